What follows belongs to an exercise in optimizing a design on an open flow for small area, a short achievable clock period and few clock cycles per item; a production flow would make more cautious choices. RTL that was checked went through simulation tests only; none was proved equivalent to the original. The runs stand in the order in which they began. Some may have run side by side, so a run need not build on the results above it, and the first need not be the original design. The series may have gaps, and a smaller design here may also do less where the tests do not look. For runs 1 and 3 to 6, only the layout was checked, not whether the RTL still works.

==> config.mk <==
export PLATFORM = sky130hd
export DESIGN_NAME = nsu_top
export DESIGN_NICKNAME = nsu_top
export VERILOG_FILES = /design/flow/design.v
export SDC_FILE = /design/flow/constraint.sdc
export NUM_CORES = 4
export LEC_CHECK = 0
export CAP_MARGIN = 20
export CORE_MARGIN = 2
export CORE_UTILIZATION = 40
export SLEW_MARGIN = 20
==> constraint.sdc <==
create_clock -name core_clock -period 85.0 [get_ports {clk}]
set_input_delay 17.0000 -clock core_clock [delete_from_list [all_inputs] [get_ports {clk}]]
set_output_delay 17.0000 -clock core_clock [all_outputs]
set_load 0.01 [all_outputs]
==> design.v <==
module nsu_edge (
    input  wire signed [13:0] a,
    input  wire signed [13:0] b,
    input  wire        [5:0]  blend_l,
    input  wire        [5:0]  blend_h,
    output reg         [8:0]  ew,        
    output reg                pre_ok,    
    output wire               nz         
);
    wire        in_range = (a >= 0) && (b >= 0);
    wire        lo_ramp  = a < $signed({8'd0, blend_l});
    wire        hi_ramp  = b < $signed({8'd0, blend_h});
    wire [14:0] num_lo = {a[6:0], 1'b1} * 15'd256;
    wire [14:0] num_hi = {b[6:0], 1'b1} * 15'd256;
    wire [6:0]  den_lo = {blend_l, 1'b0};
    wire [6:0]  den_hi = {blend_h, 1'b0};
    wire [14:0] q_lo   = num_lo / den_lo;
    wire [14:0] q_hi   = num_hi / den_hi;
    wire [8:0]  w_lo   = lo_ramp ? q_lo[8:0] : 9'd256;
    wire [8:0]  w_hi   = hi_ramp ? q_hi[8:0] : 9'd256;
    assign nz = in_range;
    always @(*) begin
        if (!in_range) begin
            ew     = 9'd0;
            pre_ok = 1'b0;
        end else begin
            ew     = (w_hi < w_lo) ? w_hi : w_lo;
            pre_ok = (!lo_ramp || w_lo > 9'd128) && (!hi_ramp || w_hi >= 9'd128);
        end
    end
endmodule
module nsu_dens (
    input  wire [11:0] tone,    
    input  wire [8:0]  ew,      
    input  wire [8:0]  rw,      
    output wire [11:0] dens
);
    wire [20:0] p_ew = tone * ew + 21'd128;
    wire [11:0] d_ew = p_ew[19:8];
    wire [20:0] p_rw = d_ew * rw + 21'd128;
    assign dens = p_rw[19:8];
endmodule
module nsu_share (
    input  wire        dead,       
    input  wire        same,       
    input  wire        elig_q,     
    input  wire        elig_o,     
    input  wire [7:0]  w_facing,   
    input  wire [7:0]  w_other,    
    input  wire [11:0] dens,       
    output wire [13:0] share
);
    reg  [8:0]  w;
    always @(*) begin
        w = 9'd0;
        if (elig_q) begin
            w = {1'b0, w_facing};
            if (!elig_o)
                w = w + {1'b0, w_other};
        end
    end
    wire [20:0] d   = (dead && same) ? {9'd0, dens} : 21'd0;
    wire [20:0] p   = d * w + 21'd64;
    assign share = p[20:7];
endmodule
module nsu_top (
    input  wire        clk,
    input  wire        rst,             
    input  wire        in_valid,
    output wire        in_ready,
    input  wire [1:0]  in_pair_mode,    
    input  wire [2:0]  in_rows_m1,      
    input  wire [11:0] in_npr_m1,       
    input  wire [2:0]  in_row,          
    input  wire [11:0] in_col,          
    input  wire [23:0] in_edge,         
    input  wire [23:0] in_noz,          
    input  wire [3:0]  in_st_l,         
    input  wire [3:0]  in_st_r,         
    input  wire [3:0]  in_st_ll,        
    input  wire [3:0]  in_st_rr,        
    input  wire [3:0]  in_st_tq,        
    input  wire [3:0]  in_st_tl,        
    input  wire [3:0]  in_st_tr,        
    input  wire [2:0]  in_own_q,
    input  wire [2:0]  in_own_l,
    input  wire [2:0]  in_own_r,
    input  wire [2:0]  in_own_ll,
    input  wire [2:0]  in_own_rr,
    input  wire [3:0]  in_ln_par,       
    input  wire [3:0]  in_live,         
    input  wire [11:0] in_tone_q,
    input  wire [11:0] in_tone_l,
    input  wire [11:0] in_tone_r,
    input  wire [15:0] in_take_w,       
    input  wire [83:0] in_thr,          
    input  wire [1:0]  in_rung,
    input  wire [23:0] in_rung_map,     
    input  wire [2:0]  in_pre,          
    output reg         out_valid,
    input  wire        out_ready,
    output reg  [2:0]  out_code
);
    localparam [3:0] ST_OK = 4'd0, ST_WEAK = 4'd1, ST_DEAD = 4'd2, ST_TRT = 4'd4;
    assign in_ready = !out_valid || out_ready;
    wire take = in_valid && in_ready;
    wire ex_l  = in_col != 12'd0;
    wire ex_r  = in_col < in_npr_m1;
    wire ex_ll = in_col > 12'd1;
    wire ex_rr = ({1'b0, in_col} + 13'd2) <= {1'b0, in_npr_m1};
    wire has_tw = (in_pair_mode != 2'd0) && ((in_row ^ 3'd1) <= in_rows_m1);
    wire [3:0] st_q = in_noz[3:0];
    wire acc_q  = st_q == ST_OK;
    wire acc_l  = in_st_l == ST_OK;
    wire acc_r  = in_st_r == ST_OK;
    wire acc_ll = in_st_ll == ST_OK;
    wire acc_rr = in_st_rr == ST_OK;
    wire own_ql  = (in_own_q[2] == in_own_l[2])  && (!in_own_q[2] || in_own_q[1:0] == in_own_l[1:0]);
    wire own_qr  = (in_own_q[2] == in_own_r[2])  && (!in_own_q[2] || in_own_q[1:0] == in_own_r[1:0]);
    wire own_lll = (in_own_l[2] == in_own_ll[2]) && (!in_own_l[2] || in_own_l[1:0] == in_own_ll[1:0]);
    wire own_rrr = (in_own_r[2] == in_own_rr[2]) && (!in_own_r[2] || in_own_r[1:0] == in_own_rr[1:0]);
    wire [5:0] trim_l  = in_edge[23:18];
    wire [5:0] blend_l = in_edge[17:12];
    wire [5:0] trim_h  = in_edge[11:6];
    wire [5:0] blend_h = in_edge[5:0];
    wire signed [13:0] a_q = $signed({2'b00, in_col}) - $signed({8'd0, trim_l});
    wire signed [13:0] b_q = $signed({2'b00, in_npr_m1}) - $signed({2'b00, in_col})
                           - $signed({8'd0, trim_h});
    wire [8:0] ew_q, ew_l, ew_r;
    wire       pre_ok_q, pre_ok_l_unused, pre_ok_r_unused;
    wire       nz_q, nz_l_unused, nz_r_unused;
    nsu_edge u_edge_q (.a(a_q), .b(b_q), .blend_l(blend_l), .blend_h(blend_h),
                       .ew(ew_q), .pre_ok(pre_ok_q), .nz(nz_q));
    nsu_edge u_edge_l (.a(a_q - 14'sd1), .b(b_q + 14'sd1), .blend_l(blend_l), .blend_h(blend_h),
                       .ew(ew_l), .pre_ok(pre_ok_l_unused), .nz(nz_l_unused));
    nsu_edge u_edge_r (.a(a_q + 14'sd1), .b(b_q - 14'sd1), .blend_l(blend_l), .blend_h(blend_h),
                       .ew(ew_r), .pre_ok(pre_ok_r_unused), .nz(nz_r_unused));
    wire nz_ll = (a_q - 14'sd2 >= 0) && (b_q + 14'sd2 >= 0);
    wire nz_rr = (a_q + 14'sd2 >= 0) && (b_q - 14'sd2 >= 0);
    wire gives_q = has_tw && (in_st_tq == ST_DEAD || in_st_tq == ST_TRT) && acc_q;
    wire gives_l = has_tw && (in_st_tl == ST_DEAD || in_st_tl == ST_TRT) && acc_l;
    wire gives_r = has_tw && (in_st_tr == ST_DEAD || in_st_tr == ST_TRT) && acc_r;
    wire par_q = (in_row[0] == in_ln_par[in_own_q[1:0]]);
    wire par_l = (in_row[0] == in_ln_par[in_own_l[1:0]]);
    wire par_r = (in_row[0] == in_ln_par[in_own_r[1:0]]);
    reg [8:0] rw_q, rw_l, rw_r;
    always @(*) begin
        if (!has_tw || gives_q)         rw_q = 9'd256;
        else if (in_pair_mode == 2'd1)  rw_q = in_row[0] ? 9'd0 : 9'd256;
        else if (in_pair_mode == 2'd2)  rw_q = 9'd128;
        else                            rw_q = par_q ? 9'd256 : 9'd0;
        if (!has_tw || gives_l)         rw_l = 9'd256;
        else if (in_pair_mode == 2'd1)  rw_l = in_row[0] ? 9'd0 : 9'd256;
        else if (in_pair_mode == 2'd2)  rw_l = 9'd128;
        else                            rw_l = par_l ? 9'd256 : 9'd0;
        if (!has_tw || gives_r)         rw_r = 9'd256;
        else if (in_pair_mode == 2'd1)  rw_r = in_row[0] ? 9'd0 : 9'd256;
        else if (in_pair_mode == 2'd2)  rw_r = 9'd128;
        else                            rw_r = par_r ? 9'd256 : 9'd0;
    end
    wire dead_l = ex_l && in_st_l == ST_DEAD && (!has_tw || in_st_tl != ST_OK);
    wire dead_r = ex_r && in_st_r == ST_DEAD && (!has_tw || in_st_tr != ST_OK);
    wire elig_q_l  = acc_q  && nz_q  && own_ql;               
    wire elig_q_r  = acc_q  && nz_q  && own_qr;               
    wire elig_ll_l = ex_ll  && acc_ll && nz_ll && own_lll;    
    wire elig_rr_r = ex_rr  && acc_rr && nz_rr && own_rrr;    
    wire [11:0] dens_q, dens_l, dens_r;
    nsu_dens u_dens_q (.tone(in_tone_q), .ew(ew_q), .rw(rw_q), .dens(dens_q));
    nsu_dens u_dens_l (.tone(in_tone_l), .ew(ew_l), .rw(rw_l), .dens(dens_l));
    nsu_dens u_dens_r (.tone(in_tone_r), .ew(ew_r), .rw(rw_r), .dens(dens_r));
    wire [7:0] left_w  = in_take_w[15:8];
    wire [7:0] right_w = in_take_w[7:0];
    wire [13:0] share_l, share_r;
    nsu_share u_share_l (.dead(dead_l), .same(own_ql), .elig_q(elig_q_l), .elig_o(elig_ll_l),
                         .w_facing(right_w), .w_other(left_w), .dens(dens_l), .share(share_l));
    nsu_share u_share_r (.dead(dead_r), .same(own_qr), .elig_q(elig_q_r), .elig_o(elig_rr_r),
                         .w_facing(left_w), .w_other(right_w), .dens(dens_r), .share(share_r));
    wire [15:0] d_sum = {4'd0, dens_q} + {2'd0, share_l} + {2'd0, share_r};
    wire [11:0] d_cap = (d_sum > 16'd4095) ? 12'd4095 : d_sum[11:0];
    wire [11:0] gain   = in_noz[23:12];
    wire signed [7:0] offset = in_noz[11:4];
    wire [24:0] p_gain = d_cap * gain + 25'd1024;
    wire signed [15:0] d_corr = $signed({2'b00, p_gain[24:11]}) + ($signed(offset) * 16'sd4);
    reg  [11:0] d_fin;
    always @(*) begin
        if (d_cap == 12'd0)           d_fin = 12'd0;
        else if (d_corr < 0)          d_fin = 12'd0;
        else if (d_corr > 16'sd4095)  d_fin = 12'd4095;
        else                          d_fin = d_corr[11:0];
    end
    integer i;
    reg [2:0] lvl;
    always @(*) begin
        lvl = 3'd0;
        for (i = 0; i < 7; i = i + 1)
            if (d_fin > in_thr[12*i +: 12])
                lvl = lvl + 3'd1;
    end
    reg [2:0] cmax;
    always @(*) begin
        case (in_rung)
            2'd0:    cmax = 3'd7;
            2'd1:    cmax = 3'd3;
            default: cmax = 3'd1;
        endcase
    end
    wire [2:0] map_code = (lvl == 3'd0) ? 3'd0 : in_rung_map[3*lvl +: 3];
    wire [2:0] scr_code = (map_code > cmax) ? cmax : map_code;
    wire pre_twin = !has_tw || gives_q || (in_pair_mode == 2'd1 && !in_row[0])
                  || (in_pair_mode[1] && par_q);
    wire [2:0] pre_raw  = (pre_ok_q && pre_twin) ? in_pre : 3'd0;
    wire [2:0] pre_code = (pre_raw > cmax) ? cmax : pre_raw;
    wire fires  = (st_q == ST_OK) || (st_q == ST_WEAK);
    wire live_q = in_own_q[2] && in_live[in_own_q[1:0]];
    wire [2:0] code = (!fires || !live_q) ? 3'd0
                    : ((scr_code > pre_code) ? scr_code : pre_code);
    always @(posedge clk) begin
        if (rst) begin
            out_valid <= 1'b0;
            out_code  <= 3'd0;
        end else begin
            if (take) begin
                out_valid <= 1'b1;
                out_code  <= code;
            end else if (out_ready) begin
                out_valid <= 1'b0;
            end
        end
    end
endmodule
==> run.sh <==
#!/bin/bash
# synth_recipe.tcl (not shown) runs the flow's synth.tcl, then flattens the netlist and writes it again
# the make line also repeats each setting of config.mk as NAME=value (left out here)
make -C /OpenROAD-flow-scripts/flow DESIGN_CONFIG=/design/flow/config.mk WORK_HOME=/design/flow/orfs CLKGATE_MAP_FILE= SYNTH_SCRIPT=/design/flow/synth_recipe.tcl finish
==> results of run 1 <==
==> through the flow <==
stage	worst slack [ns]	std cells
after floorplan	13.15	7822
after global placement	5.195	9918
after detailed placement	4.192	9918
after CTS	4.138	9921
after global routing	0.1362	9921
final	5.311	9924
==> sequential cells by signal, indices dropped and copies added (netlist names) <==
| register | flops |
|---|---|
| out_valid | 1 |
| out_code | 3 |
==> worst max-delay path, delay by kind of cell <==
family,cells,cell delay [ns]
AO/OA/AOI/OAI,108,23.90
XOR/XNOR,6,1.39
AND/OR/NAND/NOR,62,13.41
buffers and inverters,20,2.22
adder cells (fa/ha/maj),54,18.85
multiplexers,8,2.83
==> worst paths after layout <==
kind                                  start           to  slack (ns)  cells after the start
worst min register to register  out_code[2]  out_code[2]        0.48                      1
worst max-delay path              in_col[0]  out_code[0]        5.31                    258
worst min-delay path            out_code[2]  out_code[2]        0.48                      1
worst max register to register    out_valid  out_code[1]       83.64                      5
==> cell type report <==
class                           instances  share of cell area
Timing Repair Buffer                  375             0.05503
Clock buffer                            3            0.001161
Inverter                              794             0.04609
Antenna cell                            3           0.0001161
Sequential cell                         4            0.001238
Multi-Input combinational cell       6815              0.8590
Tap cell                             1930             0.03735
==> cells in the mapped netlist, types with 17 or more instances <==
library cell	n	area [sq um]
o21ai_0	320	1602
nor2_1	654	2455
o31ai_1	74	555.5
nor3_1	225	1126
nand2b_1	140	875.8
a21o_1	215	1614
nand2_1	753	2826
or3_1	82	513.0
a21oi_1	412	2062
o211ai_1	58	435.4
o22ai_1	27	168.9
fa_1	474	9489
buf_1	26	97.59
inv_1	787	2954
nor2b_1	103	644.4
a32oi_1	17	148.9
o2111ai_1	25	219.0
mux2i_1	101	1011
and3_1	178	1114
a221oi_1	19	166.4
buf_2	17	85.08
a211o_1	25	219.0
mux2_2	89	1002
or2_2	58	362.9
nand3b_1	17	127.6
a2111oi_0	22	192.7
a31oi_1	58	362.9
nand3_1	148	740.7
a21boi_0	34	255.2
a211oi_1	59	442.9
o31a_1	21	183.9
ha_1	1067	13350
o21bai_1	56	420.4
nor4_1	32	200.2
nand4_1	70	437.9
o211a_1	17	170.2
o21a_1	227	1704
clkbuf_1	163	611.8
and2_1	154	963.4
xnor2_1	275	2409
xor2_1	115	1007
o21ai_1	26	130.1
or4_1	20	150.1
==> per-layer routing <==
layer  global-route usage  up-vias
met3              0.01365      179
met5                    0        -
li1                     -    28170
met1               0.3125    27390
met2               0.4167     1441
met4              0.04708        8
==> what timing repair did <==
item                                    in CTS  in global routing
endpoints found under the hold margin        0                  0
endpoints found under the setup margin       0                  3
resized for setup                            0                 10
==> kinds of logic (layout without fill, tap and decap cells) <==
| group | Yosys count | after routing |
|---|---|---|
| muxes | 200 | 200 |
| buffers and inverters | 1003 | 1172 |
| xor gates and xnor gates | 404 | 404 |
| other | 1 | 9 |
| adders and majority gates | 1547 | 1547 |
| DFF | 4 | 4 |
| and+or+nand+nor | 2726 | 2726 |
| AOI/OAI and AO/OA | 1932 | 1932 |
==> results.cfg, run 1 <==
[yosys]
ys_types = 119
synth_compound_gate_area_share = 0.2214
async_flop_share = 0
ys_ff_latch = 4
synthAdderAreaFrac = 0.3864
synth_area_sq_um = 59270
synth_edf_count = 0
synth-xor-area-share = 0.06293
synth_comb_area_leader = adder cells
yosysWarningCount = 3
synth.area.mux_share = 0.03743
seq_area_frac_synth = 0.001351
netlist_instances = 7817
synth.avg_cell_area_sq_um = 7.582
synth-simple-area-share = 0.2263
synth_ff_type = dfxtp_1

[global_route]
grt_pass1_vias = 56520
overflow = 0
antenna_found_initial = 8
track_usage = 0.2343
grt_max_degree = 60
grt_pass1_wl_mm = 295.0

[timing]
fin_tns_setup_ns = 0
worst_slew_pin_slew_ns = 1.105
rsz0062_at_grt = false
fin_hold_ws_ns = 0.4821
period_share = 0.9375
finClkSkew_ns = 0.002562
drv_slew = 0
period_needed_ns = 79.69
setup_violations = 0
hold_viol_final = 0
fmax_mhz = 12.55
relSlewSlack = 0.2630

[clock_tree]
cts_buffers = 3
cts_tree = done
clk_latency_ns = 0.22
cts_sinks = 4
cts_root_buf = clkbuf_16
cts_setup_buffers = 0
clk_pin_slew_worst_paths_ns = 0.03
cts.path.max_buffers = 2
hold_buffers = 0
cts.htree.levels = 1

[drt]
num_vias = 57190
drt_wl_total_mm = 180.2
ant_nets = 0
met2WireLength_mm = 86.50
dr.max_layer_used = met5
drtIter0Drc = 3598
wl_met3_mm = 8.182
wl_per_cell_microns = 18.16
drt_first_pass_iters = 6
via_per_inst = 5.763
met1Wirelength_mm = 81.63
drc_errors = 0

[setup_path]
crit_path_end_kind = flip-flop
cp-start-kind = primary input
path_max_fanout = 14
max_stage_delay_ns = 0.91
cp_slowest_cell = fa_1
crit_type = primary input to flip-flop
cp_data_required_time_ns = 85.11
crit_top_cell = ha_1
crit_arrival_ns = 79.80

[floorplan]
start_util = 0.4019
fp-row-count = 141
die_w_microns = 388.9
die_h_microns = 388.9
core_area_sq_um = 147500
ioPinCount = 305
dieArea_sq_um = 151300

[finish]
post-route-util = 0.4384
syn_to_final_growth_pct = 9.097
finalNetCount = 9834
multi_input_area_sq_um = 55540
layout_commonest_cell = ha_1
final-seq-area_sq_um = 80.08
layout_common_cells = 1,067 x ha_1, 780 x inv_1, 751 x nand2_1
fin_area_sq_um = 64660
drive_gt1_frac = 0.04242
fillers = 15010

[worst_hold_path]
min_path_type = flip-flop to flip-flop

[placement]
place_area_sq_um = 64530
port_buffers = 301
gp_congestion = 0.9148
dp_hpwl_mm = 151.5

[run_status]
outcome = complete, no violations

[job]
cap_violations = 0
Power of run 1 is left out: the tool's default activity adds up to more than one toggle a clock period on the data nets, which glitch-free logic cannot reach.
==> run 2, diff against run 1 <==
==> design.v (replaced) <==
module nsu_ramp_div (
    input  wire signed [13:0] x,
    input  wire        [5:0]  bl,
    output wire        [7:0]  q,
    output wire        [5:0]  r,
    output wire               ge0,    
    output wire               gep,    
    output wire               gem,    
    output wire               xm1,    
    output wire               xeq     
);
    wire signed [14:0] c = {x[13], x} - $signed({9'd0, bl});
    assign ge0 = !c[14];
    assign gep = !c[14] || (c == -15'sd1);
    assign gem = !c[14] && (c != 15'sd0);
    assign xeq = c == 15'sd0;
    assign xm1 = x == -14'sd1;
    reg [6:0] rem;
    reg [7:0] t;
    reg [7:0] qq;
    integer i;
    always @(*) begin
        t     = {1'b0, x[5:0], 1'b1} - {2'b00, bl};
        qq[7] = !t[7];
        rem   = qq[7] ? t[6:0] : {x[5:0], 1'b1};
        for (i = 6; i >= 0; i = i - 1) begin
            t     = {rem[5:0], 1'b0} - {2'b00, bl};
            qq[i] = !t[7];
            rem   = qq[i] ? t[6:0] : {rem[5:0], 1'b0};
        end
    end
    assign q = qq;
    assign r = rem[5:0];
endmodule
module nsu_ramp_adj (
    input  wire [5:0] bl,
    input  wire [7:0] q,
    input  wire [5:0] r,
    input  wire       ge0, gep, gem, xm1, xeq,
    output wire [8:0] w_m,
    output wire [8:0] w_0,
    output wire [8:0] w_p
);
    reg [7:0] k, f, g;
    reg [5:0] s, t;
    integer j;
    always @(*) begin
        k = 8'd0; s = 6'd0; t = 6'd0; f = 8'd0; g = 8'd0;
        for (j = 1; j < 64; j = j + 1)
            if (bl == j) begin
                k = (256 / j) % 256;
                s = 256 % j;
                t = j - (256 % j);
                f = 128 / j;
                g = ((2 * j - 1) * 128) / j;
            end
    end
    wire [7:0] up = q + k + {7'd0, r >= t};
    wire [7:0] dn = q - k - {7'd0, r < s};
    assign w_0 = ge0 ? 9'd256 : {1'b0, q};
    assign w_p = gep ? 9'd256 : xm1 ? {1'b0, f} : {1'b0, up};
    assign w_m = gem ? 9'd256 : xeq ? {1'b0, g} : {1'b0, dn};
endmodule
module nsu_ew (
    input  wire       in_range,
    input  wire [8:0] w_lo,
    input  wire [8:0] w_hi,
    output wire [8:0] ew
);
    assign ew = !in_range ? 9'd0 : (w_hi < w_lo) ? w_hi : w_lo;
endmodule
module nsu_dens (
    input  wire [11:0] tone,
    input  wire [8:0]  ew,
    input  wire        half,
    output wire [11:0] dens
);
    wire [19:0] p  = tone * ew[7:0] + 20'd128;
    wire [11:0] d1 = ew[8] ? tone : p[19:8];
    wire [12:0] d2 = {1'b0, d1} + 13'd1;
    assign dens = half ? d2[12:1] : d1;
endmodule
module nsu_share (
    input  wire [11:0] dens,
    input  wire [8:0]  w,
    output wire [13:0] share
);
    wire [20:0] p = dens * w + 21'd64;
    assign share = p[20:7];
endmodule
module nsu_top (
    input  wire        clk,
    input  wire        rst,             
    input  wire        in_valid,
    output reg         in_ready,
    input  wire [1:0]  in_pair_mode,
    input  wire [2:0]  in_rows_m1,
    input  wire [11:0] in_npr_m1,
    input  wire [2:0]  in_row,
    input  wire [11:0] in_col,
    input  wire [23:0] in_edge,
    input  wire [23:0] in_noz,
    input  wire [3:0]  in_st_l,
    input  wire [3:0]  in_st_r,
    input  wire [3:0]  in_st_ll,
    input  wire [3:0]  in_st_rr,
    input  wire [3:0]  in_st_tq,
    input  wire [3:0]  in_st_tl,
    input  wire [3:0]  in_st_tr,
    input  wire [2:0]  in_own_q,
    input  wire [2:0]  in_own_l,
    input  wire [2:0]  in_own_r,
    input  wire [2:0]  in_own_ll,
    input  wire [2:0]  in_own_rr,
    input  wire [3:0]  in_ln_par,
    input  wire [3:0]  in_live,
    input  wire [11:0] in_tone_q,
    input  wire [11:0] in_tone_l,
    input  wire [11:0] in_tone_r,
    input  wire [15:0] in_take_w,
    input  wire [83:0] in_thr,
    input  wire [1:0]  in_rung,
    input  wire [23:0] in_rung_map,
    input  wire [2:0]  in_pre,
    output reg         out_valid,
    input  wire        out_ready,
    output wire [2:0]  out_code
);
    localparam [3:0] ST_OK = 4'd0, ST_WEAK = 4'd1, ST_DEAD = 4'd2, ST_TRT = 4'd4;
    reg [1:0]  pm;   reg [2:0] rows_m1; reg [11:0] npr_m1; reg [2:0] row;
    reg [11:0] col;  reg [23:0] edge_w; reg [23:0] noz;
    reg [3:0]  st_l, st_r, st_ll, st_rr, st_tq, st_tl, st_tr;
    reg [2:0]  own_q, own_l, own_r, own_ll, own_rr;
    reg [3:0]  ln_par, live;
    reg [11:0] tone_q, tone_l, tone_r;
    reg [15:0] take_w; reg [83:0] thr0; reg [1:0] rung; reg [23:0] rmap; reg [2:0] pre;
    always @(posedge clk) begin
        pm <= in_pair_mode; rows_m1 <= in_rows_m1; npr_m1 <= in_npr_m1; row <= in_row;
        col <= in_col; edge_w <= in_edge; noz <= in_noz;
        st_l <= in_st_l; st_r <= in_st_r; st_ll <= in_st_ll; st_rr <= in_st_rr;
        st_tq <= in_st_tq; st_tl <= in_st_tl; st_tr <= in_st_tr;
        own_q <= in_own_q; own_l <= in_own_l; own_r <= in_own_r; own_ll <= in_own_ll; own_rr <= in_own_rr;
        ln_par <= in_ln_par; live <= in_live;
        tone_q <= in_tone_q; tone_l <= in_tone_l; tone_r <= in_tone_r;
        take_w <= in_take_w; thr0 <= in_thr; rung <= in_rung; rmap <= in_rung_map; pre <= in_pre;
    end
    wire ex_l  = col != 12'd0;
    wire ex_r  = col < npr_m1;
    wire ex_ll = col > 12'd1;
    wire ex_rr = ({1'b0, col} + 13'd2) <= {1'b0, npr_m1};
    wire has_tw = (pm != 2'd0) && ((row ^ 3'd1) <= rows_m1);
    wire [3:0] st_q = noz[3:0];
    wire acc_q  = st_q  == ST_OK;
    wire acc_l  = st_l  == ST_OK;
    wire acc_r  = st_r  == ST_OK;
    wire acc_ll = st_ll == ST_OK;
    wire acc_rr = st_rr == ST_OK;
    wire own_ql  = (own_q[2] == own_l[2])  && (!own_q[2] || own_q[1:0] == own_l[1:0]);
    wire own_qr  = (own_q[2] == own_r[2])  && (!own_q[2] || own_q[1:0] == own_r[1:0]);
    wire own_lll = (own_l[2] == own_ll[2]) && (!own_l[2] || own_l[1:0] == own_ll[1:0]);
    wire own_rrr = (own_r[2] == own_rr[2]) && (!own_r[2] || own_r[1:0] == own_rr[1:0]);
    wire [5:0] trim_l  = edge_w[23:18];
    wire [5:0] blend_l = edge_w[17:12];
    wire [5:0] trim_h  = edge_w[11:6];
    wire [5:0] blend_h = edge_w[5:0];
    wire signed [13:0] a_q = $signed({2'b00, col}) - $signed({8'd0, trim_l});
    wire signed [13:0] b_q = $signed({2'b00, npr_m1}) - $signed({2'b00, col})
                           - $signed({8'd0, trim_h});
    wire rng_q  = !a_q[13] && !b_q[13];
    wire rng_l  = (a_q >= 14'sd1)  && (b_q >= -14'sd1);
    wire rng_r  = (a_q >= -14'sd1) && (b_q >= 14'sd1);
    wire rng_ll = (a_q >= 14'sd2)  && (b_q >= -14'sd2);
    wire rng_rr = (a_q >= -14'sd2) && (b_q >= 14'sd2);
    wire [7:0] dq_lo, dq_hi;
    wire [5:0] dr_lo, dr_hi;
    wire ge0_lo, gep_lo, gem_lo, xm1_lo, xeq_lo;
    wire ge0_hi, gep_hi, gem_hi, xm1_hi, xeq_hi;
    nsu_ramp_div u_div_lo (.x(a_q), .bl(blend_l), .q(dq_lo), .r(dr_lo),
        .ge0(ge0_lo), .gep(gep_lo), .gem(gem_lo), .xm1(xm1_lo), .xeq(xeq_lo));
    nsu_ramp_div u_div_hi (.x(b_q), .bl(blend_h), .q(dq_hi), .r(dr_hi),
        .ge0(ge0_hi), .gep(gep_hi), .gem(gem_hi), .xm1(xm1_hi), .xeq(xeq_hi));
    wire pre_ok_q = rng_q && (ge0_lo || dq_lo > 8'd128) && (ge0_hi || dq_hi >= 8'd128);
    wire gives_q = has_tw && (st_tq == ST_DEAD || st_tq == ST_TRT) && acc_q;
    wire gives_l = has_tw && (st_tl == ST_DEAD || st_tl == ST_TRT) && acc_l;
    wire gives_r = has_tw && (st_tr == ST_DEAD || st_tr == ST_TRT) && acc_r;
    wire par_q = (row[0] == ln_par[own_q[1:0]]);
    wire par_l = (row[0] == ln_par[own_l[1:0]]);
    wire par_r = (row[0] == ln_par[own_r[1:0]]);
    wire rwf_q = !has_tw || gives_q || (pm == 2'd1 && !row[0]) || (pm == 2'd3 && par_q);
    wire rwf_l = !has_tw || gives_l || (pm == 2'd1 && !row[0]) || (pm == 2'd3 && par_l);
    wire rwf_r = !has_tw || gives_r || (pm == 2'd1 && !row[0]) || (pm == 2'd3 && par_r);
    wire rwh_q = has_tw && !gives_q && pm == 2'd2;
    wire rwh_l = has_tw && !gives_l && pm == 2'd2;
    wire rwh_r = has_tw && !gives_r && pm == 2'd2;
    wire dead_l = ex_l && st_l == ST_DEAD && (!has_tw || st_tl != ST_OK);
    wire dead_r = ex_r && st_r == ST_DEAD && (!has_tw || st_tr != ST_OK);
    wire elig_q_l  = acc_q  && rng_q  && own_ql;
    wire elig_q_r  = acc_q  && rng_q  && own_qr;
    wire elig_ll_l = ex_ll  && acc_ll && rng_ll && own_lll;
    wire elig_rr_r = ex_rr  && acc_rr && rng_rr && own_rrr;
    wire [7:0] left_w  = take_w[15:8];
    wire [7:0] right_w = take_w[7:0];
    wire [8:0] wsh_l = !(dead_l && elig_q_l) ? 9'd0
                     : {1'b0, right_w} + (elig_ll_l ? 9'd0 : {1'b0, left_w});
    wire [8:0] wsh_r = !(dead_r && elig_q_r) ? 9'd0
                     : {1'b0, left_w} + (elig_rr_r ? 9'd0 : {1'b0, right_w});
    reg [2:0] cmax;
    always @(*) begin
        case (rung)
            2'd0:    cmax = 3'd7;
            2'd1:    cmax = 3'd3;
            default: cmax = 3'd1;
        endcase
    end
    wire pre_twin = !has_tw || gives_q || (pm == 2'd1 && !row[0]) || (pm[1] && par_q);
    wire [2:0] pre_raw  = (pre_ok_q && pre_twin) ? pre : 3'd0;
    wire [2:0] pre_code = (pre_raw > cmax) ? cmax : pre_raw;
    wire fires  = (st_q == ST_OK) || (st_q == ST_WEAK);
    wire gate   = fires && own_q[2] && live[own_q[1:0]];
    reg  [23:0] table1;
    reg  [2:0]  mc;
    integer j;
    always @(*) begin
        table1[2:0] = gate ? pre_code : 3'd0;
        for (j = 1; j < 8; j = j + 1) begin
            mc = (rmap[3*j +: 3] > cmax) ? cmax : rmap[3*j +: 3];
            table1[3*j +: 3] = !gate ? 3'd0 : (mc > pre_code) ? mc : pre_code;
        end
    end
    reg [11:0] a_tone_q, a_tone_l, a_tone_r;
    reg [7:0]  a_dq_lo, a_dq_hi;
    reg [5:0]  a_dr_lo, a_dr_hi, a_bl, a_bh;
    reg [4:0]  a_fl_lo, a_fl_hi;
    reg        a_rng_q, a_rng_l, a_rng_r;
    reg        a_zq, a_zl, a_zr, a_hq, a_hl, a_hr;
    reg [8:0]  a_wsh_l, a_wsh_r;
    reg [11:0] a_gain; reg [7:0] a_off;
    reg [83:0] a_thr; reg [23:0] a_table;
    always @(posedge clk) begin
        a_tone_q <= tone_q; a_tone_l <= tone_l; a_tone_r <= tone_r;
        a_dq_lo <= dq_lo; a_dq_hi <= dq_hi; a_dr_lo <= dr_lo; a_dr_hi <= dr_hi;
        a_bl <= blend_l; a_bh <= blend_h;
        a_fl_lo <= {ge0_lo, gep_lo, gem_lo, xm1_lo, xeq_lo};
        a_fl_hi <= {ge0_hi, gep_hi, gem_hi, xm1_hi, xeq_hi};
        a_rng_q <= rng_q; a_rng_l <= rng_l; a_rng_r <= rng_r;
        a_zq <= !(rwf_q || rwh_q);
        a_zl <= !(rwf_l || rwh_l) || !own_ql;
        a_zr <= !(rwf_r || rwh_r) || !own_qr;
        a_hq <= rwh_q; a_hl <= rwh_l; a_hr <= rwh_r;
        a_wsh_l <= wsh_l; a_wsh_r <= wsh_r;
        a_gain <= noz[23:12]; a_off <= noz[11:4];
        a_thr <= thr0; a_table <= table1;
    end
    wire [8:0] wlo_m, wlo_0, wlo_p, whi_m, whi_0, whi_p;
    nsu_ramp_adj u_adj_lo (.bl(a_bl), .q(a_dq_lo), .r(a_dr_lo),
        .ge0(a_fl_lo[4]), .gep(a_fl_lo[3]), .gem(a_fl_lo[2]), .xm1(a_fl_lo[1]), .xeq(a_fl_lo[0]),
        .w_m(wlo_m), .w_0(wlo_0), .w_p(wlo_p));
    nsu_ramp_adj u_adj_hi (.bl(a_bh), .q(a_dq_hi), .r(a_dr_hi),
        .ge0(a_fl_hi[4]), .gep(a_fl_hi[3]), .gem(a_fl_hi[2]), .xm1(a_fl_hi[1]), .xeq(a_fl_hi[0]),
        .w_m(whi_m), .w_0(whi_0), .w_p(whi_p));
    wire [8:0] ew_q, ew_l, ew_r;
    nsu_ew u_ew_q (.in_range(a_rng_q && !a_zq), .w_lo(wlo_0), .w_hi(whi_0), .ew(ew_q));
    nsu_ew u_ew_l (.in_range(a_rng_l && !a_zl), .w_lo(wlo_m), .w_hi(whi_p), .ew(ew_l));
    nsu_ew u_ew_r (.in_range(a_rng_r && !a_zr), .w_lo(wlo_p), .w_hi(whi_m), .ew(ew_r));
    wire [11:0] dens_q, dens_l, dens_r;
    nsu_dens u_dens_q (.tone(a_tone_q), .ew(ew_q), .half(a_hq), .dens(dens_q));
    nsu_dens u_dens_l (.tone(a_tone_l), .ew(ew_l), .half(a_hl), .dens(dens_l));
    nsu_dens u_dens_r (.tone(a_tone_r), .ew(ew_r), .half(a_hr), .dens(dens_r));
    wire [13:0] share_l, share_r;
    nsu_share u_share_l (.dens(dens_l), .w(a_wsh_l), .share(share_l));
    nsu_share u_share_r (.dens(dens_r), .w(a_wsh_r), .share(share_r));
    wire [15:0] d_sum = {4'd0, dens_q} + {2'd0, share_l} + {2'd0, share_r};
    wire [11:0] d_cap = (d_sum > 16'd4095) ? 12'd4095 : d_sum[11:0];
    reg [11:0] b_d, b_gain; reg [7:0] b_off; reg [83:0] b_thr; reg [23:0] b_table;
    always @(posedge clk) begin
        b_d <= d_cap; b_gain <= a_gain; b_off <= a_off; b_thr <= a_thr; b_table <= a_table;
    end
    wire [24:0] p_gain = b_d * b_gain + 25'd1024;
    wire signed [15:0] d_corr = $signed({2'b00, p_gain[24:11]}) + ($signed(b_off) * 16'sd4);
    reg  [11:0] d_fin;
    always @(*) begin
        if (b_d == 12'd0)             d_fin = 12'd0;
        else if (d_corr < 0)          d_fin = 12'd0;
        else if (d_corr > 16'sd4095)  d_fin = 12'd4095;
        else                          d_fin = d_corr[11:0];
    end
    integer i;
    reg [2:0] lvl;
    always @(*) begin
        lvl = 3'd0;
        for (i = 0; i < 7; i = i + 1)
            if (d_fin > b_thr[12*i +: 12])
                lvl = lvl + 3'd1;
    end
    wire [2:0] code = b_table[3*lvl +: 3];
    localparam integer QN = 5;
    wire acc  = in_valid && in_ready;
    wire take = out_valid && out_ready;
    reg  v0, va, vb;
    reg  [2:0] cnt;                  
    reg  [2:0] qcnt;                 
    reg  [2:0] qe [0:QN-1];
    wire [2:0] cnt_n  = cnt + {2'd0, acc} - {2'd0, take};
    wire [2:0] qcnt_t = qcnt - {2'd0, take};
    wire [2:0] qcnt_n = qcnt_t + {2'd0, vb};
    integer m;
    always @(posedge clk) begin
        if (rst) begin
            v0 <= 1'b0; va <= 1'b0; vb <= 1'b0;
            cnt <= 3'd0; in_ready <= 1'b1;
            qcnt <= 3'd0; out_valid <= 1'b0;
        end else begin
            v0 <= acc; va <= v0; vb <= va;
            cnt <= cnt_n;
            in_ready <= cnt_n < QN;
            qcnt <= qcnt_n;
            out_valid <= qcnt_n != 3'd0;
        end
    end
    always @(posedge clk) begin
        for (m = 0; m < QN; m = m + 1) begin
            if (vb && qcnt_t == m)
                qe[m] <= code;
            else if (take)
                qe[m] <= (m < QN - 1) ? qe[(m < QN - 1) ? m + 1 : m] : qe[m];
        end
    end
    assign out_code = qe[0];
endmodule
==> results.cfg, run 2 <==
[placement]
gp_congestion = 0.8854
dp_hpwl_mm = 105.2
dp.cells = 8002
port_buffers = 301

[drt]
ant_nets = 0
drc_errors = 0
drt_first_pass_iters = 7
via_per_inst = 5.123
wl_per_cell_microns = 16.33
drt_wl_total_mm = 133.0
drtIter0Drc = 2364
num_vias = 41730

[timing]
fmax_mhz = 44.59
rsz0062_at_grt = false
setup_violations = 0
hold_viol_final = 0
period_needed_ns = 22.43
period_share = 0.2639
relSlewSlack = 0.2936
fin_hold_ws_ns = 0.3207
drv_slew = 0
worst_slew_pin_slew_ns = 1.055
finClkSkew_ns = 0.03314
fin_tns_setup_ns = 0

[clock_tree]
cts_root_buf = clkbuf_16
cts_setup_buffers = 0
cts_tree = done
cts.path.max_buffers = 3
clk_latency_ns = 0.69
cts_sinks = 700
cts_resized = 0
cts_buffers = 80
hold_buffers = 0
cts.htree.levels = 3
clk_pin_slew_worst_paths_ns = 0.06

[floorplan]
die_w_microns = 374.8
ioPinCount = 305
start_util = 0.4015
dieArea_sq_um = 140500
die_h_microns = 374.8
core_area_sq_um = 137000
fp-row-count = 136

[worst_hold_path]
min_path_type = flip-flop to flip-flop
hold_start = tone_r[11]
whs_endpoint = a_tone_r[11]
whs_path_depth = 0

[yosys]
synth-simple-area-share = 0.1600
synth_area_sq_um = 55000
synth_compound_gate_area_share = 0.1307
ys_types = 101
synth.avg_cell_area_sq_um = 9.096
seq_area_frac_synth = 0.2575
netlist_instances = 6046
synth.area.top_cells = dfxtp_1 25%, fa_1 16%, ha_1 16%, inv_1 5.3%, and2_1 3.9%
yosys.area.top_type = dfxtp_1
synth.area.mux_share = 0.02239
synthAdderAreaFrac = 0.3231
synth_commonest_cells = 781 x inv_1, 697 x ha_1, 685 x dfxtp_1, 480 x nand2_1, 452 x fa_1
synth_comb_area_leader = adder cells
synth_ff_type = dfxtp_1
async_flop_share = 0
synth_top_area_share = 0.2494
yosysWarningCount = 4
ys_ff_latch = 700
synth_edf_count = 15
synthMostInstantiatedCell = inv_1
synth-xor-area-share = 0.03950

[finish]
syn_to_final_growth_pct = 14.13
post-route-util = 0.4582
layout_commonest_cell = inv_1
antenna-diode-count = 0
finalNetCount = 7739
drive_gt1_frac = 0.04943
reg.largest.list = a_thr (84), b_thr (84), thr0 (84)
layout_common_cells = 781 x inv_1, 697 x ha_1, 685 x dfxtp_1
fin_cells = 8146

[setup_path]
crit_arrival_ns = 22.99
reg2reg_to = b_d[2]
r2r_cells = 86
max_stage_delay_ns = 0.79
crit_type = flip-flop to flip-flop
path_max_fanout = 54
r2r_slack_ns = 62.57
cp-start-kind = flip-flop
crit_path_end_kind = flip-flop
reg2reg_from = a_bh[3]
path_buf_inv = 7
cp_data_required_time_ns = 85.56
cp_top_family = adder cells
cp_slowest_cell = nor2_1

[run_status]
outcome = complete, no violations

[global_route]
overflow = 0
antenna_found_initial = 5
grt_pass1_wl_mm = 216.7
grt_max_degree = 59
track_usage = 0.1901
grt_pass1_vias = 41920

[job]
cap_violations = 0
run 2: cells by family (layout without fill, tap and decap cells):
logic type | Yosys count | after routing
buf+inv | 976 | 1282
xor+xnor | 248 | 248
simple gates | 1764 | 1764
mux | 103 | 103
flops | 700 | 700
compound gates | 1106 | 1106
fa+ha+maj | 1149 | 1149
run 2: worst max-delay path by stage:
stage	endpoint	from	cells after the start
after floorplan	qe[2][0]	out_ready	7
after global placement	b_d[0]	a_bh[3]	86
final	b_d[2]	a_bh[3]	86
after global routing	b_d[0]	a_bh[3]	87
after CTS	b_d[2]	a_bh[3]	86
after detailed placement	b_d[0]	a_bh[3]	86
run 2: through the flow:
step	setup WS [ns]	cell area (sq um)
after floorplan	66.22	55000
after global placement	62.90	59910
after detailed placement	62.69	59910
after CTS	62.61	62760
after global routing	61.02	62770
final	62.57	62770
run 2: routing by layer:
| metal | global-route usage | up-vias | wire length (microns) |
|---|---|---|---|
| li1 | - | 20690 | - |
| met1 | 0.2503 | 19870 | 60620 |
| met2 | 0.3158 | 961 | 61590 |
| met3 | 0.03462 | 203 | 7083 |
| met4 | 0.05889 | 6 | 3700 |
| met5 | 0 | - | 40 |
run 2: area by class of cell:
type                       count  area (sq um)
clock inverter                48         663.1
timing repair buffer         347          3358
tap                         1794          2245
multi-input combinational   4370         37180
clock buffer                  96          2183
sequential                   700         14160
inverter                     791          2969
fill                       13080         74220
Testbench counts for the RTL of run 2, summed over its fixed seeds: cycles 24,032, items 24,000.
Power of run 2 is left out for the same reason.
==> run 3, diff against run 2 <==
--- a/design.v
+++ b/design.v
@@ -1,73 +1,125 @@
-module nsu_ramp_div (
+module nsu_ramp (
     input  wire signed [13:0] x,
     input  wire        [5:0]  bl,
-    output wire        [7:0]  q,
-    output wire        [5:0]  r,
-    output wire               ge0,    
-    output wire               gep,    
-    output wire               gem,    
-    output wire               xm1,    
-    output wire               xeq     
+    output wire        [8:0]  w_m,     
+    output wire        [8:0]  w_0,     
+    output wire        [8:0]  w_p,     
+    output wire        [7:0]  q        
 );
     wire signed [14:0] c = {x[13], x} - $signed({9'd0, bl});
-    assign ge0 = !c[14];
-    assign gep = !c[14] || (c == -15'sd1);
-    assign gem = !c[14] && (c != 15'sd0);
-    assign xeq = c == 15'sd0;
-    assign xm1 = x == -14'sd1;
-    reg [6:0] rem;
-    reg [7:0] t;
-    reg [7:0] qq;
+    wire ge0 = !c[14];                          
+    wire gep = !c[14] || (c == -15'sd1);        
+    wire gem = !c[14] && (c != 15'sd0);         
+    wire xeq = c == 15'sd0;                     
+    wire xm1 = x == -14'sd1;
+    wire [7:0] b1 = {2'b00, bl};
+    wire [7:0] b2 = {1'b0, bl, 1'b0};
+    wire [7:0] b3 = b1 + b2;
+    reg  [7:0] rem, t, qq;
+    reg  [8:0] d1, d2, d3;
     integer i;
     always @(*) begin
-        t     = {1'b0, x[5:0], 1'b1} - {2'b00, bl};
-        qq[7] = !t[7];
-        rem   = qq[7] ? t[6:0] : {x[5:0], 1'b1};
-        for (i = 6; i >= 0; i = i - 1) begin
-            t     = {rem[5:0], 1'b0} - {2'b00, bl};
-            qq[i] = !t[7];
-            rem   = qq[i] ? t[6:0] : {rem[5:0], 1'b0};
+        rem = 8'd0;
+        for (i = 3; i >= 0; i = i - 1) begin
+            t  = (i == 3) ? {1'b0, x[5:0], 1'b1} << 1 : {rem[5:0], 2'b00};
+            d1 = {1'b0, t} - {1'b0, b1};
+            d2 = {1'b0, t} - {1'b0, b2};
+            d3 = {1'b0, t} - {1'b0, b3};
+            if (!d3[8])      begin qq[2*i +: 2] = 2'd3; rem = d3[7:0]; end
+            else if (!d2[8]) begin qq[2*i +: 2] = 2'd2; rem = d2[7:0]; end
+            else if (!d1[8]) begin qq[2*i +: 2] = 2'd1; rem = d1[7:0]; end
+            else             begin qq[2*i +: 2] = 2'd0; rem = t;        end
         end
     end
+    wire [5:0] r = rem[5:0];
     assign q = qq;
-    assign r = rem[5:0];
-endmodule
-module nsu_ramp_adj (
-    input  wire [5:0] bl,
-    input  wire [7:0] q,
-    input  wire [5:0] r,
-    input  wire       ge0, gep, gem, xm1, xeq,
-    output wire [8:0] w_m,
-    output wire [8:0] w_0,
-    output wire [8:0] w_p
-);
-    reg [7:0] k, f, g;
-    reg [5:0] s, t;
-    integer j;
+    reg [8:0] k;
+    reg [5:0] s;
     always @(*) begin
-        k = 8'd0; s = 6'd0; t = 6'd0; f = 8'd0; g = 8'd0;
-        for (j = 1; j < 64; j = j + 1)
-            if (bl == j) begin
-                k = (256 / j) % 256;
-                s = 256 % j;
-                t = j - (256 % j);
-                f = 128 / j;
-                g = ((2 * j - 1) * 128) / j;
-            end
+        case (bl)
+            6'd1:  begin k = 9'd256; s = 6'd0;  end
+            6'd2:  begin k = 9'd128; s = 6'd0;  end
+            6'd3:  begin k = 9'd85;  s = 6'd1;  end
+            6'd4:  begin k = 9'd64;  s = 6'd0;  end
+            6'd5:  begin k = 9'd51;  s = 6'd1;  end
+            6'd6:  begin k = 9'd42;  s = 6'd4;  end
+            6'd7:  begin k = 9'd36;  s = 6'd4;  end
+            6'd8:  begin k = 9'd32;  s = 6'd0;  end
+            6'd9:  begin k = 9'd28;  s = 6'd4;  end
+            6'd10: begin k = 9'd25;  s = 6'd6;  end
+            6'd11: begin k = 9'd23;  s = 6'd3;  end
+            6'd12: begin k = 9'd21;  s = 6'd4;  end
+            6'd13: begin k = 9'd19;  s = 6'd9;  end
+            6'd14: begin k = 9'd18;  s = 6'd4;  end
+            6'd15: begin k = 9'd17;  s = 6'd1;  end
+            6'd16: begin k = 9'd16;  s = 6'd0;  end
+            6'd17: begin k = 9'd15;  s = 6'd1;  end
+            6'd18: begin k = 9'd14;  s = 6'd4;  end
+            6'd19: begin k = 9'd13;  s = 6'd9;  end
+            6'd20: begin k = 9'd12;  s = 6'd16; end
+            6'd21: begin k = 9'd12;  s = 6'd4;  end
+            6'd22: begin k = 9'd11;  s = 6'd14; end
+            6'd23: begin k = 9'd11;  s = 6'd3;  end
+            6'd24: begin k = 9'd10;  s = 6'd16; end
+            6'd25: begin k = 9'd10;  s = 6'd6;  end
+            6'd26: begin k = 9'd9;   s = 6'd22; end
+            6'd27: begin k = 9'd9;   s = 6'd13; end
+            6'd28: begin k = 9'd9;   s = 6'd4;  end
+            6'd29: begin k = 9'd8;   s = 6'd24; end
+            6'd30: begin k = 9'd8;   s = 6'd16; end
+            6'd31: begin k = 9'd8;   s = 6'd8;  end
+            6'd32: begin k = 9'd8;   s = 6'd0;  end
+            6'd33: begin k = 9'd7;   s = 6'd25; end
+            6'd34: begin k = 9'd7;   s = 6'd18; end
+            6'd35: begin k = 9'd7;   s = 6'd11; end
+            6'd36: begin k = 9'd7;   s = 6'd4;  end
+            6'd37: begin k = 9'd6;   s = 6'd34; end
+            6'd38: begin k = 9'd6;   s = 6'd28; end
+            6'd39: begin k = 9'd6;   s = 6'd22; end
+            6'd40: begin k = 9'd6;   s = 6'd16; end
+            6'd41: begin k = 9'd6;   s = 6'd10; end
+            6'd42: begin k = 9'd6;   s = 6'd4;  end
+            6'd43: begin k = 9'd5;   s = 6'd41; end
+            6'd44: begin k = 9'd5;   s = 6'd36; end
+            6'd45: begin k = 9'd5;   s = 6'd31; end
+            6'd46: begin k = 9'd5;   s = 6'd26; end
+            6'd47: begin k = 9'd5;   s = 6'd21; end
+            6'd48: begin k = 9'd5;   s = 6'd16; end
+            6'd49: begin k = 9'd5;   s = 6'd11; end
+            6'd50: begin k = 9'd5;   s = 6'd6;  end
+            6'd51: begin k = 9'd5;   s = 6'd1;  end
+            6'd52: begin k = 9'd4;   s = 6'd48; end
+            6'd53: begin k = 9'd4;   s = 6'd44; end
+            6'd54: begin k = 9'd4;   s = 6'd40; end
+            6'd55: begin k = 9'd4;   s = 6'd36; end
+            6'd56: begin k = 9'd4;   s = 6'd32; end
+            6'd57: begin k = 9'd4;   s = 6'd28; end
+            6'd58: begin k = 9'd4;   s = 6'd24; end
+            6'd59: begin k = 9'd4;   s = 6'd20; end
+            6'd60: begin k = 9'd4;   s = 6'd16; end
+            6'd61: begin k = 9'd4;   s = 6'd12; end
+            6'd62: begin k = 9'd4;   s = 6'd8;  end
+            6'd63: begin k = 9'd4;   s = 6'd4;  end
+            default: begin k = 9'd0; s = 6'd0;  end
+        endcase
     end
-    wire [7:0] up = q + k + {7'd0, r >= t};
-    wire [7:0] dn = q - k - {7'd0, r < s};
+    wire [7:0] f    = k[8:1];                                   
+    wire       pow2 = (bl & (bl - 6'd1)) == 6'd0;
+    wire [7:0] g    = 8'd0 - f - {7'd0, !pow2};                 
+    wire [6:0] rs   = {1'b0, r} + {1'b0, s};
+    wire [7:0] up   = q + k[7:0] + {7'd0, rs >= {1'b0, bl}};
+    wire [7:0] dn   = q - k[7:0] - {7'd0, r < s};
     assign w_0 = ge0 ? 9'd256 : {1'b0, q};
     assign w_p = gep ? 9'd256 : xm1 ? {1'b0, f} : {1'b0, up};
     assign w_m = gem ? 9'd256 : xeq ? {1'b0, g} : {1'b0, dn};
 endmodule
 module nsu_ew (
-    input  wire       in_range,
+    input  wire       on,
     input  wire [8:0] w_lo,
     input  wire [8:0] w_hi,
     output wire [8:0] ew
 );
-    assign ew = !in_range ? 9'd0 : (w_hi < w_lo) ? w_hi : w_lo;
+    assign ew = !on ? 9'd0 : (w_hi < w_lo) ? w_hi : w_lo;
 endmodule
 module nsu_dens (
     input  wire [11:0] tone,
@@ -75,10 +127,8 @@
     input  wire        half,
     output wire [11:0] dens
 );
-    wire [19:0] p  = tone * ew[7:0] + 20'd128;
-    wire [11:0] d1 = ew[8] ? tone : p[19:8];
-    wire [12:0] d2 = {1'b0, d1} + 13'd1;
-    assign dens = half ? d2[12:1] : d1;
+    wire [20:0] p = tone * ew + {12'd0, half, 8'd128};
+    assign dens = half ? p[20:9] : p[19:8];
 endmodule
 module nsu_share (
     input  wire [11:0] dens,
@@ -171,15 +221,11 @@
     wire rng_r  = (a_q >= -14'sd1) && (b_q >= 14'sd1);
     wire rng_ll = (a_q >= 14'sd2)  && (b_q >= -14'sd2);
     wire rng_rr = (a_q >= -14'sd2) && (b_q >= 14'sd2);
+    wire [8:0] wlo_m, wlo_0, wlo_p, whi_m, whi_0, whi_p;
     wire [7:0] dq_lo, dq_hi;
-    wire [5:0] dr_lo, dr_hi;
-    wire ge0_lo, gep_lo, gem_lo, xm1_lo, xeq_lo;
-    wire ge0_hi, gep_hi, gem_hi, xm1_hi, xeq_hi;
-    nsu_ramp_div u_div_lo (.x(a_q), .bl(blend_l), .q(dq_lo), .r(dr_lo),
-        .ge0(ge0_lo), .gep(gep_lo), .gem(gem_lo), .xm1(xm1_lo), .xeq(xeq_lo));
-    nsu_ramp_div u_div_hi (.x(b_q), .bl(blend_h), .q(dq_hi), .r(dr_hi),
-        .ge0(ge0_hi), .gep(gep_hi), .gem(gem_hi), .xm1(xm1_hi), .xeq(xeq_hi));
-    wire pre_ok_q = rng_q && (ge0_lo || dq_lo > 8'd128) && (ge0_hi || dq_hi >= 8'd128);
+    nsu_ramp u_ramp_lo (.x(a_q), .bl(blend_l), .w_m(wlo_m), .w_0(wlo_0), .w_p(wlo_p), .q(dq_lo));
+    nsu_ramp u_ramp_hi (.x(b_q), .bl(blend_h), .w_m(whi_m), .w_0(whi_0), .w_p(whi_p), .q(dq_hi));
+    wire pre_ok_q = rng_q && (wlo_0[8] || dq_lo > 8'd128) && (whi_0[8] || dq_hi[7]);
     wire gives_q = has_tw && (st_tq == ST_DEAD || st_tq == ST_TRT) && acc_q;
     wire gives_l = has_tw && (st_tl == ST_DEAD || st_tl == ST_TRT) && acc_l;
     wire gives_r = has_tw && (st_tr == ST_DEAD || st_tr == ST_TRT) && acc_r;
@@ -227,45 +273,31 @@
             table1[3*j +: 3] = !gate ? 3'd0 : (mc > pre_code) ? mc : pre_code;
         end
     end
+    wire on_q = rng_q && (rwf_q || rwh_q);
+    wire on_l = rng_l && (rwf_l || rwh_l) && own_ql;
+    wire on_r = rng_r && (rwf_r || rwh_r) && own_qr;
+    wire [8:0] ew_q, ew_l, ew_r;
+    nsu_ew u_ew_q (.on(on_q), .w_lo(wlo_0), .w_hi(whi_0), .ew(ew_q));
+    nsu_ew u_ew_l (.on(on_l), .w_lo(wlo_m), .w_hi(whi_p), .ew(ew_l));
+    nsu_ew u_ew_r (.on(on_r), .w_lo(wlo_p), .w_hi(whi_m), .ew(ew_r));
     reg [11:0] a_tone_q, a_tone_l, a_tone_r;
-    reg [7:0]  a_dq_lo, a_dq_hi;
-    reg [5:0]  a_dr_lo, a_dr_hi, a_bl, a_bh;
-    reg [4:0]  a_fl_lo, a_fl_hi;
-    reg        a_rng_q, a_rng_l, a_rng_r;
-    reg        a_zq, a_zl, a_zr, a_hq, a_hl, a_hr;
+    reg [8:0]  a_ew_q, a_ew_l, a_ew_r;
+    reg        a_hq, a_hl, a_hr;
     reg [8:0]  a_wsh_l, a_wsh_r;
     reg [11:0] a_gain; reg [7:0] a_off;
     reg [83:0] a_thr; reg [23:0] a_table;
     always @(posedge clk) begin
         a_tone_q <= tone_q; a_tone_l <= tone_l; a_tone_r <= tone_r;
-        a_dq_lo <= dq_lo; a_dq_hi <= dq_hi; a_dr_lo <= dr_lo; a_dr_hi <= dr_hi;
-        a_bl <= blend_l; a_bh <= blend_h;
-        a_fl_lo <= {ge0_lo, gep_lo, gem_lo, xm1_lo, xeq_lo};
-        a_fl_hi <= {ge0_hi, gep_hi, gem_hi, xm1_hi, xeq_hi};
-        a_rng_q <= rng_q; a_rng_l <= rng_l; a_rng_r <= rng_r;
-        a_zq <= !(rwf_q || rwh_q);
-        a_zl <= !(rwf_l || rwh_l) || !own_ql;
-        a_zr <= !(rwf_r || rwh_r) || !own_qr;
+        a_ew_q <= ew_q; a_ew_l <= ew_l; a_ew_r <= ew_r;
         a_hq <= rwh_q; a_hl <= rwh_l; a_hr <= rwh_r;
         a_wsh_l <= wsh_l; a_wsh_r <= wsh_r;
         a_gain <= noz[23:12]; a_off <= noz[11:4];
         a_thr <= thr0; a_table <= table1;
     end
-    wire [8:0] wlo_m, wlo_0, wlo_p, whi_m, whi_0, whi_p;
-    nsu_ramp_adj u_adj_lo (.bl(a_bl), .q(a_dq_lo), .r(a_dr_lo),
-        .ge0(a_fl_lo[4]), .gep(a_fl_lo[3]), .gem(a_fl_lo[2]), .xm1(a_fl_lo[1]), .xeq(a_fl_lo[0]),
-        .w_m(wlo_m), .w_0(wlo_0), .w_p(wlo_p));
-    nsu_ramp_adj u_adj_hi (.bl(a_bh), .q(a_dq_hi), .r(a_dr_hi),
-        .ge0(a_fl_hi[4]), .gep(a_fl_hi[3]), .gem(a_fl_hi[2]), .xm1(a_fl_hi[1]), .xeq(a_fl_hi[0]),
-        .w_m(whi_m), .w_0(whi_0), .w_p(whi_p));
-    wire [8:0] ew_q, ew_l, ew_r;
-    nsu_ew u_ew_q (.in_range(a_rng_q && !a_zq), .w_lo(wlo_0), .w_hi(whi_0), .ew(ew_q));
-    nsu_ew u_ew_l (.in_range(a_rng_l && !a_zl), .w_lo(wlo_m), .w_hi(whi_p), .ew(ew_l));
-    nsu_ew u_ew_r (.in_range(a_rng_r && !a_zr), .w_lo(wlo_p), .w_hi(whi_m), .ew(ew_r));
     wire [11:0] dens_q, dens_l, dens_r;
-    nsu_dens u_dens_q (.tone(a_tone_q), .ew(ew_q), .half(a_hq), .dens(dens_q));
-    nsu_dens u_dens_l (.tone(a_tone_l), .ew(ew_l), .half(a_hl), .dens(dens_l));
-    nsu_dens u_dens_r (.tone(a_tone_r), .ew(ew_r), .half(a_hr), .dens(dens_r));
+    nsu_dens u_dens_q (.tone(a_tone_q), .ew(a_ew_q), .half(a_hq), .dens(dens_q));
+    nsu_dens u_dens_l (.tone(a_tone_l), .ew(a_ew_l), .half(a_hl), .dens(dens_l));
+    nsu_dens u_dens_r (.tone(a_tone_r), .ew(a_ew_r), .half(a_hr), .dens(dens_r));
     wire [13:0] share_l, share_r;
     nsu_share u_share_l (.dens(dens_l), .w(a_wsh_l), .share(share_l));
     nsu_share u_share_r (.dens(dens_r), .w(a_wsh_r), .share(share_r));
@@ -297,12 +329,11 @@
     wire acc  = in_valid && in_ready;
     wire take = out_valid && out_ready;
     reg  v0, va, vb;
-    reg  [2:0] cnt;                  
-    reg  [2:0] qcnt;                 
+    reg  [2:0] cnt;
+    reg  [2:0] qcnt;
     reg  [2:0] qe [0:QN-1];
-    wire [2:0] cnt_n  = cnt + {2'd0, acc} - {2'd0, take};
-    wire [2:0] qcnt_t = qcnt - {2'd0, take};
-    wire [2:0] qcnt_n = qcnt_t + {2'd0, vb};
+    wire rdy_a  = cnt < QN;                
+    wire rdy_ap = cnt < QN - 1;            
     integer m;
     always @(posedge clk) begin
         if (rst) begin
@@ -311,18 +342,24 @@
             qcnt <= 3'd0; out_valid <= 1'b0;
         end else begin
             v0 <= acc; va <= v0; vb <= va;
-            cnt <= cnt_n;
-            in_ready <= cnt_n < QN;
-            qcnt <= qcnt_n;
-            out_valid <= qcnt_n != 3'd0;
+            case ({acc, take})
+                2'b10:   begin cnt <= cnt + 3'd1; in_ready <= rdy_ap; end
+                2'b01:   begin cnt <= cnt - 3'd1; in_ready <= 1'b1;   end
+                default: begin                    in_ready <= rdy_a;  end
+            endcase
+            case ({vb, take})
+                2'b10:   begin qcnt <= qcnt + 3'd1; out_valid <= 1'b1;           end
+                2'b01:   begin qcnt <= qcnt - 3'd1; out_valid <= qcnt > 3'd1;    end
+                default: begin                      out_valid <= qcnt != 3'd0;   end
+            endcase
         end
     end
     always @(posedge clk) begin
         for (m = 0; m < QN; m = m + 1) begin
-            if (vb && qcnt_t == m)
+            if (vb && (take ? qcnt == m + 1 : qcnt == m))
                 qe[m] <= code;
-            else if (take)
-                qe[m] <= (m < QN - 1) ? qe[(m < QN - 1) ? m + 1 : m] : qe[m];
+            else if (take && m < QN - 1)
+                qe[m] <= qe[(m < QN - 1) ? m + 1 : m];
         end
     end
     assign out_code = qe[0];
==> results.cfg, run 3 <==
[clock_tree]
cts_root_buf = clkbuf_16
cts_setup_buffers = 0
clk_latency_ns = 0.69
cts_resized = 0
cts.htree.levels = 3
hold_buffers = 0
cts.path.max_buffers = 3
cts_buffers = 78
cts_sinks = 701
cts_tree = done
clk_pin_slew_worst_paths_ns = 0.06

[placement]
gp_congestion = 0.8945
dp_hpwl_mm = 113.6
port_buffers = 301
place_area_sq_um = 62530

[setup_path]
cp-start-kind = flip-flop
crit_path_end_kind = flip-flop
reg2reg_from = col[1]
cp_data_required_time_ns = 85.57
max_stage_delay_ns = 0.69
cp_slowest_cell = a21oi_1
r2r_slack_ns = 65.91
reg2reg_to = a_ew_l[7]
path_max_fanout = 17
r2r_cells = 74
crit_type = flip-flop to flip-flop
crit_arrival_ns = 19.65

[timing]
worst_slew_pin_slew_ns = 1.141
relSlewSlack = 0.2343
drv_slew = 0
fin_tns_setup_ns = 0
fmax_mhz = 52.40
period_share = 0.2245
hold_viol_final = 0
period_needed_ns = 19.09
setup_violations = 0
finClkSkew_ns = 0.02545
rsz0062_at_grt = false

[drt]
drt_first_pass_iters = 6
ant_nets = 0
via_per_inst = 5.097
num_vias = 43410
drtIter0Drc = 2324
drt_wl_total_mm = 142.3
drc_errors = 0
wl_per_cell_microns = 16.71

[yosys]
synth_ff_type = dfxtp_1
seq_area_frac_synth = 0.2461
synth_edf_count = 15
synth_commonest_cells = 824 x inv_1, 820 x ha_1, 686 x dfxtp_1, 669 x nand2_1, 495 x fa_1
ys_types = 123
yosys.area.top_type = dfxtp_1
synth_top_area_share = 0.2383
synth_area_sq_um = 57630
async_flop_share = 0
synthMostInstantiatedCell = inv_1
synth.avg_cell_area_sq_um = 9.119
ys_ff_latch = 701
netlist_instances = 6320
synth.area.top_cells = dfxtp_1 24%, ha_1 18%, fa_1 17%, inv_1 5.4%, nand2_1 4.4%
yosysWarningCount = 3

[finish]
fin_area_sq_um = 65220
syn_to_final_growth_pct = 13.18
layout_commonest_cell = inv_1
drive_gt1_frac = 0.04343
finalNetCount = 8166
post-route-util = 0.4551
reg.largest.list = a_thr (84), b_thr (84), thr0 (84)
fillers = 13870
layout_common_cells = 824 x inv_1, 820 x ha_1, 686 x dfxtp_1

[worst_hold_path]
min_path_type = flip-flop to flip-flop
hold_start = thr0[24]
whs_endpoint = a_thr[24]
whs_path_depth = 0

[job]
cap_violations = 0

[global_route]
grt_pass1_wl_mm = 230.4
grt_pass1_vias = 44050
grt_max_degree = 51
antenna_found_initial = 7
track_usage = 0.1943
overflow = 0

[floorplan]
start_util = 0.4021
dieArea_sq_um = 147100
die_w_microns = 383.6
die_h_microns = 383.6
ioPinCount = 305
fp-row-count = 139
core_area_sq_um = 143300

[run_status]
outcome = complete, no violations
[run 3: changes by cell type after synthesis, moves of 19 or more]
cell	change
a211oi_1	-19
o21ai_0	-30
mux2_2	-23
o22ai_1	+22
o21bai_1	+21
a21oi_1	+57
inv_1	+43
nand2_1	+189
and2_1	-113
ha_1	+123
xnor2_1	+35
fa_1	+43
[run 3: worst max-delay path by stage]
| stage | start | endpoint | slack [ns] | cells past startpoint |
|---|---|---|---|---|
| 3_3_place_gp | in_edge[13] | u_ramp_lo.s[4] | 65.34 | 8 |
| 5_1_grt | col[1] | a_ew_l[7] | 64.63 | 74 |
| 4_1_cts | col[1] | a_ew_l[7] | 66.01 | 74 |
| 2_1_floorplan | in_edge[13] | u_ramp_lo.s[4] | 66.38 | 8 |
| 3_5_place_dp | in_edge[13] | u_ramp_lo.s[4] | 65.34 | 8 |
| 6_report | col[1] | a_ew_l[7] | 65.91 | 74 |
[run 3: worst max-delay path, delay by kind of cell, from the launching register on]
kind	cells	cell delay [ns]
compound gates	36	9.32
simple gates	20	3.98
fa+ha+maj	11	3.90
buf+inv	4	0.67
flops	1	0.54
xor+xnor	3	0.50
[run 3: cells by family after synthesis]
family	after synthesis	share of synthesized area
xor+xnor	286	0.04360
fa+ha+maj	1315	0.3500
flops	701	0.2461
buf+inv	1022	0.06819
compound gates	1151	0.1301
mux	64	0.01363
simple gates	1781	0.1484
[run 3: metal layers]
metal / GRT usage / share of wire / vias to the layer above
met2: 0.3366 / 0.49 / 816
li1: - / - / 21430
met3: 0.02512 / 0.040 / 209
met5: 0 / 0 / -
met4: 0.07052 / 0.033 / 0
met1: 0.2467 / 0.44 / 20950
[run 3: cell type report]
cell class,instances,area (sq um),share of cell area
Clock buffer,103,2230,0.03418
Sequential cell,701,14180,0.2175
Tap cell,1903,2381,0.03651
Antenna cell,4,10.01,0.0001535
Multi-Input combinational cell,4597,39540,0.6062
Timing Repair Buffer,336,3276,0.05022
Inverter,837,3154,0.04836
Clock inverter,35,452.9,0.006944
[run 3: metrics by stage]
stage	cells	setup slack (ns)	hold WS, ns
2_1_floorplan	6320	66.38	0.3096
3_3_place_gp	8374	65.34	0.3096
3_5_place_dp	8374	65.34	0.3121
4_1_cts	8512	66.01	0.3115
5_1_grt	8516	64.63	0.3266
6_report	8516	65.91	0.3134
Power of run 3 is left out for the same reason.
==> run 4, diff against run 3 <==
--- a/design.v
+++ b/design.v
@@ -1,5 +1,6 @@
 module nsu_ramp (
     input  wire signed [13:0] x,
+    input  wire        [5:0]  x6,      
     input  wire        [5:0]  bl,
     output wire        [8:0]  w_m,     
     output wire        [8:0]  w_0,     
@@ -21,7 +22,7 @@
     always @(*) begin
         rem = 8'd0;
         for (i = 3; i >= 0; i = i - 1) begin
-            t  = (i == 3) ? {1'b0, x[5:0], 1'b1} << 1 : {rem[5:0], 2'b00};
+            t  = (i == 3) ? {1'b0, x6, 1'b1} << 1 : {rem[5:0], 2'b00};
             d1 = {1'b0, t} - {1'b0, b1};
             d2 = {1'b0, t} - {1'b0, b2};
             d3 = {1'b0, t} - {1'b0, b3};
@@ -33,76 +34,10 @@
     end
     wire [5:0] r = rem[5:0];
     assign q = qq;
-    reg [8:0] k;
-    reg [5:0] s;
-    always @(*) begin
-        case (bl)
-            6'd1:  begin k = 9'd256; s = 6'd0;  end
-            6'd2:  begin k = 9'd128; s = 6'd0;  end
-            6'd3:  begin k = 9'd85;  s = 6'd1;  end
-            6'd4:  begin k = 9'd64;  s = 6'd0;  end
-            6'd5:  begin k = 9'd51;  s = 6'd1;  end
-            6'd6:  begin k = 9'd42;  s = 6'd4;  end
-            6'd7:  begin k = 9'd36;  s = 6'd4;  end
-            6'd8:  begin k = 9'd32;  s = 6'd0;  end
-            6'd9:  begin k = 9'd28;  s = 6'd4;  end
-            6'd10: begin k = 9'd25;  s = 6'd6;  end
-            6'd11: begin k = 9'd23;  s = 6'd3;  end
-            6'd12: begin k = 9'd21;  s = 6'd4;  end
-            6'd13: begin k = 9'd19;  s = 6'd9;  end
-            6'd14: begin k = 9'd18;  s = 6'd4;  end
-            6'd15: begin k = 9'd17;  s = 6'd1;  end
-            6'd16: begin k = 9'd16;  s = 6'd0;  end
-            6'd17: begin k = 9'd15;  s = 6'd1;  end
-            6'd18: begin k = 9'd14;  s = 6'd4;  end
-            6'd19: begin k = 9'd13;  s = 6'd9;  end
-            6'd20: begin k = 9'd12;  s = 6'd16; end
-            6'd21: begin k = 9'd12;  s = 6'd4;  end
-            6'd22: begin k = 9'd11;  s = 6'd14; end
-            6'd23: begin k = 9'd11;  s = 6'd3;  end
-            6'd24: begin k = 9'd10;  s = 6'd16; end
-            6'd25: begin k = 9'd10;  s = 6'd6;  end
-            6'd26: begin k = 9'd9;   s = 6'd22; end
-            6'd27: begin k = 9'd9;   s = 6'd13; end
-            6'd28: begin k = 9'd9;   s = 6'd4;  end
-            6'd29: begin k = 9'd8;   s = 6'd24; end
-            6'd30: begin k = 9'd8;   s = 6'd16; end
-            6'd31: begin k = 9'd8;   s = 6'd8;  end
-            6'd32: begin k = 9'd8;   s = 6'd0;  end
-            6'd33: begin k = 9'd7;   s = 6'd25; end
-            6'd34: begin k = 9'd7;   s = 6'd18; end
-            6'd35: begin k = 9'd7;   s = 6'd11; end
-            6'd36: begin k = 9'd7;   s = 6'd4;  end
-            6'd37: begin k = 9'd6;   s = 6'd34; end
-            6'd38: begin k = 9'd6;   s = 6'd28; end
-            6'd39: begin k = 9'd6;   s = 6'd22; end
-            6'd40: begin k = 9'd6;   s = 6'd16; end
-            6'd41: begin k = 9'd6;   s = 6'd10; end
-            6'd42: begin k = 9'd6;   s = 6'd4;  end
-            6'd43: begin k = 9'd5;   s = 6'd41; end
-            6'd44: begin k = 9'd5;   s = 6'd36; end
-            6'd45: begin k = 9'd5;   s = 6'd31; end
-            6'd46: begin k = 9'd5;   s = 6'd26; end
-            6'd47: begin k = 9'd5;   s = 6'd21; end
-            6'd48: begin k = 9'd5;   s = 6'd16; end
-            6'd49: begin k = 9'd5;   s = 6'd11; end
-            6'd50: begin k = 9'd5;   s = 6'd6;  end
-            6'd51: begin k = 9'd5;   s = 6'd1;  end
-            6'd52: begin k = 9'd4;   s = 6'd48; end
-            6'd53: begin k = 9'd4;   s = 6'd44; end
-            6'd54: begin k = 9'd4;   s = 6'd40; end
-            6'd55: begin k = 9'd4;   s = 6'd36; end
-            6'd56: begin k = 9'd4;   s = 6'd32; end
-            6'd57: begin k = 9'd4;   s = 6'd28; end
-            6'd58: begin k = 9'd4;   s = 6'd24; end
-            6'd59: begin k = 9'd4;   s = 6'd20; end
-            6'd60: begin k = 9'd4;   s = 6'd16; end
-            6'd61: begin k = 9'd4;   s = 6'd12; end
-            6'd62: begin k = 9'd4;   s = 6'd8;  end
-            6'd63: begin k = 9'd4;   s = 6'd4;  end
-            default: begin k = 9'd0; s = 6'd0;  end
-        endcase
-    end
+    localparam [575:0] KT = 576'h020100804020100804020100804028140a05028140a05028180c06030180c070381c0e0804020100904824140a0582c180c068381e100884826150b8643820120a866402aa020000;
+    localparam [383:0] ST = 384'h108310518720928b300462d055a7e4a4429059c8842d26402106043561900ce1102440400442440c6100104040040000;
+    wire [8:0] k = KT[9*bl +: 9];
+    wire [5:0] s = ST[6*bl +: 6];
     wire [7:0] f    = k[8:1];                                   
     wire       pow2 = (bl & (bl - 6'd1)) == 6'd0;
     wire [7:0] g    = 8'd0 - f - {7'd0, !pow2};                 
@@ -127,15 +62,602 @@
     input  wire        half,
     output wire [11:0] dens
 );
-    wire [20:0] p = tone * ew + {12'd0, half, 8'd128};
+    wire [20:0] p;
+    nsu_mul_dens u_mul (.a(tone), .b(ew), .h(half), .p(p));
     assign dens = half ? p[20:9] : p[19:8];
 endmodule
+module nsu_mul_dens (
+    input  wire [11:0] a,
+    input  wire [8:0] b,
+    input  wire [0:0] h,
+    output wire [20:0] p
+);
+    wire n1 = (a[0] & b[8]) ^ (a[1] & b[7]);
+    wire n2 = (a[0] & b[8]) & (a[1] & b[7]);
+    wire n3 = (a[1] & b[8]) ^ (a[2] & b[7]);
+    wire n4 = (a[1] & b[8]) & (a[2] & b[7]);
+    wire n5 = (a[2] & b[8]) ^ (a[3] & b[7]);
+    wire n6 = (a[2] & b[8]) & (a[3] & b[7]);
+    wire n7 = (a[3] & b[8]) ^ (a[4] & b[7]);
+    wire n8 = (a[3] & b[8]) & (a[4] & b[7]);
+    wire n9 = (a[0] & b[6]) ^ (a[1] & b[5]);
+    wire n10 = (a[0] & b[6]) & (a[1] & b[5]);
+    wire n11 = (a[0] & b[7]) ^ (a[1] & b[6]) ^ (a[2] & b[5]);
+    wire n12 = ((a[0] & b[7]) & (a[1] & b[6])) | ((a[0] & b[7]) & (a[2] & b[5])) | ((a[1] & b[6]) & (a[2] & b[5]));
+    wire n13 = (a[3] & b[4]) ^ (a[4] & b[3]) ^ (a[5] & b[2]);
+    wire n14 = ((a[3] & b[4]) & (a[4] & b[3])) | ((a[3] & b[4]) & (a[5] & b[2])) | ((a[4] & b[3]) & (a[5] & b[2]));
+    wire n15 = n1 ^ (a[2] & b[6]) ^ (a[3] & b[5]);
+    wire n16 = (n1 & (a[2] & b[6])) | (n1 & (a[3] & b[5])) | ((a[2] & b[6]) & (a[3] & b[5]));
+    wire n17 = (a[4] & b[4]) ^ (a[5] & b[3]) ^ (a[6] & b[2]);
+    wire n18 = ((a[4] & b[4]) & (a[5] & b[3])) | ((a[4] & b[4]) & (a[6] & b[2])) | ((a[5] & b[3]) & (a[6] & b[2]));
+    wire n19 = (a[7] & b[1]) ^ (a[8] & b[0]);
+    wire n20 = (a[7] & b[1]) & (a[8] & b[0]);
+    wire n21 = n2 ^ n3 ^ (a[3] & b[6]);
+    wire n22 = (n2 & n3) | (n2 & (a[3] & b[6])) | (n3 & (a[3] & b[6]));
+    wire n23 = (a[4] & b[5]) ^ (a[5] & b[4]) ^ (a[6] & b[3]);
+    wire n24 = ((a[4] & b[5]) & (a[5] & b[4])) | ((a[4] & b[5]) & (a[6] & b[3])) | ((a[5] & b[4]) & (a[6] & b[3]));
+    wire n25 = (a[7] & b[2]) ^ (a[8] & b[1]) ^ (a[9] & b[0]);
+    wire n26 = ((a[7] & b[2]) & (a[8] & b[1])) | ((a[7] & b[2]) & (a[9] & b[0])) | ((a[8] & b[1]) & (a[9] & b[0]));
+    wire n27 = n4 ^ n5 ^ (a[4] & b[6]);
+    wire n28 = (n4 & n5) | (n4 & (a[4] & b[6])) | (n5 & (a[4] & b[6]));
+    wire n29 = (a[5] & b[5]) ^ (a[6] & b[4]) ^ (a[7] & b[3]);
+    wire n30 = ((a[5] & b[5]) & (a[6] & b[4])) | ((a[5] & b[5]) & (a[7] & b[3])) | ((a[6] & b[4]) & (a[7] & b[3]));
+    wire n31 = (a[8] & b[2]) ^ (a[9] & b[1]) ^ (a[10] & b[0]);
+    wire n32 = ((a[8] & b[2]) & (a[9] & b[1])) | ((a[8] & b[2]) & (a[10] & b[0])) | ((a[9] & b[1]) & (a[10] & b[0]));
+    wire n33 = n6 ^ n7 ^ (a[5] & b[6]);
+    wire n34 = (n6 & n7) | (n6 & (a[5] & b[6])) | (n7 & (a[5] & b[6]));
+    wire n35 = (a[6] & b[5]) ^ (a[7] & b[4]) ^ (a[8] & b[3]);
+    wire n36 = ((a[6] & b[5]) & (a[7] & b[4])) | ((a[6] & b[5]) & (a[8] & b[3])) | ((a[7] & b[4]) & (a[8] & b[3]));
+    wire n37 = (a[9] & b[2]) ^ (a[10] & b[1]) ^ (a[11] & b[0]);
+    wire n38 = ((a[9] & b[2]) & (a[10] & b[1])) | ((a[9] & b[2]) & (a[11] & b[0])) | ((a[10] & b[1]) & (a[11] & b[0]));
+    wire n39 = n8 ^ (a[4] & b[8]) ^ (a[5] & b[7]);
+    wire n40 = (n8 & (a[4] & b[8])) | (n8 & (a[5] & b[7])) | ((a[4] & b[8]) & (a[5] & b[7]));
+    wire n41 = (a[6] & b[6]) ^ (a[7] & b[5]) ^ (a[8] & b[4]);
+    wire n42 = ((a[6] & b[6]) & (a[7] & b[5])) | ((a[6] & b[6]) & (a[8] & b[4])) | ((a[7] & b[5]) & (a[8] & b[4]));
+    wire n43 = (a[9] & b[3]) ^ (a[10] & b[2]) ^ (a[11] & b[1]);
+    wire n44 = ((a[9] & b[3]) & (a[10] & b[2])) | ((a[9] & b[3]) & (a[11] & b[1])) | ((a[10] & b[2]) & (a[11] & b[1]));
+    wire n45 = (a[5] & b[8]) ^ (a[6] & b[7]) ^ (a[7] & b[6]);
+    wire n46 = ((a[5] & b[8]) & (a[6] & b[7])) | ((a[5] & b[8]) & (a[7] & b[6])) | ((a[6] & b[7]) & (a[7] & b[6]));
+    wire n47 = (a[8] & b[5]) ^ (a[9] & b[4]) ^ (a[10] & b[3]);
+    wire n48 = ((a[8] & b[5]) & (a[9] & b[4])) | ((a[8] & b[5]) & (a[10] & b[3])) | ((a[9] & b[4]) & (a[10] & b[3]));
+    wire n49 = (a[6] & b[8]) ^ (a[7] & b[7]) ^ (a[8] & b[6]);
+    wire n50 = ((a[6] & b[8]) & (a[7] & b[7])) | ((a[6] & b[8]) & (a[8] & b[6])) | ((a[7] & b[7]) & (a[8] & b[6]));
+    wire n51 = (a[0] & b[4]) ^ (a[1] & b[3]);
+    wire n52 = (a[0] & b[4]) & (a[1] & b[3]);
+    wire n53 = (a[0] & b[5]) ^ (a[1] & b[4]) ^ (a[2] & b[3]);
+    wire n54 = ((a[0] & b[5]) & (a[1] & b[4])) | ((a[0] & b[5]) & (a[2] & b[3])) | ((a[1] & b[4]) & (a[2] & b[3]));
+    wire n55 = (a[3] & b[2]) ^ (a[4] & b[1]);
+    wire n56 = (a[3] & b[2]) & (a[4] & b[1]);
+    wire n57 = n9 ^ (a[2] & b[4]) ^ (a[3] & b[3]);
+    wire n58 = (n9 & (a[2] & b[4])) | (n9 & (a[3] & b[3])) | ((a[2] & b[4]) & (a[3] & b[3]));
+    wire n59 = (a[4] & b[2]) ^ (a[5] & b[1]) ^ (a[6] & b[0]);
+    wire n60 = ((a[4] & b[2]) & (a[5] & b[1])) | ((a[4] & b[2]) & (a[6] & b[0])) | ((a[5] & b[1]) & (a[6] & b[0]));
+    wire n61 = n10 ^ n11 ^ n13;
+    wire n62 = (n10 & n11) | (n10 & n13) | (n11 & n13);
+    wire n63 = (a[6] & b[1]) ^ (a[7] & b[0]) ^ 1'b1;
+    wire n64 = ((a[6] & b[1]) & (a[7] & b[0])) | ((a[6] & b[1]) & 1'b1) | ((a[7] & b[0]) & 1'b1);
+    wire n65 = n12 ^ n14 ^ n15;
+    wire n66 = (n12 & n14) | (n12 & n15) | (n14 & n15);
+    wire n67 = n17 ^ n19 ^ h[0];
+    wire n68 = (n17 & n19) | (n17 & h[0]) | (n19 & h[0]);
+    wire n69 = n16 ^ n18 ^ n20;
+    wire n70 = (n16 & n18) | (n16 & n20) | (n18 & n20);
+    wire n71 = n21 ^ n23 ^ n25;
+    wire n72 = (n21 & n23) | (n21 & n25) | (n23 & n25);
+    wire n73 = n22 ^ n24 ^ n26;
+    wire n74 = (n22 & n24) | (n22 & n26) | (n24 & n26);
+    wire n75 = n27 ^ n29 ^ n31;
+    wire n76 = (n27 & n29) | (n27 & n31) | (n29 & n31);
+    wire n77 = n28 ^ n30 ^ n32;
+    wire n78 = (n28 & n30) | (n28 & n32) | (n30 & n32);
+    wire n79 = n33 ^ n35 ^ n37;
+    wire n80 = (n33 & n35) | (n33 & n37) | (n35 & n37);
+    wire n81 = n34 ^ n36 ^ n38;
+    wire n82 = (n34 & n36) | (n34 & n38) | (n36 & n38);
+    wire n83 = n39 ^ n41 ^ n43;
+    wire n84 = (n39 & n41) | (n39 & n43) | (n41 & n43);
+    wire n85 = n40 ^ n42 ^ n44;
+    wire n86 = (n40 & n42) | (n40 & n44) | (n42 & n44);
+    wire n87 = n45 ^ n47 ^ (a[11] & b[2]);
+    wire n88 = (n45 & n47) | (n45 & (a[11] & b[2])) | (n47 & (a[11] & b[2]));
+    wire n89 = n46 ^ n48 ^ n49;
+    wire n90 = (n46 & n48) | (n46 & n49) | (n48 & n49);
+    wire n91 = (a[9] & b[5]) ^ (a[10] & b[4]) ^ (a[11] & b[3]);
+    wire n92 = ((a[9] & b[5]) & (a[10] & b[4])) | ((a[9] & b[5]) & (a[11] & b[3])) | ((a[10] & b[4]) & (a[11] & b[3]));
+    wire n93 = n50 ^ (a[7] & b[8]) ^ (a[8] & b[7]);
+    wire n94 = (n50 & (a[7] & b[8])) | (n50 & (a[8] & b[7])) | ((a[7] & b[8]) & (a[8] & b[7]));
+    wire n95 = (a[9] & b[6]) ^ (a[10] & b[5]) ^ (a[11] & b[4]);
+    wire n96 = ((a[9] & b[6]) & (a[10] & b[5])) | ((a[9] & b[6]) & (a[11] & b[4])) | ((a[10] & b[5]) & (a[11] & b[4]));
+    wire n97 = (a[8] & b[8]) ^ (a[9] & b[7]) ^ (a[10] & b[6]);
+    wire n98 = ((a[8] & b[8]) & (a[9] & b[7])) | ((a[8] & b[8]) & (a[10] & b[6])) | ((a[9] & b[7]) & (a[10] & b[6]));
+    wire n99 = (a[0] & b[3]) ^ (a[1] & b[2]);
+    wire n100 = (a[0] & b[3]) & (a[1] & b[2]);
+    wire n101 = n51 ^ (a[2] & b[2]) ^ (a[3] & b[1]);
+    wire n102 = (n51 & (a[2] & b[2])) | (n51 & (a[3] & b[1])) | ((a[2] & b[2]) & (a[3] & b[1]));
+    wire n103 = n52 ^ n53 ^ n55;
+    wire n104 = (n52 & n53) | (n52 & n55) | (n53 & n55);
+    wire n105 = n54 ^ n56 ^ n57;
+    wire n106 = (n54 & n56) | (n54 & n57) | (n56 & n57);
+    wire n107 = n58 ^ n60 ^ n61;
+    wire n108 = (n58 & n60) | (n58 & n61) | (n60 & n61);
+    wire n109 = n62 ^ n64 ^ n65;
+    wire n110 = (n62 & n64) | (n62 & n65) | (n64 & n65);
+    wire n111 = n66 ^ n68 ^ n69;
+    wire n112 = (n66 & n68) | (n66 & n69) | (n68 & n69);
+    wire n113 = n70 ^ n72 ^ n73;
+    wire n114 = (n70 & n72) | (n70 & n73) | (n72 & n73);
+    wire n115 = n74 ^ n76 ^ n77;
+    wire n116 = (n74 & n76) | (n74 & n77) | (n76 & n77);
+    wire n117 = n78 ^ n80 ^ n81;
+    wire n118 = (n78 & n80) | (n78 & n81) | (n80 & n81);
+    wire n119 = n82 ^ n84 ^ n85;
+    wire n120 = (n82 & n84) | (n82 & n85) | (n84 & n85);
+    wire n121 = n86 ^ n88 ^ n89;
+    wire n122 = (n86 & n88) | (n86 & n89) | (n88 & n89);
+    wire n123 = n90 ^ n92 ^ n93;
+    wire n124 = (n90 & n92) | (n90 & n93) | (n92 & n93);
+    wire n125 = n94 ^ n96 ^ n97;
+    wire n126 = (n94 & n96) | (n94 & n97) | (n96 & n97);
+    wire n127 = n98 ^ (a[9] & b[8]) ^ (a[10] & b[7]);
+    wire n128 = (n98 & (a[9] & b[8])) | (n98 & (a[10] & b[7])) | ((a[9] & b[8]) & (a[10] & b[7]));
+    wire n129 = (a[0] & b[2]) ^ (a[1] & b[1]);
+    wire n130 = (a[0] & b[2]) & (a[1] & b[1]);
+    wire n131 = n99 ^ (a[2] & b[1]) ^ (a[3] & b[0]);
+    wire n132 = (n99 & (a[2] & b[1])) | (n99 & (a[3] & b[0])) | ((a[2] & b[1]) & (a[3] & b[0]));
+    wire n133 = n100 ^ n101 ^ (a[4] & b[0]);
+    wire n134 = (n100 & n101) | (n100 & (a[4] & b[0])) | (n101 & (a[4] & b[0]));
+    wire n135 = n102 ^ n103 ^ (a[5] & b[0]);
+    wire n136 = (n102 & n103) | (n102 & (a[5] & b[0])) | (n103 & (a[5] & b[0]));
+    wire n137 = n104 ^ n105 ^ n59;
+    wire n138 = (n104 & n105) | (n104 & n59) | (n105 & n59);
+    wire n139 = n106 ^ n107 ^ n63;
+    wire n140 = (n106 & n107) | (n106 & n63) | (n107 & n63);
+    wire n141 = n108 ^ n109 ^ n67;
+    wire n142 = (n108 & n109) | (n108 & n67) | (n109 & n67);
+    wire n143 = n110 ^ n111 ^ n71;
+    wire n144 = (n110 & n111) | (n110 & n71) | (n111 & n71);
+    wire n145 = n112 ^ n113 ^ n75;
+    wire n146 = (n112 & n113) | (n112 & n75) | (n113 & n75);
+    wire n147 = n114 ^ n115 ^ n79;
+    wire n148 = (n114 & n115) | (n114 & n79) | (n115 & n79);
+    wire n149 = n116 ^ n117 ^ n83;
+    wire n150 = (n116 & n117) | (n116 & n83) | (n117 & n83);
+    wire n151 = n118 ^ n119 ^ n87;
+    wire n152 = (n118 & n119) | (n118 & n87) | (n119 & n87);
+    wire n153 = n120 ^ n121 ^ n91;
+    wire n154 = (n120 & n121) | (n120 & n91) | (n121 & n91);
+    wire n155 = n122 ^ n123 ^ n95;
+    wire n156 = (n122 & n123) | (n122 & n95) | (n123 & n95);
+    wire n157 = n124 ^ n125 ^ (a[11] & b[5]);
+    wire n158 = (n124 & n125) | (n124 & (a[11] & b[5])) | (n125 & (a[11] & b[5]));
+    wire n159 = n126 ^ n127 ^ (a[11] & b[6]);
+    wire n160 = (n126 & n127) | (n126 & (a[11] & b[6])) | (n127 & (a[11] & b[6]));
+    wire n161 = n128 ^ (a[10] & b[8]) ^ (a[11] & b[7]);
+    wire n162 = (n128 & (a[10] & b[8])) | (n128 & (a[11] & b[7])) | ((a[10] & b[8]) & (a[11] & b[7]));
+    wire [20:0] r0 = {1'b0, n162, n160, n158, n156, n154, n152, n150, n148, n146, n144, n142, n140, n138, n136, n134, n132, n130, n129, (a[0] & b[1]), (a[0] & b[0])};
+    wire [20:0] r1 = {1'b0, (a[11] & b[8]), n161, n159, n157, n155, n153, n151, n149, n147, n145, n143, n141, n139, n137, n135, n133, n131, (a[2] & b[0]), (a[1] & b[0]), 1'b0};
+    wire [8:0] cy;
+    assign cy[0] = 1'b0;
+    genvar g;
+    generate for (g = 0; g < 8; g = g + 1) begin : rc
+        assign p[g] = r0[g] ^ r1[g] ^ cy[g];
+        assign cy[g+1] = (r0[g] & r1[g]) | (cy[g] & (r0[g] ^ r1[g]));
+    end endgenerate
+    assign p[20:8] = r0[20:8] + r1[20:8] + {12'd0, cy[8]};
+endmodule
+module nsu_mul_share (
+    input  wire [11:0] a,
+    input  wire [8:0] b,
+    output wire [20:0] p
+);
+    wire n1 = (a[0] & b[6]) ^ (a[1] & b[5]) ^ (a[2] & b[4]);
+    wire n2 = ((a[0] & b[6]) & (a[1] & b[5])) | ((a[0] & b[6]) & (a[2] & b[4])) | ((a[1] & b[5]) & (a[2] & b[4]));
+    wire n3 = (a[0] & b[7]) ^ (a[1] & b[6]) ^ (a[2] & b[5]);
+    wire n4 = ((a[0] & b[7]) & (a[1] & b[6])) | ((a[0] & b[7]) & (a[2] & b[5])) | ((a[1] & b[6]) & (a[2] & b[5]));
+    wire n5 = (a[3] & b[4]) ^ (a[4] & b[3]);
+    wire n6 = (a[3] & b[4]) & (a[4] & b[3]);
+    wire n7 = (a[0] & b[8]) ^ (a[1] & b[7]) ^ (a[2] & b[6]);
+    wire n8 = ((a[0] & b[8]) & (a[1] & b[7])) | ((a[0] & b[8]) & (a[2] & b[6])) | ((a[1] & b[7]) & (a[2] & b[6]));
+    wire n9 = (a[3] & b[5]) ^ (a[4] & b[4]) ^ (a[5] & b[3]);
+    wire n10 = ((a[3] & b[5]) & (a[4] & b[4])) | ((a[3] & b[5]) & (a[5] & b[3])) | ((a[4] & b[4]) & (a[5] & b[3]));
+    wire n11 = (a[6] & b[2]) ^ (a[7] & b[1]);
+    wire n12 = (a[6] & b[2]) & (a[7] & b[1]);
+    wire n13 = (a[1] & b[8]) ^ (a[2] & b[7]) ^ (a[3] & b[6]);
+    wire n14 = ((a[1] & b[8]) & (a[2] & b[7])) | ((a[1] & b[8]) & (a[3] & b[6])) | ((a[2] & b[7]) & (a[3] & b[6]));
+    wire n15 = (a[4] & b[5]) ^ (a[5] & b[4]) ^ (a[6] & b[3]);
+    wire n16 = ((a[4] & b[5]) & (a[5] & b[4])) | ((a[4] & b[5]) & (a[6] & b[3])) | ((a[5] & b[4]) & (a[6] & b[3]));
+    wire n17 = (a[7] & b[2]) ^ (a[8] & b[1]) ^ (a[9] & b[0]);
+    wire n18 = ((a[7] & b[2]) & (a[8] & b[1])) | ((a[7] & b[2]) & (a[9] & b[0])) | ((a[8] & b[1]) & (a[9] & b[0]));
+    wire n19 = (a[2] & b[8]) ^ (a[3] & b[7]) ^ (a[4] & b[6]);
+    wire n20 = ((a[2] & b[8]) & (a[3] & b[7])) | ((a[2] & b[8]) & (a[4] & b[6])) | ((a[3] & b[7]) & (a[4] & b[6]));
+    wire n21 = (a[5] & b[5]) ^ (a[6] & b[4]) ^ (a[7] & b[3]);
+    wire n22 = ((a[5] & b[5]) & (a[6] & b[4])) | ((a[5] & b[5]) & (a[7] & b[3])) | ((a[6] & b[4]) & (a[7] & b[3]));
+    wire n23 = (a[8] & b[2]) ^ (a[9] & b[1]) ^ (a[10] & b[0]);
+    wire n24 = ((a[8] & b[2]) & (a[9] & b[1])) | ((a[8] & b[2]) & (a[10] & b[0])) | ((a[9] & b[1]) & (a[10] & b[0]));
+    wire n25 = (a[3] & b[8]) ^ (a[4] & b[7]) ^ (a[5] & b[6]);
+    wire n26 = ((a[3] & b[8]) & (a[4] & b[7])) | ((a[3] & b[8]) & (a[5] & b[6])) | ((a[4] & b[7]) & (a[5] & b[6]));
+    wire n27 = (a[6] & b[5]) ^ (a[7] & b[4]) ^ (a[8] & b[3]);
+    wire n28 = ((a[6] & b[5]) & (a[7] & b[4])) | ((a[6] & b[5]) & (a[8] & b[3])) | ((a[7] & b[4]) & (a[8] & b[3]));
+    wire n29 = (a[9] & b[2]) ^ (a[10] & b[1]) ^ (a[11] & b[0]);
+    wire n30 = ((a[9] & b[2]) & (a[10] & b[1])) | ((a[9] & b[2]) & (a[11] & b[0])) | ((a[10] & b[1]) & (a[11] & b[0]));
+    wire n31 = (a[4] & b[8]) ^ (a[5] & b[7]) ^ (a[6] & b[6]);
+    wire n32 = ((a[4] & b[8]) & (a[5] & b[7])) | ((a[4] & b[8]) & (a[6] & b[6])) | ((a[5] & b[7]) & (a[6] & b[6]));
+    wire n33 = (a[7] & b[5]) ^ (a[8] & b[4]) ^ (a[9] & b[3]);
+    wire n34 = ((a[7] & b[5]) & (a[8] & b[4])) | ((a[7] & b[5]) & (a[9] & b[3])) | ((a[8] & b[4]) & (a[9] & b[3]));
+    wire n35 = (a[10] & b[2]) ^ (a[11] & b[1]);
+    wire n36 = (a[10] & b[2]) & (a[11] & b[1]);
+    wire n37 = (a[5] & b[8]) ^ (a[6] & b[7]) ^ (a[7] & b[6]);
+    wire n38 = ((a[5] & b[8]) & (a[6] & b[7])) | ((a[5] & b[8]) & (a[7] & b[6])) | ((a[6] & b[7]) & (a[7] & b[6]));
+    wire n39 = (a[8] & b[5]) ^ (a[9] & b[4]) ^ (a[10] & b[3]);
+    wire n40 = ((a[8] & b[5]) & (a[9] & b[4])) | ((a[8] & b[5]) & (a[10] & b[3])) | ((a[9] & b[4]) & (a[10] & b[3]));
+    wire n41 = (a[6] & b[8]) ^ (a[7] & b[7]) ^ (a[8] & b[6]);
+    wire n42 = ((a[6] & b[8]) & (a[7] & b[7])) | ((a[6] & b[8]) & (a[8] & b[6])) | ((a[7] & b[7]) & (a[8] & b[6]));
+    wire n43 = (a[0] & b[4]) ^ (a[1] & b[3]);
+    wire n44 = (a[0] & b[4]) & (a[1] & b[3]);
+    wire n45 = (a[0] & b[5]) ^ (a[1] & b[4]) ^ (a[2] & b[3]);
+    wire n46 = ((a[0] & b[5]) & (a[1] & b[4])) | ((a[0] & b[5]) & (a[2] & b[3])) | ((a[1] & b[4]) & (a[2] & b[3]));
+    wire n47 = (a[3] & b[2]) ^ (a[4] & b[1]);
+    wire n48 = (a[3] & b[2]) & (a[4] & b[1]);
+    wire n49 = n1 ^ (a[3] & b[3]) ^ (a[4] & b[2]);
+    wire n50 = (n1 & (a[3] & b[3])) | (n1 & (a[4] & b[2])) | ((a[3] & b[3]) & (a[4] & b[2]));
+    wire n51 = (a[5] & b[1]) ^ (a[6] & b[0]) ^ 1'b1;
+    wire n52 = ((a[5] & b[1]) & (a[6] & b[0])) | ((a[5] & b[1]) & 1'b1) | ((a[6] & b[0]) & 1'b1);
+    wire n53 = n2 ^ n3 ^ n5;
+    wire n54 = (n2 & n3) | (n2 & n5) | (n3 & n5);
+    wire n55 = (a[5] & b[2]) ^ (a[6] & b[1]) ^ (a[7] & b[0]);
+    wire n56 = ((a[5] & b[2]) & (a[6] & b[1])) | ((a[5] & b[2]) & (a[7] & b[0])) | ((a[6] & b[1]) & (a[7] & b[0]));
+    wire n57 = n4 ^ n6 ^ n7;
+    wire n58 = (n4 & n6) | (n4 & n7) | (n6 & n7);
+    wire n59 = n9 ^ n11 ^ (a[8] & b[0]);
+    wire n60 = (n9 & n11) | (n9 & (a[8] & b[0])) | (n11 & (a[8] & b[0]));
+    wire n61 = n8 ^ n10 ^ n12;
+    wire n62 = (n8 & n10) | (n8 & n12) | (n10 & n12);
+    wire n63 = n13 ^ n15 ^ n17;
+    wire n64 = (n13 & n15) | (n13 & n17) | (n15 & n17);
+    wire n65 = n14 ^ n16 ^ n18;
+    wire n66 = (n14 & n16) | (n14 & n18) | (n16 & n18);
+    wire n67 = n19 ^ n21 ^ n23;
+    wire n68 = (n19 & n21) | (n19 & n23) | (n21 & n23);
+    wire n69 = n20 ^ n22 ^ n24;
+    wire n70 = (n20 & n22) | (n20 & n24) | (n22 & n24);
+    wire n71 = n25 ^ n27 ^ n29;
+    wire n72 = (n25 & n27) | (n25 & n29) | (n27 & n29);
+    wire n73 = n26 ^ n28 ^ n30;
+    wire n74 = (n26 & n28) | (n26 & n30) | (n28 & n30);
+    wire n75 = n31 ^ n33 ^ n35;
+    wire n76 = (n31 & n33) | (n31 & n35) | (n33 & n35);
+    wire n77 = n32 ^ n34 ^ n36;
+    wire n78 = (n32 & n34) | (n32 & n36) | (n34 & n36);
+    wire n79 = n37 ^ n39 ^ (a[11] & b[2]);
+    wire n80 = (n37 & n39) | (n37 & (a[11] & b[2])) | (n39 & (a[11] & b[2]));
+    wire n81 = n38 ^ n40 ^ n41;
+    wire n82 = (n38 & n40) | (n38 & n41) | (n40 & n41);
+    wire n83 = (a[9] & b[5]) ^ (a[10] & b[4]) ^ (a[11] & b[3]);
+    wire n84 = ((a[9] & b[5]) & (a[10] & b[4])) | ((a[9] & b[5]) & (a[11] & b[3])) | ((a[10] & b[4]) & (a[11] & b[3]));
+    wire n85 = n42 ^ (a[7] & b[8]) ^ (a[8] & b[7]);
+    wire n86 = (n42 & (a[7] & b[8])) | (n42 & (a[8] & b[7])) | ((a[7] & b[8]) & (a[8] & b[7]));
+    wire n87 = (a[9] & b[6]) ^ (a[10] & b[5]) ^ (a[11] & b[4]);
+    wire n88 = ((a[9] & b[6]) & (a[10] & b[5])) | ((a[9] & b[6]) & (a[11] & b[4])) | ((a[10] & b[5]) & (a[11] & b[4]));
+    wire n89 = (a[8] & b[8]) ^ (a[9] & b[7]) ^ (a[10] & b[6]);
+    wire n90 = ((a[8] & b[8]) & (a[9] & b[7])) | ((a[8] & b[8]) & (a[10] & b[6])) | ((a[9] & b[7]) & (a[10] & b[6]));
+    wire n91 = (a[0] & b[3]) ^ (a[1] & b[2]);
+    wire n92 = (a[0] & b[3]) & (a[1] & b[2]);
+    wire n93 = n43 ^ (a[2] & b[2]) ^ (a[3] & b[1]);
+    wire n94 = (n43 & (a[2] & b[2])) | (n43 & (a[3] & b[1])) | ((a[2] & b[2]) & (a[3] & b[1]));
+    wire n95 = n44 ^ n45 ^ n47;
+    wire n96 = (n44 & n45) | (n44 & n47) | (n45 & n47);
+    wire n97 = n46 ^ n48 ^ n49;
+    wire n98 = (n46 & n48) | (n46 & n49) | (n48 & n49);
+    wire n99 = n50 ^ n52 ^ n53;
+    wire n100 = (n50 & n52) | (n50 & n53) | (n52 & n53);
+    wire n101 = n54 ^ n56 ^ n57;
+    wire n102 = (n54 & n56) | (n54 & n57) | (n56 & n57);
+    wire n103 = n58 ^ n60 ^ n61;
+    wire n104 = (n58 & n60) | (n58 & n61) | (n60 & n61);
+    wire n105 = n62 ^ n64 ^ n65;
+    wire n106 = (n62 & n64) | (n62 & n65) | (n64 & n65);
+    wire n107 = n66 ^ n68 ^ n69;
+    wire n108 = (n66 & n68) | (n66 & n69) | (n68 & n69);
+    wire n109 = n70 ^ n72 ^ n73;
+    wire n110 = (n70 & n72) | (n70 & n73) | (n72 & n73);
+    wire n111 = n74 ^ n76 ^ n77;
+    wire n112 = (n74 & n76) | (n74 & n77) | (n76 & n77);
+    wire n113 = n78 ^ n80 ^ n81;
+    wire n114 = (n78 & n80) | (n78 & n81) | (n80 & n81);
+    wire n115 = n82 ^ n84 ^ n85;
+    wire n116 = (n82 & n84) | (n82 & n85) | (n84 & n85);
+    wire n117 = n86 ^ n88 ^ n89;
+    wire n118 = (n86 & n88) | (n86 & n89) | (n88 & n89);
+    wire n119 = n90 ^ (a[9] & b[8]) ^ (a[10] & b[7]);
+    wire n120 = (n90 & (a[9] & b[8])) | (n90 & (a[10] & b[7])) | ((a[9] & b[8]) & (a[10] & b[7]));
+    wire n121 = (a[0] & b[2]) ^ (a[1] & b[1]);
+    wire n122 = (a[0] & b[2]) & (a[1] & b[1]);
+    wire n123 = n91 ^ (a[2] & b[1]) ^ (a[3] & b[0]);
+    wire n124 = (n91 & (a[2] & b[1])) | (n91 & (a[3] & b[0])) | ((a[2] & b[1]) & (a[3] & b[0]));
+    wire n125 = n92 ^ n93 ^ (a[4] & b[0]);
+    wire n126 = (n92 & n93) | (n92 & (a[4] & b[0])) | (n93 & (a[4] & b[0]));
+    wire n127 = n94 ^ n95 ^ (a[5] & b[0]);
+    wire n128 = (n94 & n95) | (n94 & (a[5] & b[0])) | (n95 & (a[5] & b[0]));
+    wire n129 = n96 ^ n97 ^ n51;
+    wire n130 = (n96 & n97) | (n96 & n51) | (n97 & n51);
+    wire n131 = n98 ^ n99 ^ n55;
+    wire n132 = (n98 & n99) | (n98 & n55) | (n99 & n55);
+    wire n133 = n100 ^ n101 ^ n59;
+    wire n134 = (n100 & n101) | (n100 & n59) | (n101 & n59);
+    wire n135 = n102 ^ n103 ^ n63;
+    wire n136 = (n102 & n103) | (n102 & n63) | (n103 & n63);
+    wire n137 = n104 ^ n105 ^ n67;
+    wire n138 = (n104 & n105) | (n104 & n67) | (n105 & n67);
+    wire n139 = n106 ^ n107 ^ n71;
+    wire n140 = (n106 & n107) | (n106 & n71) | (n107 & n71);
+    wire n141 = n108 ^ n109 ^ n75;
+    wire n142 = (n108 & n109) | (n108 & n75) | (n109 & n75);
+    wire n143 = n110 ^ n111 ^ n79;
+    wire n144 = (n110 & n111) | (n110 & n79) | (n111 & n79);
+    wire n145 = n112 ^ n113 ^ n83;
+    wire n146 = (n112 & n113) | (n112 & n83) | (n113 & n83);
+    wire n147 = n114 ^ n115 ^ n87;
+    wire n148 = (n114 & n115) | (n114 & n87) | (n115 & n87);
+    wire n149 = n116 ^ n117 ^ (a[11] & b[5]);
+    wire n150 = (n116 & n117) | (n116 & (a[11] & b[5])) | (n117 & (a[11] & b[5]));
+    wire n151 = n118 ^ n119 ^ (a[11] & b[6]);
+    wire n152 = (n118 & n119) | (n118 & (a[11] & b[6])) | (n119 & (a[11] & b[6]));
+    wire n153 = n120 ^ (a[10] & b[8]) ^ (a[11] & b[7]);
+    wire n154 = (n120 & (a[10] & b[8])) | (n120 & (a[11] & b[7])) | ((a[10] & b[8]) & (a[11] & b[7]));
+    wire [20:0] r0 = {1'b0, n154, n152, n150, n148, n146, n144, n142, n140, n138, n136, n134, n132, n130, n128, n126, n124, n122, n121, (a[0] & b[1]), (a[0] & b[0])};
+    wire [20:0] r1 = {1'b0, (a[11] & b[8]), n153, n151, n149, n147, n145, n143, n141, n139, n137, n135, n133, n131, n129, n127, n125, n123, (a[2] & b[0]), (a[1] & b[0]), 1'b0};
+    wire [7:0] cy;
+    assign cy[0] = 1'b0;
+    genvar g;
+    generate for (g = 0; g < 7; g = g + 1) begin : rc
+        assign p[g] = r0[g] ^ r1[g] ^ cy[g];
+        assign cy[g+1] = (r0[g] & r1[g]) | (cy[g] & (r0[g] ^ r1[g]));
+    end endgenerate
+    assign p[20:7] = r0[20:7] + r1[20:7] + {13'd0, cy[7]};
+endmodule
+module nsu_mul_gain (
+    input  wire [11:0] a,
+    input  wire [11:0] b,
+    output wire [24:0] p
+);
+    wire n1 = (a[0] & b[9]) ^ (a[1] & b[8]);
+    wire n2 = (a[0] & b[9]) & (a[1] & b[8]);
+    wire n3 = (a[0] & b[10]) ^ (a[1] & b[9]) ^ (a[2] & b[8]);
+    wire n4 = ((a[0] & b[10]) & (a[1] & b[9])) | ((a[0] & b[10]) & (a[2] & b[8])) | ((a[1] & b[9]) & (a[2] & b[8]));
+    wire n5 = (a[3] & b[7]) ^ (a[4] & b[6]) ^ (a[5] & b[5]);
+    wire n6 = ((a[3] & b[7]) & (a[4] & b[6])) | ((a[3] & b[7]) & (a[5] & b[5])) | ((a[4] & b[6]) & (a[5] & b[5]));
+    wire n7 = (a[0] & b[11]) ^ (a[1] & b[10]) ^ (a[2] & b[9]);
+    wire n8 = ((a[0] & b[11]) & (a[1] & b[10])) | ((a[0] & b[11]) & (a[2] & b[9])) | ((a[1] & b[10]) & (a[2] & b[9]));
+    wire n9 = (a[3] & b[8]) ^ (a[4] & b[7]) ^ (a[5] & b[6]);
+    wire n10 = ((a[3] & b[8]) & (a[4] & b[7])) | ((a[3] & b[8]) & (a[5] & b[6])) | ((a[4] & b[7]) & (a[5] & b[6]));
+    wire n11 = (a[6] & b[5]) ^ (a[7] & b[4]);
+    wire n12 = (a[6] & b[5]) & (a[7] & b[4]);
+    wire n13 = (a[1] & b[11]) ^ (a[2] & b[10]) ^ (a[3] & b[9]);
+    wire n14 = ((a[1] & b[11]) & (a[2] & b[10])) | ((a[1] & b[11]) & (a[3] & b[9])) | ((a[2] & b[10]) & (a[3] & b[9]));
+    wire n15 = (a[4] & b[8]) ^ (a[5] & b[7]) ^ (a[6] & b[6]);
+    wire n16 = ((a[4] & b[8]) & (a[5] & b[7])) | ((a[4] & b[8]) & (a[6] & b[6])) | ((a[5] & b[7]) & (a[6] & b[6]));
+    wire n17 = (a[7] & b[5]) ^ (a[8] & b[4]);
+    wire n18 = (a[7] & b[5]) & (a[8] & b[4]);
+    wire n19 = (a[2] & b[11]) ^ (a[3] & b[10]) ^ (a[4] & b[9]);
+    wire n20 = ((a[2] & b[11]) & (a[3] & b[10])) | ((a[2] & b[11]) & (a[4] & b[9])) | ((a[3] & b[10]) & (a[4] & b[9]));
+    wire n21 = (a[5] & b[8]) ^ (a[6] & b[7]) ^ (a[7] & b[6]);
+    wire n22 = ((a[5] & b[8]) & (a[6] & b[7])) | ((a[5] & b[8]) & (a[7] & b[6])) | ((a[6] & b[7]) & (a[7] & b[6]));
+    wire n23 = (a[3] & b[11]) ^ (a[4] & b[10]) ^ (a[5] & b[9]);
+    wire n24 = ((a[3] & b[11]) & (a[4] & b[10])) | ((a[3] & b[11]) & (a[5] & b[9])) | ((a[4] & b[10]) & (a[5] & b[9]));
+    wire n25 = (a[0] & b[6]) ^ (a[1] & b[5]);
+    wire n26 = (a[0] & b[6]) & (a[1] & b[5]);
+    wire n27 = (a[0] & b[7]) ^ (a[1] & b[6]) ^ (a[2] & b[5]);
+    wire n28 = ((a[0] & b[7]) & (a[1] & b[6])) | ((a[0] & b[7]) & (a[2] & b[5])) | ((a[1] & b[6]) & (a[2] & b[5]));
+    wire n29 = (a[3] & b[4]) ^ (a[4] & b[3]);
+    wire n30 = (a[3] & b[4]) & (a[4] & b[3]);
+    wire n31 = (a[0] & b[8]) ^ (a[1] & b[7]) ^ (a[2] & b[6]);
+    wire n32 = ((a[0] & b[8]) & (a[1] & b[7])) | ((a[0] & b[8]) & (a[2] & b[6])) | ((a[1] & b[7]) & (a[2] & b[6]));
+    wire n33 = (a[3] & b[5]) ^ (a[4] & b[4]) ^ (a[5] & b[3]);
+    wire n34 = ((a[3] & b[5]) & (a[4] & b[4])) | ((a[3] & b[5]) & (a[5] & b[3])) | ((a[4] & b[4]) & (a[5] & b[3]));
+    wire n35 = (a[6] & b[2]) ^ (a[7] & b[1]);
+    wire n36 = (a[6] & b[2]) & (a[7] & b[1]);
+    wire n37 = n1 ^ (a[2] & b[7]) ^ (a[3] & b[6]);
+    wire n38 = (n1 & (a[2] & b[7])) | (n1 & (a[3] & b[6])) | ((a[2] & b[7]) & (a[3] & b[6]));
+    wire n39 = (a[4] & b[5]) ^ (a[5] & b[4]) ^ (a[6] & b[3]);
+    wire n40 = ((a[4] & b[5]) & (a[5] & b[4])) | ((a[4] & b[5]) & (a[6] & b[3])) | ((a[5] & b[4]) & (a[6] & b[3]));
+    wire n41 = (a[7] & b[2]) ^ (a[8] & b[1]) ^ (a[9] & b[0]);
+    wire n42 = ((a[7] & b[2]) & (a[8] & b[1])) | ((a[7] & b[2]) & (a[9] & b[0])) | ((a[8] & b[1]) & (a[9] & b[0]));
+    wire n43 = n2 ^ n3 ^ n5;
+    wire n44 = (n2 & n3) | (n2 & n5) | (n3 & n5);
+    wire n45 = (a[6] & b[4]) ^ (a[7] & b[3]) ^ (a[8] & b[2]);
+    wire n46 = ((a[6] & b[4]) & (a[7] & b[3])) | ((a[6] & b[4]) & (a[8] & b[2])) | ((a[7] & b[3]) & (a[8] & b[2]));
+    wire n47 = (a[9] & b[1]) ^ (a[10] & b[0]) ^ 1'b1;
+    wire n48 = ((a[9] & b[1]) & (a[10] & b[0])) | ((a[9] & b[1]) & 1'b1) | ((a[10] & b[0]) & 1'b1);
+    wire n49 = n4 ^ n6 ^ n7;
+    wire n50 = (n4 & n6) | (n4 & n7) | (n6 & n7);
+    wire n51 = n9 ^ n11 ^ (a[8] & b[3]);
+    wire n52 = (n9 & n11) | (n9 & (a[8] & b[3])) | (n11 & (a[8] & b[3]));
+    wire n53 = (a[9] & b[2]) ^ (a[10] & b[1]) ^ (a[11] & b[0]);
+    wire n54 = ((a[9] & b[2]) & (a[10] & b[1])) | ((a[9] & b[2]) & (a[11] & b[0])) | ((a[10] & b[1]) & (a[11] & b[0]));
+    wire n55 = n8 ^ n10 ^ n12;
+    wire n56 = (n8 & n10) | (n8 & n12) | (n10 & n12);
+    wire n57 = n13 ^ n15 ^ n17;
+    wire n58 = (n13 & n15) | (n13 & n17) | (n15 & n17);
+    wire n59 = (a[9] & b[3]) ^ (a[10] & b[2]) ^ (a[11] & b[1]);
+    wire n60 = ((a[9] & b[3]) & (a[10] & b[2])) | ((a[9] & b[3]) & (a[11] & b[1])) | ((a[10] & b[2]) & (a[11] & b[1]));
+    wire n61 = n14 ^ n16 ^ n18;
+    wire n62 = (n14 & n16) | (n14 & n18) | (n16 & n18);
+    wire n63 = n19 ^ n21 ^ (a[8] & b[5]);
+    wire n64 = (n19 & n21) | (n19 & (a[8] & b[5])) | (n21 & (a[8] & b[5]));
+    wire n65 = (a[9] & b[4]) ^ (a[10] & b[3]) ^ (a[11] & b[2]);
+    wire n66 = ((a[9] & b[4]) & (a[10] & b[3])) | ((a[9] & b[4]) & (a[11] & b[2])) | ((a[10] & b[3]) & (a[11] & b[2]));
+    wire n67 = n20 ^ n22 ^ n23;
+    wire n68 = (n20 & n22) | (n20 & n23) | (n22 & n23);
+    wire n69 = (a[6] & b[8]) ^ (a[7] & b[7]) ^ (a[8] & b[6]);
+    wire n70 = ((a[6] & b[8]) & (a[7] & b[7])) | ((a[6] & b[8]) & (a[8] & b[6])) | ((a[7] & b[7]) & (a[8] & b[6]));
+    wire n71 = (a[9] & b[5]) ^ (a[10] & b[4]) ^ (a[11] & b[3]);
+    wire n72 = ((a[9] & b[5]) & (a[10] & b[4])) | ((a[9] & b[5]) & (a[11] & b[3])) | ((a[10] & b[4]) & (a[11] & b[3]));
+    wire n73 = n24 ^ (a[4] & b[11]) ^ (a[5] & b[10]);
+    wire n74 = (n24 & (a[4] & b[11])) | (n24 & (a[5] & b[10])) | ((a[4] & b[11]) & (a[5] & b[10]));
+    wire n75 = (a[6] & b[9]) ^ (a[7] & b[8]) ^ (a[8] & b[7]);
+    wire n76 = ((a[6] & b[9]) & (a[7] & b[8])) | ((a[6] & b[9]) & (a[8] & b[7])) | ((a[7] & b[8]) & (a[8] & b[7]));
+    wire n77 = (a[9] & b[6]) ^ (a[10] & b[5]) ^ (a[11] & b[4]);
+    wire n78 = ((a[9] & b[6]) & (a[10] & b[5])) | ((a[9] & b[6]) & (a[11] & b[4])) | ((a[10] & b[5]) & (a[11] & b[4]));
+    wire n79 = (a[5] & b[11]) ^ (a[6] & b[10]) ^ (a[7] & b[9]);
+    wire n80 = ((a[5] & b[11]) & (a[6] & b[10])) | ((a[5] & b[11]) & (a[7] & b[9])) | ((a[6] & b[10]) & (a[7] & b[9]));
+    wire n81 = (a[8] & b[8]) ^ (a[9] & b[7]) ^ (a[10] & b[6]);
+    wire n82 = ((a[8] & b[8]) & (a[9] & b[7])) | ((a[8] & b[8]) & (a[10] & b[6])) | ((a[9] & b[7]) & (a[10] & b[6]));
+    wire n83 = (a[6] & b[11]) ^ (a[7] & b[10]) ^ (a[8] & b[9]);
+    wire n84 = ((a[6] & b[11]) & (a[7] & b[10])) | ((a[6] & b[11]) & (a[8] & b[9])) | ((a[7] & b[10]) & (a[8] & b[9]));
+    wire n85 = (a[0] & b[4]) ^ (a[1] & b[3]);
+    wire n86 = (a[0] & b[4]) & (a[1] & b[3]);
+    wire n87 = (a[0] & b[5]) ^ (a[1] & b[4]) ^ (a[2] & b[3]);
+    wire n88 = ((a[0] & b[5]) & (a[1] & b[4])) | ((a[0] & b[5]) & (a[2] & b[3])) | ((a[1] & b[4]) & (a[2] & b[3]));
+    wire n89 = (a[3] & b[2]) ^ (a[4] & b[1]);
+    wire n90 = (a[3] & b[2]) & (a[4] & b[1]);
+    wire n91 = n25 ^ (a[2] & b[4]) ^ (a[3] & b[3]);
+    wire n92 = (n25 & (a[2] & b[4])) | (n25 & (a[3] & b[3])) | ((a[2] & b[4]) & (a[3] & b[3]));
+    wire n93 = (a[4] & b[2]) ^ (a[5] & b[1]) ^ (a[6] & b[0]);
+    wire n94 = ((a[4] & b[2]) & (a[5] & b[1])) | ((a[4] & b[2]) & (a[6] & b[0])) | ((a[5] & b[1]) & (a[6] & b[0]));
+    wire n95 = n26 ^ n27 ^ n29;
+    wire n96 = (n26 & n27) | (n26 & n29) | (n27 & n29);
+    wire n97 = (a[5] & b[2]) ^ (a[6] & b[1]) ^ (a[7] & b[0]);
+    wire n98 = ((a[5] & b[2]) & (a[6] & b[1])) | ((a[5] & b[2]) & (a[7] & b[0])) | ((a[6] & b[1]) & (a[7] & b[0]));
+    wire n99 = n28 ^ n30 ^ n31;
+    wire n100 = (n28 & n30) | (n28 & n31) | (n30 & n31);
+    wire n101 = n33 ^ n35 ^ (a[8] & b[0]);
+    wire n102 = (n33 & n35) | (n33 & (a[8] & b[0])) | (n35 & (a[8] & b[0]));
+    wire n103 = n32 ^ n34 ^ n36;
+    wire n104 = (n32 & n34) | (n32 & n36) | (n34 & n36);
+    wire n105 = n37 ^ n39 ^ n41;
+    wire n106 = (n37 & n39) | (n37 & n41) | (n39 & n41);
+    wire n107 = n38 ^ n40 ^ n42;
+    wire n108 = (n38 & n40) | (n38 & n42) | (n40 & n42);
+    wire n109 = n43 ^ n45 ^ n47;
+    wire n110 = (n43 & n45) | (n43 & n47) | (n45 & n47);
+    wire n111 = n44 ^ n46 ^ n48;
+    wire n112 = (n44 & n46) | (n44 & n48) | (n46 & n48);
+    wire n113 = n49 ^ n51 ^ n53;
+    wire n114 = (n49 & n51) | (n49 & n53) | (n51 & n53);
+    wire n115 = n50 ^ n52 ^ n54;
+    wire n116 = (n50 & n52) | (n50 & n54) | (n52 & n54);
+    wire n117 = n55 ^ n57 ^ n59;
+    wire n118 = (n55 & n57) | (n55 & n59) | (n57 & n59);
+    wire n119 = n56 ^ n58 ^ n60;
+    wire n120 = (n56 & n58) | (n56 & n60) | (n58 & n60);
+    wire n121 = n61 ^ n63 ^ n65;
+    wire n122 = (n61 & n63) | (n61 & n65) | (n63 & n65);
+    wire n123 = n62 ^ n64 ^ n66;
+    wire n124 = (n62 & n64) | (n62 & n66) | (n64 & n66);
+    wire n125 = n67 ^ n69 ^ n71;
+    wire n126 = (n67 & n69) | (n67 & n71) | (n69 & n71);
+    wire n127 = n68 ^ n70 ^ n72;
+    wire n128 = (n68 & n70) | (n68 & n72) | (n70 & n72);
+    wire n129 = n73 ^ n75 ^ n77;
+    wire n130 = (n73 & n75) | (n73 & n77) | (n75 & n77);
+    wire n131 = n74 ^ n76 ^ n78;
+    wire n132 = (n74 & n76) | (n74 & n78) | (n76 & n78);
+    wire n133 = n79 ^ n81 ^ (a[11] & b[5]);
+    wire n134 = (n79 & n81) | (n79 & (a[11] & b[5])) | (n81 & (a[11] & b[5]));
+    wire n135 = n80 ^ n82 ^ n83;
+    wire n136 = (n80 & n82) | (n80 & n83) | (n82 & n83);
+    wire n137 = (a[9] & b[8]) ^ (a[10] & b[7]) ^ (a[11] & b[6]);
+    wire n138 = ((a[9] & b[8]) & (a[10] & b[7])) | ((a[9] & b[8]) & (a[11] & b[6])) | ((a[10] & b[7]) & (a[11] & b[6]));
+    wire n139 = n84 ^ (a[7] & b[11]) ^ (a[8] & b[10]);
+    wire n140 = (n84 & (a[7] & b[11])) | (n84 & (a[8] & b[10])) | ((a[7] & b[11]) & (a[8] & b[10]));
+    wire n141 = (a[9] & b[9]) ^ (a[10] & b[8]) ^ (a[11] & b[7]);
+    wire n142 = ((a[9] & b[9]) & (a[10] & b[8])) | ((a[9] & b[9]) & (a[11] & b[7])) | ((a[10] & b[8]) & (a[11] & b[7]));
+    wire n143 = (a[8] & b[11]) ^ (a[9] & b[10]) ^ (a[10] & b[9]);
+    wire n144 = ((a[8] & b[11]) & (a[9] & b[10])) | ((a[8] & b[11]) & (a[10] & b[9])) | ((a[9] & b[10]) & (a[10] & b[9]));
+    wire n145 = (a[0] & b[3]) ^ (a[1] & b[2]);
+    wire n146 = (a[0] & b[3]) & (a[1] & b[2]);
+    wire n147 = n85 ^ (a[2] & b[2]) ^ (a[3] & b[1]);
+    wire n148 = (n85 & (a[2] & b[2])) | (n85 & (a[3] & b[1])) | ((a[2] & b[2]) & (a[3] & b[1]));
+    wire n149 = n86 ^ n87 ^ n89;
+    wire n150 = (n86 & n87) | (n86 & n89) | (n87 & n89);
+    wire n151 = n88 ^ n90 ^ n91;
+    wire n152 = (n88 & n90) | (n88 & n91) | (n90 & n91);
+    wire n153 = n92 ^ n94 ^ n95;
+    wire n154 = (n92 & n94) | (n92 & n95) | (n94 & n95);
+    wire n155 = n96 ^ n98 ^ n99;
+    wire n156 = (n96 & n98) | (n96 & n99) | (n98 & n99);
+    wire n157 = n100 ^ n102 ^ n103;
+    wire n158 = (n100 & n102) | (n100 & n103) | (n102 & n103);
+    wire n159 = n104 ^ n106 ^ n107;
+    wire n160 = (n104 & n106) | (n104 & n107) | (n106 & n107);
+    wire n161 = n108 ^ n110 ^ n111;
+    wire n162 = (n108 & n110) | (n108 & n111) | (n110 & n111);
+    wire n163 = n112 ^ n114 ^ n115;
+    wire n164 = (n112 & n114) | (n112 & n115) | (n114 & n115);
+    wire n165 = n116 ^ n118 ^ n119;
+    wire n166 = (n116 & n118) | (n116 & n119) | (n118 & n119);
+    wire n167 = n120 ^ n122 ^ n123;
+    wire n168 = (n120 & n122) | (n120 & n123) | (n122 & n123);
+    wire n169 = n124 ^ n126 ^ n127;
+    wire n170 = (n124 & n126) | (n124 & n127) | (n126 & n127);
+    wire n171 = n128 ^ n130 ^ n131;
+    wire n172 = (n128 & n130) | (n128 & n131) | (n130 & n131);
+    wire n173 = n132 ^ n134 ^ n135;
+    wire n174 = (n132 & n134) | (n132 & n135) | (n134 & n135);
+    wire n175 = n136 ^ n138 ^ n139;
+    wire n176 = (n136 & n138) | (n136 & n139) | (n138 & n139);
+    wire n177 = n140 ^ n142 ^ n143;
+    wire n178 = (n140 & n142) | (n140 & n143) | (n142 & n143);
+    wire n179 = n144 ^ (a[9] & b[11]) ^ (a[10] & b[10]);
+    wire n180 = (n144 & (a[9] & b[11])) | (n144 & (a[10] & b[10])) | ((a[9] & b[11]) & (a[10] & b[10]));
+    wire n181 = (a[0] & b[2]) ^ (a[1] & b[1]);
+    wire n182 = (a[0] & b[2]) & (a[1] & b[1]);
+    wire n183 = n145 ^ (a[2] & b[1]) ^ (a[3] & b[0]);
+    wire n184 = (n145 & (a[2] & b[1])) | (n145 & (a[3] & b[0])) | ((a[2] & b[1]) & (a[3] & b[0]));
+    wire n185 = n146 ^ n147 ^ (a[4] & b[0]);
+    wire n186 = (n146 & n147) | (n146 & (a[4] & b[0])) | (n147 & (a[4] & b[0]));
+    wire n187 = n148 ^ n149 ^ (a[5] & b[0]);
+    wire n188 = (n148 & n149) | (n148 & (a[5] & b[0])) | (n149 & (a[5] & b[0]));
+    wire n189 = n150 ^ n151 ^ n93;
+    wire n190 = (n150 & n151) | (n150 & n93) | (n151 & n93);
+    wire n191 = n152 ^ n153 ^ n97;
+    wire n192 = (n152 & n153) | (n152 & n97) | (n153 & n97);
+    wire n193 = n154 ^ n155 ^ n101;
+    wire n194 = (n154 & n155) | (n154 & n101) | (n155 & n101);
+    wire n195 = n156 ^ n157 ^ n105;
+    wire n196 = (n156 & n157) | (n156 & n105) | (n157 & n105);
+    wire n197 = n158 ^ n159 ^ n109;
+    wire n198 = (n158 & n159) | (n158 & n109) | (n159 & n109);
+    wire n199 = n160 ^ n161 ^ n113;
+    wire n200 = (n160 & n161) | (n160 & n113) | (n161 & n113);
+    wire n201 = n162 ^ n163 ^ n117;
+    wire n202 = (n162 & n163) | (n162 & n117) | (n163 & n117);
+    wire n203 = n164 ^ n165 ^ n121;
+    wire n204 = (n164 & n165) | (n164 & n121) | (n165 & n121);
+    wire n205 = n166 ^ n167 ^ n125;
+    wire n206 = (n166 & n167) | (n166 & n125) | (n167 & n125);
+    wire n207 = n168 ^ n169 ^ n129;
+    wire n208 = (n168 & n169) | (n168 & n129) | (n169 & n129);
+    wire n209 = n170 ^ n171 ^ n133;
+    wire n210 = (n170 & n171) | (n170 & n133) | (n171 & n133);
+    wire n211 = n172 ^ n173 ^ n137;
+    wire n212 = (n172 & n173) | (n172 & n137) | (n173 & n137);
+    wire n213 = n174 ^ n175 ^ n141;
+    wire n214 = (n174 & n175) | (n174 & n141) | (n175 & n141);
+    wire n215 = n176 ^ n177 ^ (a[11] & b[8]);
+    wire n216 = (n176 & n177) | (n176 & (a[11] & b[8])) | (n177 & (a[11] & b[8]));
+    wire n217 = n178 ^ n179 ^ (a[11] & b[9]);
+    wire n218 = (n178 & n179) | (n178 & (a[11] & b[9])) | (n179 & (a[11] & b[9]));
+    wire n219 = n180 ^ (a[10] & b[11]) ^ (a[11] & b[10]);
+    wire n220 = (n180 & (a[10] & b[11])) | (n180 & (a[11] & b[10])) | ((a[10] & b[11]) & (a[11] & b[10]));
+    wire [24:0] r0 = {1'b0, 1'b0, n220, n218, n216, n214, n212, n210, n208, n206, n204, n202, n200, n198, n196, n194, n192, n190, n188, n186, n184, n182, n181, (a[0] & b[1]), (a[0] & b[0])};
+    wire [24:0] r1 = {1'b0, 1'b0, (a[11] & b[11]), n219, n217, n215, n213, n211, n209, n207, n205, n203, n201, n199, n197, n195, n193, n191, n189, n187, n185, n183, (a[2] & b[0]), (a[1] & b[0]), 1'b0};
+    wire [11:0] cy;
+    assign cy[0] = 1'b0;
+    genvar g;
+    generate for (g = 0; g < 11; g = g + 1) begin : rc
+        assign p[g] = r0[g] ^ r1[g] ^ cy[g];
+        assign cy[g+1] = (r0[g] & r1[g]) | (cy[g] & (r0[g] ^ r1[g]));
+    end endgenerate
+    assign p[24:11] = r0[24:11] + r1[24:11] + {13'd0, cy[11]};
+endmodule
 module nsu_share (
     input  wire [11:0] dens,
     input  wire [8:0]  w,
     output wire [13:0] share
 );
-    wire [20:0] p = dens * w + 21'd64;
+    wire [20:0] p;
+    nsu_mul_share u_mul (.a(dens), .b(w), .p(p));
     assign share = p[20:7];
 endmodule
 module nsu_top (
@@ -223,8 +745,10 @@
     wire rng_rr = (a_q >= -14'sd2) && (b_q >= 14'sd2);
     wire [8:0] wlo_m, wlo_0, wlo_p, whi_m, whi_0, whi_p;
     wire [7:0] dq_lo, dq_hi;
-    nsu_ramp u_ramp_lo (.x(a_q), .bl(blend_l), .w_m(wlo_m), .w_0(wlo_0), .w_p(wlo_p), .q(dq_lo));
-    nsu_ramp u_ramp_hi (.x(b_q), .bl(blend_h), .w_m(whi_m), .w_0(whi_0), .w_p(whi_p), .q(dq_hi));
+    wire [5:0] xlo6 = col[5:0] - trim_l;
+    wire [5:0] xhi6 = npr_m1[5:0] - col[5:0] - trim_h;
+    nsu_ramp u_ramp_lo (.x(a_q), .x6(xlo6), .bl(blend_l), .w_m(wlo_m), .w_0(wlo_0), .w_p(wlo_p), .q(dq_lo));
+    nsu_ramp u_ramp_hi (.x(b_q), .x6(xhi6), .bl(blend_h), .w_m(whi_m), .w_0(whi_0), .w_p(whi_p), .q(dq_hi));
     wire pre_ok_q = rng_q && (wlo_0[8] || dq_lo > 8'd128) && (whi_0[8] || dq_hi[7]);
     wire gives_q = has_tw && (st_tq == ST_DEAD || st_tq == ST_TRT) && acc_q;
     wire gives_l = has_tw && (st_tl == ST_DEAD || st_tl == ST_TRT) && acc_l;
@@ -276,28 +800,31 @@
     wire on_q = rng_q && (rwf_q || rwh_q);
     wire on_l = rng_l && (rwf_l || rwh_l) && own_ql;
     wire on_r = rng_r && (rwf_r || rwh_r) && own_qr;
-    wire [8:0] ew_q, ew_l, ew_r;
-    nsu_ew u_ew_q (.on(on_q), .w_lo(wlo_0), .w_hi(whi_0), .ew(ew_q));
-    nsu_ew u_ew_l (.on(on_l), .w_lo(wlo_m), .w_hi(whi_p), .ew(ew_l));
-    nsu_ew u_ew_r (.on(on_r), .w_lo(wlo_p), .w_hi(whi_m), .ew(ew_r));
     reg [11:0] a_tone_q, a_tone_l, a_tone_r;
-    reg [8:0]  a_ew_q, a_ew_l, a_ew_r;
+    reg [8:0]  a_wlo_m, a_wlo_0, a_wlo_p, a_whi_m, a_whi_0, a_whi_p;
+    reg        a_on_q, a_on_l, a_on_r;
     reg        a_hq, a_hl, a_hr;
     reg [8:0]  a_wsh_l, a_wsh_r;
     reg [11:0] a_gain; reg [7:0] a_off;
     reg [83:0] a_thr; reg [23:0] a_table;
     always @(posedge clk) begin
         a_tone_q <= tone_q; a_tone_l <= tone_l; a_tone_r <= tone_r;
-        a_ew_q <= ew_q; a_ew_l <= ew_l; a_ew_r <= ew_r;
+        a_wlo_m <= wlo_m; a_wlo_0 <= wlo_0; a_wlo_p <= wlo_p;
+        a_whi_m <= whi_m; a_whi_0 <= whi_0; a_whi_p <= whi_p;
+        a_on_q <= on_q; a_on_l <= on_l; a_on_r <= on_r;
         a_hq <= rwh_q; a_hl <= rwh_l; a_hr <= rwh_r;
         a_wsh_l <= wsh_l; a_wsh_r <= wsh_r;
         a_gain <= noz[23:12]; a_off <= noz[11:4];
         a_thr <= thr0; a_table <= table1;
     end
+    wire [8:0] ew_q, ew_l, ew_r;
+    nsu_ew u_ew_q (.on(a_on_q), .w_lo(a_wlo_0), .w_hi(a_whi_0), .ew(ew_q));
+    nsu_ew u_ew_l (.on(a_on_l), .w_lo(a_wlo_m), .w_hi(a_whi_p), .ew(ew_l));
+    nsu_ew u_ew_r (.on(a_on_r), .w_lo(a_wlo_p), .w_hi(a_whi_m), .ew(ew_r));
     wire [11:0] dens_q, dens_l, dens_r;
-    nsu_dens u_dens_q (.tone(a_tone_q), .ew(a_ew_q), .half(a_hq), .dens(dens_q));
-    nsu_dens u_dens_l (.tone(a_tone_l), .ew(a_ew_l), .half(a_hl), .dens(dens_l));
-    nsu_dens u_dens_r (.tone(a_tone_r), .ew(a_ew_r), .half(a_hr), .dens(dens_r));
+    nsu_dens u_dens_q (.tone(a_tone_q), .ew(ew_q), .half(a_hq), .dens(dens_q));
+    nsu_dens u_dens_l (.tone(a_tone_l), .ew(ew_l), .half(a_hl), .dens(dens_l));
+    nsu_dens u_dens_r (.tone(a_tone_r), .ew(ew_r), .half(a_hr), .dens(dens_r));
     wire [13:0] share_l, share_r;
     nsu_share u_share_l (.dens(dens_l), .w(a_wsh_l), .share(share_l));
     nsu_share u_share_r (.dens(dens_r), .w(a_wsh_r), .share(share_r));
@@ -307,7 +834,8 @@
     always @(posedge clk) begin
         b_d <= d_cap; b_gain <= a_gain; b_off <= a_off; b_thr <= a_thr; b_table <= a_table;
     end
-    wire [24:0] p_gain = b_d * b_gain + 25'd1024;
+    wire [24:0] p_gain;
+    nsu_mul_gain u_mul_gain (.a(b_d), .b(b_gain), .p(p_gain));
     wire signed [15:0] d_corr = $signed({2'b00, p_gain[24:11]}) + ($signed(b_off) * 16'sd4);
     reg  [11:0] d_fin;
     always @(*) begin
@@ -326,15 +854,31 @@
     end
     wire [2:0] code = b_table[3*lvl +: 3];
     localparam integer QN = 5;
-    wire acc  = in_valid && in_ready;
-    wire take = out_valid && out_ready;
+    wire acc = in_valid && in_ready;
     reg  v0, va, vb;
     reg  [2:0] cnt;
     reg  [2:0] qcnt;
     reg  [2:0] qe [0:QN-1];
-    wire rdy_a  = cnt < QN;                
-    wire rdy_ap = cnt < QN - 1;            
+    wire [2:0] cnt_0  = cnt + {2'd0, acc};
+    wire       rdy_0  = acc ? (cnt < QN - 1) : (cnt < QN);
+    wire [2:0] qcnt_0 = qcnt + {2'd0, vb};
+    wire       ov_0   = vb || (qcnt != 3'd0);
+    wire [2:0] cnt_1  = cnt + {2'd0, acc} - {2'd0, out_valid};
+    wire       rdy_1  = out_valid ? (!acc || cnt < QN) : rdy_0;
+    wire [2:0] qcnt_1 = qcnt + {2'd0, vb} - {2'd0, out_valid};
+    wire       ov_1   = vb || (qcnt > {2'd0, out_valid});
+    reg  [2:0] qn0 [0:QN-1];
+    reg  [2:0] qn1 [0:QN-1];
     integer m;
+    always @(*) begin
+        for (m = 0; m < QN; m = m + 1) begin
+            qn0[m] = (vb && qcnt == m) ? code : qe[m];
+            if (out_valid)
+                qn1[m] = (vb && qcnt == m + 1) ? code : qe[(m < QN - 1) ? m + 1 : m];
+            else
+                qn1[m] = qn0[m];
+        end
+    end
     always @(posedge clk) begin
         if (rst) begin
             v0 <= 1'b0; va <= 1'b0; vb <= 1'b0;
@@ -342,25 +886,15 @@
             qcnt <= 3'd0; out_valid <= 1'b0;
         end else begin
             v0 <= acc; va <= v0; vb <= va;
-            case ({acc, take})
-                2'b10:   begin cnt <= cnt + 3'd1; in_ready <= rdy_ap; end
-                2'b01:   begin cnt <= cnt - 3'd1; in_ready <= 1'b1;   end
-                default: begin                    in_ready <= rdy_a;  end
-            endcase
-            case ({vb, take})
-                2'b10:   begin qcnt <= qcnt + 3'd1; out_valid <= 1'b1;           end
-                2'b01:   begin qcnt <= qcnt - 3'd1; out_valid <= qcnt > 3'd1;    end
-                default: begin                      out_valid <= qcnt != 3'd0;   end
-            endcase
+            cnt       <= out_ready ? cnt_1  : cnt_0;
+            in_ready  <= out_ready ? rdy_1  : rdy_0;
+            qcnt      <= out_ready ? qcnt_1 : qcnt_0;
+            out_valid <= out_ready ? ov_1   : ov_0;
         end
     end
     always @(posedge clk) begin
-        for (m = 0; m < QN; m = m + 1) begin
-            if (vb && (take ? qcnt == m + 1 : qcnt == m))
-                qe[m] <= code;
-            else if (take && m < QN - 1)
-                qe[m] <= qe[(m < QN - 1) ? m + 1 : m];
-        end
+        for (m = 0; m < QN; m = m + 1)
+            qe[m] <= out_ready ? qn1[m] : qn0[m];
     end
     assign out_code = qe[0];
 endmodule
==> results.cfg, run 4 <==
[clock_tree]
cts.path.max_buffers = 3
clk_latency_ns = 0.71
cts_setup_buffers = 0
cts.htree.levels = 3
cts_sinks = 701
cts_root_buf = clkbuf_16
cts_resized = 0
cts_buffers = 76
clk_pin_slew_worst_paths_ns = 0.06
hold_buffers = 0
cts_tree = done

[yosys]
synth_commonest_cells = 884 x inv_1, 698 x dfxtp_1, 641 x ha_1, 520 x fa_1, 460 x and2_1
yosysWarningCount = 5
synth.avg_cell_area_sq_um = 9.264
ys_ff_latch = 701
async_flop_share = 0
yosys.area.top_type = dfxtp_1
netlist_instances = 6115
synth.area.top_cells = dfxtp_1 25%, fa_1 18%, ha_1 14%, inv_1 5.9%, and2_1 5.1%
synth_ff_type = dfxtp_1
synth_top_area_share = 0.2467
synth_edf_count = 3
ys_types = 121
synthMostInstantiatedCell = inv_1
synth_area_sq_um = 56650
seq_area_frac_synth = 0.2483

[setup_path]
r2r_cells = 64
path_cells = clkdlybuf4s50_1
cp_top_family = buffers and inverters
path_buf_inv = 1
r2r_slack_ns = 68.42
cp_slowest_cell = clkdlybuf4s50_1
crit_path_end_kind = output port
crit_type = flip-flop to output port
cp_data_required_time_ns = 68.00
path_max_fanout = 7
reg2reg_to = a_whi_p[7]
cp-start-kind = flip-flop
max_stage_delay_ns = 0.62
reg2reg_from = edge_w[3]
crit_arrival_ns = 1.79

[global_route]
overflow = 0
grt_max_degree = 36
grt_pass1_wl_mm = 228.9
antenna_found_initial = 5
track_usage = 0.1967
grt_pass1_vias = 43350

[floorplan]
fp-row-count = 138
core_area_sq_um = 141100
dieArea_sq_um = 144700
die_h_microns = 380.3
ioPinCount = 305
die_w_microns = 380.3
start_util = 0.4016

[timing]
finClkSkew_ns = 0.03945
period_share = 0.2210
worst_slew_pin_slew_ns = 1.292
rsz0062_at_grt = false
hold_viol_final = 0
fmax_mhz = 53.23
relSlewSlack = 0.1308
fin_tns_setup_ns = 0
setup_violations = 0
drv_slew = 0
period_needed_ns = 18.79

[drt]
drtIter0Drc = 2337
drt_first_pass_iters = 5
wl_per_cell_microns = 17.00
ant_nets = 0
drc_errors = 0
via_per_inst = 5.068
num_vias = 42310
drt_wl_total_mm = 141.9

[placement]
gp_congestion = 0.8963
place_area_sq_um = 61840
dp_hpwl_mm = 113.0
port_buffers = 301

[finish]
multi_input_area_sq_um = 38650
finalNetCount = 7855
final-seq-area_sq_um = 14060
reg.largest.list = a_thr (84), b_thr (84), thr0 (84)
drive_gt1_frac = 0.05098
fillers = 13580
fin_area_sq_um = 64500
layout_commonest_cell = inv_1
layout_common_cells = 884 x inv_1, 698 x dfxtp_1, 641 x ha_1
syn_to_final_growth_pct = 13.86

[worst_hold_path]
min_path_type = flip-flop to flip-flop
hold_start = a_thr[78]
whs_path_depth = 0
whs_endpoint = b_thr[78]

[run_status]
outcome = complete, no violations

[job]
cap_violations = 0
-- run 4: cell count changes in the layout (fill, tap and decap cells not counted), moves of 46 or more --
cell     before  now
nor3_1       98   52
ha_1        820  641
nand2_1     669  366
inv_1       824  884
and2_1      234  460
a21oi_1     374  312
-- run 4: area by class of cell --
class,count,share of cell area
repair buffers,356,0.05307
clock buffers,98,0.03216
flip-flops and latches,701,0.2180
inverters,891,0.05185
multi-input cells,4368,0.5991
clock inverters,40,0.008903
well taps,1890,0.03666
diodes,5,0.0001940
-- run 4: metal layers --
layer	global-route usage	routed length, microns
met1	0.2581	64190
met2	0.3213	64580
met3	0.03864	8033
met4	0.07003	5041
met5	0	58
-- run 4: logic make-up (layout without fill, tap and decap cells) --
group           after synthesis  after routing  share of synthesized area
mux                         112            112                    0.02237
xor+xnor                    281            281                    0.04428
fa+ha+maj                  1164           1164                     0.3259
other cells                   0              5                          0
flops                       701            701                     0.2483
compound gates             1105           1105                     0.1304
buf+inv                    1046           1385                    0.07008
simple gates               1706           1706                     0.1588
-- run 4: per-stage QoR --
stage | hold WS [ns] | setup slack (ns) | std cells | utilization
4_1_cts | 0.2918 | 66.11 | 8344 | 0.4571
5_1_grt | 0.3082 | 66.09 | 8345 | 0.4572
3_5_place_dp | 0.3121 | 65.71 | 8206 | 0.4383
2_1_floorplan | 0.3096 | 66.83 | 6115 | -
6_report | 0.3023 | 66.21 | 8349 | 0.4572
3_3_place_gp | 0.3108 | 65.77 | 8205 | 0.4383
-- run 4: worst max-delay path by stage --
| stage | from | end | slack [ns] | cells past startpoint |
|---|---|---|---|---|
| finish | out_valid | out_valid | 66.21 | 1 |
| global route | out_valid | out_valid | 66.09 | 1 |
| CTS | out_valid | out_valid | 66.11 | 1 |
| detailed placement | out_ready | qe[2][1] | 65.71 | 6 |
| global placement | out_ready | in_ready | 65.77 | 4 |
| floorplan | out_ready | qe[4][0] | 66.83 | 4 |
Power of run 4 is left out for the same reason.
==> run 5, diff against run 4 <==
--- a/config.mk
+++ b/config.mk
@@ -8,4 +8,5 @@
 export CAP_MARGIN = 20
 export CORE_MARGIN = 2
 export CORE_UTILIZATION = 40
+export CTS_BUF_LIST = sky130_fd_sc_hd__clkbuf_4
 export SLEW_MARGIN = 20
==> results.cfg, run 5 <==
[run_status]
outcome = complete, no violations

[clock_tree]
cts_sinks = 701
cts_buffers = 181
cts_setup_buffers = 0
cts_resized = 0
clk_latency_ns = 1.18
cts_tree = done
cts.path.max_buffers = 3
hold_buffers = 0
cts.htree.levels = 4
clk_pin_slew_worst_paths_ns = 0.07
cts_root_buf = clkbuf_4

[drt]
drtIter0Drc = 2278
num_vias = 43040
via_per_inst = 5.046
wl_per_cell_microns = 16.75
ant_nets = 0
drt_first_pass_iters = 5
drc_errors = 0
drt_wl_total_mm = 142.8

[setup_path]
cp_slowest_cell = clkdlybuf4s50_1
path_cells = clkdlybuf4s50_1
crit_arrival_ns = 2.26
crit_path_end_kind = output port
cp_top_family = buffers and inverters
r2r_slack_ns = 68.40
cp-start-kind = flip-flop
path_buf_inv = 1
cp_data_required_time_ns = 68.00
crit_type = flip-flop to output port
path_max_fanout = 7
max_stage_delay_ns = 0.62

[finish]
syn_to_final_growth_pct = 13.65
layout_commonest_cell = inv_1
layout_common_cells = 884 x inv_1, 698 x dfxtp_1, 641 x ha_1
finalNetCount = 7960
fin_cells = 8529
reg.largest.list = a_thr (84), b_thr (84), thr0 (84)
drive_gt1_frac = 0.07242

[floorplan]
die_w_microns = 380.3
fp-row-count = 138
ioPinCount = 305
die_h_microns = 380.3
core_area_sq_um = 141100
start_util = 0.4016
dieArea_sq_um = 144700

[global_route]
track_usage = 0.1987
overflow = 0
grt_pass1_vias = 44320
antenna_found_initial = 7
grt_pass1_wl_mm = 231.3
grt_max_degree = 36

[placement]
post-place-ws_ns = 65.71
dp.cells = 8206
gp_congestion = 0.8963
port_buffers = 301
dp_hpwl_mm = 113.0

[yosys]
yosys.area.top_type = dfxtp_1
netlist_instances = 6115
synth_edf_count = 3
synth_area_sq_um = 56650
synth_top_area_share = 0.2467
ys_types = 121
synth.avg_cell_area_sq_um = 9.264
synthMostInstantiatedCell = inv_1
async_flop_share = 0
synth_commonest_cells = 884 x inv_1, 698 x dfxtp_1, 641 x ha_1, 520 x fa_1, 460 x and2_1
seq_area_frac_synth = 0.2483
synth.area.top_cells = dfxtp_1 25%, fa_1 18%, ha_1 14%, inv_1 5.9%, and2_1 5.1%
ys_ff_latch = 701
yosysWarningCount = 5
synth_ff_type = dfxtp_1

[timing]
drv_slew = 0
setup_violations = 0
finClkSkew_ns = 0.07166
fmax_mhz = 51.92
period_share = 0.2266
fin_tns_setup_ns = 0
worst_slew_pin_slew_ns = 1.187
hold_viol_final = 0
relSlewSlack = 0.2011
finalWorstSetupSlack_ns = 65.74
rsz0062_at_grt = false
period_needed_ns = 19.26

[job]
cap_violations = 0

[worst_hold_path]
min_path_type = flip-flop to flip-flop
-- run 5: cell counts after synthesis --
No cell type changed its count.
-- run 5: worst paths after layout --
path,start,endpoint,cells after the start
worst min-delay path,a_thr[59],b_thr[59],0
worst max register to register,edge_w[14],a_wlo_p[6],69
worst max-delay path,out_valid,out_valid,1
worst min register to register,a_thr[59],b_thr[59],0
-- run 5: cell type report --
| type | count | area, sq um |
|---|---|---|
| diodes | 11 | 27.53 |
| inverters | 891 | 3344 |
| fillers | 13690 | 76690 |
| flip-flops and latches | 701 | 14060 |
| repair buffers | 356 | 3423 |
| clock buffers | 239 | 1794 |
| multi-input cells | 4368 | 38640 |
| well taps | 1890 | 2365 |
| clock inverters | 73 | 719.4 |
-- run 5: metal layers --
layer / GRT usage / up-vias / share of wire
li1: - / 21030 / -
met3: 0.03886 / 206 / 0.056
met5: 0 / - / 0.00017
met1: 0.2618 / 20770 / 0.45
met2: 0.3280 / 1028 / 0.46
met4: 0.06129 / 4 / 0.025
-- run 5: cell families after synthesis --
kind of cell               after synthesis  synth area share
xor gates and xnor gates               281           0.04428
buffers and inverters                 1046           0.07008
adders and majority gates             1164            0.3259
and+or+nand+nor                       1706            0.1588
DFF                                    701            0.2483
AOI/OAI and AO/OA                     1105            0.1304
muxes                                  112           0.02237
-- run 5: stage by stage --
stage	utilization	hold WS (ns)	instance area, sq um
3_3_place_gp	0.4383	0.3108	61830
4_1_cts	0.4562	0.2566	64350
2_1_floorplan	-	0.3096	56650
5_1_grt	0.4563	0.2856	64370
3_5_place_dp	0.4383	0.3121	61840
6_report	0.4564	0.2699	64380
-- run 5: worst register-to-register path: cells and delay by family (launching register included) --
family	cells	cell delay (ns)
and+or+nand+nor	17	2.91
DFF	1	0.32
xor gates and xnor gates	1	0.16
adders and majority gates	9	3.05
AOI/OAI and AO/OA	32	7.96
buffers and inverters	10	2.13
Power of run 5 is left out for the same reason.
==> run 6, diff against run 5 <==
--- a/design.v
+++ b/design.v
@@ -699,38 +699,63 @@
     output wire [2:0]  out_code
 );
     localparam [3:0] ST_OK = 4'd0, ST_WEAK = 4'd1, ST_DEAD = 4'd2, ST_TRT = 4'd4;
-    reg [1:0]  pm;   reg [2:0] rows_m1; reg [11:0] npr_m1; reg [2:0] row;
-    reg [11:0] col;  reg [23:0] edge_w; reg [23:0] noz;
-    reg [3:0]  st_l, st_r, st_ll, st_rr, st_tq, st_tl, st_tr;
-    reg [2:0]  own_q, own_l, own_r, own_ll, own_rr;
-    reg [3:0]  ln_par, live;
-    reg [11:0] tone_q, tone_l, tone_r;
-    reg [15:0] take_w; reg [83:0] thr0; reg [1:0] rung; reg [23:0] rmap; reg [2:0] pre;
+    wire [3:0] i_st_q  = in_noz[3:0];
+    wire i_acc_q  = i_st_q    == ST_OK;
+    wire i_acc_l  = in_st_l   == ST_OK;
+    wire i_acc_r  = in_st_r   == ST_OK;
+    wire i_fires  = (i_st_q == ST_OK) || (i_st_q == ST_WEAK);
+    wire i_has_tw = (in_pair_mode != 2'd0) && ((in_row ^ 3'd1) <= in_rows_m1);
+    wire i_own_ql  = (in_own_q[2] == in_own_l[2])  && (!in_own_q[2] || in_own_q[1:0] == in_own_l[1:0]);
+    wire i_own_qr  = (in_own_q[2] == in_own_r[2])  && (!in_own_q[2] || in_own_q[1:0] == in_own_r[1:0]);
+    wire i_own_lll = (in_own_l[2] == in_own_ll[2]) && (!in_own_l[2] || in_own_l[1:0] == in_own_ll[1:0]);
+    wire i_own_rrr = (in_own_r[2] == in_own_rr[2]) && (!in_own_r[2] || in_own_r[1:0] == in_own_rr[1:0]);
+    wire i_gives_q = i_has_tw && (in_st_tq == ST_DEAD || in_st_tq == ST_TRT) && i_acc_q;
+    wire i_gives_l = i_has_tw && (in_st_tl == ST_DEAD || in_st_tl == ST_TRT) && i_acc_l;
+    wire i_gives_r = i_has_tw && (in_st_tr == ST_DEAD || in_st_tr == ST_TRT) && i_acc_r;
+    wire i_par_q = (in_row[0] == in_ln_par[in_own_q[1:0]]);
+    wire i_par_l = (in_row[0] == in_ln_par[in_own_l[1:0]]);
+    wire i_par_r = (in_row[0] == in_ln_par[in_own_r[1:0]]);
+    wire i_rwf_q = !i_has_tw || i_gives_q || (in_pair_mode == 2'd1 && !in_row[0]) || (in_pair_mode == 2'd3 && i_par_q);
+    wire i_rwf_l = !i_has_tw || i_gives_l || (in_pair_mode == 2'd1 && !in_row[0]) || (in_pair_mode == 2'd3 && i_par_l);
+    wire i_rwf_r = !i_has_tw || i_gives_r || (in_pair_mode == 2'd1 && !in_row[0]) || (in_pair_mode == 2'd3 && i_par_r);
+    wire i_rwh_q = i_has_tw && !i_gives_q && in_pair_mode == 2'd2;
+    wire i_rwh_l = i_has_tw && !i_gives_l && in_pair_mode == 2'd2;
+    wire i_rwh_r = i_has_tw && !i_gives_r && in_pair_mode == 2'd2;
+    wire i_sl = in_st_l == ST_DEAD && (!i_has_tw || in_st_tl != ST_OK) && i_acc_q && i_own_ql;
+    wire i_sr = in_st_r == ST_DEAD && (!i_has_tw || in_st_tr != ST_OK) && i_acc_q && i_own_qr;
+    wire i_pre_twin = !i_has_tw || i_gives_q || (in_pair_mode == 2'd1 && !in_row[0])
+                    || (in_pair_mode[1] && i_par_q);
+    wire i_gate = i_fires && in_own_q[2] && in_live[in_own_q[1:0]];
+    wire [2:0] i_cmax = (in_rung == 2'd0) ? 3'd7 : (in_rung == 2'd1) ? 3'd3 : 3'd1;
+    reg  [20:0] i_mc;
+    integer j;
+    always @(*) begin
+        for (j = 1; j < 8; j = j + 1)
+            i_mc[3*(j-1) +: 3] = (in_rung_map[3*j +: 3] > i_cmax) ? i_cmax : in_rung_map[3*j +: 3];
+    end
+    reg  nz_q, h_q, nz_l, h_l, nz_r, h_r, sl, sr, e_ll, e_rr, pre_twin, gate;
+    reg  [11:0] col, npr_m1;
+    reg  [23:0] edge_w;
+    reg  [11:0] gain0; reg [7:0] off0;
+    reg  [11:0] tone_q, tone_l, tone_r;
+    reg  [15:0] take_w; reg [83:0] thr0; reg [20:0] mc0; reg [2:0] cmax, pre;
     always @(posedge clk) begin
-        pm <= in_pair_mode; rows_m1 <= in_rows_m1; npr_m1 <= in_npr_m1; row <= in_row;
-        col <= in_col; edge_w <= in_edge; noz <= in_noz;
-        st_l <= in_st_l; st_r <= in_st_r; st_ll <= in_st_ll; st_rr <= in_st_rr;
-        st_tq <= in_st_tq; st_tl <= in_st_tl; st_tr <= in_st_tr;
-        own_q <= in_own_q; own_l <= in_own_l; own_r <= in_own_r; own_ll <= in_own_ll; own_rr <= in_own_rr;
-        ln_par <= in_ln_par; live <= in_live;
+        nz_q <= i_rwf_q || i_rwh_q;                 h_q <= i_rwh_q;
+        nz_l <= (i_rwf_l || i_rwh_l) && i_own_ql;   h_l <= i_rwh_l;
+        nz_r <= (i_rwf_r || i_rwh_r) && i_own_qr;   h_r <= i_rwh_r;
+        sl <= i_sl; sr <= i_sr;
+        e_ll <= (in_st_ll == ST_OK) && i_own_lll;
+        e_rr <= (in_st_rr == ST_OK) && i_own_rrr;
+        pre_twin <= i_pre_twin; gate <= i_gate;
+        col <= in_col; npr_m1 <= in_npr_m1; edge_w <= in_edge;
+        gain0 <= in_noz[23:12]; off0 <= in_noz[11:4];
         tone_q <= in_tone_q; tone_l <= in_tone_l; tone_r <= in_tone_r;
-        take_w <= in_take_w; thr0 <= in_thr; rung <= in_rung; rmap <= in_rung_map; pre <= in_pre;
+        take_w <= in_take_w; thr0 <= in_thr; mc0 <= i_mc; cmax <= i_cmax; pre <= in_pre;
     end
     wire ex_l  = col != 12'd0;
     wire ex_r  = col < npr_m1;
     wire ex_ll = col > 12'd1;
     wire ex_rr = ({1'b0, col} + 13'd2) <= {1'b0, npr_m1};
-    wire has_tw = (pm != 2'd0) && ((row ^ 3'd1) <= rows_m1);
-    wire [3:0] st_q = noz[3:0];
-    wire acc_q  = st_q  == ST_OK;
-    wire acc_l  = st_l  == ST_OK;
-    wire acc_r  = st_r  == ST_OK;
-    wire acc_ll = st_ll == ST_OK;
-    wire acc_rr = st_rr == ST_OK;
-    wire own_ql  = (own_q[2] == own_l[2])  && (!own_q[2] || own_q[1:0] == own_l[1:0]);
-    wire own_qr  = (own_q[2] == own_r[2])  && (!own_q[2] || own_q[1:0] == own_r[1:0]);
-    wire own_lll = (own_l[2] == own_ll[2]) && (!own_l[2] || own_l[1:0] == own_ll[1:0]);
-    wire own_rrr = (own_r[2] == own_rr[2]) && (!own_r[2] || own_r[1:0] == own_rr[1:0]);
     wire [5:0] trim_l  = edge_w[23:18];
     wire [5:0] blend_l = edge_w[17:12];
     wire [5:0] trim_h  = edge_w[11:6];
@@ -738,6 +763,8 @@
     wire signed [13:0] a_q = $signed({2'b00, col}) - $signed({8'd0, trim_l});
     wire signed [13:0] b_q = $signed({2'b00, npr_m1}) - $signed({2'b00, col})
                            - $signed({8'd0, trim_h});
+    wire [5:0] xlo6 = col[5:0] - trim_l;
+    wire [5:0] xhi6 = npr_m1[5:0] - col[5:0] - trim_h;
     wire rng_q  = !a_q[13] && !b_q[13];
     wire rng_l  = (a_q >= 14'sd1)  && (b_q >= -14'sd1);
     wire rng_r  = (a_q >= -14'sd1) && (b_q >= 14'sd1);
@@ -745,61 +772,32 @@
     wire rng_rr = (a_q >= -14'sd2) && (b_q >= 14'sd2);
     wire [8:0] wlo_m, wlo_0, wlo_p, whi_m, whi_0, whi_p;
     wire [7:0] dq_lo, dq_hi;
-    wire [5:0] xlo6 = col[5:0] - trim_l;
-    wire [5:0] xhi6 = npr_m1[5:0] - col[5:0] - trim_h;
     nsu_ramp u_ramp_lo (.x(a_q), .x6(xlo6), .bl(blend_l), .w_m(wlo_m), .w_0(wlo_0), .w_p(wlo_p), .q(dq_lo));
     nsu_ramp u_ramp_hi (.x(b_q), .x6(xhi6), .bl(blend_h), .w_m(whi_m), .w_0(whi_0), .w_p(whi_p), .q(dq_hi));
     wire pre_ok_q = rng_q && (wlo_0[8] || dq_lo > 8'd128) && (whi_0[8] || dq_hi[7]);
-    wire gives_q = has_tw && (st_tq == ST_DEAD || st_tq == ST_TRT) && acc_q;
-    wire gives_l = has_tw && (st_tl == ST_DEAD || st_tl == ST_TRT) && acc_l;
-    wire gives_r = has_tw && (st_tr == ST_DEAD || st_tr == ST_TRT) && acc_r;
-    wire par_q = (row[0] == ln_par[own_q[1:0]]);
-    wire par_l = (row[0] == ln_par[own_l[1:0]]);
-    wire par_r = (row[0] == ln_par[own_r[1:0]]);
-    wire rwf_q = !has_tw || gives_q || (pm == 2'd1 && !row[0]) || (pm == 2'd3 && par_q);
-    wire rwf_l = !has_tw || gives_l || (pm == 2'd1 && !row[0]) || (pm == 2'd3 && par_l);
-    wire rwf_r = !has_tw || gives_r || (pm == 2'd1 && !row[0]) || (pm == 2'd3 && par_r);
-    wire rwh_q = has_tw && !gives_q && pm == 2'd2;
-    wire rwh_l = has_tw && !gives_l && pm == 2'd2;
-    wire rwh_r = has_tw && !gives_r && pm == 2'd2;
-    wire dead_l = ex_l && st_l == ST_DEAD && (!has_tw || st_tl != ST_OK);
-    wire dead_r = ex_r && st_r == ST_DEAD && (!has_tw || st_tr != ST_OK);
-    wire elig_q_l  = acc_q  && rng_q  && own_ql;
-    wire elig_q_r  = acc_q  && rng_q  && own_qr;
-    wire elig_ll_l = ex_ll  && acc_ll && rng_ll && own_lll;
-    wire elig_rr_r = ex_rr  && acc_rr && rng_rr && own_rrr;
+    wire elig_ll_l = ex_ll && e_ll && rng_ll;
+    wire elig_rr_r = ex_rr && e_rr && rng_rr;
     wire [7:0] left_w  = take_w[15:8];
     wire [7:0] right_w = take_w[7:0];
-    wire [8:0] wsh_l = !(dead_l && elig_q_l) ? 9'd0
+    wire [8:0] wsh_l = !(sl && ex_l && rng_q) ? 9'd0
                      : {1'b0, right_w} + (elig_ll_l ? 9'd0 : {1'b0, left_w});
-    wire [8:0] wsh_r = !(dead_r && elig_q_r) ? 9'd0
+    wire [8:0] wsh_r = !(sr && ex_r && rng_q) ? 9'd0
                      : {1'b0, left_w} + (elig_rr_r ? 9'd0 : {1'b0, right_w});
-    reg [2:0] cmax;
-    always @(*) begin
-        case (rung)
-            2'd0:    cmax = 3'd7;
-            2'd1:    cmax = 3'd3;
-            default: cmax = 3'd1;
-        endcase
-    end
-    wire pre_twin = !has_tw || gives_q || (pm == 2'd1 && !row[0]) || (pm[1] && par_q);
     wire [2:0] pre_raw  = (pre_ok_q && pre_twin) ? pre : 3'd0;
     wire [2:0] pre_code = (pre_raw > cmax) ? cmax : pre_raw;
-    wire fires  = (st_q == ST_OK) || (st_q == ST_WEAK);
-    wire gate   = fires && own_q[2] && live[own_q[1:0]];
     reg  [23:0] table1;
     reg  [2:0]  mc;
-    integer j;
     always @(*) begin
         table1[2:0] = gate ? pre_code : 3'd0;
         for (j = 1; j < 8; j = j + 1) begin
-            mc = (rmap[3*j +: 3] > cmax) ? cmax : rmap[3*j +: 3];
+            mc = mc0[3*(j-1) +: 3];
             table1[3*j +: 3] = !gate ? 3'd0 : (mc > pre_code) ? mc : pre_code;
         end
     end
-    wire on_q = rng_q && (rwf_q || rwh_q);
-    wire on_l = rng_l && (rwf_l || rwh_l) && own_ql;
-    wire on_r = rng_r && (rwf_r || rwh_r) && own_qr;
+    wire on_q = rng_q && nz_q;
+    wire on_l = rng_l && nz_l;
+    wire on_r = rng_r && nz_r;
+    wire rwh_q = h_q, rwh_l = h_l, rwh_r = h_r;
     reg [11:0] a_tone_q, a_tone_l, a_tone_r;
     reg [8:0]  a_wlo_m, a_wlo_0, a_wlo_p, a_whi_m, a_whi_0, a_whi_p;
     reg        a_on_q, a_on_l, a_on_r;
@@ -814,7 +812,7 @@
         a_on_q <= on_q; a_on_l <= on_l; a_on_r <= on_r;
         a_hq <= rwh_q; a_hl <= rwh_l; a_hr <= rwh_r;
         a_wsh_l <= wsh_l; a_wsh_r <= wsh_r;
-        a_gain <= noz[23:12]; a_off <= noz[11:4];
+        a_gain <= gain0; a_off <= off0;
         a_thr <= thr0; a_table <= table1;
     end
     wire [8:0] ew_q, ew_l, ew_r;
--- a/config.mk
+++ b/config.mk
@@ -8,5 +8,4 @@
 export CAP_MARGIN = 20
 export CORE_MARGIN = 2
 export CORE_UTILIZATION = 40
-export CTS_BUF_LIST = sky130_fd_sc_hd__clkbuf_4
 export SLEW_MARGIN = 20
==> results.cfg, run 6 <==
[drt]
met1Wirelength_mm = 62.38
ant_nets = 0
drt_wl_total_mm = 138.0
dr.max_layer_used = met5
drt_first_pass_iters = 5
drc_errors = 0
wl_per_cell_microns = 16.99
drtIter0Drc = 2145
wl_met3_mm = 4.985
via_per_inst = 5.032
met2WireLength_mm = 66.57
num_vias = 40870

[floorplan]
dieArea_sq_um = 140400
core_area_sq_um = 137000
fp-row-count = 136
die_w_microns = 374.8
die_h_microns = 374.8
ioPinCount = 305
start_util = 0.4014

[finish]
multi_input_area_sq_um = 37910
finalNetCount = 7730
reg.largest.list = a_thr (84), b_thr (84), thr0 (84)
syn_to_final_growth_pct = 13.99
fillers = 13120
final-seq-area_sq_um = 13040
layout_commonest_cell = inv_1
layout_common_cells = 902 x inv_1, 647 x dfxtp_1, 645 x ha_1
drive_gt1_frac = 0.04096
fin_cells = 8122

[timing]
relSlewSlack = 0.2605
rsz0062_at_grt = false
hold_viol_final = 0
period_share = 0.2198
drv_slew = 0
setup_violations = 0
worst_slew_pin_slew_ns = 1.105
fin_hold_ws_ns = 0.3120
finClkSkew_ns = 0.04452
fin_tns_setup_ns = 0
fmax_mhz = 53.52
period_needed_ns = 18.68

[yosys]
netlist_instances = 5998
seq_area_frac_synth = 0.2372
synthMostInstantiatedCell = inv_1
synth.area.top_cells = dfxtp_1 24%, fa_1 19%, ha_1 15%, inv_1 6.2%, and2_1 5.4%
synth_edf_count = 3
async_flop_share = 0
synth_area_sq_um = 54990
yosysWarningCount = 5
ys_types = 101
synth_ff_type = dfxtp_1
synth.avg_cell_area_sq_um = 9.167
yosys.area.top_type = dfxtp_1
synth_commonest_cells = 902 x inv_1, 647 x dfxtp_1, 645 x ha_1, 520 x fa_1, 472 x and2_1
synth_top_area_share = 0.2356
ys_ff_latch = 650

[placement]
port_buffers = 301
dp.cells = 7984
dp_hpwl_mm = 109.3
gp_congestion = 0.8843

[clock_tree]
cts.htree.levels = 3
cts_resized = 0
hold_buffers = 0
clk_pin_slew_worst_paths_ns = 0.06
cts_sinks = 650
cts_buffers = 73
cts.path.max_buffers = 3
clk_latency_ns = 0.69
cts_setup_buffers = 0
cts_tree = done
cts_root_buf = clkbuf_16

[worst_hold_path]
min_path_type = flip-flop to flip-flop

[setup_path]
crit_arrival_ns = 19.19
cp-start-kind = primary input
cp_data_required_time_ns = 85.51
path_buf_inv = 2
cp_slowest_cell = clkdlybuf4s50_1
path_max_fanout = 16
cp_top_family = buffers and inverters
crit_type = primary input to flip-flop
path_cells = clkdlybuf4s50_1, nor2_1, inv_1, ha_1, a21oi_1, a31o_2, nand2_1, o21ai_0
crit_path_end_kind = flip-flop
max_stage_delay_ns = 0.72

[run_status]
outcome = complete, no violations

[global_route]
grt_max_degree = 36
grt_pass1_wl_mm = 223.0
track_usage = 0.1975
grt_pass1_vias = 42010
antenna_found_initial = 3
overflow = 0

[job]
cap_violations = 0
run 6: path summary, 6_finish.rpt:
| path | start | end | slack (ns) | cells after the start |
|---|---|---|---|---|
| max | in_rung[1] | mc0[19] | 66.32 | 8 |
| min reg2reg | thr0[69] | a_thr[69] | 0.31 | 0 |
| min | thr0[69] | a_thr[69] | 0.31 | 0 |
| max reg2reg | edge_w[2] | a_whi_p[6] | 67.15 | 72 |
run 6: worst reg2reg max path, delay by kind of cell, from the launching register on:
kind,cells,cell delay [ns]
fa+ha+maj,9,3.14
mux,1,0.17
buf+inv,11,2.36
compound gates,34,8.37
flops,1,0.31
xor+xnor,2,0.47
simple gates,15,2.89
run 6: routing by layer:
metal | vias to the layer above | global-route usage
li1 | 20160 | -
met5 | - | 0
met1 | 19750 | 0.2539
met4 | 4 | 0.06109
met2 | 773 | 0.3460
met3 | 182 | 0.02224
run 6: cell type report:
| class | instances | share of cell area |
|---|---|---|
| repair buffers | 347 | 0.05358 |
| clock inverters | 42 | 0.01064 |
| well taps | 1794 | 0.03581 |
| inverters | 912 | 0.05462 |
| clock buffers | 92 | 0.03222 |
| diodes | 4 | 0.0001597 |
| multi-input cells | 4281 | 0.6049 |
| flip-flops and latches | 650 | 0.2081 |
run 6: logic make-up after synthesis:
family,synth area share
buf+inv,0.07345
compound gates,0.1227
flops,0.2372
fa+ha+maj,0.3366
xor+xnor,0.04713
simple gates,0.1579
mux,0.02494
run 6: per-stage QoR:
step	util	instance area, sq um	setup WS, ns
final	0.4576	62680	66.32
after global routing	0.4576	62680	65.79
after floorplan	-	54990	66.75
after global placement	0.4378	59970	65.69
after detailed placement	0.4378	59970	65.65
after CTS	0.4574	62660	66.27
Power of run 6 is left out for the same reason.

[static timing again, ports no longer ideal]
The results above use ideal ports. As a check the final layouts listed here were re-extracted and re-timed, cells and wires unchanged. Step 1: set_driving_cell puts a clkbuf_16 on clk and a buf_2 on each other input, an assumption about the parent block. Step 2 adds t to the input delays and takes it off the output delays; t is the mean of the earliest and latest rising clock arrival at the registers after step 1. Input paths then give back, and output paths get back, about the clock's delay inside the block. a / b / c = ideal ports / drivers / drivers and shift; a / b = the first two.
| run | shift t [ns] | setup slack, ns | worst register clock-pin slew, ns |
|---|---|---|---|
| run 1 | 0.245 | 5.311 / 5.307 / 5.062 | 0.03 / 0.03 |
| run 2 | 0.751 | 62.572 / 62.572 / 62.572 | 0.07 / 0.07 |
| run 3 | 0.754 | 65.914 / 65.914 / 65.279 | 0.07 / 0.07 |
| run 4 | 0.771 | 66.212 / 66.133 / 65.708 | 0.08 / 0.08 |
| run 5 | 1.224 | 65.740 / 65.665 / 65.723 | 0.09 / 0.09 |
| run 6 | 0.740 | 66.317 / 66.268 / 65.626 | 0.07 / 0.07 |
After both steps every run listed still meets setup and hold. The setup slack of run 6, which loses most, moves by -0.049 ns with the drivers and by -0.691 ns with both steps.
